This design comes from an exercise in tuning for small area, a short achievable clock period and few clock cycles per item on the open sky130 flow, not from production work. RTL that was checked went through simulation tests only; none was proved equivalent to the original. Order is by start time. A run may have started before the one above it ended, and the first run may already hold edits. Some runs may be left out. An edit can pass the tests and still lose a function that they never use. For run 15, only the layout was checked, not whether the RTL still works.

===== flow/config.mk =====
export PLATFORM = sky130hd
export DESIGN_NAME = ryunt_rs_dec
export DESIGN_NICKNAME = ryunt_rs_dec
export VERILOG_FILES = /design/flow/design.v
export SDC_FILE = /design/flow/constraint.sdc
export NUM_CORES = 4
export LEC_CHECK = 0
export CAP_MARGIN = 20
export CORE_MARGIN = 2
export CORE_UTILIZATION = 40
export SLEW_MARGIN = 20

===== flow/constraint.sdc =====
create_clock -name core_clock -period 12.0 [get_ports {clk}]
set_input_delay 2.4000 -clock core_clock [delete_from_list [all_inputs] [get_ports {clk}]]
set_output_delay 2.4000 -clock core_clock [all_outputs]
set_load 0.01 [all_outputs]

===== flow/design.v =====
module ryunt_rs_dec (
  input  wire       clk,
  input  wire       rst,         
  input  wire       in_valid,
  output wire       in_ready,
  input  wire [7:0] in_data,
  input  wire       in_erase,
  output wire       out_valid,
  output wire [7:0] out_data,
  output wire       out_last,
  output wire       out_fail,
  output wire [2:0] out_ncorr
);
  localparam [2:0] S_LOAD  = 3'd0,
                   S_BM    = 3'd1,
                   S_OMEGA = 3'd2,
                   S_CHIEN = 3'd3,
                   S_OUT   = 3'd4;
  function [7:0] gf_mul(input [7:0] a, input [7:0] b);
    integer i;
    reg [7:0] p, aa;
    begin
      p  = 8'h00;
      aa = a;
      for (i = 0; i < 8; i = i + 1) begin
        if (b[i]) p = p ^ aa;
        aa = {aa[6:0], 1'b0} ^ (aa[7] ? 8'h1d : 8'h00);
      end
      gf_mul = p;
    end
  endfunction
  function [7:0] gf_inv(input [7:0] a);
    case (a)
      8'h00: gf_inv = 8'h00;
      8'h01: gf_inv = 8'h01;
      8'h02: gf_inv = 8'h8e;
      8'h03: gf_inv = 8'hf4;
      8'h04: gf_inv = 8'h47;
      8'h05: gf_inv = 8'ha7;
      8'h06: gf_inv = 8'h7a;
      8'h07: gf_inv = 8'hba;
      8'h08: gf_inv = 8'had;
      8'h09: gf_inv = 8'h9d;
      8'h0a: gf_inv = 8'hdd;
      8'h0b: gf_inv = 8'h98;
      8'h0c: gf_inv = 8'h3d;
      8'h0d: gf_inv = 8'haa;
      8'h0e: gf_inv = 8'h5d;
      8'h0f: gf_inv = 8'h96;
      8'h10: gf_inv = 8'hd8;
      8'h11: gf_inv = 8'h72;
      8'h12: gf_inv = 8'hc0;
      8'h13: gf_inv = 8'h58;
      8'h14: gf_inv = 8'he0;
      8'h15: gf_inv = 8'h3e;
      8'h16: gf_inv = 8'h4c;
      8'h17: gf_inv = 8'h66;
      8'h18: gf_inv = 8'h90;
      8'h19: gf_inv = 8'hde;
      8'h1a: gf_inv = 8'h55;
      8'h1b: gf_inv = 8'h80;
      8'h1c: gf_inv = 8'ha0;
      8'h1d: gf_inv = 8'h83;
      8'h1e: gf_inv = 8'h4b;
      8'h1f: gf_inv = 8'h2a;
      8'h20: gf_inv = 8'h6c;
      8'h21: gf_inv = 8'hed;
      8'h22: gf_inv = 8'h39;
      8'h23: gf_inv = 8'h51;
      8'h24: gf_inv = 8'h60;
      8'h25: gf_inv = 8'h56;
      8'h26: gf_inv = 8'h2c;
      8'h27: gf_inv = 8'h8a;
      8'h28: gf_inv = 8'h70;
      8'h29: gf_inv = 8'hd0;
      8'h2a: gf_inv = 8'h1f;
      8'h2b: gf_inv = 8'h4a;
      8'h2c: gf_inv = 8'h26;
      8'h2d: gf_inv = 8'h8b;
      8'h2e: gf_inv = 8'h33;
      8'h2f: gf_inv = 8'h6e;
      8'h30: gf_inv = 8'h48;
      8'h31: gf_inv = 8'h89;
      8'h32: gf_inv = 8'h6f;
      8'h33: gf_inv = 8'h2e;
      8'h34: gf_inv = 8'ha4;
      8'h35: gf_inv = 8'hc3;
      8'h36: gf_inv = 8'h40;
      8'h37: gf_inv = 8'h5e;
      8'h38: gf_inv = 8'h50;
      8'h39: gf_inv = 8'h22;
      8'h3a: gf_inv = 8'hcf;
      8'h3b: gf_inv = 8'ha9;
      8'h3c: gf_inv = 8'hab;
      8'h3d: gf_inv = 8'h0c;
      8'h3e: gf_inv = 8'h15;
      8'h3f: gf_inv = 8'he1;
      8'h40: gf_inv = 8'h36;
      8'h41: gf_inv = 8'h5f;
      8'h42: gf_inv = 8'hf8;
      8'h43: gf_inv = 8'hd5;
      8'h44: gf_inv = 8'h92;
      8'h45: gf_inv = 8'h4e;
      8'h46: gf_inv = 8'ha6;
      8'h47: gf_inv = 8'h04;
      8'h48: gf_inv = 8'h30;
      8'h49: gf_inv = 8'h88;
      8'h4a: gf_inv = 8'h2b;
      8'h4b: gf_inv = 8'h1e;
      8'h4c: gf_inv = 8'h16;
      8'h4d: gf_inv = 8'h67;
      8'h4e: gf_inv = 8'h45;
      8'h4f: gf_inv = 8'h93;
      8'h50: gf_inv = 8'h38;
      8'h51: gf_inv = 8'h23;
      8'h52: gf_inv = 8'h68;
      8'h53: gf_inv = 8'h8c;
      8'h54: gf_inv = 8'h81;
      8'h55: gf_inv = 8'h1a;
      8'h56: gf_inv = 8'h25;
      8'h57: gf_inv = 8'h61;
      8'h58: gf_inv = 8'h13;
      8'h59: gf_inv = 8'hc1;
      8'h5a: gf_inv = 8'hcb;
      8'h5b: gf_inv = 8'h63;
      8'h5c: gf_inv = 8'h97;
      8'h5d: gf_inv = 8'h0e;
      8'h5e: gf_inv = 8'h37;
      8'h5f: gf_inv = 8'h41;
      8'h60: gf_inv = 8'h24;
      8'h61: gf_inv = 8'h57;
      8'h62: gf_inv = 8'hca;
      8'h63: gf_inv = 8'h5b;
      8'h64: gf_inv = 8'hb9;
      8'h65: gf_inv = 8'hc4;
      8'h66: gf_inv = 8'h17;
      8'h67: gf_inv = 8'h4d;
      8'h68: gf_inv = 8'h52;
      8'h69: gf_inv = 8'h8d;
      8'h6a: gf_inv = 8'hef;
      8'h6b: gf_inv = 8'hb3;
      8'h6c: gf_inv = 8'h20;
      8'h6d: gf_inv = 8'hec;
      8'h6e: gf_inv = 8'h2f;
      8'h6f: gf_inv = 8'h32;
      8'h70: gf_inv = 8'h28;
      8'h71: gf_inv = 8'hd1;
      8'h72: gf_inv = 8'h11;
      8'h73: gf_inv = 8'hd9;
      8'h74: gf_inv = 8'he9;
      8'h75: gf_inv = 8'hfb;
      8'h76: gf_inv = 8'hda;
      8'h77: gf_inv = 8'h79;
      8'h78: gf_inv = 8'hdb;
      8'h79: gf_inv = 8'h77;
      8'h7a: gf_inv = 8'h06;
      8'h7b: gf_inv = 8'hbb;
      8'h7c: gf_inv = 8'h84;
      8'h7d: gf_inv = 8'hcd;
      8'h7e: gf_inv = 8'hfe;
      8'h7f: gf_inv = 8'hfc;
      8'h80: gf_inv = 8'h1b;
      8'h81: gf_inv = 8'h54;
      8'h82: gf_inv = 8'ha1;
      8'h83: gf_inv = 8'h1d;
      8'h84: gf_inv = 8'h7c;
      8'h85: gf_inv = 8'hcc;
      8'h86: gf_inv = 8'he4;
      8'h87: gf_inv = 8'hb0;
      8'h88: gf_inv = 8'h49;
      8'h89: gf_inv = 8'h31;
      8'h8a: gf_inv = 8'h27;
      8'h8b: gf_inv = 8'h2d;
      8'h8c: gf_inv = 8'h53;
      8'h8d: gf_inv = 8'h69;
      8'h8e: gf_inv = 8'h02;
      8'h8f: gf_inv = 8'hf5;
      8'h90: gf_inv = 8'h18;
      8'h91: gf_inv = 8'hdf;
      8'h92: gf_inv = 8'h44;
      8'h93: gf_inv = 8'h4f;
      8'h94: gf_inv = 8'h9b;
      8'h95: gf_inv = 8'hbc;
      8'h96: gf_inv = 8'h0f;
      8'h97: gf_inv = 8'h5c;
      8'h98: gf_inv = 8'h0b;
      8'h99: gf_inv = 8'hdc;
      8'h9a: gf_inv = 8'hbd;
      8'h9b: gf_inv = 8'h94;
      8'h9c: gf_inv = 8'hac;
      8'h9d: gf_inv = 8'h09;
      8'h9e: gf_inv = 8'hc7;
      8'h9f: gf_inv = 8'ha2;
      8'ha0: gf_inv = 8'h1c;
      8'ha1: gf_inv = 8'h82;
      8'ha2: gf_inv = 8'h9f;
      8'ha3: gf_inv = 8'hc6;
      8'ha4: gf_inv = 8'h34;
      8'ha5: gf_inv = 8'hc2;
      8'ha6: gf_inv = 8'h46;
      8'ha7: gf_inv = 8'h05;
      8'ha8: gf_inv = 8'hce;
      8'ha9: gf_inv = 8'h3b;
      8'haa: gf_inv = 8'h0d;
      8'hab: gf_inv = 8'h3c;
      8'hac: gf_inv = 8'h9c;
      8'had: gf_inv = 8'h08;
      8'hae: gf_inv = 8'hbe;
      8'haf: gf_inv = 8'hb7;
      8'hb0: gf_inv = 8'h87;
      8'hb1: gf_inv = 8'he5;
      8'hb2: gf_inv = 8'hee;
      8'hb3: gf_inv = 8'h6b;
      8'hb4: gf_inv = 8'heb;
      8'hb5: gf_inv = 8'hf2;
      8'hb6: gf_inv = 8'hbf;
      8'hb7: gf_inv = 8'haf;
      8'hb8: gf_inv = 8'hc5;
      8'hb9: gf_inv = 8'h64;
      8'hba: gf_inv = 8'h07;
      8'hbb: gf_inv = 8'h7b;
      8'hbc: gf_inv = 8'h95;
      8'hbd: gf_inv = 8'h9a;
      8'hbe: gf_inv = 8'hae;
      8'hbf: gf_inv = 8'hb6;
      8'hc0: gf_inv = 8'h12;
      8'hc1: gf_inv = 8'h59;
      8'hc2: gf_inv = 8'ha5;
      8'hc3: gf_inv = 8'h35;
      8'hc4: gf_inv = 8'h65;
      8'hc5: gf_inv = 8'hb8;
      8'hc6: gf_inv = 8'ha3;
      8'hc7: gf_inv = 8'h9e;
      8'hc8: gf_inv = 8'hd2;
      8'hc9: gf_inv = 8'hf7;
      8'hca: gf_inv = 8'h62;
      8'hcb: gf_inv = 8'h5a;
      8'hcc: gf_inv = 8'h85;
      8'hcd: gf_inv = 8'h7d;
      8'hce: gf_inv = 8'ha8;
      8'hcf: gf_inv = 8'h3a;
      8'hd0: gf_inv = 8'h29;
      8'hd1: gf_inv = 8'h71;
      8'hd2: gf_inv = 8'hc8;
      8'hd3: gf_inv = 8'hf6;
      8'hd4: gf_inv = 8'hf9;
      8'hd5: gf_inv = 8'h43;
      8'hd6: gf_inv = 8'hd7;
      8'hd7: gf_inv = 8'hd6;
      8'hd8: gf_inv = 8'h10;
      8'hd9: gf_inv = 8'h73;
      8'hda: gf_inv = 8'h76;
      8'hdb: gf_inv = 8'h78;
      8'hdc: gf_inv = 8'h99;
      8'hdd: gf_inv = 8'h0a;
      8'hde: gf_inv = 8'h19;
      8'hdf: gf_inv = 8'h91;
      8'he0: gf_inv = 8'h14;
      8'he1: gf_inv = 8'h3f;
      8'he2: gf_inv = 8'he6;
      8'he3: gf_inv = 8'hf0;
      8'he4: gf_inv = 8'h86;
      8'he5: gf_inv = 8'hb1;
      8'he6: gf_inv = 8'he2;
      8'he7: gf_inv = 8'hf1;
      8'he8: gf_inv = 8'hfa;
      8'he9: gf_inv = 8'h74;
      8'hea: gf_inv = 8'hf3;
      8'heb: gf_inv = 8'hb4;
      8'hec: gf_inv = 8'h6d;
      8'hed: gf_inv = 8'h21;
      8'hee: gf_inv = 8'hb2;
      8'hef: gf_inv = 8'h6a;
      8'hf0: gf_inv = 8'he3;
      8'hf1: gf_inv = 8'he7;
      8'hf2: gf_inv = 8'hb5;
      8'hf3: gf_inv = 8'hea;
      8'hf4: gf_inv = 8'h03;
      8'hf5: gf_inv = 8'h8f;
      8'hf6: gf_inv = 8'hd3;
      8'hf7: gf_inv = 8'hc9;
      8'hf8: gf_inv = 8'h42;
      8'hf9: gf_inv = 8'hd4;
      8'hfa: gf_inv = 8'he8;
      8'hfb: gf_inv = 8'h75;
      8'hfc: gf_inv = 8'h7f;
      8'hfd: gf_inv = 8'hff;
      8'hfe: gf_inv = 8'h7e;
      8'hff: gf_inv = 8'hfd;
      default: gf_inv = 8'h00;
    endcase
  endfunction
  function [7:0] alpha_pow(input integer j);
    case (j)
      0: alpha_pow = 8'h01;
      1: alpha_pow = 8'h02;
      2: alpha_pow = 8'h04;
      3: alpha_pow = 8'h08;
      4: alpha_pow = 8'h10;
      5: alpha_pow = 8'h20;
      default: alpha_pow = 8'h40;
    endcase
  endfunction
  function [7:0] chien_start(input integer j);
    case (j)
      0: chien_start = 8'h01;
      1: chien_start = 8'hec;
      2: chien_start = 8'hfa;
      3: chien_start = 8'hce;
      4: chien_start = 8'hf3;
      5: chien_start = 8'h11;
      default: chien_start = 8'h8a;
    endcase
  endfunction
  localparam [7:0] ALPHA_133  = 8'h6d;    
  localparam [7:0] ALPHA_INV  = 8'h8e;    
  reg  [2:0] state;
  reg  [7:0] cnt;                  
  reg  [7:0] buf_q [0:127];        
  reg  [7:0] syn   [0:5];          
  reg  [7:0] xpos;                 
  reg  [2:0] ecnt;                 
  reg  [7:0] lam   [0:6];          
  reg  [7:0] bpol  [0:6];          
  reg  [3:0] blen;                 
  reg  [2:0] ldeg;                 
  reg  [7:0] lam_t [0:6];          
  reg  [7:0] om_t  [0:5];          
  reg  [2:0] nroot;                
  reg  [7:0] cpos  [0:5];          
  reg  [7:0] cval  [0:5];          
  reg  [2:0] ncorr;                
  reg        fail;
  integer j;
  integer ib, ic, io, ie, je;
  reg  [7:0] delta, delta_inv;
  reg  [7:0] lam_n [0:6];
  reg  [7:0] bpol_n[0:6];
  reg  [3:0] blen_n;
  wire [3:0] r_step = cnt[3:0];             
  always @* begin
    delta = 8'h00;
    for (ib = 0; ib < 6; ib = ib + 1)
      if (ib < r_step) delta = delta ^ gf_mul(lam[ib], syn[r_step - 4'd1 - ib[3:0]]);
    delta_inv = gf_inv(delta);
    blen_n = blen;
    for (ib = 0; ib < 7; ib = ib + 1) begin
      lam_n[ib]  = lam[ib] ^ gf_mul(delta, (ib == 0) ? 8'h00 : bpol[ib-1]);
      bpol_n[ib] = (ib == 0) ? 8'h00 : bpol[ib-1];
    end
    if (delta != 8'h00 && {blen, 1'b0} <= {1'b0, r_step} - 5'd1 + {2'b00, ecnt}) begin
      for (ib = 0; ib < 7; ib = ib + 1)
        bpol_n[ib] = gf_mul(delta_inv, lam[ib]);
      blen_n = r_step + {1'b0, ecnt} - blen;
    end
    if (delta == 8'h00) begin
      for (ib = 0; ib < 7; ib = ib + 1)
        lam_n[ib] = lam[ib];
    end
  end
  reg [7:0] lam_sum, om_sum, odd_sum, err_val;
  always @* begin
    lam_sum = 8'h00;
    odd_sum = 8'h00;
    om_sum  = 8'h00;
    for (ic = 0; ic < 7; ic = ic + 1) begin
      lam_sum = lam_sum ^ lam_t[ic];
      if (ic[0]) odd_sum = odd_sum ^ lam_t[ic];
    end
    for (ic = 0; ic < 6; ic = ic + 1)
      om_sum = om_sum ^ om_t[ic];
    err_val = gf_mul(om_sum, gf_inv(odd_sum));
  end
  reg [7:0] out_byte;
  always @* begin
    out_byte = buf_q[cnt[6:0]];
    if (!fail)
      for (io = 0; io < 6; io = io + 1)
        if (io < nroot && cpos[io] == cnt)
          out_byte = out_byte ^ cval[io];
  end
  assign in_ready  = (state == S_LOAD);
  assign out_valid = (state == S_OUT);
  assign out_data  = out_byte;
  assign out_last  = (state == S_OUT) && (cnt == 8'd127);
  assign out_fail  = fail;
  assign out_ncorr = fail ? 3'd0 : ncorr;
  reg [7:0] om_n [0:5];
  always @* begin
    for (je = 0; je < 6; je = je + 1) begin
      om_n[je] = 8'h00;
      for (ie = 0; ie < 6; ie = ie + 1)
        if (ie <= je) om_n[je] = om_n[je] ^ gf_mul(syn[ie], lam[je-ie]);
    end
  end
  always @(posedge clk) begin
    if (rst) begin
      state <= S_LOAD;
      cnt   <= 8'd0;
    end else begin
      case (state)
        S_LOAD: if (in_valid) begin
          if (cnt < 8'd128) buf_q[cnt[6:0]] <= in_data;
          for (j = 0; j < 6; j = j + 1)
            syn[j] <= ((cnt == 8'd0) ? 8'h00 : gf_mul(syn[j], alpha_pow(j))) ^ in_data;
          if (cnt == 8'd0) begin
            lam[0] <= 8'h01;
            for (j = 1; j < 7; j = j + 1)
              lam[j] <= (in_erase && j == 1) ? ALPHA_133 : 8'h00;
            ecnt <= in_erase ? 3'd1 : 3'd0;
            xpos <= gf_mul(ALPHA_133, ALPHA_INV);
          end else begin
            if (in_erase && ecnt != 3'd7) begin
              for (j = 1; j < 7; j = j + 1)
                lam[j] <= lam[j] ^ gf_mul(xpos, lam[j-1]);
              ecnt <= ecnt + 3'd1;
            end
            xpos <= gf_mul(xpos, ALPHA_INV);
          end
          if (cnt == 8'd133) begin
            state <= S_BM;
            cnt   <= 8'd0;
          end else begin
            cnt <= cnt + 8'd1;
          end
        end
        S_BM: begin
          if (cnt == 8'd0) begin
            for (j = 0; j < 7; j = j + 1) bpol[j] <= lam[j];
            blen <= {1'b0, ecnt};
          end else if ({1'b0, r_step} > {2'b00, ecnt}) begin
            for (j = 0; j < 7; j = j + 1) begin
              lam[j]  <= lam_n[j];
              bpol[j] <= bpol_n[j];
            end
            blen <= blen_n;
          end
          if (cnt == 8'd6) begin
            state <= S_OMEGA;
            cnt   <= 8'd0;
          end else begin
            cnt <= cnt + 8'd1;
          end
        end
        S_OMEGA: begin
          for (j = 0; j < 6; j = j + 1)
            om_t[j] <= gf_mul(om_n[j], chien_start(j));
          for (j = 0; j < 7; j = j + 1)
            lam_t[j] <= gf_mul(lam[j], chien_start(j));
          ldeg <= 3'd0;
          for (j = 1; j < 7; j = j + 1)
            if (lam[j] != 8'h00) ldeg <= j[2:0];
          nroot <= 3'd0;
          ncorr <= 3'd0;
          state <= S_CHIEN;
          cnt   <= 8'd0;
        end
        S_CHIEN: begin
          if (lam_sum == 8'h00 && nroot != 3'd7) begin
            if (nroot < 3'd6) begin
              cpos[nroot] <= cnt;
              cval[nroot] <= err_val;
            end
            nroot <= nroot + 3'd1;
            if (err_val != 8'h00) ncorr <= ncorr + 3'd1;
          end
          for (j = 0; j < 7; j = j + 1)
            lam_t[j] <= gf_mul(lam_t[j], alpha_pow(j));
          for (j = 0; j < 6; j = j + 1)
            om_t[j] <= gf_mul(om_t[j], alpha_pow(j));
          if (cnt == 8'd133) begin
            state <= S_OUT;
            cnt   <= 8'd0;
          end else begin
            cnt <= cnt + 8'd1;
          end
        end
        S_OUT: begin
          if (cnt == 8'd127) begin
            state <= S_LOAD;
            cnt   <= 8'd0;
          end else begin
            cnt <= cnt + 8'd1;
          end
        end
        default: begin
          state <= S_LOAD;
          cnt   <= 8'd0;
        end
      endcase
    end
  end
  wire [2:0] nroot_fin = (state == S_CHIEN && lam_sum == 8'h00 && nroot != 3'd7) ?
                         nroot + 3'd1 : nroot;
  always @(posedge clk) begin
    if (state == S_CHIEN && cnt == 8'd133)
      fail <= (ecnt == 3'd7) || (ldeg != nroot_fin) ||
              ({1'b0, ldeg, 1'b0} > 5'd6 + {2'b00, ecnt}) ||
              ({1'b0, ldeg} != blen);
  end
endmodule

===== flow/run.sh =====
#!/bin/bash
# synth_recipe.tcl (not shown) runs the flow's synth.tcl, then flattens the netlist and writes it again
# the make line also repeats each setting of config.mk as NAME=value (left out here)
make -C /OpenROAD-flow-scripts/flow DESIGN_CONFIG=/design/flow/config.mk WORK_HOME=/design/flow/orfs CLKGATE_MAP_FILE= SYNTH_SCRIPT=/design/flow/synth_recipe.tcl finish

==> impl_metrics.yaml, run 1 <==
run_status:
  outcome: "timing/DRC/antenna clean"
sta:
  worstMarginPinSlew_ps: 1270
  skew_ps: 78.5
  hold_violations: 0
  slew_headroom_pct: 15.3
  fin_tns_setup_ps: 0
  setup_viol: 0
  fin_crit_sh_pct: 93.0
  whs_ps: 591
  drv_slew: 0
  rsz0062_at_grt: "no"
  layout_min_cycle_time_ps: 11160
  fmax_mhz: 89.6
place:
  dp_hpwl_mm: 274
  place.gp.congestion: 0.992
  io_buffers: 26
  dp_cells: 13800
synthesis:
  synthFlopType: "edfxtp_1"
  synth_edf_count: 1385
  synth_compound_area_share_pct: 9.30
  ys_warn_count: 9
  synth-xor-area-share_pct: 25.4
  synth_area_sq_um: 106000
  syn_inst: 10800
  synthArstFlopShare_pct: 0
  avgSynthCellArea_sq_um: 9.82
  synthDistinctLibCells: 112
  synthMuxAreaShare_pct: 8.05
  ys_seq_area_share_pct: 39.6
  synth_nets: 10900
  synthSimpleGateAreaFrac_pct: 13.1
  synth_comb_area_leader: "XOR/XNOR gates"
  ys_seq_elements: 1403
  synthAdderAreaFrac_pct: 0.888
finish:
  syn_to_final_growth_pct: 8.44
  stdcell_count: 14100
  utilization_pct: 43.7
  fillCellCount: 24800
  multi_input_area_sq_um: 60400
  seqCellArea_sq_um: 42000
  layout.nets: 10500
  drive_above_1_share_pct: 10.0
route:
  vias: 85400
  via_per_inst: 6.08
  drtAntennaViolNets: 0
  drtPass1Iterations: 9
  wl_mm: 413
  wl_per_cell_um: 29.4
  drcViolationCount: 0
  drtIter0Drc: 12700
clock_tree:
  cts_tree: "done"
  cts_buffer_depth: 3
  htreeDepth: 4
  clockRootBuffer: "clkbuf_16"
  clock-sinks: 1403
  cts_setup_buffers: 0
  cts_buffers: 144
  cts_resized: 0
  clkTransAtPathRegs_ps: 60
  holdBufCountCts: 0
  clk-insertion-delay-late_ps: 860
job:
  maxCapViolCount: 0
setup_path:
  critical_path_peak_fanout: 48
  arrival_ps: 11800
  cpPeakStageDelay_ps: 840
  worstSetupStartpointType: "flop"
  end_kind: "flop"
  crit_type: "flop to flop"
  slowest_stage: "xor3_2"
  worstPathRequired_ps: 12650
floorplan:
  io_pins: 27
  die_area_sq_um: 269000
  start_util_pct: 40.3
  core_area_sq_um: 263000
  die_h_um: 519
  die_x_um: 519
  row_count: 188
global_route:
  grt_pass1_vias: 81500
  grt-ovfl-total: 0
  grt_pass1_wl_mm: 592
  grtUsageTotal_pct: 29.7
  antenna_found_initial: 14
  grt_max_degree: 101
worst_hold_path:
  hold_path_class: "flop to flop"
## cell usage after synthesis, types with 18 or more instances
library cell	count	share of area (%)
a21o_1	20	0.14
nand3_1	120	0.57
a31oi_1	36	0.21
nand2b_1	38	0.22
a22oi_1	145	1.0
a222oi_1	26	0.25
a311oi_1	21	0.17
edfxtp_1	1385	39
buf_2	89	0.42
or3_1	22	0.13
o21ai_0	398	1.9
nand4_1	21	0.12
nor2b_1	30	0.18
o311ai_0	22	0.18
ha_1	68	0.80
xnor3_1	46	0.98
inv_1	71	0.25
o211ai_1	59	0.42
mux2_2	21	0.22
nor4_1	35	0.21
o22ai_1	95	0.56
xor2_1	612	5.1
o31ai_1	22	0.16
o21ai_1	22	0.10
buf_1	212	0.75
and3_1	20	0.12
nor3_1	101	0.48
a211oi_1	56	0.40
a21oi_1	355	1.7
xnor2_1	2264	19
and2_1	30	0.18
mux2i_1	67	0.63
mux4_2	336	7.1
a221oi_1	37	0.31
clkbuf_1	580	2.1
nor2_1	681	2.4
nand2_1	2270	8.0
dfxtp_1	18	0.34
## layout by cell type (no fill, tap or decap), types with 35 or more instances in the layout
cell / n
nand2_1: 2270
xnor2_1: 2248
edfxtp_1: 1385
nor2_1: 673
xor2_1: 601
o21ai_0: 398
buf_4: 356
a21oi_1: 354
mux4_2: 336
a22oi_1: 145
clkbuf_16: 145
nand3_1: 120
nor3_1: 98
o22ai_1: 95
inv_1: 69
mux2i_1: 67
ha_1: 67
o211ai_1: 59
a211oi_1: 56
clkinv_1: 46
xnor3_1: 43
nand2b_1: 37
a221oi_1: 36
a31oi_1: 36
clkbuf_1: 35
## path summary, 6_finish.rpt
| check | cells after the start | from | to | slack [ps] |
|---|---|---|---|---|
| worst max-delay path | 29 | cnt[1] | bpol[4][7] | 840 |
| worst min-delay path | 2 | om_t[2][5] | om_t[2][7] | 590 |
| worst max register to register | 29 | cnt[1] | bpol[4][7] | 840 |
| worst min register to register | 2 | om_t[2][5] | om_t[2][7] | 590 |
## per-stage QoR
stage	worst slack (ps)	area (sq um)
global placement	1260	110000
detailed placement	1220	110000
floorplan	1160	106000
finish	841	115000
CTS	1190	115000
global route	590	115000
## flip-flops by register name, indices dropped and copies added, names as in the netlist, named ones only
register and count:
ecnt 3, cpos 48, fail 1, state 3, ncorr 3, ldeg 3
blen 4, cnt 8, xpos 8, om_t 48, buf_q 1024, syn 48
cval 48, nroot 3, lam 48, bpol 48, lam_t 48
## worst max-delay path: cells and delay by family, from the launching register on
kind,cells,cell delay (ps)
multiplexers,1,520
AO/OA/AOI/OAI,8,2990
flip-flops,1,310
buffers and inverters,3,930
AND/OR/NAND/NOR,6,1350
XOR/XNOR,9,3910
adder cells (fa/ha/maj),2,920
## layer usage
| metal | vias up | global-route usage [%] | part of all wire [%] |
|---|---|---|---|
| met5 | - | 0 | 0.013 |
| met4 | 6 | 15.2 | 5.9 |
| met3 | 1328 | 6.22 | 11 |
| met2 | 5394 | 45.7 | 44 |
| met1 | 42300 | 39.5 | 39 |
| li1 | 36400 | - | - |
## logic make-up after synthesis
kind of cell	count (synthesis)
xor gates and xnor gates	2950
AOI/OAI and AO/OA	1515
muxes	427
buffers and inverters	996
adders and majority gates	73
and+or+nand+nor	3423
DFF	1403
## final cells by class
type / count / area share (%)
inverters: 89 / 0.292
clock buffers: 181 / 3.29
diodes: 10 / 0.0218
multi-input cells: 8388 / 52.6
well taps: 3515 / 3.83
flip-flops and latches: 1403 / 36.5
repair buffers: 387 / 2.70
clock inverters: 77 / 0.731
Testbench counts, summed over its fixed seeds: cycles 646,400, items 1,600.
Power of run 1 is not shown: the default activity estimate is doubtful for this run.
==> inputs of run 2 (changes only) <==
--- a/flow/design.v
+++ b/flow/design.v
@@ -11,11 +11,9 @@
   output wire       out_fail,
   output wire [2:0] out_ncorr
 );
-  localparam [2:0] S_LOAD  = 3'd0,
-                   S_BM    = 3'd1,
-                   S_OMEGA = 3'd2,
-                   S_CHIEN = 3'd3,
-                   S_OUT   = 3'd4;
+  localparam integer RING  = 135;
+  localparam integer PORTS = 9;
+  localparam integer SP    = 15;
   function [7:0] gf_mul(input [7:0] a, input [7:0] b);
     integer i;
     reg [7:0] p, aa;
@@ -301,201 +299,331 @@
       default: alpha_pow = 8'h40;
     endcase
   endfunction
-  function [7:0] chien_start(input integer j);
+  function [7:0] alpha_ipow(input integer j);
     case (j)
-      0: chien_start = 8'h01;
-      1: chien_start = 8'hec;
-      2: chien_start = 8'hfa;
-      3: chien_start = 8'hce;
-      4: chien_start = 8'hf3;
-      5: chien_start = 8'h11;
-      default: chien_start = 8'h8a;
+      0: alpha_ipow = 8'h01;
+      1: alpha_ipow = 8'h8e;
+      2: alpha_ipow = 8'h47;
+      3: alpha_ipow = 8'had;
+      4: alpha_ipow = 8'hd8;
+      5: alpha_ipow = 8'h6c;
+      default: alpha_ipow = 8'h36;
     endcase
   endfunction
-  localparam [7:0] ALPHA_133  = 8'h6d;    
-  localparam [7:0] ALPHA_INV  = 8'h8e;    
-  reg  [2:0] state;
-  reg  [7:0] cnt;                  
-  reg  [7:0] buf_q [0:127];        
-  reg  [7:0] syn   [0:5];          
-  reg  [7:0] xpos;                 
-  reg  [2:0] ecnt;                 
-  reg  [7:0] lam   [0:6];          
-  reg  [7:0] bpol  [0:6];          
-  reg  [3:0] blen;                 
-  reg  [2:0] ldeg;                 
-  reg  [7:0] lam_t [0:6];          
-  reg  [7:0] om_t  [0:5];          
-  reg  [2:0] nroot;                
-  reg  [7:0] cpos  [0:5];          
-  reg  [7:0] cval  [0:5];          
-  reg  [2:0] ncorr;                
-  reg        fail;
-  integer j;
-  integer ib, ic, io, ie, je;
-  reg  [7:0] delta, delta_inv;
-  reg  [7:0] lam_n [0:6];
-  reg  [7:0] bpol_n[0:6];
-  reg  [3:0] blen_n;
-  wire [3:0] r_step = cnt[3:0];             
+  integer i, j;
+  reg  [8*RING-1:0] ring;
+  reg  [3:0] dw_port, dr_port;     
+  reg  [3:0] dw_off,  dr_off;      
+  reg  [7:0] occ;                  
+  reg  [7:0] rd_cnt;               
+  reg  [7:0] ib;                   
+  reg        cap_pending;          
+  reg        res_valid;            
+  localparam [3:0] E_IDLE = 4'd0, E_BMD = 4'd1, E_BMC = 4'd2, E_BMU = 4'd3,
+                   E_OM   = 4'd4, E_CHK = 4'd5, E_WAIT = 4'd6, E_CH = 4'd7,
+                   E_FL   = 4'd8, E_POST = 4'd9;
+  reg  [3:0] est;
+  wire aligned_w = (dw_off == 4'd0);
+  wire aligned_r = (dr_off == 4'd0);
+  wire rd_now    = aligned_r && ((rd_cnt != 8'd0) || res_valid);
+  wire space     = (occ != RING) || rd_now;
+  wire wr_ok     = aligned_w && space &&
+                   !((ib == 8'd0) && cap_pending && (est != E_IDLE));
+  wire wr        = in_valid && wr_ok;
+  assign in_ready = wr_ok;
+  always @(posedge clk) begin
+    ring <= {ring[8*RING-9:0], ring[8*RING-1 -: 8]};
+    for (i = 0; i < PORTS; i = i + 1)
+      if (wr && dw_port == i) ring[8*i*SP +: 8] <= in_data;
+  end
+  reg [7:0] tap;
   always @* begin
-    delta = 8'h00;
-    for (ib = 0; ib < 6; ib = ib + 1)
-      if (ib < r_step) delta = delta ^ gf_mul(lam[ib], syn[r_step - 4'd1 - ib[3:0]]);
-    delta_inv = gf_inv(delta);
-    blen_n = blen;
-    for (ib = 0; ib < 7; ib = ib + 1) begin
-      lam_n[ib]  = lam[ib] ^ gf_mul(delta, (ib == 0) ? 8'h00 : bpol[ib-1]);
-      bpol_n[ib] = (ib == 0) ? 8'h00 : bpol[ib-1];
-    end
-    if (delta != 8'h00 && {blen, 1'b0} <= {1'b0, r_step} - 5'd1 + {2'b00, ecnt}) begin
-      for (ib = 0; ib < 7; ib = ib + 1)
-        bpol_n[ib] = gf_mul(delta_inv, lam[ib]);
-      blen_n = r_step + {1'b0, ecnt} - blen;
-    end
-    if (delta == 8'h00) begin
-      for (ib = 0; ib < 7; ib = ib + 1)
-        lam_n[ib] = lam[ib];
+    tap = ring[8*(RING-1) +: 8];
+    for (i = 1; i < PORTS; i = i + 1)
+      if (dr_port == i) tap = ring[8*(i*SP-1) +: 8];
+  end
+  always @(posedge clk) begin
+    if (rst) begin
+      dw_port <= 4'd0; dw_off <= 4'd0;
+      dr_port <= 4'd0; dr_off <= 4'd0;
+      occ <= 8'd0;
+      ib  <= 8'd0;
+      rd_cnt <= 8'd0;
+    end else begin
+      if (!wr) begin
+        if (dw_off == SP-1) begin
+          dw_off  <= 4'd0;
+          dw_port <= (dw_port == PORTS-1) ? 4'd0 : dw_port + 4'd1;
+        end else dw_off <= dw_off + 4'd1;
+      end
+      if (!rd_now) begin
+        if (dr_off == SP-1) begin
+          dr_off  <= 4'd0;
+          dr_port <= (dr_port == PORTS-1) ? 4'd0 : dr_port + 4'd1;
+        end else dr_off <= dr_off + 4'd1;
+      end
+      occ <= occ + {7'd0, wr} - {7'd0, rd_now};
+      if (wr) ib <= (ib == 8'd133) ? 8'd0 : ib + 8'd1;
+      if (rd_now) rd_cnt <= (rd_cnt == 8'd133) ? 8'd0 : rd_cnt + 8'd1;
     end
   end
-  reg [7:0] lam_sum, om_sum, odd_sum, err_val;
+  reg [7:0] sacc [0:5];
+  reg [7:0] gacc [1:6];
+  reg [2:0] ecnt;
+  reg [7:0] tg [0:6];
+  reg [2:0] ec0;
+  reg       er;
   always @* begin
-    lam_sum = 8'h00;
-    odd_sum = 8'h00;
-    om_sum  = 8'h00;
-    for (ic = 0; ic < 7; ic = ic + 1) begin
-      lam_sum = lam_sum ^ lam_t[ic];
-      if (ic[0]) odd_sum = odd_sum ^ lam_t[ic];
+    tg[0] = 8'h01;
+    for (j = 1; j < 7; j = j + 1)
+      tg[j] = (ib == 8'd0) ? 8'h00 : gf_mul(gacc[j], alpha_pow(j));
+    ec0 = (ib == 8'd0) ? 3'd0 : ecnt;
+    er  = in_erase && (ec0 != 3'd7);
+  end
+  always @(posedge clk) begin
+    if (wr) begin
+      for (j = 0; j < 6; j = j + 1)
+        sacc[j] <= ((ib == 8'd0) ? 8'h00 : gf_mul(sacc[j], alpha_pow(j))) ^ in_data;
+      for (j = 1; j < 7; j = j + 1)
+        gacc[j] <= tg[j] ^ (er ? tg[j-1] : 8'h00);
+      ecnt <= ec0 + {2'd0, er};
     end
-    for (ic = 0; ic < 6; ic = ic + 1)
-      om_sum = om_sum ^ om_t[ic];
-    err_val = gf_mul(om_sum, gf_inv(odd_sum));
   end
-  reg [7:0] out_byte;
+  wire clean = (sacc[0] == 8'h00) && (sacc[1] == 8'h00) && (sacc[2] == 8'h00) &&
+               (sacc[3] == 8'h00) && (sacc[4] == 8'h00) && (sacc[5] == 8'h00);
+  reg [7:0] S [0:5];
+  reg [7:0] L [1:6];       
+  reg [7:0] Q [1:6];       
+  reg [7:0] O [0:5];       
+  reg [7:0] acc, cc, dbinv;
+  reg       lc;
+  reg [2:0] f;
+  reg [3:0] blen;
+  reg [2:0] r, li, si, oj;
+  reg [7:0] k;
+  reg [2:0] nfound, ldeg_q;
+  reg       efail, fast;
+  reg       fl;
+  reg       p1v, p2v;
+  reg [7:0] p1pos, p1om, p1odd, p2pos, p2om, p2inv;
+  reg       res_fail;
+  reg [2:0] res_ncorr, res_n;
+  reg [7:0] cpos [0:5];
+  reg [7:0] cval [0:5];
+  reg [7:0] ma, mb;
   always @* begin
-    out_byte = buf_q[cnt[6:0]];
-    if (!fail)
-      for (io = 0; io < 6; io = io + 1)
-        if (io < nroot && cpos[io] == cnt)
-          out_byte = out_byte ^ cval[io];
-  end
-  assign in_ready  = (state == S_LOAD);
-  assign out_valid = (state == S_OUT);
-  assign out_data  = out_byte;
-  assign out_last  = (state == S_OUT) && (cnt == 8'd127);
-  assign out_fail  = fail;
-  assign out_ncorr = fail ? 3'd0 : ncorr;
-  reg [7:0] om_n [0:5];
+    case (est)
+      E_BMD, E_OM: begin ma = L[li]; mb = S[si]; end
+      E_BMC:       begin ma = acc;   mb = dbinv; end
+      E_BMU:       begin ma = cc;    mb = Q[li]; end
+      default:     begin ma = p2om;  mb = p2inv; end
+    endcase
+  end
+  wire [7:0] mp = gf_mul(ma, mb);
+  wire [7:0] inv_in  = (est == E_BMC) ? acc : p1odd;
+  wire [7:0] inv_out = gf_inv(inv_in);
+  reg [7:0] lsum, odd, osum;
   always @* begin
-    for (je = 0; je < 6; je = je + 1) begin
-      om_n[je] = 8'h00;
-      for (ie = 0; ie < 6; ie = ie + 1)
-        if (ie <= je) om_n[je] = om_n[je] ^ gf_mul(syn[ie], lam[je-ie]);
+    lsum = 8'h01;
+    odd  = 8'h00;
+    for (j = 1; j < 7; j = j + 1) begin
+      lsum = lsum ^ L[j];
+      if (j % 2 == 1) odd = odd ^ L[j];
     end
+    osum = 8'h00;
+    for (j = 0; j < 6; j = j + 1) osum = osum ^ O[j];
+  end
+  wire root = (lsum == 8'h00);
+  reg [2:0] ldeg;
+  always @* begin
+    ldeg = 3'd0;
+    for (j = 1; j < 7; j = j + 1)
+      if (L[j] != 8'h00) ldeg = j[2:0];
   end
+  wire lc_now = ({blen, 1'b0} <= {2'b00, r} - 5'd1 + {2'b00, f});
   always @(posedge clk) begin
+    p2v   <= p1v;
+    p2pos <= p1pos;
+    p2om  <= p1om;
+    p2inv <= inv_out;
+    p1v   <= 1'b0;
+    if (p2v) begin
+      cpos[res_n] <= p2pos;
+      cval[res_n] <= mp;
+      res_n <= res_n + 3'd1;
+    end
     if (rst) begin
-      state <= S_LOAD;
-      cnt   <= 8'd0;
+      est       <= E_IDLE;
+      res_valid <= 1'b0;
+      cap_pending <= 1'b0;
+      p1v <= 1'b0;
+      p2v <= 1'b0;
     end else begin
-      case (state)
-        S_LOAD: if (in_valid) begin
-          if (cnt < 8'd128) buf_q[cnt[6:0]] <= in_data;
-          for (j = 0; j < 6; j = j + 1)
-            syn[j] <= ((cnt == 8'd0) ? 8'h00 : gf_mul(syn[j], alpha_pow(j))) ^ in_data;
-          if (cnt == 8'd0) begin
-            lam[0] <= 8'h01;
-            for (j = 1; j < 7; j = j + 1)
-              lam[j] <= (in_erase && j == 1) ? ALPHA_133 : 8'h00;
-            ecnt <= in_erase ? 3'd1 : 3'd0;
-            xpos <= gf_mul(ALPHA_133, ALPHA_INV);
-          end else begin
-            if (in_erase && ecnt != 3'd7) begin
-              for (j = 1; j < 7; j = j + 1)
-                lam[j] <= lam[j] ^ gf_mul(xpos, lam[j-1]);
-              ecnt <= ecnt + 3'd1;
-            end
-            xpos <= gf_mul(xpos, ALPHA_INV);
+      if (wr && ib == 8'd133) cap_pending <= 1'b1;
+      if (rd_now && rd_cnt == 8'd127) res_valid <= 1'b0;
+      case (est)
+        E_IDLE: if (cap_pending) begin
+          cap_pending <= 1'b0;
+          for (j = 0; j < 6; j = j + 1) begin
+            S[j] <= sacc[j];
+            O[j] <= sacc[j];
           end
-          if (cnt == 8'd133) begin
-            state <= S_BM;
-            cnt   <= 8'd0;
+          for (j = 1; j < 7; j = j + 1) L[j] <= gacc[j];
+          Q[1] <= 8'h01;
+          for (j = 2; j < 7; j = j + 1) Q[j] <= gacc[j-1];
+          f     <= ecnt;
+          blen  <= {1'b0, ecnt};
+          dbinv <= 8'h01;
+          oj <= 3'd1;
+          if (ecnt == 3'd7 || clean) begin
+            if (!res_valid) begin
+              res_valid <= 1'b1;
+              res_fail  <= (ecnt == 3'd7);
+              res_n     <= 3'd0;
+              res_ncorr <= 3'd0;
+            end else begin
+              efail <= (ecnt == 3'd7);
+              fast  <= 1'b1;
+              est   <= E_POST;
+            end
+          end else if (ecnt == 3'd6) begin
+            li  <= 3'd1;
+            si  <= 3'd0;
+            est <= E_OM;
           end else begin
-            cnt <= cnt + 8'd1;
+            r   <= ecnt + 3'd1;
+            acc <= sacc[ecnt];
+            li  <= 3'd1;
+            si  <= ecnt - 3'd1;
+            est <= E_BMD;
           end
         end
-        S_BM: begin
-          if (cnt == 8'd0) begin
-            for (j = 0; j < 7; j = j + 1) bpol[j] <= lam[j];
-            blen <= {1'b0, ecnt};
-          end else if ({1'b0, r_step} > {2'b00, ecnt}) begin
-            for (j = 0; j < 7; j = j + 1) begin
-              lam[j]  <= lam_n[j];
-              bpol[j] <= bpol_n[j];
+        E_BMD: begin
+          if (li < r) begin
+            acc <= acc ^ mp;
+            li  <= li + 3'd1;
+            si  <= si - 3'd1;
+          end else
+            est <= E_BMC;
+        end
+        E_BMC: begin
+          if (acc == 8'h00) begin
+            Q[1] <= 8'h00;
+            for (j = 2; j < 7; j = j + 1) Q[j] <= Q[j-1];
+            if (r == 3'd6) begin
+              li <= 3'd1; si <= 3'd0; est <= E_OM;
+            end else begin
+              r <= r + 3'd1; acc <= S[r]; li <= 3'd1; si <= r - 3'd1; est <= E_BMD;
             end
-            blen <= blen_n;
-          end
-          if (cnt == 8'd6) begin
-            state <= S_OMEGA;
-            cnt   <= 8'd0;
           end else begin
-            cnt <= cnt + 8'd1;
+            cc <= mp;
+            lc <= lc_now;
+            if (lc_now) begin
+              dbinv <= inv_out;
+              blen  <= {1'b0, r} + {1'b0, f} - blen;
+            end
+            li  <= 3'd6;
+            est <= E_BMU;
           end
         end
-        S_OMEGA: begin
-          for (j = 0; j < 6; j = j + 1)
-            om_t[j] <= gf_mul(om_n[j], chien_start(j));
-          for (j = 0; j < 7; j = j + 1)
-            lam_t[j] <= gf_mul(lam[j], chien_start(j));
-          ldeg <= 3'd0;
-          for (j = 1; j < 7; j = j + 1)
-            if (lam[j] != 8'h00) ldeg <= j[2:0];
-          nroot <= 3'd0;
-          ncorr <= 3'd0;
-          state <= S_CHIEN;
-          cnt   <= 8'd0;
+        E_BMU: begin
+          L[li] <= L[li] ^ mp;
+          if (li != 3'd6) Q[li+1] <= lc ? L[li] : Q[li];
+          if (li == 3'd1) begin
+            Q[1] <= lc ? 8'h01 : 8'h00;
+            if (r == 3'd6) begin
+              li <= 3'd1; si <= 3'd0; est <= E_OM;
+            end else begin
+              r <= r + 3'd1; acc <= S[r]; li <= 3'd1; si <= r - 3'd1; est <= E_BMD;
+            end
+          end else
+            li <= li - 3'd1;
         end
-        S_CHIEN: begin
-          if (lam_sum == 8'h00 && nroot != 3'd7) begin
-            if (nroot < 3'd6) begin
-              cpos[nroot] <= cnt;
-              cval[nroot] <= err_val;
+        E_OM: begin
+          O[oj] <= O[oj] ^ mp;
+          if (li == oj) begin
+            if (oj == 3'd5) est <= E_CHK;
+            else begin
+              oj <= oj + 3'd1; li <= 3'd1; si <= oj;
             end
-            nroot <= nroot + 3'd1;
-            if (err_val != 8'h00) ncorr <= ncorr + 3'd1;
-          end
-          for (j = 0; j < 7; j = j + 1)
-            lam_t[j] <= gf_mul(lam_t[j], alpha_pow(j));
-          for (j = 0; j < 6; j = j + 1)
-            om_t[j] <= gf_mul(om_t[j], alpha_pow(j));
-          if (cnt == 8'd133) begin
-            state <= S_OUT;
-            cnt   <= 8'd0;
           end else begin
-            cnt <= cnt + 8'd1;
+            li <= li + 3'd1; si <= si - 3'd1;
           end
         end
-        S_OUT: begin
-          if (cnt == 8'd127) begin
-            state <= S_LOAD;
-            cnt   <= 8'd0;
-          end else begin
-            cnt <= cnt + 8'd1;
+        E_CHK: begin
+          ldeg_q <= ldeg;
+          if (({1'b0, ldeg, 1'b0} > 5'd6 + {2'b00, f}) || ({1'b0, ldeg} != blen)) begin
+            efail <= 1'b1; fast <= 1'b1; est <= E_POST;
+          end else if (ldeg == 3'd0) begin
+            efail <= 1'b0; fast <= 1'b1; est <= E_POST;
+          end else
+            est <= E_WAIT;
+        end
+        E_WAIT: if (!res_valid) begin
+          res_n     <= 3'd0;
+          res_ncorr <= 3'd0;
+          nfound    <= 3'd0;
+          k         <= 8'd133;
+          est       <= E_CH;
+        end
+        E_CH: begin
+          p1v   <= root;
+          p1pos <= k;
+          p1om  <= osum;
+          p1odd <= odd;
+          if (root) begin
+            nfound <= nfound + 3'd1;
+            if (osum != 8'h00 && odd != 8'h00) res_ncorr <= res_ncorr + 3'd1;
+          end
+          for (j = 1; j < 7; j = j + 1) L[j] <= gf_mul(L[j], alpha_ipow(j));
+          for (j = 1; j < 6; j = j + 1) O[j] <= gf_mul(O[j], alpha_ipow(j));
+          k <= k - 8'd1;
+          if ((root && nfound + 3'd1 == ldeg_q) || k == 8'd0) begin
+            fl  <= 1'b0;
+            est <= E_FL;
+          end
+        end
+        E_FL: begin
+          fl <= 1'b1;
+          if (fl) begin
+            efail <= (nfound != ldeg_q);
+            fast  <= 1'b0;
+            est   <= E_POST;
           end
         end
-        default: begin
-          state <= S_LOAD;
-          cnt   <= 8'd0;
+        E_POST: if (!res_valid) begin
+          res_valid <= 1'b1;
+          res_fail  <= efail;
+          if (fast) begin
+            res_n     <= 3'd0;
+            res_ncorr <= 3'd0;
+          end
+          est <= E_IDLE;
         end
+        default: est <= E_IDLE;
       endcase
     end
   end
-  wire [2:0] nroot_fin = (state == S_CHIEN && lam_sum == 8'h00 && nroot != 3'd7) ?
-                         nroot + 3'd1 : nroot;
+  reg [7:0] corr;
+  always @* begin
+    corr = 8'h00;
+    for (i = 0; i < 6; i = i + 1)
+      if (i < res_n && cpos[i] == rd_cnt) corr = corr ^ cval[i];
+  end
+  reg       ov, ol, of;
+  reg [7:0] od;
+  reg [2:0] onc;
   always @(posedge clk) begin
-    if (state == S_CHIEN && cnt == 8'd133)
-      fail <= (ecnt == 3'd7) || (ldeg != nroot_fin) ||
-              ({1'b0, ldeg, 1'b0} > 5'd6 + {2'b00, ecnt}) ||
-              ({1'b0, ldeg} != blen);
+    if (rst) ov <= 1'b0;
+    else     ov <= rd_now && (rd_cnt < 8'd128);
+    od  <= tap ^ (res_fail ? 8'h00 : corr);
+    ol  <= (rd_cnt == 8'd127);
+    of  <= res_fail;
+    onc <= res_fail ? 3'd0 : res_ncorr;
   end
+  assign out_valid = ov;
+  assign out_data  = od;
+  assign out_last  = ol;
+  assign out_fail  = of;
+  assign out_ncorr = onc;
 endmodule
==> run 2 against run 1 <==
Net effect:
- worst setup slack better by 5000 ps
- routed wire length shrank 61%
- design area shrank 39%
- utilization rose by 1.7 points
- global-route usage fell by 9.4 points
- critical path type is now flop to output pin
==> impl_metrics.yaml, run 2 <==
finish:
  layout_common_cells: "dfxtp_1, edfxtp_1, nand2_1"
  utilization_pct: 45.4
  largest_register_ffs: 1080
  layout.nets: 5245
  drive_above_1_share_pct: 10.3
  final_design_area_no_fill_sq_um: 70000
  syn_to_final_growth_pct: 13.0
  final_common_cell: "dfxtp_1"
sta:
  rsz0062_at_grt: "no"
  drv_slew: 0
  slew_headroom_pct: 15.8
  layout_min_cycle_time_ps: 6120
  fin_crit_sh_pct: 51.0
  worstMarginPinSlew_ps: 1260
  setup_viol: 0
  fmax_mhz: 163
  hold_violations: 0
  skew_ps: 85.9
  fin_tns_setup_ps: 0
route:
  drtAntennaViolNets: 0
  drcViolationCount: 0
  wl_mm: 163
  vias: 39300
  drtPass1Iterations: 6
  via_per_inst: 5.38
  wl_per_cell_um: 22.3
  drtIter0Drc: 4193
clock_tree:
  clock-sinks: 1699
  htreeDepth: 4
  cts_tree: "done"
  cts_setup_buffers: 0
  clockRootBuffer: "clkbuf_16"
  holdBufCountCts: 0
  clkTransAtPathRegs_ps: 60
  clk-insertion-delay-late_ps: 790
  cts_buffers: 162
  cts_resized: 0
  cts_buffer_depth: 3
synthesis:
  synth_area_leader_cell: "dfxtp_1"
  synth_common_cells: "dfxtp_1, edfxtp_1, nand2_1"
  avgSynthCellArea_sq_um: 12.0
  ys_warn_count: 5
  syn_inst: 5158
  synth_edf_count: 524
  synth_top_cells_by_area: "dfxtp_1, edfxtp_1, xnor2_1"
  synth_nets: 5271
  synthFlopType: "dfxtp_1"
  ys_seq_area_share_pct: 63.4
  yosysTopAreaCellShare_pct: 38.0
  synthDistinctLibCells: 96
  synthArstFlopShare_pct: 0
  ys_seq_elements: 1699
  synth_area_sq_um: 62000
  yosysMostFrequentCell: "dfxtp_1"
floorplan:
  row_count: 144
  core_area_sq_um: 154000
  start_util_pct: 40.2
  die_x_um: 398
  die_area_sq_um: 158000
  die_h_um: 398
  io_pins: 27
global_route:
  grt_pass1_wl_mm: 243
  grtUsageTotal_pct: 20.3
  grt-ovfl-total: 0
  grt_pass1_vias: 37500
  antenna_found_initial: 6
  grt_max_degree: 70
setup_path:
  arrival_ps: 3720
  crit_type: "flop to output pin"
  end_kind: "output pin"
  worstPathRequired_ps: 9600
  worstSetupStartpointType: "flop"
  critical_path_peak_fanout: 11
  reg2reg_slack_ps: 6340
place:
  dp_hpwl_mm: 109
  io_buffers: 26
  place.gp.congestion: 0.937
  placed_area_sq_um: 64400
job:
  maxCapViolCount: 0
worst_hold_path:
  hold_path_class: "flop to flop"
run_status:
  outcome: "timing/DRC/antenna clean"
run 2: changes by cell type after synthesis, moves of 182 or more:
cell | before | now
nor2_1 | 681 | 341
xor2_1 | 612 | 175
buf_1 | 212 | 30
mux4_2 | 336 | 39
xnor2_1 | 2264 | 379
clkbuf_1 | 580 | 223
o21ai_0 | 398 | 201
edfxtp_1 | 1385 | 524
dfxtp_1 | 18 | 1175
nand2_1 | 2270 | 474
run 2: routing by layer:
layer  track usage, %  share of wire, %  vias up
met5                0                 0        -
met4             8.23               4.2        0
met3             3.54               7.1      379
met2             32.0                46     1632
met1             27.7                43    19200
li1                 -                 -    18100
run 2: cell families (layout without fill, tap and decap cells):
family	count (synthesis)	after routing	synth area share [%]
xor gates and xnor gates	577	577	8.55
buffers and inverters	403	514	2.58
and+or+nand+nor	1246	1246	9.14
other	0	1	0
adders and majority gates	101	101	2.10
AOI/OAI and AO/OA	902	902	9.45
DFF	1699	1699	63.4
muxes	230	230	4.82
run 2: final timing paths:
kind | startpoint | endpoint | depth (start not counted)
max | rd_cnt[0] | in_ready | 7
min | ring[1005] | ring[1013] | 0
max reg2reg | est[2] | L[3][7] | 10
min reg2reg | ring[1005] | ring[1013] | 0
run 2: worst max-delay path, cell delays in order (launching register included):
cell,delay (ps)
dfxtp_1,650
inv_1,130
ha_1,210
nor4b_1,130
a21boi_1,430
nor3_1,120
a311oi_1,620
clkdlybuf4s50_1,670
run 2: final cells by class:
class | count | area (sq um)
multi-input combinational | 3056 | 21300
fill | 13900 | 84100
antenna | 1 | 2.50
tap | 2044 | 2560
timing repair buffer | 98 | 796
clock inverter | 82 | 1120
sequential | 1699 | 39300
clock buffer | 219 | 4510
inverter | 115 | 433
run 2: through the flow:
step	hold WS, ps	setup WS, ps	cells
global route	273	5730	7313
global placement	309	6300	7011
detailed placement	312	6190	7011
finish	269	5880	7314
CTS	265	5750	7312
floorplan	310	3790	5158
Testbench counts for the RTL of run 2, summed over its fixed seeds: cycles 312,340, items 1,600.
Power of run 2 is not shown: the default activity estimate is doubtful for this run.
==> inputs of run 3 (changes only) <==
--- a/flow/design.v
+++ b/flow/design.v
@@ -311,6 +311,14 @@
     endcase
   endfunction
   integer i, j;
+  localparam [3:0] E_IDLE = 4'd0, E_BMD = 4'd1, E_BMC = 4'd2, E_BMU = 4'd3,
+                   E_OM   = 4'd4, E_CHK = 4'd5, E_WAIT = 4'd6, E_CH = 4'd7,
+                   E_FL   = 4'd8, E_POST = 4'd9;
+  reg  [3:0] est, est_n;
+  reg  [9:0] eoh;
+  wire s_idle = eoh[0], s_bmd = eoh[1], s_bmc = eoh[2], s_bmu = eoh[3],
+       s_om   = eoh[4], s_chk = eoh[5], s_wait = eoh[6], s_ch = eoh[7],
+       s_fl   = eoh[8], s_post = eoh[9];
   reg  [8*RING-1:0] ring;
   reg  [3:0] dw_port, dr_port;     
   reg  [3:0] dw_off,  dr_off;      
@@ -319,22 +327,50 @@
   reg  [7:0] ib;                   
   reg        cap_pending;          
   reg        res_valid;            
-  localparam [3:0] E_IDLE = 4'd0, E_BMD = 4'd1, E_BMC = 4'd2, E_BMU = 4'd3,
-                   E_OM   = 4'd4, E_CHK = 4'd5, E_WAIT = 4'd6, E_CH = 4'd7,
-                   E_FL   = 4'd8, E_POST = 4'd9;
-  reg  [3:0] est;
-  wire aligned_w = (dw_off == 4'd0);
+  reg        rdy_q;                
+  reg  [PORTS-1:0] wsel;           
+  wire wr        = in_valid && rdy_q;
   wire aligned_r = (dr_off == 4'd0);
   wire rd_now    = aligned_r && ((rd_cnt != 8'd0) || res_valid);
-  wire space     = (occ != RING) || rd_now;
-  wire wr_ok     = aligned_w && space &&
-                   !((ib == 8'd0) && cap_pending && (est != E_IDLE));
-  wire wr        = in_valid && wr_ok;
-  assign in_ready = wr_ok;
+  wire own       = !(s_idle || s_post);
+  wire acc_busy  = cap_pending || own;
+  assign in_ready = rdy_q;
+  reg  [3:0] dw_off_n, dw_port_n, dr_off_n, dr_port_n;
+  reg  [7:0] occ_n, rd_cnt_n, ib_n;
+  reg        cap_n, resv_n, post, consume, own_n, rdy_n;
+  wire       fastcond;
+  always @* begin
+    if (wr) begin
+      dw_off_n = dw_off; dw_port_n = dw_port;
+    end else if (dw_off == SP-1) begin
+      dw_off_n = 4'd0; dw_port_n = (dw_port == PORTS-1) ? 4'd0 : dw_port + 4'd1;
+    end else begin
+      dw_off_n = dw_off + 4'd1; dw_port_n = dw_port;
+    end
+    if (rd_now) begin
+      dr_off_n = dr_off; dr_port_n = dr_port;
+    end else if (dr_off == SP-1) begin
+      dr_off_n = 4'd0; dr_port_n = (dr_port == PORTS-1) ? 4'd0 : dr_port + 4'd1;
+    end else begin
+      dr_off_n = dr_off + 4'd1; dr_port_n = dr_port;
+    end
+    occ_n    = occ + {7'd0, wr} - {7'd0, rd_now};
+    rd_cnt_n = rd_now ? ((rd_cnt == 8'd133) ? 8'd0 : rd_cnt + 8'd1) : rd_cnt;
+    ib_n     = wr ? ((ib == 8'd133) ? 8'd0 : ib + 8'd1) : ib;
+    cap_n    = (cap_pending && !s_idle) || (wr && ib == 8'd133);
+    consume  = rd_now && (rd_cnt == 8'd127);
+    post     = !res_valid && ((s_idle && cap_pending && fastcond) || s_post);
+    resv_n   = post || (res_valid && !consume);
+    own_n    = !(est_n == E_IDLE || est_n == E_POST);
+    rdy_n    = (dw_off_n == 4'd0) &&
+               ((occ_n != RING) ||
+                ((dr_off_n == 4'd0) && ((rd_cnt_n != 8'd0) || resv_n))) &&
+               !((ib_n != 8'd0) && (cap_n || own_n));
+  end
   always @(posedge clk) begin
     ring <= {ring[8*RING-9:0], ring[8*RING-1 -: 8]};
     for (i = 0; i < PORTS; i = i + 1)
-      if (wr && dw_port == i) ring[8*i*SP +: 8] <= in_data;
+      if (in_valid && wsel[i]) ring[8*i*SP +: 8] <= in_data;
   end
   reg [7:0] tap;
   always @* begin
@@ -349,259 +385,311 @@
       occ <= 8'd0;
       ib  <= 8'd0;
       rd_cnt <= 8'd0;
+      cap_pending <= 1'b0;
+      res_valid <= 1'b0;
+      rdy_q <= 1'b0;
+      wsel  <= {PORTS{1'b0}};
     end else begin
-      if (!wr) begin
-        if (dw_off == SP-1) begin
-          dw_off  <= 4'd0;
-          dw_port <= (dw_port == PORTS-1) ? 4'd0 : dw_port + 4'd1;
-        end else dw_off <= dw_off + 4'd1;
-      end
-      if (!rd_now) begin
-        if (dr_off == SP-1) begin
-          dr_off  <= 4'd0;
-          dr_port <= (dr_port == PORTS-1) ? 4'd0 : dr_port + 4'd1;
-        end else dr_off <= dr_off + 4'd1;
-      end
-      occ <= occ + {7'd0, wr} - {7'd0, rd_now};
-      if (wr) ib <= (ib == 8'd133) ? 8'd0 : ib + 8'd1;
-      if (rd_now) rd_cnt <= (rd_cnt == 8'd133) ? 8'd0 : rd_cnt + 8'd1;
+      dw_port <= dw_port_n; dw_off <= dw_off_n;
+      dr_port <= dr_port_n; dr_off <= dr_off_n;
+      occ <= occ_n;
+      ib  <= ib_n;
+      rd_cnt <= rd_cnt_n;
+      cap_pending <= cap_n;
+      res_valid <= resv_n;
+      rdy_q <= rdy_n;
+      for (i = 0; i < PORTS; i = i + 1)
+        wsel[i] <= rdy_n && (dw_port_n == i);
     end
   end
-  reg [7:0] sacc [0:5];
-  reg [7:0] gacc [1:6];
-  reg [2:0] ecnt;
-  reg [7:0] tg [0:6];
-  reg [2:0] ec0;
-  reg       er;
-  always @* begin
-    tg[0] = 8'h01;
-    for (j = 1; j < 7; j = j + 1)
-      tg[j] = (ib == 8'd0) ? 8'h00 : gf_mul(gacc[j], alpha_pow(j));
-    ec0 = (ib == 8'd0) ? 3'd0 : ecnt;
-    er  = in_erase && (ec0 != 3'd7);
-  end
-  always @(posedge clk) begin
-    if (wr) begin
-      for (j = 0; j < 6; j = j + 1)
-        sacc[j] <= ((ib == 8'd0) ? 8'h00 : gf_mul(sacc[j], alpha_pow(j))) ^ in_data;
-      for (j = 1; j < 7; j = j + 1)
-        gacc[j] <= tg[j] ^ (er ? tg[j-1] : 8'h00);
-      ecnt <= ec0 + {2'd0, er};
-    end
-  end
-  wire clean = (sacc[0] == 8'h00) && (sacc[1] == 8'h00) && (sacc[2] == 8'h00) &&
-               (sacc[3] == 8'h00) && (sacc[4] == 8'h00) && (sacc[5] == 8'h00);
-  reg [7:0] S [0:5];
-  reg [7:0] L [1:6];       
+  reg [7:0] sacc [0:5];    
+  reg [7:0] gacc [1:6];    
+  reg [2:0] ecnt;          
+  reg       b0_pend, b0_e;
+  reg [7:0] b0_d;
   reg [7:0] Q [1:6];       
-  reg [7:0] O [0:5];       
   reg [7:0] acc, cc, dbinv;
   reg       lc;
-  reg [2:0] f;
   reg [3:0] blen;
   reg [2:0] r, li, si, oj;
   reg [7:0] k;
   reg [2:0] nfound, ldeg_q;
   reg       efail, fast;
-  reg       fl;
+  reg [1:0] fl;
+  reg       pend;                        
+  reg [7:0] pd_pos, pd_om, pd_odd;
   reg       p1v, p2v;
   reg [7:0] p1pos, p1om, p1odd, p2pos, p2om, p2inv;
   reg       res_fail;
   reg [2:0] res_ncorr, res_n;
   reg [7:0] cpos [0:5];
   reg [7:0] cval [0:5];
-  reg [7:0] ma, mb;
-  always @* begin
-    case (est)
-      E_BMD, E_OM: begin ma = L[li]; mb = S[si]; end
-      E_BMC:       begin ma = acc;   mb = dbinv; end
-      E_BMU:       begin ma = cc;    mb = Q[li]; end
-      default:     begin ma = p2om;  mb = p2inv; end
+  function [7:0] selS(input [2:0] x);
+    case (x)
+      3'd0: selS = sacc[0]; 3'd1: selS = sacc[1]; 3'd2: selS = sacc[2];
+      3'd3: selS = sacc[3]; 3'd4: selS = sacc[4]; 3'd5: selS = sacc[5];
+      default: selS = 8'h00;
+    endcase
+  endfunction
+  function [7:0] selL(input [2:0] x);
+    case (x)
+      3'd1: selL = gacc[1]; 3'd2: selL = gacc[2]; 3'd3: selL = gacc[3];
+      3'd4: selL = gacc[4]; 3'd5: selL = gacc[5]; 3'd6: selL = gacc[6];
+      default: selL = 8'h00;
+    endcase
+  endfunction
+  function [7:0] selQ(input [2:0] x);
+    case (x)
+      3'd1: selQ = Q[1]; 3'd2: selQ = Q[2]; 3'd3: selQ = Q[3];
+      3'd4: selQ = Q[4]; 3'd5: selQ = Q[5]; 3'd6: selQ = Q[6];
+      default: selQ = 8'h00;
     endcase
+  endfunction
+  reg [7:0] tg [0:6];
+  reg [7:0] bs [0:5];
+  reg [2:0] ec0;
+  reg       er, first;
+  always @* begin
+    first = (ib == 8'd0);
+    for (j = 0; j < 6; j = j + 1)
+      bs[j] = b0_pend ? b0_d : sacc[j];
+    tg[0] = 8'h01;
+    for (j = 1; j < 7; j = j + 1)
+      tg[j] = first ? 8'h00 :
+              b0_pend ? ((j == 1 && b0_e) ? alpha_pow(1) : 8'h00) :
+              gf_mul(gacc[j], alpha_pow(j));
+    ec0 = first ? 3'd0 : b0_pend ? {2'd0, b0_e} : ecnt;
+    er  = in_erase && (ec0 != 3'd7);
   end
-  wire [7:0] mp = gf_mul(ma, mb);
-  wire [7:0] inv_in  = (est == E_BMC) ? acc : p1odd;
+  assign fastcond = (ecnt == 3'd7) ||
+                    ((sacc[0] == 8'h00) && (sacc[1] == 8'h00) && (sacc[2] == 8'h00) &&
+                     (sacc[3] == 8'h00) && (sacc[4] == 8'h00) && (sacc[5] == 8'h00));
+  wire       s_dot = s_bmd || s_om;
+  wire [7:0] ma1 = s_dot ? selL(li) : s_bmc ? acc : s_bmu ? cc : p2om;
+  wire [7:0] mb1 = s_dot ? selS(si) : s_bmc ? dbinv : s_bmu ? selQ(li) : p2inv;
+  wire [7:0] ma2 = s_dot ? selL(li + 3'd1) : cc;
+  wire [7:0] mb2 = s_dot ? selS(si - 3'd1) : s_bmu ? selQ(li - 3'd1) : 8'h00;
+  wire [7:0] mp1 = gf_mul(ma1, mb1);
+  wire [7:0] mp2 = gf_mul(ma2, mb2);
+  wire [7:0] inv_in  = s_bmc ? acc : p1odd;
   wire [7:0] inv_out = gf_inv(inv_in);
-  reg [7:0] lsum, odd, osum;
+  reg [7:0] N [1:6];
+  reg [7:0] N2 [1:6];
+  reg [7:0] NU [1:5];
+  reg [7:0] NU2 [1:5];
+  reg [7:0] lsum1, odd1, osum1, lsum2, odd2, osum2;
   always @* begin
-    lsum = 8'h01;
-    odd  = 8'h00;
     for (j = 1; j < 7; j = j + 1) begin
-      lsum = lsum ^ L[j];
-      if (j % 2 == 1) odd = odd ^ L[j];
+      N[j]  = gf_mul(gacc[j], alpha_ipow(j));
+      N2[j] = gf_mul(N[j], alpha_ipow(j));
+    end
+    for (j = 1; j < 6; j = j + 1) begin
+      NU[j]  = gf_mul(sacc[j], alpha_ipow(j));
+      NU2[j] = gf_mul(NU[j], alpha_ipow(j));
+    end
+    lsum1 = 8'h01; odd1 = 8'h00; lsum2 = 8'h01; odd2 = 8'h00;
+    for (j = 1; j < 7; j = j + 1) begin
+      lsum1 = lsum1 ^ gacc[j];
+      lsum2 = lsum2 ^ N[j];
+      if (j % 2 == 1) begin
+        odd1 = odd1 ^ gacc[j];
+        odd2 = odd2 ^ N[j];
+      end
+    end
+    osum1 = sacc[0]; osum2 = sacc[0];
+    for (j = 1; j < 6; j = j + 1) begin
+      osum1 = osum1 ^ sacc[j];
+      osum2 = osum2 ^ NU[j];
     end
-    osum = 8'h00;
-    for (j = 0; j < 6; j = j + 1) osum = osum ^ O[j];
   end
-  wire root = (lsum == 8'h00);
+  wire root1 = (lsum1 == 8'h00);
+  wire root2 = (lsum2 == 8'h00) && (k != 8'd0);
+  wire rootx = root1 || root2;
+  wire nz1   = (osum1 != 8'h00) && (odd1 != 8'h00);
+  wire nz2   = (osum2 != 8'h00) && (odd2 != 8'h00);
+  wire [2:0] nfound_n = nfound + {2'd0, root1} + {2'd0, root2};
+  wire ch_done = (nfound_n == ldeg_q) || (k <= 8'd1);
   reg [2:0] ldeg;
   always @* begin
     ldeg = 3'd0;
     for (j = 1; j < 7; j = j + 1)
-      if (L[j] != 8'h00) ldeg = j[2:0];
+      if (gacc[j] != 8'h00) ldeg = j[2:0];
+  end
+  wire chk_fail = ({1'b0, ldeg, 1'b0} > 5'd6 + {2'b00, ecnt}) || ({1'b0, ldeg} != blen);
+  wire lc_now = ({blen, 1'b0} <= {2'b00, r} - 5'd1 + {2'b00, ecnt});
+  wire [2:0] bm_top = (r == 3'd6) ? 3'd6 : r;
+  wire bmd_last = (li + 3'd2 > r - 3'd1);
+  wire om_last  = (li + 3'd2 > oj);
+  always @* begin
+    est_n = est;
+    case (est)
+      E_IDLE: if (cap_pending) begin
+        if (fastcond)          est_n = res_valid ? E_POST : E_IDLE;
+        else if (ecnt == 3'd6) est_n = E_OM;
+        else if (ecnt == 3'd0) est_n = E_BMC;
+        else                   est_n = E_BMD;
+      end
+      E_BMD: if (bmd_last) est_n = E_BMC;
+      E_BMC: if (acc == 8'h00) est_n = (r == 3'd6) ? E_OM : E_BMD;
+             else              est_n = E_BMU;
+      E_BMU: if (li <= 3'd2)   est_n = (r == 3'd6) ? E_OM : E_BMD;
+      E_OM:  if (om_last && oj == 3'd1) est_n = E_CHK;
+      E_CHK: est_n = (chk_fail || ldeg == 3'd0) ? E_POST : E_WAIT;
+      E_WAIT: if (!res_valid) est_n = E_CH;
+      E_CH:  if (!pend && ch_done) est_n = E_FL;
+      E_FL:  if (fl == 2'd2) est_n = E_POST;
+      E_POST: if (!res_valid) est_n = E_IDLE;
+      default: est_n = E_IDLE;
+    endcase
+  end
+  always @(posedge clk) begin
+    if (rst) begin
+      est <= E_IDLE;
+      eoh <= 10'd1;
+    end else begin
+      est <= est_n;
+      for (i = 0; i < 10; i = i + 1) eoh[i] <= (est_n == i);
+    end
   end
-  wire lc_now = ({blen, 1'b0} <= {2'b00, r} - 5'd1 + {2'b00, f});
   always @(posedge clk) begin
     p2v   <= p1v;
     p2pos <= p1pos;
     p2om  <= p1om;
     p2inv <= inv_out;
-    p1v   <= 1'b0;
     if (p2v) begin
       cpos[res_n] <= p2pos;
-      cval[res_n] <= mp;
+      cval[res_n] <= mp1;
       res_n <= res_n + 3'd1;
     end
-    if (rst) begin
-      est       <= E_IDLE;
-      res_valid <= 1'b0;
-      cap_pending <= 1'b0;
-      p1v <= 1'b0;
-      p2v <= 1'b0;
-    end else begin
-      if (wr && ib == 8'd133) cap_pending <= 1'b1;
-      if (rd_now && rd_cnt == 8'd127) res_valid <= 1'b0;
-      case (est)
-        E_IDLE: if (cap_pending) begin
-          cap_pending <= 1'b0;
-          for (j = 0; j < 6; j = j + 1) begin
-            S[j] <= sacc[j];
-            O[j] <= sacc[j];
-          end
-          for (j = 1; j < 7; j = j + 1) L[j] <= gacc[j];
-          Q[1] <= 8'h01;
-          for (j = 2; j < 7; j = j + 1) Q[j] <= gacc[j-1];
-          f     <= ecnt;
-          blen  <= {1'b0, ecnt};
-          dbinv <= 8'h01;
-          oj <= 3'd1;
-          if (ecnt == 3'd7 || clean) begin
-            if (!res_valid) begin
-              res_valid <= 1'b1;
-              res_fail  <= (ecnt == 3'd7);
-              res_n     <= 3'd0;
-              res_ncorr <= 3'd0;
-            end else begin
-              efail <= (ecnt == 3'd7);
-              fast  <= 1'b1;
-              est   <= E_POST;
-            end
-          end else if (ecnt == 3'd6) begin
-            li  <= 3'd1;
-            si  <= 3'd0;
-            est <= E_OM;
-          end else begin
-            r   <= ecnt + 3'd1;
-            acc <= sacc[ecnt];
-            li  <= 3'd1;
-            si  <= ecnt - 3'd1;
-            est <= E_BMD;
-          end
-        end
-        E_BMD: begin
-          if (li < r) begin
-            acc <= acc ^ mp;
-            li  <= li + 3'd1;
-            si  <= si - 3'd1;
-          end else
-            est <= E_BMC;
-        end
-        E_BMC: begin
-          if (acc == 8'h00) begin
-            Q[1] <= 8'h00;
-            for (j = 2; j < 7; j = j + 1) Q[j] <= Q[j-1];
-            if (r == 3'd6) begin
-              li <= 3'd1; si <= 3'd0; est <= E_OM;
-            end else begin
-              r <= r + 3'd1; acc <= S[r]; li <= 3'd1; si <= r - 3'd1; est <= E_BMD;
-            end
-          end else begin
-            cc <= mp;
-            lc <= lc_now;
-            if (lc_now) begin
-              dbinv <= inv_out;
-              blen  <= {1'b0, r} + {1'b0, f} - blen;
-            end
-            li  <= 3'd6;
-            est <= E_BMU;
-          end
-        end
-        E_BMU: begin
-          L[li] <= L[li] ^ mp;
-          if (li != 3'd6) Q[li+1] <= lc ? L[li] : Q[li];
-          if (li == 3'd1) begin
-            Q[1] <= lc ? 8'h01 : 8'h00;
-            if (r == 3'd6) begin
-              li <= 3'd1; si <= 3'd0; est <= E_OM;
-            end else begin
-              r <= r + 3'd1; acc <= S[r]; li <= 3'd1; si <= r - 3'd1; est <= E_BMD;
-            end
-          end else
-            li <= li - 3'd1;
-        end
-        E_OM: begin
-          O[oj] <= O[oj] ^ mp;
-          if (li == oj) begin
-            if (oj == 3'd5) est <= E_CHK;
-            else begin
-              oj <= oj + 3'd1; li <= 3'd1; si <= oj;
-            end
-          end else begin
-            li <= li + 3'd1; si <= si - 3'd1;
-          end
-        end
-        E_CHK: begin
-          ldeg_q <= ldeg;
-          if (({1'b0, ldeg, 1'b0} > 5'd6 + {2'b00, f}) || ({1'b0, ldeg} != blen)) begin
-            efail <= 1'b1; fast <= 1'b1; est <= E_POST;
-          end else if (ldeg == 3'd0) begin
-            efail <= 1'b0; fast <= 1'b1; est <= E_POST;
-          end else
-            est <= E_WAIT;
-        end
-        E_WAIT: if (!res_valid) begin
-          res_n     <= 3'd0;
-          res_ncorr <= 3'd0;
-          nfound    <= 3'd0;
-          k         <= 8'd133;
-          est       <= E_CH;
-        end
-        E_CH: begin
-          p1v   <= root;
-          p1pos <= k;
-          p1om  <= osum;
-          p1odd <= odd;
-          if (root) begin
-            nfound <= nfound + 3'd1;
-            if (osum != 8'h00 && odd != 8'h00) res_ncorr <= res_ncorr + 3'd1;
-          end
-          for (j = 1; j < 7; j = j + 1) L[j] <= gf_mul(L[j], alpha_ipow(j));
-          for (j = 1; j < 6; j = j + 1) O[j] <= gf_mul(O[j], alpha_ipow(j));
-          k <= k - 8'd1;
-          if ((root && nfound + 3'd1 == ldeg_q) || k == 8'd0) begin
-            fl  <= 1'b0;
-            est <= E_FL;
-          end
-        end
-        E_FL: begin
-          fl <= 1'b1;
-          if (fl) begin
-            efail <= (nfound != ldeg_q);
-            fast  <= 1'b0;
-            est   <= E_POST;
-          end
-        end
-        E_POST: if (!res_valid) begin
-          res_valid <= 1'b1;
-          res_fail  <= efail;
-          if (fast) begin
-            res_n     <= 3'd0;
-            res_ncorr <= 3'd0;
-          end
-          est <= E_IDLE;
+    p1v <= 1'b0;
+    if (pend) begin
+      p1v    <= 1'b1;
+      p1pos  <= pd_pos;
+      p1om   <= pd_om;
+      p1odd  <= pd_odd;
+    end else if (s_ch) begin
+      p1v    <= rootx;
+      p1pos  <= root1 ? k : k - 8'd1;
+      p1om   <= root1 ? osum1 : osum2;
+      p1odd  <= root1 ? odd1 : odd2;
+    end
+    pend   <= s_ch && !pend && root1 && root2;
+    pd_pos <= k - 8'd1;
+    pd_om  <= osum2;
+    pd_odd <= odd2;
+    if (wr) begin
+      if (first && acc_busy) begin
+        b0_pend <= 1'b1;
+        b0_d    <= in_data;
+        b0_e    <= in_erase;
+      end else begin
+        b0_pend <= 1'b0;
+        for (j = 0; j < 6; j = j + 1)
+          sacc[j] <= (first ? 8'h00 : gf_mul(bs[j], alpha_pow(j))) ^ in_data;
+        for (j = 1; j < 7; j = j + 1)
+          gacc[j] <= tg[j] ^ (er ? tg[j-1] : 8'h00);
+        ecnt <= ec0 + {2'd0, er};
+      end
+    end
+    if (s_idle && cap_pending) begin
+      Q[1] <= 8'h01;
+      for (j = 2; j < 7; j = j + 1) Q[j] <= gacc[j-1];
+      blen  <= {1'b0, ecnt};
+      dbinv <= 8'h01;
+      efail <= (ecnt == 3'd7);
+      fast  <= 1'b1;
+      oj <= 3'd5;
+      r   <= ecnt + 3'd1;
+      acc <= selS(ecnt);
+      li  <= 3'd1;
+      si  <= (ecnt == 3'd6) ? 3'd4 : ecnt - 3'd1;
+      if (post) begin
+        res_fail  <= (ecnt == 3'd7);
+        res_n     <= 3'd0;
+        res_ncorr <= 3'd0;
+      end
+    end
+    if (s_bmd) begin
+      acc <= acc ^ mp1 ^ mp2;
+      li  <= li + 3'd2;
+      si  <= si - 3'd2;
+    end
+    if (s_bmc) begin
+      if (acc == 8'h00) begin
+        Q[1] <= 8'h00;
+        for (j = 2; j < 7; j = j + 1) Q[j] <= Q[j-1];
+      end else begin
+        cc <= mp1;
+        lc <= lc_now;
+        if (lc_now) begin
+          dbinv <= inv_out;
+          blen  <= {1'b0, r} + {1'b0, ecnt} - blen;
         end
-        default: est <= E_IDLE;
-      endcase
+      end
+      li <= (acc == 8'h00) ? 3'd1 : bm_top;
+    end
+    if (s_bmu) begin
+      gacc[li] <= gacc[li] ^ mp1;
+      if (li != 3'd6) Q[li+3'd1] <= lc ? gacc[li] : Q[li];
+      if (li >= 3'd2) begin
+        gacc[li-3'd1] <= gacc[li-3'd1] ^ mp2;
+        Q[li] <= lc ? gacc[li-3'd1] : Q[li-3'd1];
+      end
+      if (li <= 3'd2) begin
+        Q[1] <= lc ? 8'h01 : 8'h00;
+        li <= 3'd1;
+      end else
+        li <= li - 3'd2;
+    end
+    if ((s_bmc && acc == 8'h00) || (s_bmu && li <= 3'd2)) begin
+      r   <= r + 3'd1;
+      acc <= selS(r);
+      si  <= (r == 3'd6) ? 3'd4 : r - 3'd1;
+    end
+    if (s_om) begin
+      sacc[oj] <= sacc[oj] ^ mp1 ^ mp2;
+      if (om_last) begin
+        oj <= oj - 3'd1; li <= 3'd1; si <= oj - 3'd2;
+      end else begin
+        li <= li + 3'd2; si <= si - 3'd2;
+      end
+    end
+    if (s_chk) begin
+      ldeg_q <= ldeg;
+      efail  <= chk_fail;
+      fast   <= 1'b1;
+    end
+    if (s_wait && !res_valid) begin
+      res_n     <= 3'd0;
+      res_ncorr <= 3'd0;
+      nfound    <= 3'd0;
+      k         <= 8'd133;
+      fl        <= 2'd0;
+    end
+    if (s_ch && !pend) begin
+      nfound <= nfound_n;
+      res_ncorr <= res_ncorr + {2'd0, root1 && nz1} + {2'd0, root2 && nz2};
+      for (j = 1; j < 7; j = j + 1) gacc[j] <= N2[j];
+      for (j = 1; j < 6; j = j + 1) sacc[j] <= NU2[j];
+      k <= k - 8'd2;
+    end
+    if (s_fl) begin
+      fl    <= fl + 2'd1;
+      efail <= (nfound != ldeg_q);
+      fast  <= 1'b0;
+    end
+    if (s_post && post) begin
+      res_fail <= efail;
+      if (fast) begin
+        res_n     <= 3'd0;
+        res_ncorr <= 3'd0;
+      end
+    end
+    if (rst) begin
+      b0_pend <= 1'b0;
+      p1v  <= 1'b0;
+      p2v  <= 1'b0;
+      pend <= 1'b0;
     end
   end
   reg [7:0] corr;
==> run 3 against run 2 <==
Net effect:
- clock skew down 34 ps
- non-clock buffer count up 61
- via count up 22%
- routed wire length up 26%
- first-iteration DRC count up 45%
- die area up 7.3%
- synthesized cell count up 19%
- final cell count up 14%
- design area up 6.7%
- global-route usage up 3.3 points
- worst hold slack better by 13 ps
- sequential share of layout area down 8.2 points
- highest routed layer is now met5
==> impl_metrics.yaml, run 3 <==
route:
  routedLengthMet1_mm: 86.9
  wl_met3_mm: 21.0
  wl_met2_mm: 86.9
  drtPass1Iterations: 11
  drtIter0Drc: 6093
  vias: 47800
  via_per_inst: 5.73
  top_layer: "met5"
  wl_per_cell_um: 24.6
  drcViolationCount: 0
  drtAntennaViolNets: 0
  wl_mm: 205
global_route:
  grt_pass1_vias: 44700
  grt-ovfl-total: 0
  grt_pass1_wl_mm: 300
  grt_max_degree: 92
  grtUsageTotal_pct: 23.6
  antenna_found_initial: 3
finish:
  stdcell_count: 8345
  fillCellCount: 15200
  largest_register_ffs: 1080
  layout.nets: 6157
  final_common_cell: "dfxtp_1"
  syn_to_final_growth_pct: 12.2
  final_design_area_no_fill_sq_um: 74700
  seqCellArea_sq_um: 35800
  multi_input_area_sq_um: 28700
  drive_above_1_share_pct: 11.8
  layout_common_cells: "dfxtp_1, nand2_1, xnor2_1"
clock_tree:
  cts_buffer_depth: 3
  clkTransAtPathRegs_ps: 70
  clock-sinks: 1603
  clockRootBuffer: "clkbuf_16"
  htreeDepth: 4
  cts_buffers: 157
  cts_tree: "done"
  holdBufCountCts: 0
  cts_resized: 0
  clk-insertion-delay-late_ps: 810
  cts_setup_buffers: 0
synthesis:
  avgSynthCellArea_sq_um: 10.8
  synthFlopType: "dfxtp_1"
  synth_top_cells_by_area: "dfxtp_1, edfxtp_1, xnor2_1"
  synthArstFlopShare_pct: 0
  synth_area_leader_cell: "dfxtp_1"
  synth_area_sq_um: 66600
  yosysTopAreaCellShare_pct: 37.2
  ys_seq_elements: 1603
  yosysMostFrequentCell: "dfxtp_1"
  synth_common_cells: "dfxtp_1, nand2_1, xnor2_1"
  ys_seq_area_share_pct: 53.7
  syn_inst: 6138
  synthDistinctLibCells: 100
  synth_nets: 6275
  ys_warn_count: 7
  synth_edf_count: 367
place:
  dp_hpwl_mm: 138
  io_buffers: 26
  place.gp.congestion: 0.985
  dp_cells: 8050
  placed_area_sq_um: 69000
floorplan:
  start_util_pct: 40.3
  die_h_um: 412
  row_count: 149
  core_area_sq_um: 165000
  die_area_sq_um: 170000
  io_pins: 27
  die_x_um: 412
sta:
  drv_slew: 0
  worstMarginPinSlew_ps: 1240
  fmax_mhz: 142
  rsz0062_at_grt: "no"
  fin_tns_setup_ps: 0
  slew_headroom_pct: 17.1
  setup_viol: 0
  skew_ps: 51.8
  fin_crit_sh_pct: 58.6
  whs_ps: 282
  layout_min_cycle_time_ps: 7030
  hold_violations: 0
setup_path:
  critical_path_peak_fanout: 34
  path_cells: "buf_4, inv_1, buf_4, ha_1, buf_4, nor2b_1, a221oi_1, a31oi_2, xnor2_2, xnor2_2, nor2_1, xnor2_1, xnor3_1, xnor2_2, xor2_1, a21oi_1"
  cpPeakStageDelay_ps: 990
  crit_type: "flop to flop"
  end_kind: "flop"
  worstSetupStartpointType: "flop"
  reg2reg_slack_ps: 4970
  arrival_ps: 7500
  worstPathRequired_ps: 12470
  slowest_stage: "xor2_1"
  path_buf_inv: 4
  critical-path-top-delay-family: "XOR/XNOR gates"
run_status:
  outcome: "timing/DRC/antenna clean"
worst_hold_path:
  hold_path_class: "flop to flop"
job:
  maxCapViolCount: 0
==> run 3: worst paths after layout <==
kind	start	cells after the start	to
worst min-delay path	ring[256]	0	ring[264]
worst max-delay path	li[0]	16	sacc[0][7]
worst min register to register	ring[256]	0	ring[264]
worst max register to register	li[0]	16	sacc[0][7]
==> run 3: routing by layer <==
| metal | global-route usage [%] | vias up |
|---|---|---|
| li1 | - | 21400 |
| met1 | 32.8 | 23100 |
| met2 | 34.5 | 2724 |
| met3 | 5.58 | 603 |
| met4 | 11.0 | 4 |
| met5 | 0 | - |
==> run 3: logic make-up (layout without fill, tap and decap cells) <==
group,after synthesis,count (layout),share of synthesized area [%]
buffers and inverters,579,594,3.41
DFF,1603,1603,53.7
and+or+nand+nor,1410,1410,9.42
adders and majority gates,125,125,2.43
AOI/OAI and AO/OA,1239,1239,12.1
other,0,3,0
xor gates and xnor gates,832,832,11.8
muxes,350,350,7.09
==> run 3: final cells by class <==
type	instances	share of cell area, %
clock buffer	214	5.99
timing repair buffer	159	1.67
antenna	3	0.0100
tap	2189	3.67
sequential	1603	47.9
inverter	143	0.719
multi-input combinational	3956	38.4
clock inverter	78	1.64
==> run 3: metrics by stage <==
| step | util, % | setup slack (ps) |
|---|---|---|
| 4_1_cts | 45.2 | 5240 |
| 5_1_grt | 45.2 | 4590 |
| 3_3_place_gp | 41.8 | 5030 |
| 6_report | 45.2 | 4970 |
| 2_1_floorplan | - | 5950 |
| 3_5_place_dp | 41.8 | 5020 |
==> run 3: worst reg2reg max path: stages, from the launching register on <==
cell and delay (ps):
edfxtp_1 360, buf_4 270, inv_1 280, buf_4 430
ha_1 240, buf_4 300, nor2b_1 600, a221oi_1 210
a31oi_2 750, xnor2_2 270, xnor2_2 470, nor2_1 100
xnor2_1 150, xnor3_1 670, xnor2_2 460, xor2_1 1000
a21oi_1 170
Testbench counts for the RTL of run 3, summed over its fixed seeds: cycles 268,165, items 1,600.
Power of run 3 is not shown: the default activity estimate is doubtful for this run.
==> inputs of run 4 (changes only) <==
==> flow/flow/run.sh (new file) <==
#!/bin/bash
# Standard ORFS layout, with timing repair aiming for a setup margin beyond
# the design's clock period (the SDC is unchanged).
set -euo pipefail
bash standard.sh SETUP_SLACK_MARGIN=8 finish > flow_make.log 2>&1
==> flow/standard.sh (new file) <==
#!/bin/bash
# synth_recipe.tcl (not shown) runs the flow's synth.tcl, then flattens the netlist and writes it again
# the make line also repeats each setting of config.mk as NAME=value (left out here)
make -C /OpenROAD-flow-scripts/flow DESIGN_CONFIG=/design/flow/config.mk WORK_HOME=/design/flow/orfs CLKGATE_MAP_FILE= SYNTH_SCRIPT=/design/flow/synth_recipe.tcl "${@:-finish}"
removed: flow/run.sh
==> run 4 against run 3 <==
Net effect:
- maximum frequency is 44% higher
- worst hold slack better by 18 ps
- first-iteration DRC count is 20% higher
- critical path type unchanged
- highest routed layer unchanged
==> impl_metrics.yaml, run 4 <==
clock_tree:
  cts_buffers: 158
  cts_buffer_depth: 3
  clockRootBuffer: "clkbuf_16"
  clock-sinks: 1603
  cts_tree: "done"
  clk-insertion-delay-late_ps: 820
  holdBufCountCts: 0
  clkTransAtPathRegs_ps: 60
  htreeDepth: 4
synthesis:
  synthFlopType: "dfxtp_1"
  synthDistinctLibCells: 100
  synthArstFlopShare_pct: 0
  yosysTopAreaCellShare_pct: 37.2
  synth_top_cells_by_area: "dfxtp_1, edfxtp_1, xnor2_1"
  synth_area_sq_um: 66600
  ys_warn_count: 7
  ys_seq_area_share_pct: 53.7
  ys_seq_elements: 1603
  synth_area_leader_cell: "dfxtp_1"
  avgSynthCellArea_sq_um: 10.8
  syn_inst: 6138
  yosysMostFrequentCell: "dfxtp_1"
  synth_edf_count: 367
  synth_common_cells: "dfxtp_1, nand2_1, xnor2_1"
  synth_nets: 6275
route:
  via_per_inst: 5.83
  vias: 51100
  drtAntennaViolNets: 0
  wl_per_cell_um: 25.6
  drtPass1Iterations: 10
  drtIter0Drc: 7338
  wl_mm: 224
  drcViolationCount: 0
worst_hold_path:
  min-delay-start: "ring[927]"
  hold_path_class: "flop to flop"
floorplan:
  die_h_um: 412
  core_area_sq_um: 165000
  die_area_sq_um: 170000
  start_util_pct: 40.3
  row_count: 149
  die_x_um: 412
  io_pins: 27
setup_path:
  cp.depth: 21
  crit_type: "flop to flop"
  path_cells: "buf_4, xor2_1, xnor2_2, xnor2_1, xnor2_1, xnor2_1, nand4_1, buf_6, fa_2, inv_2, ha_4, xor2_1, nor3_1, a22o_1, o22a_1, o2111ai_2, nor3_1, a21o_1, a31oi_4, or3b_4, nor4_4"
  critical_path_peak_fanout: 6
  slowest_stage: "edfxtp_1"
  worstSetupEndpoint: "wsel[5]"
  startpoint: "gacc[3][1]"
  rr_worst_depth: 21
  worstPathRequired_ps: 12730
  critical-path-top-delay-family: "XOR/XNOR gates"
  arrival_ps: 5630
  end_kind: "flop"
  path_buf_inv: 3
  cp_common_cell: "xnor2_1"
  reg2reg_slack_ps: 7110
  cpPeakStageDelay_ps: 520
  worstSetupStartpointType: "flop"
  timing.rr.start: "gacc[3][1]"
  worstReg2RegEnd: "wsel[5]"
sta:
  rsz0062_at_grt: "yes"
  fin_tns_setup_ps: 0
  worstMarginPinSlew_ps: 1120
  drv_slew: 0
  hold_violations: 0
  slew_headroom_pct: 25.1
  fin_crit_sh_pct: 40.8
  fmax_mhz: 204
  setup_viol: 0
  skew_ps: 72.8
  layout_min_cycle_time_ps: 4890
finish:
  layout_common_cells: "dfxtp_1, nand2_1, xnor2_1"
  drive_above_1_share_pct: 24.3
  multi_input_area_sq_um: 32100
  fillCellCount: 14300
  stdcell_count: 8773
  layout.nets: 6580
  syn_to_final_growth_pct: 24.3
  final_common_cell: "dfxtp_1"
  seqCellArea_sq_um: 35800
  largest_register_ffs: 1080
global_route:
  grt-ovfl-total: 0
  antenna_found_initial: 15
  grt_pass1_wl_mm: 323
  grt_max_degree: 78
  grt_pass1_vias: 47900
  grtUsageTotal_pct: 25.6
job:
  maxCapViolCount: 0
place:
  place.gp.congestion: 0.985
  io_buffers: 26
  dp_hpwl_mm: 141
  dp_cells: 8043
run_status:
  outcome: "timing/DRC/antenna clean"
## run 4: cell counts after synthesis
No cell type changed its count.
## run 4: kinds of logic (layout without fill, tap and decap cells)
| family | after synthesis | count (layout) | synth area share, % |
|---|---|---|---|
| multiplexers | 350 | 350 | 7.09 |
| other | 0 | 8 | 0 |
| adder cells (fa/ha/maj) | 125 | 125 | 2.43 |
| AO/OA/AOI/OAI | 1239 | 1239 | 12.1 |
| XOR/XNOR | 832 | 832 | 11.8 |
| AND/OR/NAND/NOR | 1410 | 1411 | 9.42 |
| flip-flops | 1603 | 1603 | 53.7 |
| buffers and inverters | 579 | 1016 | 3.41 |
## run 4: how the worst min path moves through the flow
stage | to | slack [ps] | cells past startpoint
after floorplan | ring[1000] | 310 | 0
after global placement | ring[534] | 310 | 0
after detailed placement | ring[14] | 310 | 0
after CTS | ring[423] | 300 | 0
after global routing | ring[896] | 310 | 0
final | ring[935] | 300 | 0
## run 4: final cells by class
| type | instances | area share, % |
|---|---|---|
| Antenna cell | 8 | 0.0242 |
| Clock buffer | 219 | 5.62 |
| Clock inverter | 74 | 1.37 |
| Inverter | 143 | 0.723 |
| Multi-Input combinational cell | 3957 | 38.8 |
| Sequential cell | 1603 | 43.2 |
| Tap cell | 2189 | 3.31 |
| Timing Repair Buffer | 578 | 6.94 |
| Timing Repair inverter | 2 | 0.0151 |
## run 4: stage by stage
stage	hold WS [ps]	setup slack, ps	utilization [%]	area, sq um
3_3_place_gp	310	5830	42.2	69600
3_5_place_dp	312	5850	42.2	69600
2_1_floorplan	310	6540	-	67500
5_1_grt	305	7030	50.1	82700
4_1_cts	298	7090	48.7	80500
6_report	300	7110	50.1	82700
## run 4: timing repair
item	in CTS	in global routing
cloned	13	1
endpoints found under the setup margin	424	224
gates resized for setup	435	282
pin swaps	159	155
setup buffers	309	106
## run 4: metal layers
layer	vias up	global-route usage (%)	wire, um
met5	-	0	330
met4	16	13.3	14100
met1	24600	34.5	90200
met2	3355	36.3	92500
met3	950	8.33	27100
li1	22200	-	-
Power of run 4 is not shown: the default activity estimate is doubtful for this run.
==> inputs of run 5 (changes only) <==
==> flow/run.sh (new file) <==
#!/bin/bash
# synth_recipe.tcl (not shown) runs the flow's synth.tcl, then flattens the netlist and writes it again
# the make line also repeats each setting of config.mk as NAME=value (left out here)
make -C /OpenROAD-flow-scripts/flow DESIGN_CONFIG=/design/flow/config.mk WORK_HOME=/design/flow/orfs CLKGATE_MAP_FILE= SYNTH_SCRIPT=/design/flow/synth_recipe.tcl finish
--- a/flow/config.mk
+++ b/flow/config.mk
@@ -8,4 +8,5 @@
 export CAP_MARGIN = 20
 export CORE_MARGIN = 2
 export CORE_UTILIZATION = 40
+export CTS_BUF_LIST = sky130_fd_sc_hd__clkbuf_8
 export SLEW_MARGIN = 20
removed: flow/flow/run.sh
removed: flow/standard.sh
==> run 5 against run 4 <==
Net effect:
- still clean
- worst hold slack worse by 24 ps
- flip-flop and latch count did not move
- count of clock-buffer cells in the layout grew 81
- clock skew is 11 ps higher
- critical path type unchanged
- highest routed layer is now met4
==> impl_metrics.yaml, run 5 <==
floorplan:
  start_util_pct: 40.3
  die_area_sq_um: 170000
  core_area_sq_um: 165000
  die_h_um: 412
  die_x_um: 412
  io_pins: 27
  row_count: 149
route:
  wl_mm: 205
  vias: 48100
  drtAntennaViolNets: 0
  wl_per_cell_um: 24.1
  drtPass1Iterations: 9
  drcViolationCount: 0
  drtIter0Drc: 5960
  via_per_inst: 5.66
sta:
  skew_ps: 84.0
  hold_violations: 0
  fin_crit_sh_pct: 58.2
  fmax_mhz: 143
  fin_tns_setup_ps: 0
  layout_min_cycle_time_ps: 6990
  rsz0062_at_grt: "no"
  setup_viol: 0
  drv_slew: 0
  worstMarginPinSlew_ps: 1300
  slew_headroom_pct: 13.5
global_route:
  grt-ovfl-total: 0
  grt_pass1_vias: 45500
  grt_max_degree: 92
  antenna_found_initial: 3
  grt_pass1_wl_mm: 300
  grtUsageTotal_pct: 23.6
place:
  dp_hpwl_mm: 138
  io_buffers: 26
  place.gp.congestion: 0.985
clock_tree:
  clock-sinks: 1603
  cts_buffer_depth: 3
  cts_buffers: 240
  holdBufCountCts: 0
  cts_tree: "done"
  cts_resized: 0
  cts_setup_buffers: 0
  clkTransAtPathRegs_ps: 70
  clockRootBuffer: "clkbuf_8"
  htreeDepth: 4
  clk-insertion-delay-late_ps: 990
worst_hold_path:
  hold_path_class: "flop to flop"
  min-delay-start: "ring[392]"
synthesis:
  synth_area_sq_um: 66600
  ys_warn_count: 7
  ys_seq_elements: 1603
  yosysTopAreaCellShare_pct: 37.2
  syn_inst: 6138
  yosysMostFrequentCell: "dfxtp_1"
  synth_nets: 6275
  synthDistinctLibCells: 100
  synthFlopType: "dfxtp_1"
  synth_top_cells_by_area: "dfxtp_1, edfxtp_1, xnor2_1"
  synth_area_leader_cell: "dfxtp_1"
  synth_common_cells: "dfxtp_1, nand2_1, xnor2_1"
  avgSynthCellArea_sq_um: 10.8
  ys_seq_area_share_pct: 53.7
  synth_edf_count: 367
  synthArstFlopShare_pct: 0
setup_path:
  critical_path_peak_fanout: 34
  slowest_stage: "xor2_1"
  worstPathRequired_ps: 12620
  path_buf_inv: 4
  arrival_ps: 7610
  end_kind: "flop"
  critical-path-top-delay-family: "XOR/XNOR gates"
  crit_type: "flop to flop"
  startpoint: "li[0]"
  path_cells: "buf_4, inv_1, buf_4, ha_1, buf_4, nor2b_1, a221oi_1, a31oi_2, xnor2_2, xnor2_2, nor2_1, xnor2_1, xnor3_1, xnor2_2, xor2_1, o21ai_0"
  timing.rr.start: "li[0]"
  worstSetupStartpointType: "flop"
  cpPeakStageDelay_ps: 950
run_status:
  outcome: "timing/DRC/antenna clean"
finish:
  syn_to_final_growth_pct: 11.7
  layout.nets: 6240
  final_common_cell: "dfxtp_1"
  drive_above_1_share_pct: 13.2
  largest_register_ffs: 1080
  layout_common_cells: "dfxtp_1, nand2_1, xnor2_1"
job:
  maxCapViolCount: 0
## run 5: area by class of cell
type | count | area (sq um)
well taps | 2189 | 2740
repair buffers | 159 | 1250
flip-flops and latches | 1603 | 35800
multi-input cells | 3956 | 28700
fillers | 15400 | 90800
clock buffers | 300 | 4130
clock inverters | 144 | 1200
inverters | 143 | 537
diodes | 7 | 17.5
## run 5: worst paths after layout
path | end | slack, ps | depth (start not counted)
setup / recovery | sacc[1][7] | 5010 | 16
hold / removal | ring[400] | 280 | 0
setup reg to reg | sacc[1][7] | 5010 | 16
hold reg to reg | ring[400] | 280 | 0
## run 5: logic make-up (layout without fill, tap and decap cells)
kind of cell | count (synthesis) | count (layout) | share of synthesized area (%)
other cells | 0 | 7 | 0
mux | 350 | 350 | 7.09
fa+ha+maj | 125 | 125 | 2.43
simple gates | 1410 | 1410 | 9.42
buf+inv | 579 | 746 | 3.41
compound gates | 1239 | 1239 | 12.1
xor+xnor | 832 | 832 | 11.8
flops | 1603 | 1603 | 53.7
## run 5: per-stage QoR
stage / std cells / setup slack (ps) / hold WS [ps] / area (sq um) / util (%)
after floorplan: 6138 / 5950 / 310 / 66600 / -
after global placement: 8048 / 5030 / 310 / 69000 / 41.8
after detailed placement: 8050 / 5020 / 312 / 69000 / 41.8
after CTS: 8494 / 5230 / 247 / 74300 / 45.0
after global routing: 8495 / 4440 / 265 / 74300 / 45.0
final: 8501 / 5010 / 276 / 74300 / 45.0
## run 5: layer usage
metal / share of wire, % / up-vias / GRT usage, %
met1: 42 / 23300 / 32.6
met3: 11 / 577 / 6.08
met5: 0 / - / 0
met2: 42 / 2678 / 34.5
li1: - / 21600 / -
met4: 4.6 / 0 / 10.6
## run 5: worst reg2reg max path: cells and delay by family (launching register included)
family                     cells  cell delay, ps
xor gates and xnor gates       6            2990
DFF                            1             350
AOI/OAI and AO/OA              3            1140
adders and majority gates      1             240
buffers and inverters          4            1280
and+or+nand+nor                2             700
Power of run 5 is not shown: the default activity estimate is doubtful for this run.
==> inputs of run 6 (changes only) <==
==> flow/design.v (replaced) <==
module ryunt_rs_dec (
  input  wire       clk,
  input  wire       rst,         
  input  wire       in_valid,
  output wire       in_ready,
  input  wire [7:0] in_data,
  input  wire       in_erase,
  output wire       out_valid,
  output wire [7:0] out_data,
  output wire       out_last,
  output wire       out_fail,
  output wire [2:0] out_ncorr
);
  localparam integer RING  = 135;
  localparam integer PORTS = 9;
  localparam integer SP    = 15;
  function [7:0] gf_mul(input [7:0] a, input [7:0] b);
    integer i;
    reg [7:0] p, aa;
    begin
      p  = 8'h00;
      aa = a;
      for (i = 0; i < 8; i = i + 1) begin
        if (b[i]) p = p ^ aa;
        aa = {aa[6:0], 1'b0} ^ (aa[7] ? 8'h1d : 8'h00);
      end
      gf_mul = p;
    end
  endfunction
  function [3:0] g4_mul(input [3:0] a, input [3:0] b);
    integer n; reg [3:0] p, aa;
    begin
      p = 4'h0; aa = a;
      for (n = 0; n < 4; n = n + 1) begin
        if (b[n]) p = p ^ aa;
        aa = {aa[2:0], 1'b0} ^ (aa[3] ? 4'h3 : 4'h0);
      end
      g4_mul = p;
    end
  endfunction
  function [3:0] g4_inv(input [3:0] a);
    case (a)
      4'h0: g4_inv = 4'h0;
      4'h1: g4_inv = 4'h1;
      4'h2: g4_inv = 4'h9;
      4'h3: g4_inv = 4'he;
      4'h4: g4_inv = 4'hd;
      4'h5: g4_inv = 4'hb;
      4'h6: g4_inv = 4'h7;
      4'h7: g4_inv = 4'h6;
      4'h8: g4_inv = 4'hf;
      4'h9: g4_inv = 4'h2;
      4'ha: g4_inv = 4'hc;
      4'hb: g4_inv = 4'h5;
      4'hc: g4_inv = 4'ha;
      4'hd: g4_inv = 4'h4;
      4'he: g4_inv = 4'h3;
      4'hf: g4_inv = 4'h8;
      default: g4_inv = 4'h0;
    endcase
  endfunction
  function [7:0] gf_inv(input [7:0] a);
    reg [7:0] c; reg [3:0] d, di; reg [7:0] e;
    begin
      c = {a[5], a[2] ^ a[5] ^ a[6], a[1] ^ a[3] ^ a[4], a[4] ^ a[7], a[3] ^ a[4] ^ a[5] ^ a[6], a[2] ^ a[4] ^ a[6], a[2] ^ a[3] ^ a[6] ^ a[7], a[0] ^ a[1] ^ a[2] ^ a[3] ^ a[4] ^ a[6] ^ a[7]};
      d = g4_mul(g4_mul(c[7:4], c[7:4]), 4'h8) ^ g4_mul(c[7:4], c[3:0]) ^ g4_mul(c[3:0], c[3:0]);
      di = g4_inv(d);
      e = {g4_mul(c[7:4], di), g4_mul(c[3:0] ^ c[7:4], di)};
      gf_inv = {e[2] ^ e[4] ^ e[6] ^ e[7], e[1] ^ e[3] ^ e[4] ^ e[6], e[7], e[2] ^ e[6] ^ e[7], e[1] ^ e[2] ^ e[4], e[1] ^ e[3] ^ e[4] ^ e[7], e[1] ^ e[4] ^ e[5] ^ e[6] ^ e[7], e[0] ^ e[2] ^ e[4] ^ e[5]};
    end
  endfunction
  function [11:0] gf_inv_a(input [7:0] a);
    reg [7:0] c; reg [3:0] d;
    begin
      c = {a[5], a[2] ^ a[5] ^ a[6], a[1] ^ a[3] ^ a[4], a[4] ^ a[7], a[3] ^ a[4] ^ a[5] ^ a[6], a[2] ^ a[4] ^ a[6], a[2] ^ a[3] ^ a[6] ^ a[7], a[0] ^ a[1] ^ a[2] ^ a[3] ^ a[4] ^ a[6] ^ a[7]};
      d = g4_mul(g4_mul(c[7:4], c[7:4]), 4'h8) ^ g4_mul(c[7:4], c[3:0]) ^ g4_mul(c[3:0], c[3:0]);
      gf_inv_a = {c, g4_inv(d)};
    end
  endfunction
  function [7:0] gf_inv_b(input [11:0] x);
    reg [7:0] e;
    begin
      e = {g4_mul(x[11:8], x[3:0]), g4_mul(x[7:4] ^ x[11:8], x[3:0])};
      gf_inv_b = {e[2] ^ e[4] ^ e[6] ^ e[7], e[1] ^ e[3] ^ e[4] ^ e[6], e[7], e[2] ^ e[6] ^ e[7], e[1] ^ e[2] ^ e[4], e[1] ^ e[3] ^ e[4] ^ e[7], e[1] ^ e[4] ^ e[5] ^ e[6] ^ e[7], e[0] ^ e[2] ^ e[4] ^ e[5]};
    end
  endfunction
  function [7:0] alpha_pow(input integer j);
    case (j)
      0: alpha_pow = 8'h01;
      1: alpha_pow = 8'h02;
      2: alpha_pow = 8'h04;
      3: alpha_pow = 8'h08;
      4: alpha_pow = 8'h10;
      5: alpha_pow = 8'h20;
      default: alpha_pow = 8'h40;
    endcase
  endfunction
  function [7:0] alpha_ipow(input integer j);
    case (j)
      0: alpha_ipow = 8'h01;
      1: alpha_ipow = 8'h8e;
      2: alpha_ipow = 8'h47;
      3: alpha_ipow = 8'had;
      4: alpha_ipow = 8'hd8;
      5: alpha_ipow = 8'h6c;
      default: alpha_ipow = 8'h36;
    endcase
  endfunction
  integer i, j;
  localparam [3:0] E_IDLE = 4'd0, E_BMD = 4'd1, E_BMC = 4'd2, E_BMU = 4'd3,
                   E_OM   = 4'd4, E_CHK = 4'd5, E_WAIT = 4'd6, E_CH = 4'd7,
                   E_FL   = 4'd8, E_POST = 4'd9;
  reg  [3:0] est, est_n;
  reg  [9:0] eoh;
  wire s_idle = eoh[0], s_bmd = eoh[1], s_bmc = eoh[2], s_bmu = eoh[3],
       s_om   = eoh[4], s_chk = eoh[5], s_wait = eoh[6], s_ch = eoh[7],
       s_fl   = eoh[8], s_post = eoh[9];
  reg  [8*RING-1:0] ring;
  reg  [3:0] dw_port, dr_port;     
  reg  [3:0] dw_off,  dr_off;      
  reg  [7:0] occ;                  
  reg        occ_full, occ_full1;    
  reg  [7:0] rd_cnt;               
  reg  [7:0] ib;                   
  reg        cap_pending;          
  reg        res_valid;            
  reg        rdy_q;                
  reg  [PORTS-1:0] wsel;           
  wire wr        = in_valid && rdy_q;
  wire aligned_r = (dr_off == 4'd0);
  wire rd_now    = aligned_r && ((rd_cnt != 8'd0) || res_valid);
  wire own       = !(s_idle || s_post);
  wire acc_busy  = cap_pending || own;
  assign in_ready = rdy_q;
  reg  [3:0] dw0_off, dw0_port, dr_off_n, dr_port_n;
  reg  [7:0] occ0, occ1, rd_cnt_n, ib1;
  reg        cap0, cap1, resv_n, post, consume, own_nc, rdnext, rdy0, rdy1;
  reg  [PORTS-1:0] wsel0, wsel1;
  wire       fastcond;
  always @* begin
    if (rd_now) begin
      dr_off_n = dr_off; dr_port_n = dr_port;
    end else if (dr_off == SP-1) begin
      dr_off_n = 4'd0; dr_port_n = (dr_port == PORTS-1) ? 4'd0 : dr_port + 4'd1;
    end else begin
      dr_off_n = dr_off + 4'd1; dr_port_n = dr_port;
    end
    rd_cnt_n = rd_now ? ((rd_cnt == 8'd133) ? 8'd0 : rd_cnt + 8'd1) : rd_cnt;
    consume  = rd_now && (rd_cnt == 8'd127);
    post     = !res_valid && ((s_idle && cap_pending && fastcond) || s_post);
    resv_n   = post || (res_valid && !consume);
    own_nc   = own || (s_idle && cap_pending && !fastcond);
    rdnext   = (dr_off_n == 4'd0) &&
               ((rd_now ? (rd_cnt != 8'd133) : (rd_cnt != 8'd0)) || resv_n);
    if (dw_off == SP-1) begin
      dw0_off = 4'd0; dw0_port = (dw_port == PORTS-1) ? 4'd0 : dw_port + 4'd1;
    end else begin
      dw0_off = dw_off + 4'd1; dw0_port = dw_port;
    end
    occ0 = occ - {7'd0, rd_now};
    occ1 = occ + 8'd1 - {7'd0, rd_now};
    ib1  = (ib == 8'd133) ? 8'd0 : ib + 8'd1;
    cap0 = cap_pending && !s_idle;
    cap1 = cap0 || (ib == 8'd133);
    rdy0 = (dw0_off == 4'd0) && (!(occ_full && !rd_now) || rdnext) &&
           !((ib != 8'd0) && (cap0 || own_nc));
    rdy1 = (dw_off == 4'd0) &&
           (!((occ_full1 && !rd_now) || (occ_full && rd_now)) || rdnext) &&
           !((ib1 != 8'd0) && (cap1 || own_nc));
    for (i = 0; i < PORTS; i = i + 1) begin
      wsel0[i] = rdy0 && (dw0_port == i);
      wsel1[i] = rdy1 && (dw_port == i);
    end
  end
  always @(posedge clk) begin
    ring <= {ring[8*RING-9:0], ring[8*RING-1 -: 8]};
    for (i = 0; i < PORTS; i = i + 1)
      if (in_valid && wsel[i]) ring[8*i*SP +: 8] <= in_data;
  end
  reg [7:0] tap;
  always @* begin
    tap = ring[8*(RING-1) +: 8];
    for (i = 1; i < PORTS; i = i + 1)
      if (dr_port == i) tap = ring[8*(i*SP-1) +: 8];
  end
  always @(posedge clk) begin
    if (rst) begin
      dw_port <= 4'd0; dw_off <= 4'd0;
      dr_port <= 4'd0; dr_off <= 4'd0;
      occ <= 8'd0;
      occ_full <= 1'b0; occ_full1 <= 1'b0;
      ib  <= 8'd0;
      rd_cnt <= 8'd0;
      cap_pending <= 1'b0;
      res_valid <= 1'b0;
      rdy_q <= 1'b0;
      wsel  <= {PORTS{1'b0}};
    end else begin
      if (!wr) begin
        dw_port <= dw0_port; dw_off <= dw0_off;
      end
      dr_port <= dr_port_n; dr_off <= dr_off_n;
      occ <= wr ? occ1 : occ0;
      occ_full  <= wr ? (occ1 == RING) : (occ0 == RING);
      occ_full1 <= wr ? (occ1 == RING - 1) : (occ0 == RING - 1);
      if (wr) ib <= ib1;
      rd_cnt <= rd_cnt_n;
      cap_pending <= wr ? cap1 : cap0;
      res_valid <= resv_n;
      rdy_q <= wr ? rdy1 : rdy0;
      wsel  <= wr ? wsel1 : wsel0;
    end
  end
  reg [7:0] sacc [0:5];    
  reg [7:0] gacc [1:6];    
  reg [2:0] ecnt;          
  reg       b0_pend, b0_e;
  reg [7:0] b0_d;
  reg [7:0] Q [1:6];       
  reg [7:0] acc, cc, dbinv;
  reg       lc;
  reg [3:0] blen;
  reg [2:0] r, li, si, oj;
  reg [2:0] r_n, li_n, si_n, oj_n;
  reg [6:0] li_oh;         
  reg [5:0] si_oh, oj_oh;
  reg [7:0] k;
  reg [2:0] nfound, ldeg_q;
  reg       efail, fast;
  reg [1:0] fl;
  reg       pend;                        
  reg [7:0] pd_pos, pd_om, pd_odd;
  reg       p1v, p2v;
  reg [7:0] p1pos, p1om, p1odd, p2pos, p2om, p2inv;
  reg       p15v, dbupd;
  reg [7:0] p15pos, p15om;
  reg       res_fail;
  reg [2:0] res_ncorr, res_n;
  reg [7:0] cpos [0:5];
  reg [7:0] cval [0:5];
  function [7:0] selS(input [2:0] x);
    case (x)
      3'd0: selS = sacc[0]; 3'd1: selS = sacc[1]; 3'd2: selS = sacc[2];
      3'd3: selS = sacc[3]; 3'd4: selS = sacc[4]; 3'd5: selS = sacc[5];
      default: selS = 8'h00;
    endcase
  endfunction
  reg [7:0] tg [0:6];
  reg [7:0] bs [0:5];
  reg [2:0] ec0;
  reg       er, first;
  always @* begin
    first = (ib == 8'd0);
    for (j = 0; j < 6; j = j + 1)
      bs[j] = b0_pend ? b0_d : sacc[j];
    tg[0] = 8'h01;
    for (j = 1; j < 7; j = j + 1)
      tg[j] = first ? 8'h00 :
              b0_pend ? ((j == 1 && b0_e) ? alpha_pow(1) : 8'h00) :
              gf_mul(gacc[j], alpha_pow(j));
    ec0 = first ? 3'd0 : b0_pend ? {2'd0, b0_e} : ecnt;
    er  = in_erase && (ec0 != 3'd7);
  end
  assign fastcond = (ecnt == 3'd7) ||
                    ((sacc[0] == 8'h00) && (sacc[1] == 8'h00) && (sacc[2] == 8'h00) &&
                     (sacc[3] == 8'h00) && (sacc[4] == 8'h00) && (sacc[5] == 8'h00));
  reg [7:0] oL0, oL1, oS0, oS1, oQ0, oQ1;
  always @* begin
    oL0 = 8'h00; oL1 = 8'h00; oS0 = 8'h00; oS1 = 8'h00; oQ0 = 8'h00; oQ1 = 8'h00;
    for (j = 1; j < 7; j = j + 1) begin
      oL0 = oL0 | ({8{li_oh[j]}} & gacc[j]);           
      oL1 = oL1 | ({8{li_oh[j-1]}} & gacc[j]);         
      oQ0 = oQ0 | ({8{li_oh[j]}} & Q[j]);              
      if (j < 6) oQ1 = oQ1 | ({8{li_oh[j+1]}} & Q[j]);  
    end
    for (j = 0; j < 6; j = j + 1) begin
      oS0 = oS0 | ({8{si_oh[j]}} & sacc[j]);           
      if (j < 5) oS1 = oS1 | ({8{si_oh[j+1]}} & sacc[j]);  
    end
  end
  wire       s_dot = s_bmd || s_om;
  wire [7:0] ma1 = ({8{s_dot}} & oL0) | ({8{s_bmc}} & acc) | ({8{s_bmu}} & cc) |
                   ({8{!(s_dot || s_bmc || s_bmu)}} & p2om);
  wire [7:0] mb1 = ({8{s_dot}} & oS0) | ({8{s_bmc}} & dbinv) | ({8{s_bmu}} & oQ0) |
                   ({8{!(s_dot || s_bmc || s_bmu)}} & p2inv);
  wire [7:0] ma2 = ({8{s_dot}} & oL1) | ({8{s_bmu}} & cc);
  wire [7:0] mb2 = ({8{s_dot}} & oS1) | ({8{s_bmu}} & oQ1);
  wire [7:0] mp1 = gf_mul(ma1, mb1);
  wire [7:0] mp2 = gf_mul(ma2, mb2);
  wire [7:0]  inv_in = s_bmc ? acc : p1odd;
  reg  [11:0] inva;
  always @(posedge clk) inva <= gf_inv_a(inv_in);
  wire [7:0]  inv_out = gf_inv_b(inva);
  reg [7:0] N [1:6];
  reg [7:0] N2 [1:6];
  reg [7:0] NU [1:5];
  reg [7:0] NU2 [1:5];
  reg [7:0] lsum1, odd1, osum1, lsum2, odd2, osum2;
  always @* begin
    for (j = 1; j < 7; j = j + 1) begin
      N[j]  = gf_mul(gacc[j], alpha_ipow(j));
      N2[j] = gf_mul(N[j], alpha_ipow(j));
    end
    for (j = 1; j < 6; j = j + 1) begin
      NU[j]  = gf_mul(sacc[j], alpha_ipow(j));
      NU2[j] = gf_mul(NU[j], alpha_ipow(j));
    end
    lsum1 = 8'h01; odd1 = 8'h00; lsum2 = 8'h01; odd2 = 8'h00;
    for (j = 1; j < 7; j = j + 1) begin
      lsum1 = lsum1 ^ gacc[j];
      lsum2 = lsum2 ^ N[j];
      if (j % 2 == 1) begin
        odd1 = odd1 ^ gacc[j];
        odd2 = odd2 ^ N[j];
      end
    end
    osum1 = sacc[0]; osum2 = sacc[0];
    for (j = 1; j < 6; j = j + 1) begin
      osum1 = osum1 ^ sacc[j];
      osum2 = osum2 ^ NU[j];
    end
  end
  wire root1 = (lsum1 == 8'h00);
  wire root2 = (lsum2 == 8'h00) && (k != 8'd0);
  wire rootx = root1 || root2;
  wire nz1   = (osum1 != 8'h00) && (odd1 != 8'h00);
  wire nz2   = (osum2 != 8'h00) && (odd2 != 8'h00);
  wire [2:0] nfound_n = nfound + {2'd0, root1} + {2'd0, root2};
  reg  need1, need2, kle1;     
  wire ch_done = kle1 || ((root1 && root2) ? need2 : (root1 || root2) ? need1 : 1'b0);
  reg [2:0] ldeg;
  always @* begin
    ldeg = 3'd0;
    for (j = 1; j < 7; j = j + 1)
      if (gacc[j] != 8'h00) ldeg = j[2:0];
  end
  wire chk_fail = ({1'b0, ldeg, 1'b0} > 5'd6 + {2'b00, ecnt}) || ({1'b0, ldeg} != blen);
  wire lc_now = ({blen, 1'b0} <= {2'b00, r} - 5'd1 + {2'b00, ecnt});
  wire [2:0] bm_top = (r == 3'd6) ? 3'd6 : r;
  wire bmd_last = (li + 3'd2 > r - 3'd1);
  wire om_last  = (li + 3'd2 > oj);
  wire next_iter = (s_bmc && acc == 8'h00) || (s_bmu && li <= 3'd2);
  always @* begin
    li_n = li; si_n = si; oj_n = oj; r_n = r;
    if (s_idle && cap_pending) begin
      oj_n = 3'd5; r_n = ecnt + 3'd1; li_n = 3'd1;
      si_n = (ecnt == 3'd6) ? 3'd4 : ecnt - 3'd1;
    end
    if (s_bmd) begin li_n = li + 3'd2; si_n = si - 3'd2; end
    if (s_bmc) li_n = (acc == 8'h00) ? 3'd1 : bm_top;
    if (s_bmu) li_n = (li <= 3'd2) ? 3'd1 : li - 3'd2;
    if (next_iter) begin r_n = r + 3'd1; si_n = (r == 3'd6) ? 3'd4 : r - 3'd1; end
    if (s_om) begin
      if (om_last) begin oj_n = oj - 3'd1; li_n = 3'd1; si_n = oj - 3'd2; end
      else begin li_n = li + 3'd2; si_n = si - 3'd2; end
    end
  end
  always @(posedge clk) begin
    li <= li_n; si <= si_n; oj <= oj_n; r <= r_n;
    for (i = 0; i < 7; i = i + 1) li_oh[i] <= (li_n == i);
    for (i = 0; i < 6; i = i + 1) begin
      si_oh[i] <= (si_n == i);
      oj_oh[i] <= (oj_n == i);
    end
  end
  always @* begin
    est_n = est;
    case (est)
      E_IDLE: if (cap_pending) begin
        if (fastcond)          est_n = res_valid ? E_POST : E_IDLE;
        else if (ecnt == 3'd6) est_n = E_OM;
        else if (ecnt == 3'd0) est_n = E_BMC;
        else                   est_n = E_BMD;
      end
      E_BMD: if (bmd_last) est_n = E_BMC;
      E_BMC: if (acc == 8'h00) est_n = (r == 3'd6) ? E_OM : E_BMD;
             else              est_n = E_BMU;
      E_BMU: if (li <= 3'd2)   est_n = (r == 3'd6) ? E_OM : E_BMD;
      E_OM:  if (om_last && oj == 3'd1) est_n = E_CHK;
      E_CHK: est_n = (chk_fail || ldeg == 3'd0) ? E_POST : E_WAIT;
      E_WAIT: if (!res_valid) est_n = E_CH;
      E_CH:  if (!pend && ch_done) est_n = E_FL;
      E_FL:  if (fl == 2'd3) est_n = E_POST;
      E_POST: if (!res_valid) est_n = E_IDLE;
      default: est_n = E_IDLE;
    endcase
  end
  always @(posedge clk) begin
    if (rst) begin
      est <= E_IDLE;
      eoh <= 10'd1;
    end else begin
      est <= est_n;
      for (i = 0; i < 10; i = i + 1) eoh[i] <= (est_n == i);
    end
  end
  always @(posedge clk) begin
    p15v   <= p1v;
    p15pos <= p1pos;
    p15om  <= p1om;
    p2v   <= p15v;
    p2pos <= p15pos;
    p2om  <= p15om;
    p2inv <= inv_out;
    dbupd <= s_bmc && (acc != 8'h00) && lc_now;
    if (dbupd) dbinv <= inv_out;
    if (p2v) begin
      cpos[res_n] <= p2pos;
      cval[res_n] <= mp1;
      res_n <= res_n + 3'd1;
    end
    p1v <= 1'b0;
    if (pend) begin
      p1v    <= 1'b1;
      p1pos  <= pd_pos;
      p1om   <= pd_om;
      p1odd  <= pd_odd;
    end else if (s_ch) begin
      p1v    <= rootx;
      p1pos  <= root1 ? k : k - 8'd1;
      p1om   <= root1 ? osum1 : osum2;
      p1odd  <= root1 ? odd1 : odd2;
    end
    pend   <= s_ch && !pend && root1 && root2;
    pd_pos <= k - 8'd1;
    pd_om  <= osum2;
    pd_odd <= odd2;
    if (wr) begin
      if (first && acc_busy) begin
        b0_pend <= 1'b1;
        b0_d    <= in_data;
        b0_e    <= in_erase;
      end else begin
        b0_pend <= 1'b0;
        for (j = 0; j < 6; j = j + 1)
          sacc[j] <= (first ? 8'h00 : gf_mul(bs[j], alpha_pow(j))) ^ in_data;
        for (j = 1; j < 7; j = j + 1)
          gacc[j] <= tg[j] ^ (er ? tg[j-1] : 8'h00);
        ecnt <= ec0 + {2'd0, er};
      end
    end
    if (s_idle && cap_pending) begin
      Q[1] <= 8'h01;
      for (j = 2; j < 7; j = j + 1) Q[j] <= gacc[j-1];
      blen  <= {1'b0, ecnt};
      dbinv <= 8'h01;
      efail <= (ecnt == 3'd7);
      fast  <= 1'b1;
      acc <= selS(ecnt);
      if (post) begin
        res_fail  <= (ecnt == 3'd7);
        res_n     <= 3'd0;
        res_ncorr <= 3'd0;
      end
    end
    if (s_bmd) begin
      acc <= acc ^ mp1 ^ mp2;
    end
    if (s_bmc) begin
      if (acc == 8'h00) begin
        Q[1] <= 8'h00;
        for (j = 2; j < 7; j = j + 1) Q[j] <= Q[j-1];
      end else begin
        cc <= mp1;
        lc <= lc_now;
        if (lc_now)
          blen  <= {1'b0, r} + {1'b0, ecnt} - blen;
      end
    end
    if (s_bmu) begin
      for (j = 1; j < 7; j = j + 1) begin
        if (li_oh[j]) gacc[j] <= gacc[j] ^ mp1;
        if (j < 6 && li_oh[j+1]) gacc[j] <= gacc[j] ^ mp2;
        if (j >= 2 && (li_oh[j-1] || li_oh[j])) Q[j] <= lc ? gacc[j-1] : Q[j-1];
      end
      if (li_oh[1] || li_oh[2]) Q[1] <= lc ? 8'h01 : 8'h00;
    end
    if (next_iter) acc <= selS(r);
    if (s_om) begin
      for (j = 1; j < 6; j = j + 1)
        if (oj_oh[j]) sacc[j] <= sacc[j] ^ mp1 ^ mp2;
    end
    if (s_chk) begin
      ldeg_q <= ldeg;
      efail  <= chk_fail;
      fast   <= 1'b1;
    end
    if (s_wait && !res_valid) begin
      res_n     <= 3'd0;
      res_ncorr <= 3'd0;
      nfound    <= 3'd0;
      k         <= 8'd133;
      kle1      <= 1'b0;
      need1     <= (ldeg_q == 3'd1);
      need2     <= (ldeg_q == 3'd2);
      fl        <= 2'd0;
    end
    if (s_ch && !pend) begin
      nfound <= nfound_n;
      need1  <= (nfound_n + 3'd1 == ldeg_q);
      need2  <= (nfound_n + 3'd2 == ldeg_q);
      kle1   <= (k <= 8'd3);
      res_ncorr <= res_ncorr + {2'd0, root1 && nz1} + {2'd0, root2 && nz2};
      for (j = 1; j < 7; j = j + 1) gacc[j] <= N2[j];
      for (j = 1; j < 6; j = j + 1) sacc[j] <= NU2[j];
      k <= k - 8'd2;
    end
    if (s_fl) begin
      fl    <= fl + 2'd1;
      efail <= (nfound != ldeg_q);
      fast  <= 1'b0;
    end
    if (s_post && post) begin
      res_fail <= efail;
      if (fast) begin
        res_n     <= 3'd0;
        res_ncorr <= 3'd0;
      end
    end
    if (rst) begin
      b0_pend <= 1'b0;
      p1v  <= 1'b0;
      p15v <= 1'b0;
      p2v  <= 1'b0;
      dbupd <= 1'b0;
      pend <= 1'b0;
    end
  end
  reg [7:0] corr;
  always @* begin
    corr = 8'h00;
    for (i = 0; i < 6; i = i + 1)
      if (i < res_n && cpos[i] == rd_cnt) corr = corr ^ cval[i];
  end
  reg       ov, ol, of;
  reg [7:0] od;
  reg [2:0] onc;
  always @(posedge clk) begin
    if (rst) ov <= 1'b0;
    else     ov <= rd_now && (rd_cnt < 8'd128);
    od  <= tap ^ (res_fail ? 8'h00 : corr);
    ol  <= (rd_cnt == 8'd127);
    of  <= res_fail;
    onc <= res_fail ? 3'd0 : res_ncorr;
  end
  assign out_valid = ov;
  assign out_data  = od;
  assign out_last  = ol;
  assign out_fail  = of;
  assign out_ncorr = onc;
endmodule
--- a/flow/config.mk
+++ b/flow/config.mk
@@ -8,5 +8,7 @@
 export CAP_MARGIN = 20
 export CORE_MARGIN = 2
 export CORE_UTILIZATION = 40
-export CTS_BUF_LIST = sky130_fd_sc_hd__clkbuf_8
+export CTS_BUF_LIST = sky130_fd_sc_hd__clkbuf_16
+export CTS_CLUSTER_DIAMETER = 60
+export CTS_CLUSTER_SIZE = 24
 export SLEW_MARGIN = 20
==> run 6 against run 5 <==
Net effect:
- largest cell class unchanged
- register-to-register slack better by 1200 ps
- flip-flop and latch count rose by 2
- clock skew decreased by 25 ps
- via count is 14% lower
- first-iteration DRC count fell by 19%
- maximum frequency grew 21%
- area after synthesis shrank 8.1%
- critical path depth decreased by 3
- highest routed layer is now met5
- non-clock buffer count shrank 18
==> impl_metrics.yaml, run 6 <==
finish:
  utilization_pct: 44.2
  final_common_cell: "dfxtp_1"
  final_design_area_no_fill_sq_um: 67100
  largest_register_ffs: 1080
  drive_above_1_share_pct: 8.00
  diodes: 0
  layout_common_cells: "dfxtp_1, xnor2_1, nor2_1"
  layout.nets: 5667
  syn_to_final_growth_pct: 9.70
sta:
  fin_crit_sh_pct: 48.3
  layout_min_cycle_time_ps: 5790
  fin_tns_setup_ps: 0
  rsz0062_at_grt: "no"
  hold_violations: 0
  slew_headroom_pct: 22.3
  fmax_mhz: 173
  skew_ps: 58.8
  setup_viol: 0
  drv_slew: 0
  whs_ps: 315
  worstMarginPinSlew_ps: 1160
synthesis:
  synth_common_cells: "dfxtp_1, xnor2_1, nor2_1"
  avgSynthCellArea_sq_um: 10.8
  synth_area_sq_um: 61200
  synth_nets: 5789
  synth_edf_count: 180
  synthDistinctLibCells: 96
  synth_top_cells_by_area: "dfxtp_1, edfxtp_1, xnor2_1"
  ys_seq_area_share_pct: 55.5
  synth_area_leader_cell: "dfxtp_1"
  yosysMostFrequentCell: "dfxtp_1"
  synthFlopType: "dfxtp_1"
  yosysTopAreaCellShare_pct: 46.6
  ys_warn_count: 11
  synthArstFlopShare_pct: 0
  syn_inst: 5669
  ys_seq_elements: 1605
floorplan:
  core_area_sq_um: 152000
  die_x_um: 395
  die_area_sq_um: 156000
  start_util_pct: 40.3
  io_pins: 27
  die_h_um: 395
  row_count: 143
place:
  placed_area_sq_um: 63400
  dp_hpwl_mm: 114
  io_buffers: 26
  place.gp.congestion: 0.967
global_route:
  grtUsageTotal_pct: 20.8
  grt_pass1_wl_mm: 250
  grt_pass1_vias: 39400
  grt-ovfl-total: 0
  grt_max_degree: 65
  antenna_found_initial: 5
setup_path:
  slowest_stage: "xnor2_2"
  worstPathRequired_ps: 12460
  path_buf_inv: 2
  crit_type: "flop to flop"
  cpPeakStageDelay_ps: 850
  path_cells: "buf_4, nor2_2, buf_4, a31oi_1, nor2_2, xnor3_1, xnor2_1, nand2_1, xnor3_1, xnor2_2, xnor2_1, a221oi_1, a21oi_1"
  end_kind: "flop"
  critical-path-top-delay-family: "XOR/XNOR gates"
  worstSetupStartpointType: "flop"
  critical_path_peak_fanout: 26
  arrival_ps: 6250
route:
  drtAntennaViolNets: 0
  via_per_inst: 5.45
  drcViolationCount: 0
  drtIter0Drc: 4844
  wl_per_cell_um: 21.9
  wl_mm: 167
  vias: 41600
  drtPass1Iterations: 13
clock_tree:
  cts_buffers: 108
  cts_tree: "done"
  cts_buffer_depth: 3
  cts_resized: 0
  cts_setup_buffers: 0
  holdBufCountCts: 0
  clkTransAtPathRegs_ps: 90
  clock-sinks: 1605
  clockRootBuffer: "clkbuf_16"
  htreeDepth: 3
  clk-insertion-delay-late_ps: 780
run_status:
  outcome: "timing/DRC/antenna clean"
job:
  maxCapViolCount: 0
worst_hold_path:
  hold_path_class: "flop to flop"
## run 6: changes by cell type after synthesis, moves of 70 or more
| cell | before | now |
|---|---|---|
| a22oi_1 | 69 | 158 |
| dfxtp_1 | 1236 | 1425 |
| edfxtp_1 | 367 | 180 |
| mux2_2 | 158 | 86 |
| mux4_2 | 80 | 0 |
| nand2_1 | 591 | 405 |
| o211ai_1 | 122 | 20 |
| o21ai_0 | 316 | 216 |
| xnor2_1 | 532 | 602 |
## run 6: metrics by stage
stage,instances,setup slack (ps)
floorplan,5669,7760
global placement,7465,6240
detailed placement,7466,6350
CTS,7639,6390
global route,7640,6070
finish,7640,6210
## run 6: logic make-up (layout without fill, tap and decap cells)
group / after synthesis / after routing / share of synthesized area, %
AO/OA/AOI/OAI: 1142 / 1142 / 12.4
buffers and inverters: 509 / 450 / 3.25
multiplexers: 165 / 165 / 2.88
adder cells (fa/ha/maj): 108 / 108 / 2.28
flip-flops: 1605 / 1605 / 55.5
AND/OR/NAND/NOR: 1217 / 1217 / 9.05
XOR/XNOR: 923 / 923 / 14.7
## run 6: final cells by class
class,count,area [sq um]
fillers,14200,84800
multi-input cells,3555,25300
flip-flops and latches,1605,33900
clock inverters,63,902
inverters,136,510
repair buffers,141,1110
well taps,2030,2540
clock buffers,110,2750
## run 6: metal layers
metal / part of all wire, % / GRT usage, % / routed length (um) / up-vias
li1: - / - / - / 19300
met3: 8.6 / 4.30 / 14500 / 451
met4: 4.3 / 8.23 / 7200 / 4
met1: 44 / 29.0 / 73800 / 20000
met2: 43 / 31.6 / 71900 / 1822
met5: 0.020 / 0 / 34 / -
## run 6: final timing paths
| kind | startpoint | end | slack [ps] | cells past startpoint |
|---|---|---|---|---|
| worst max-delay path | eoh[4] | acc[7] | 6210 | 13 |
| worst max register to register | eoh[4] | acc[7] | 6210 | 13 |
| worst min register to register | ring[931] | ring[939] | 320 | 0 |
| worst min-delay path | ring[931] | ring[939] | 320 | 0 |
Testbench counts for the RTL of run 6, summed over its fixed seeds: cycles 268,705, items 1,600.
Power of run 6 is not shown: the default activity estimate is doubtful for this run.
==> inputs of run 7 (changes only) <==
==> flow/flow/run.sh (new file) <==
#!/bin/bash
# Standard ORFS layout, with timing repair aiming for a setup margin beyond
# the design's clock period (the SDC is unchanged).
set -euo pipefail
bash standard.sh SETUP_SLACK_MARGIN=8 finish > flow_make.log 2>&1
==> flow/standard.sh (new file) <==
#!/bin/bash
# synth_recipe.tcl (not shown) runs the flow's synth.tcl, then flattens the netlist and writes it again
# the make line also repeats each setting of config.mk as NAME=value (left out here)
make -C /OpenROAD-flow-scripts/flow DESIGN_CONFIG=/design/flow/config.mk WORK_HOME=/design/flow/orfs CLKGATE_MAP_FILE= SYNTH_SCRIPT=/design/flow/synth_recipe.tcl "${@:-finish}"
--- a/flow/config.mk
+++ b/flow/config.mk
@@ -8,7 +8,4 @@
 export CAP_MARGIN = 20
 export CORE_MARGIN = 2
 export CORE_UTILIZATION = 40
-export CTS_BUF_LIST = sky130_fd_sc_hd__clkbuf_16
-export CTS_CLUSTER_DIAMETER = 60
-export CTS_CLUSTER_SIZE = 24
 export SLEW_MARGIN = 20
removed: flow/run.sh
==> run 7 against run 6 <==
Net effect:
- via count up 3.6%
- critical path depth down 1
- worst hold slack worse by 11 ps
- design area rose by 8.1%
- worst setup slack better by 1800 ps
- utilization is 3.6 points higher
- final cell count grew 3.9%
- maximum frequency grew 45%
==> impl_metrics.yaml, run 7 <==
route:
  drtIter0Drc: 4898
  drcViolationCount: 0
  drtAntennaViolNets: 0
  wl_mm: 176
  vias: 43100
  wl_per_cell_um: 22.1
  drtPass1Iterations: 7
  via_per_inst: 5.43
finish:
  layout_common_cells: "dfxtp_1, xnor2_1, nor2_1"
  final_common_cell: "dfxtp_1"
  drive_above_1_share_pct: 16.2
  layout.nets: 5894
  largest_register_ffs: 1080
  fillCellCount: 13500
  syn_to_final_growth_pct: 18.6
  utilization_pct: 47.7
sta:
  fin_crit_sh_pct: 33.2
  fin_tns_setup_ps: 0
  worstMarginPinSlew_ps: 1170
  rsz0062_at_grt: "yes"
  hold_violations: 0
  skew_ps: 43.2
  slew_headroom_pct: 21.4
  drv_slew: 0
  fmax_mhz: 251
  layout_min_cycle_time_ps: 3980
  setup_viol: 0
synthesis:
  synth_nets: 5789
  synthArstFlopShare_pct: 0
  synth_top_cells_by_area: "dfxtp_1, edfxtp_1, xnor2_1"
  synth_common_cells: "dfxtp_1, xnor2_1, nor2_1"
  ys_seq_area_share_pct: 55.5
  syn_inst: 5669
  synth_edf_count: 180
  synthDistinctLibCells: 96
  ys_seq_elements: 1605
  yosysTopAreaCellShare_pct: 46.6
  yosysMostFrequentCell: "dfxtp_1"
  avgSynthCellArea_sq_um: 10.8
  ys_warn_count: 11
  synthFlopType: "dfxtp_1"
  synth_area_sq_um: 61200
  synth_area_leader_cell: "dfxtp_1"
floorplan:
  start_util_pct: 40.3
  die_x_um: 395
  core_area_sq_um: 152000
  row_count: 143
  die_h_um: 395
  io_pins: 27
  die_area_sq_um: 156000
clock_tree:
  cts_buffer_depth: 3
  clockRootBuffer: "clkbuf_16"
  htreeDepth: 4
  cts_tree: "done"
  holdBufCountCts: 0
  clkTransAtPathRegs_ps: 70
  cts_buffers: 154
  clk-insertion-delay-late_ps: 800
  clock-sinks: 1605
worst_hold_path:
  min-delay-start: "ring[981]"
  hold_path_class: "flop to flop"
setup_path:
  critical-path-top-delay-family: "compound AO/OA/AOI/OAI gates"
  end_kind: "flop"
  slowest_stage: "dfxtp_1"
  worstSetupStartpointType: "flop"
  cpPeakStageDelay_ps: 700
  path_cells: "a22oi_1, a32oi_4, xnor3_2, buf_4, buf_4, nor2_2, xor2_4, xnor2_4, buf_4, a221o_1, a32oi_1, a21oi_1"
  arrival_ps: 4600
  critical_path_peak_fanout: 9
  cp_common_cell: "buf_4"
  startpoint: "gacc[1][2]"
  timing.rr.start: "gacc[1][2]"
  path_buf_inv: 3
  worstPathRequired_ps: 12610
  crit_type: "flop to flop"
place:
  place.gp.congestion: 0.983
  dp_hpwl_mm: 115
  io_buffers: 26
global_route:
  antenna_found_initial: 4
  grtUsageTotal_pct: 21.8
  grt-ovfl-total: 0
  grt_pass1_wl_mm: 260
  grt_max_degree: 66
  grt_pass1_vias: 40800
run_status:
  outcome: "timing/DRC/antenna clean"
job:
  maxCapViolCount: 0
run 7: cell counts after synthesis:
No cell type changed its count.
run 7: worst reg2reg max path: cells and delay by family (launching register included):
family / cells / cell delay, ps
AOI/OAI and AO/OA: 5 / 1340
xor gates and xnor gates: 3 / 1060
buffers and inverters: 3 / 520
DFF: 1 / 700
and+or+nand+nor: 1 / 200
run 7: final cells by class:
class	instances	area, sq um	area share (%)
Multi-Input combinational cell	3556	26900	37.0
Clock buffer	222	4460	6.15
Tap cell	2030	2540	3.50
Clock inverter	64	970	1.34
Timing Repair Buffer	321	3110	4.29
Inverter	136	529	0.730
Sequential cell	1605	34000	46.9
Antenna cell	1	2.50	0.00345
run 7: path summary, 6_finish.rpt:
kind | slack, ps | cells past startpoint | endpoint
setup / recovery | 8020 | 12 | gacc[5][0]
hold / removal | 300 | 0 | ring[989]
setup reg to reg | 8020 | 12 | gacc[5][0]
hold reg to reg | 300 | 0 | ring[989]
run 7: metrics by stage:
step	area, sq um	cells	hold WS, ps	worst slack [ps]
final	72500	7935	304	8020
after global routing	72500	7934	313	7910
after CTS	71000	7849	302	7970
after detailed placement	63600	7479	312	6420
after global placement	63600	7479	310	6390
after floorplan	61200	5669	310	7910
run 7: repair_timing:
item,CTS,global route
endpoints found under the setup margin,203,128
resized for setup,268,180
setup buffers,78,82
pin swaps,53,81
gates cloned,6,3
run 7: cells by family after synthesis:
kind of cell	count (synthesis)	synth area share (%)
DFF	1605	55.5
muxes	165	2.88
and+or+nand+nor	1217	9.05
AOI/OAI and AO/OA	1142	12.4
buffers and inverters	509	3.25
adders and majority gates	108	2.28
xor gates and xnor gates	923	14.7
run 7: per-layer routing:
metal / vias to the layer above / GRT usage, % / wire length, um
met5: - / 0 / 8
met4: 2 / 9.86 / 8830
met3: 514 / 5.19 / 15800
met2: 2017 / 32.8 / 75700
met1: 20800 / 29.5 / 75300
li1: 19800 / - / -
Power of run 7 is not shown: the default activity estimate is doubtful for this run.
==> inputs of run 8 (changes only) <==
==> flow/flow/run.sh (replaced) <==
#!/bin/bash
# The standard ORFS layout (standard.sh, unchanged scripts and SDC),
# with timing repair asked to leave a setup margin of 8 ns at the design's
# 12 ns clock, so that the layout's achieved period comes out near 4 ns.
# make's full output goes to flow_make.log here; ORFS's own per-step logs
# stay under orfs/logs.
set -euo pipefail
bash standard.sh SETUP_SLACK_MARGIN=8 finish > flow_make.log 2>&1
--- a/flow/config.mk
+++ b/flow/config.mk
@@ -8,4 +8,7 @@
 export CAP_MARGIN = 20
 export CORE_MARGIN = 2
 export CORE_UTILIZATION = 40
+export CTS_BUF_LIST = sky130_fd_sc_hd__clkbuf_16
+export CTS_CLUSTER_DIAMETER = 60
+export CTS_CLUSTER_SIZE = 24
 export SLEW_MARGIN = 20
==> run 8 against run 7 <==
Net effect:
- still clean on timing, DRC and antenna
- count of clock-buffer cells in the layout shrank 108
- critical path depth grew 2
- register-to-register slack lost 90 ps
- non-clock buffer count shrank 18
- sequential share of layout area grew 1.2 points
- area after synthesis is the same
- via count shrank 1.3%
- largest cell class unchanged
- highest routed layer unchanged
==> impl_metrics.yaml, run 8 <==
setup_path:
  cp_common_cell: "buf_4"
  timing.rr.start: "eoh[4]"
  worstSetupStartpointType: "flop"
  critical-path-top-delay-family: "XOR/XNOR gates"
  arrival_ps: 4580
  slowest_stage: "xor3_4"
  critical_path_peak_fanout: 13
  crit_type: "flop to flop"
  reg2reg_slack_ps: 7930
  cpPeakStageDelay_ps: 560
  path_buf_inv: 3
  path_cells: "buf_12, nor2_4, buf_4, buf_4, a21oi_2, or2_2, nand2_1, xor2_1, xnor3_1, xor3_2, xor3_4, xnor2_2, a221oi_2, a21oi_1"
  worstPathRequired_ps: 12510
  end_kind: "flop"
  worstReg2RegEnd: "acc[3]"
  rr_worst_depth: 14
global_route:
  grt_pass1_vias: 40200
  grt_max_degree: 66
  grt_pass1_wl_mm: 257
  antenna_found_initial: 3
  grtUsageTotal_pct: 21.5
  grt-ovfl-total: 0
finish:
  drive_above_1_share_pct: 14.8
  final_design_area_no_fill_sq_um: 70700
  syn_to_final_growth_pct: 15.6
  multi_input_area_sq_um: 26700
  layout_common_cells: "dfxtp_1, xnor2_1, nor2_1"
  final_common_cell: "dfxtp_1"
  layout.nets: 5834
  largest_register_ffs: 1080
  utilization_pct: 46.5
  seqCellArea_sq_um: 34000
  fillCellCount: 13700
synthesis:
  syn_inst: 5669
  ys_seq_elements: 1605
  ys_warn_count: 11
  synth_area_sq_um: 61200
  yosysMostFrequentCell: "dfxtp_1"
  synth_common_cells: "dfxtp_1, xnor2_1, nor2_1"
  synth_top_cells_by_area: "dfxtp_1, edfxtp_1, xnor2_1"
  synth_edf_count: 180
  avgSynthCellArea_sq_um: 10.8
  yosysTopAreaCellShare_pct: 46.6
  synthArstFlopShare_pct: 0
  ys_seq_area_share_pct: 55.5
  synth_area_leader_cell: "dfxtp_1"
  synth_nets: 5789
  synthFlopType: "dfxtp_1"
  synthDistinctLibCells: 96
sta:
  fmax_mhz: 246
  fin_crit_sh_pct: 33.9
  worst_slack_ps: 7930
  drv_slew: 0
  fin_tns_setup_ps: 0
  hold_violations: 0
  worstMarginPinSlew_ps: 1080
  layout_min_cycle_time_ps: 4070
  slew_headroom_pct: 27.6
  setup_viol: 0
  rsz0062_at_grt: "yes"
  skew_ps: 82.3
floorplan:
  row_count: 143
  die_x_um: 395
  core_area_sq_um: 152000
  io_pins: 27
  die_area_sq_um: 156000
  die_h_um: 395
  start_util_pct: 40.3
route:
  drcViolationCount: 0
  drtPass1Iterations: 8
  wl_per_cell_um: 22.2
  drtAntennaViolNets: 0
  via_per_inst: 5.44
  vias: 42500
  wl_mm: 173
  drtIter0Drc: 4974
run_status:
  outcome: "timing/DRC/antenna clean"
worst_hold_path:
  holdPathStages: 0
  hold_path_class: "flop to flop"
  whs_endpoint: "ring[212]"
  min-delay-start: "ring[204]"
clock_tree:
  clk-insertion-delay-late_ps: 800
  cts_tree: "done"
  clockRootBuffer: "clkbuf_16"
  clkTransAtPathRegs_ps: 90
  htreeDepth: 3
  holdBufCountCts: 0
  cts_buffer_depth: 3
  clock-sinks: 1605
  cts_buffers: 113
job:
  maxCapViolCount: 0
place:
  placed_area_sq_um: 63600
  io_buffers: 26
  place.gp.congestion: 0.983
  dpl_worst_slack_ps: 6420
  dp_hpwl_mm: 115
## run 8: stage by stage
stage               hold WS [ps]  instances
finish                       275       7818
global route                 273       7817
CTS                          264       7756
detailed placement           312       7479
global placement             310       7479
floorplan                    310       5669
## run 8: cell type report
| type | instances | share of cell area [%] |
|---|---|---|
| diodes | 1 | 0.00354 |
| clock buffers | 114 | 4.04 |
| clock inverters | 74 | 1.47 |
| inverters | 136 | 0.747 |
| multi-input cells | 3555 | 37.8 |
| flip-flops and latches | 1605 | 48.1 |
| well taps | 2030 | 3.59 |
| repair buffers | 303 | 4.21 |
## run 8: worst max path at each step
stage,startpoint,to,depth (start not counted)
after global placement,in_valid,sacc[4][7],11
after detailed placement,in_valid,sacc[4][7],11
after global routing,eoh[3],sacc[5][3],14
after CTS,eoh[2],gacc[5][1],13
after floorplan,gacc[1][6],need1,17
final,eoh[4],acc[3],14
## run 8: cells by family (layout without fill, tap and decap cells)
kind of cell             after synthesis  after routing  share of synthesized area, %
AND/OR/NAND/NOR                     1217           1217                          9.05
flip-flops                          1605           1605                          55.5
adder cells (fa/ha/maj)              108            108                          2.28
AO/OA/AOI/OAI                       1142           1142                          12.4
XOR/XNOR                             923            923                          14.7
buffers and inverters                509            627                          3.25
multiplexers                         165            165                          2.88
other                                  0              1                             0
## run 8: timing repair
item                                    4_1_cts  5_1_grt
endpoints found under the setup margin      205      121
endpoints found under the hold margin         0        0
cloned                                        6        1
setup buffers                                83       60
pin swaps                                    57       74
gates resized for setup                     268      154
## run 8: worst register-to-register path, cell delays in order, from the launching register on
cell and delay [ps]:
dfxtp_2 390, buf_12 170, nor2_4 70, buf_4 180, buf_4 160, a21oi_2 370
or2_2 290, nand2_1 90, xor2_1 170, xnor3_1 400, xor3_2 470, xor3_4 560
xnor2_2 180, a221oi_2 260, a21oi_1 60
## run 8: metal layers
layer	part of all wire [%]	vias to the layer above	global-route usage [%]
met3	9.2	470	4.82
met4	4.7	2	9.38
met1	43	20400	29.5
met5	0.0046	-	0
met2	43	2022	32.5
li1	-	19700	-
Power of run 8 is not shown: the default activity estimate is doubtful for this run.
==> inputs of run 9 (changes only) <==
--- a/flow/flow/run.sh
+++ b/flow/flow/run.sh
@@ -5,4 +5,4 @@
 # make's full output goes to flow_make.log here; ORFS's own per-step logs
 # stay under orfs/logs.
 set -euo pipefail
-bash standard.sh SETUP_SLACK_MARGIN=8 finish > flow_make.log 2>&1
+bash standard.sh SETUP_SLACK_MARGIN=8.5 finish > flow_make.log 2>&1
==> run 9 against run 8 <==
Net effect:
- clock skew down 5.5 ps
- design area grew 6.7%
- area after synthesis did not move
- synthesized cell count unchanged
- sequential share of layout area shrank 2.9 points
- register-to-register slack lost 60 ps
- first-iteration DRC count down 1.8%
- global-route usage increased by 0.95 points
- non-clock buffer count rose by 223
- final cell count up 2.7%
==> impl_metrics.yaml, run 9 <==
run_status:
  outcome: "timing/DRC/antenna clean"
synthesis:
  synth_top_cells_by_area: "dfxtp_1, edfxtp_1, xnor2_1"
  ys_seq_elements: 1605
  synthDistinctLibCells: 96
  yosysMostFrequentCell: "dfxtp_1"
  ys_seq_area_share_pct: 55.5
  avgSynthCellArea_sq_um: 10.8
  synthFlopType: "dfxtp_1"
  synth_area_leader_cell: "dfxtp_1"
  ys_warn_count: 11
  syn_inst: 5669
  synth_edf_count: 180
  synth_area_sq_um: 61200
  yosysTopAreaCellShare_pct: 46.6
  synth_common_cells: "dfxtp_1, xnor2_1, nor2_1"
  synthArstFlopShare_pct: 0
  synth_nets: 5789
route:
  wl_mm: 182
  drtPass1Iterations: 9
  drcViolationCount: 0
  drtAntennaViolNets: 0
  vias: 44400
  drtIter0Drc: 4885
  wl_per_cell_um: 22.7
  via_per_inst: 5.53
finish:
  largest_register_ffs: 1080
  final_common_cell: "dfxtp_1"
  syn_to_final_growth_pct: 23.3
  stdcell_count: 8026
  layout_common_cells: "dfxtp_1, xnor2_1, nor2_1"
  layout.nets: 6052
  diodes: 0
  drive_above_1_share_pct: 22.7
setup_path:
  end_kind: "flop"
  reg2reg_slack_ps: 7870
  startpoint: "li_oh[3]"
  arrival_ps: 4780
  critical_path_peak_fanout: 6
  critical-path-top-delay-family: "XOR/XNOR gates"
  path_buf_inv: 3
  slowest_stage: "xnor3_4"
  cp.depth: 13
  crit_type: "flop to flop"
  rr_worst_depth: 13
  timing.rr.start: "li_oh[3]"
  worstSetupStartpointType: "flop"
  path_cells: "bufbuf_16, a222oi_1, a32o_2, xnor2_2, nor2_1, xnor3_1, xor2_1, xnor3_4, xor2_4, buf_12, buf_8, xnor2_4, o311ai_2"
  worstPathRequired_ps: 12650
  cpPeakStageDelay_ps: 580
place:
  dp_hpwl_mm: 113
  io_buffers: 26
  place.gp.congestion: 0.976
  dp_cells: 7468
floorplan:
  core_area_sq_um: 152000
  die_x_um: 395
  die_h_um: 395
  row_count: 143
  start_util_pct: 40.3
  die_area_sq_um: 156000
  io_pins: 27
sta:
  fmax_mhz: 242
  layout_min_cycle_time_ps: 4130
  fin_crit_sh_pct: 34.4
  worstMarginPinSlew_ps: 1170
  whs_ps: 281
  fin_tns_setup_ps: 0
  drv_slew: 0
  slew_headroom_pct: 21.3
  rsz0062_at_grt: "yes"
  hold_violations: 0
  setup_viol: 0
  skew_ps: 76.8
global_route:
  grt_max_degree: 60
  antenna_found_initial: 5
  grt_pass1_vias: 41600
  grtUsageTotal_pct: 22.5
  grt-ovfl-total: 0
  grt_pass1_wl_mm: 269
clock_tree:
  clockRootBuffer: "clkbuf_16"
  cts_buffers: 105
  cts_tree: "done"
  clk-insertion-delay-late_ps: 780
  clkTransAtPathRegs_ps: 90
  cts_buffer_depth: 3
  clock-sinks: 1605
  htreeDepth: 3
  holdBufCountCts: 0
worst_hold_path:
  hold_path_class: "flop to flop"
  min-delay-start: "ring[945]"
  holdPathStages: 0
job:
  maxCapViolCount: 0
-- run 9: cells by family (layout without fill, tap and decap cells) --
family / count (synthesis) / in the layout / share of synthesized area (%)
XOR/XNOR: 923 / 924 / 14.7
AND/OR/NAND/NOR: 1217 / 1219 / 9.05
flip-flops: 1605 / 1605 / 55.5
adder cells (fa/ha/maj): 108 / 108 / 2.28
multiplexers: 165 / 165 / 2.88
AO/OA/AOI/OAI: 1142 / 1142 / 12.4
buffers and inverters: 509 / 833 / 3.25
-- run 9: final timing paths --
kind,to
worst max-delay path,sacc[5][5]
worst min-delay path,ring[953]
worst max register to register,sacc[5][5]
worst min register to register,ring[953]
-- run 9: layout make-up --
class | count | area (sq um)
clock inverters | 65 | 996
repair buffers | 526 | 5630
clock buffers | 106 | 2650
well taps | 2030 | 2540
fillers | 13100 | 76500
inverters | 136 | 563
multi-input cells | 3558 | 28900
flip-flops and latches | 1605 | 34100
-- run 9: repair_timing --
action                     CTS  global route
pin swaps                  208           182
setup buffers              236           132
gates resized for setup    660           353
gates cloned                18             0
setup endpoints to repair  246           262
-- run 9: metrics by stage --
stage	worst slack, ps	area [sq um]	util (%)
6_report	7870	75400	49.6
5_1_grt	7800	75400	49.6
4_1_cts	7970	72600	47.8
3_5_place_dp	5890	63900	42.1
3_3_place_gp	5870	63900	42.1
2_1_floorplan	8320	61900	-
-- run 9: routing by layer --
layer | GRT usage [%] | vias up | routed length [um]
met5 | 0 | - | 21
met1 | 30.4 | 21300 | 75000
met4 | 10.4 | 4 | 10800
li1 | - | 20100 | -
met3 | 4.86 | 620 | 17400
met2 | 34.2 | 2298 | 78700
Power of run 9 is not shown: the default activity estimate is doubtful for this run.
==> inputs of run 10 (changes only) <==
--- a/flow/flow/run.sh
+++ b/flow/flow/run.sh
@@ -5,4 +5,4 @@
 # make's full output goes to flow_make.log here; ORFS's own per-step logs
 # stay under orfs/logs.
 set -euo pipefail
-bash standard.sh SETUP_SLACK_MARGIN=8.5 finish > flow_make.log 2>&1
+bash standard.sh SETUP_SLACK_MARGIN=8 finish > flow_make.log 2>&1
--- a/flow/config.mk
+++ b/flow/config.mk
@@ -7,7 +7,7 @@
 export LEC_CHECK = 0
 export CAP_MARGIN = 20
 export CORE_MARGIN = 2
-export CORE_UTILIZATION = 40
+export CORE_UTILIZATION = 60
 export CTS_BUF_LIST = sky130_fd_sc_hd__clkbuf_16
 export CTS_CLUSTER_DIAMETER = 60
 export CTS_CLUSTER_SIZE = 24
==> run 10 against run 9 <==
Net effect:
- count of clock-buffer cells in the layout shrank 6
- design area shrank 7.8%
- global-route usage is 9.3 points higher
- non-clock buffer count shrank 195
- critical path depth rose by 2
- routed wire length decreased by 5.3%
- worst hold slack better by 19 ps
- area after synthesis unchanged
- register-to-register slack improved by 40 ps
- synthesized cell count unchanged
- die area shrank 33%
==> impl_metrics.yaml, run 10 <==
synthesis:
  synth_edf_count: 180
  ys_seq_area_share_pct: 55.5
  synth_top_cells_by_area: "dfxtp_1, edfxtp_1, xnor2_1"
  synth_area_sq_um: 61200
  synth_nets: 5789
  avgSynthCellArea_sq_um: 10.8
  ys_seq_elements: 1605
  yosysTopAreaCellShare_pct: 46.6
  synth_area_leader_cell: "dfxtp_1"
  synthDistinctLibCells: 96
  yosysMostFrequentCell: "dfxtp_1"
  synthArstFlopShare_pct: 0
  synthFlopType: "dfxtp_1"
  synth_common_cells: "dfxtp_1, xnor2_1, nor2_1"
  syn_inst: 5669
  ys_warn_count: 11
sta:
  setup_viol: 0
  skew_ps: 61.1
  worstMarginPinSlew_ps: 1140
  drv_slew: 0
  fin_crit_sh_pct: 34.1
  layout_min_cycle_time_ps: 4090
  rsz0062_at_grt: "yes"
  slew_headroom_pct: 23.7
  fin_tns_setup_ps: 0
  fmax_mhz: 245
  hold_violations: 0
place:
  io_buffers: 26
  dp_hpwl_mm: 115
  dp_cells: 6811
  placed_area_sq_um: 62600
  place.gp.congestion: 0.980
finish:
  drive_above_1_share_pct: 15.1
  stdcell_count: 7150
  largest_register_ffs: 1080
  final_design_area_no_fill_sq_um: 69600
  layout_common_cells: "dfxtp_1, xnor2_1, nor2_1"
  layout.nets: 5847
  syn_to_final_growth_pct: 13.8
  final_common_cell: "dfxtp_1"
  utilization_pct: 68.6
route:
  wl_mm: 172
  vias: 43300
  drtPass1Iterations: 10
  wl_per_cell_um: 24.1
  via_per_inst: 6.05
  drtAntennaViolNets: 0
  drcViolationCount: 0
  drtIter0Drc: 5663
clock_tree:
  holdBufCountCts: 0
  cts_buffer_depth: 3
  htreeDepth: 3
  cts_tree: "done"
  clk-insertion-delay-late_ps: 720
  clockRootBuffer: "clkbuf_16"
  cts_buffers: 98
  clkTransAtPathRegs_ps: 80
  clock-sinks: 1605
global_route:
  grtUsageTotal_pct: 31.8
  antenna_found_initial: 5
  grt-ovfl-total: 0
  grt_max_degree: 64
  grt_pass1_wl_mm: 250
  grt_pass1_vias: 39100
run_status:
  outcome: "timing/DRC/antenna clean"
job:
  maxCapViolCount: 0
setup_path:
  arrival_ps: 4550
  end_kind: "flop"
  worstPathRequired_ps: 12460
  worstSetupStartpointType: "flop"
  crit_type: "flop to flop"
  critical_path_peak_fanout: 16
floorplan:
  io_pins: 27
  core_area_sq_um: 101000
  die_h_um: 323
  die_area_sq_um: 104000
  start_util_pct: 60.3
  die_x_um: 323
  row_count: 117
worst_hold_path:
  hold_path_class: "flop to flop"
run 10: cell count changes in the layout (fill, tap and decap cells not counted), sizes merged, moves of 2 or more:
cell,previous run,this run
clkdlybuf4s50,8,6
diode,0,2
bufinv,3,0
clkinv,33,15
dlygate4sd2,0,11
dlymetal6s2s,0,6
inv,159,167
buf,512,295
run 10: through the flow:
step,worst slack [ps],hold slack [ps]
3_3_place_gp,6380,310
3_5_place_dp,6410,312
6_report,7910,300
5_1_grt,7860,294
4_1_cts,7930,288
2_1_floorplan,7910,310
run 10: worst max-delay path: stages, from the launching register on:
cell      delay, ps
dfxtp_2         370
buf_12          170
or4_4           590
o21ai_4         250
buf_6           140
nor2_4           60
xnor3_2         430
xnor2_2         210
buf_6           150
nand2_2          60
xnor3_4         510
xor2_2          180
buf_6           160
xor2_1          150
a221oi_1        310
a21oi_1          80
run 10: cell families after synthesis:
logic type      synth area share (%)
simple gates                    9.05
flops                           55.5
fa+ha+maj                       2.28
mux                             2.88
xor+xnor                        14.7
buf+inv                         3.25
compound gates                  12.4
run 10: cell type report:
type                    instances  area, sq um
diodes                          2         5.00
clock buffers                 100         2500
clock inverters                53          652
fillers                      7631        31900
inverters                     136          547
multi-input cells            3555        26800
flip-flops and latches       1605        34100
well taps                    1368         1710
repair buffers                331         3240
run 10: final timing paths:
kind                  start        to  slack (ps)  cells after the start
setup reg to reg     eoh[1]    acc[5]        7910                     15
hold / removal    p15pos[2]  p2pos[2]         300                      0
setup / recovery     eoh[1]    acc[5]        7910                     15
hold reg to reg   p15pos[2]  p2pos[2]         300                      0
run 10: metal layers:
metal  track usage, %  up-vias  wire, um
met5                0        -        13
met3             7.46      589     18300
met2             44.5     2373     70100
met4             12.8        2      8210
li1                 -    19700         -
met1             47.2    20600     75700
run 10: what timing repair did:
item	4_1_cts	5_1_grt
gates resized for setup	248	230
setup endpoints to repair	206	126
gates cloned	6	6
setup buffers	73	99
pin swaps	49	84
Power of run 10 is not shown: the default activity estimate is doubtful for this run.
==> inputs of run 11 (changes only) <==
--- a/flow/design.v
+++ b/flow/design.v
@@ -217,7 +217,7 @@
   reg       b0_pend, b0_e;
   reg [7:0] b0_d;
   reg [7:0] Q [1:6];       
-  reg [7:0] acc, cc, dbinv;
+  reg [7:0] acc, dbinv;     
   reg       lc;
   reg [3:0] blen;
   reg [2:0] r, li, si, oj;
@@ -229,7 +229,7 @@
   reg       efail, fast;
   reg [1:0] fl;
   reg       pend;                        
-  reg [7:0] pd_pos, pd_om, pd_odd;
+  reg [7:0] pd_om, pd_odd;
   reg       p1v, p2v;
   reg [7:0] p1pos, p1om, p1odd, p2pos, p2om, p2inv;
   reg       p15v, dbupd;
@@ -279,11 +279,11 @@
     end
   end
   wire       s_dot = s_bmd || s_om;
-  wire [7:0] ma1 = ({8{s_dot}} & oL0) | ({8{s_bmc}} & acc) | ({8{s_bmu}} & cc) |
+  wire [7:0] ma1 = ({8{s_dot}} & oL0) | ({8{s_bmc || s_bmu}} & acc) |
                    ({8{!(s_dot || s_bmc || s_bmu)}} & p2om);
   wire [7:0] mb1 = ({8{s_dot}} & oS0) | ({8{s_bmc}} & dbinv) | ({8{s_bmu}} & oQ0) |
                    ({8{!(s_dot || s_bmc || s_bmu)}} & p2inv);
-  wire [7:0] ma2 = ({8{s_dot}} & oL1) | ({8{s_bmu}} & cc);
+  wire [7:0] ma2 = ({8{s_dot}} & oL1) | ({8{s_bmu}} & acc);
   wire [7:0] mb2 = ({8{s_dot}} & oS1) | ({8{s_bmu}} & oQ1);
   wire [7:0] mp1 = gf_mul(ma1, mb1);
   wire [7:0] mp2 = gf_mul(ma2, mb2);
@@ -412,7 +412,7 @@
     p1v <= 1'b0;
     if (pend) begin
       p1v    <= 1'b1;
-      p1pos  <= pd_pos;
+      p1pos  <= k + 8'd1;
       p1om   <= pd_om;
       p1odd  <= pd_odd;
     end else if (s_ch) begin
@@ -422,7 +422,6 @@
       p1odd  <= root1 ? odd1 : odd2;
     end
     pend   <= s_ch && !pend && root1 && root2;
-    pd_pos <= k - 8'd1;
     pd_om  <= osum2;
     pd_odd <= odd2;
     if (wr) begin
@@ -461,7 +460,7 @@
         Q[1] <= 8'h00;
         for (j = 2; j < 7; j = j + 1) Q[j] <= Q[j-1];
       end else begin
-        cc <= mp1;
+        acc <= mp1;
         lc <= lc_now;
         if (lc_now)
           blen  <= {1'b0, r} + {1'b0, ecnt} - blen;
==> run 11 against run 10 <==
Net effect:
- still clean on timing, DRC and antenna
- area after synthesis is 1.0% higher
- non-clock buffer count fell by 36
- die area is 1.0% higher
- maximum frequency up 0.40%
- flip-flop and latch count fell by 15
- via count increased by 2.2%
==> impl_metrics.yaml, run 11 <==
sta:
  drv_slew: 0
  worstMarginPinSlew_ps: 1170
  fin_crit_sh_pct: 33.9
  hold_violations: 0
  rsz0062_at_grt: "yes"
  fmax_mhz: 246
  skew_ps: 48.3
  fin_tns_setup_ps: 0
  slew_headroom_pct: 20.7
  layout_min_cycle_time_ps: 4070
  setup_viol: 0
finish:
  stdcell_count: 7225
  diodes: 0
  layout_common_cells: "dfxtp_1, xnor2_1, nor2_1"
  drive_above_1_share_pct: 15.0
  largest_register_ffs: 1080
  layout.nets: 5917
  final_common_cell: "dfxtp_1"
  final_design_area_no_fill_sq_um: 70200
  syn_to_final_growth_pct: 13.6
  fillCellCount: 7680
floorplan:
  io_pins: 27
  die_x_um: 325
  row_count: 117
  die_h_um: 325
  start_util_pct: 60.6
  core_area_sq_um: 102000
  die_area_sq_um: 106000
clock_tree:
  cts_buffers: 103
  holdBufCountCts: 0
  clk-insertion-delay-late_ps: 730
  clkTransAtPathRegs_ps: 80
  clockRootBuffer: "clkbuf_16"
  clock-sinks: 1590
  cts_tree: "done"
  htreeDepth: 3
  cts_buffer_depth: 3
global_route:
  grt_pass1_wl_mm: 262
  grtUsageTotal_pct: 32.7
  antenna_found_initial: 6
  grt_pass1_vias: 41000
  grt_max_degree: 67
  grt-ovfl-total: 0
synthesis:
  synth_common_cells: "dfxtp_1, xnor2_1, nor2_1"
  ys_warn_count: 11
  synth_edf_count: 164
  synthDistinctLibCells: 109
  synth_area_sq_um: 61800
  synth_nets: 5891
  avgSynthCellArea_sq_um: 10.7
  syn_inst: 5769
  ys_seq_elements: 1590
  synth_area_leader_cell: "dfxtp_1"
  synthArstFlopShare_pct: 0
  yosysMostFrequentCell: "dfxtp_1"
  ys_seq_area_share_pct: 54.2
  synth_top_cells_by_area: "dfxtp_1, xnor2_1, edfxtp_1"
  synthFlopType: "dfxtp_1"
  yosysTopAreaCellShare_pct: 46.2
setup_path:
  crit_type: "flop to flop"
  worstSetupStartpointType: "flop"
  worstPathRequired_ps: 12540
  arrival_ps: 4610
  slowest_stage: "xnor3_4"
  critical_path_peak_fanout: 6
  end_kind: "flop"
  path_cells: "buf_12, a222oi_1, a21oi_4, or2_4, nand2_2, xnor3_1, xnor3_1, xnor3_2, xnor3_4, xor2_1, a211oi_1, a311oi_1"
  cpPeakStageDelay_ps: 630
  cp_common_cell: "xnor3_1"
route:
  vias: 44200
  drtPass1Iterations: 13
  drtAntennaViolNets: 0
  drtIter0Drc: 5346
  wl_per_cell_um: 24.9
  drcViolationCount: 0
  via_per_inst: 6.12
  wl_mm: 180
worst_hold_path:
  hold_path_class: "flop to flop"
run_status:
  outcome: "timing/DRC/antenna clean"
place:
  io_buffers: 26
  place.gp.congestion: 0.994
  placed_area_sq_um: 63000
  dp_hpwl_mm: 119
  dp_cells: 6896
job:
  maxCapViolCount: 0
-- run 11: kinds of logic after synthesis --
group           after synthesis  synth area share [%]
compound gates             1151                  12.7
buf+inv                     530                  3.70
xor+xnor                    907                  14.7
flops                      1590                  54.2
simple gates               1321                  9.70
mux                         160                  2.76
fa+ha+maj                   110                  2.30
-- run 11: worst paths after layout --
kind              startpoint  endpoint  slack, ps  cells after the start
hold reg to reg     p15om[0]   p2om[0]        290                      0
setup reg to reg    li_oh[5]    acc[5]       7930                     12
setup / recovery    li_oh[5]    acc[5]       7930                     12
hold / removal      p15om[0]   p2om[0]        290                      0
-- run 11: final cells by class --
class,instances,area [sq um],share of cell area (%)
clock buffer,105,2630,3.75
clock inverter,62,805,1.15
inverter,154,627,0.893
multi-input combinational,3651,27700,39.5
sequential,1590,33600,47.9
tap,1368,1710,2.44
timing repair buffer,295,3040,4.33
-- run 11: per-layer routing --
layer  routed length [um]  global-route usage [%]
met1                75000                    45.9
met2                73700                    46.6
met3                20700                    8.86
met4                10800                    16.2
met5                   22                       0
-- run 11: what timing repair did --
action | in CTS | in global routing
gates resized for setup | 289 | 187
cloned | 6 | 11
setup endpoints to repair | 183 | 111
pin swaps | 42 | 69
setup buffers | 82 | 62
-- run 11: worst max-delay path: cells and delay by family, from the launching register on --
kind | cells | cell delay [ps]
xor+xnor | 5 | 1960
compound gates | 4 | 940
simple gates | 2 | 410
flops | 1 | 410
buf+inv | 1 | 170
-- run 11: per-stage QoR --
stage                     hold WS [ps]  setup WS (ps)  util [%]
after floorplan                    310           7920         -
after global placement             309           6340      61.8
after detailed placement           312           6280      61.8
after CTS                          260           8000      67.2
after global routing               272           7840      68.9
final                              286           7930      68.9
Testbench counts for the RTL of run 11, summed over its fixed seeds: cycles 268,705, items 1,600.
Power of run 11 is not shown: the default activity estimate is doubtful for this run.
==> inputs of run 12 (changes only) <==
--- a/flow/flow/run.sh
+++ b/flow/flow/run.sh
@@ -5,4 +5,4 @@
 # make's full output goes to flow_make.log here; ORFS's own per-step logs
 # stay under orfs/logs.
 set -euo pipefail
-bash standard.sh SETUP_SLACK_MARGIN=8 finish > flow_make.log 2>&1
+bash standard.sh SETUP_SLACK_MARGIN=7.5 finish > flow_make.log 2>&1
==> run 12 against run 11 <==
Net effect:
- global-route usage fell by 0.66 points
- highest routed layer is now met4
- flip-flop and latch count unchanged
- non-clock buffer count is 123 lower
- design area down 4.0%
- still clean
- clock skew shrank 0.63 ps
- critical endpoint is now sacc[5][5]
- maximum frequency down 9.1%
==> impl_metrics.yaml, run 12 <==
route:
  via_per_inst: 6.07
  drtIter0Drc: 5296
  vias: 43100
  drcViolationCount: 0
  drtAntennaViolNets: 0
  drtPass1Iterations: 11
  wl_mm: 173
  wl_per_cell_um: 24.4
setup_path:
  worstPathRequired_ps: 12560
  arrival_ps: 5040
  end_kind: "flop"
  worstSetupStartpointType: "flop"
  crit_type: "flop to flop"
  critical_path_peak_fanout: 10
clock_tree:
  clock-sinks: 1590
  clockRootBuffer: "clkbuf_16"
  cts_tree: "done"
  clkTransAtPathRegs_ps: 90
  cts_buffers: 103
  clk-insertion-delay-late_ps: 720
  cts_buffer_depth: 3
  htreeDepth: 3
  holdBufCountCts: 0
synthesis:
  synth_edf_count: 164
  synthDistinctLibCells: 109
  yosysTopAreaCellShare_pct: 46.2
  ys_seq_elements: 1590
  synth_common_cells: "dfxtp_1, xnor2_1, nor2_1"
  synth_area_leader_cell: "dfxtp_1"
  yosysMostFrequentCell: "dfxtp_1"
  synth_nets: 5891
  synth_top_cells_by_area: "dfxtp_1, xnor2_1, edfxtp_1"
  synth_area_sq_um: 61800
  ys_seq_area_share_pct: 54.2
  ys_warn_count: 11
  synthArstFlopShare_pct: 0
  avgSynthCellArea_sq_um: 10.7
  syn_inst: 5769
  synthFlopType: "dfxtp_1"
floorplan:
  die_x_um: 325
  core_area_sq_um: 102000
  io_pins: 27
  row_count: 117
  start_util_pct: 60.6
  die_h_um: 325
  die_area_sq_um: 106000
sta:
  fin_crit_sh_pct: 37.3
  skew_ps: 47.6
  drv_slew: 0
  setup_viol: 0
  worstMarginPinSlew_ps: 1170
  fin_tns_setup_ps: 0
  hold_violations: 0
  rsz0062_at_grt: "yes"
  slew_headroom_pct: 21.1
  layout_min_cycle_time_ps: 4480
  fmax_mhz: 223
run_status:
  outcome: "timing/DRC/antenna clean"
global_route:
  grt_max_degree: 65
  antenna_found_initial: 2
  grt-ovfl-total: 0
  grtUsageTotal_pct: 32.1
  grt_pass1_wl_mm: 257
  grt_pass1_vias: 40500
finish:
  layout.nets: 5795
  final_common_cell: "dfxtp_1"
  syn_to_final_growth_pct: 9.08
  drive_above_1_share_pct: 10.3
  largest_register_ffs: 1080
  layout_common_cells: "dfxtp_1, xnor2_1, nor2_1"
  utilization_pct: 66.1
place:
  place.gp.congestion: 1.01
  dp_hpwl_mm: 118
  io_buffers: 26
worst_hold_path:
  hold_path_class: "flop to flop"
job:
  maxCapViolCount: 0
==> run 12: worst max-delay path, cell delays in order, from the launching register on <==
cell and delay (ps):
dfxtp_1 720, a222oi_1 210, a21oi_1 460, nor2_1 300
nor2_1 170, xnor3_1 390, xnor3_1 380, xnor3_4 620
xnor3_4 470, buf_12 200, xnor2_1 120, o211ai_1 150
o21ai_0 120
==> run 12: per-stage QoR <==
step	hold slack, ps	worst slack, ps	instance area (sq um)	cells
floorplan	310	7580	61800	5769
global placement	310	6480	62900	6892
detailed placement	312	6460	62900	6892
CTS	309	7490	66800	7066
global route	301	7450	67400	7099
finish	310	7520	67400	7101
==> run 12: cells by family (layout without fill, tap and decap cells) <==
| family | Yosys count | after routing | synth area share (%) |
|---|---|---|---|
| muxes | 160 | 160 | 2.76 |
| buffers and inverters | 530 | 489 | 3.70 |
| AOI/OAI and AO/OA | 1151 | 1151 | 12.7 |
| adders and majority gates | 110 | 110 | 2.30 |
| DFF | 1590 | 1590 | 54.2 |
| xor gates and xnor gates | 907 | 907 | 14.7 |
| other | 0 | 2 | 0 |
| and+or+nand+nor | 1321 | 1324 | 9.70 |
==> run 12: per-layer routing <==
metal | global-route usage [%] | wire length [um] | vias to the layer above | part of all wire [%]
met5 | 0 | 0 | - | 0
met4 | 14.3 | 8540 | 0 | 4.9
met3 | 7.71 | 17400 | 524 | 10
met2 | 46.5 | 72300 | 2126 | 42
met1 | 45.5 | 74900 | 20700 | 43
li1 | - | - | 19700 | -
==> run 12: worst paths after layout <==
check | from | cells past startpoint | slack (ps) | to
worst max register to register | sacc[2][0] | 12 | 7520 | sacc[5][5]
worst min-delay path | ring[414] | 0 | 310 | ring[422]
worst min register to register | ring[414] | 0 | 310 | ring[422]
worst max-delay path | sacc[2][0] | 12 | 7520 | sacc[5][5]
==> run 12: layout make-up <==
type / instances / area (sq um)
fillers: 8038 / 34500
flip-flops and latches: 1590 / 33500
multi-input cells: 3652 / 26600
clock buffers: 106 / 2650
well taps: 1368 / 1710
repair buffers: 172 / 1480
clock inverters: 57 / 798
inverters: 154 / 609
diodes: 2 / 5.00
==> run 12: repair_timing <==
action / in CTS / in global routing
cloned: 3 / 0
gates resized for setup: 76 / 80
hold endpoints to repair: 0 / 0
pin swaps: 5 / 17
setup buffers: 8 / 33
setup endpoints to repair: 128 / 68
Power of run 12 is not shown: the default activity estimate is doubtful for this run.
==> inputs of run 13 (changes only) <==
--- a/flow/design.v
+++ b/flow/design.v
@@ -128,7 +128,9 @@
   reg  [PORTS-1:0] wsel;           
   wire wr        = in_valid && rdy_q;
   wire aligned_r = (dr_off == 4'd0);
-  wire rd_now    = aligned_r && ((rd_cnt != 8'd0) || res_valid);
+  wire pipe_empty;
+  reg  pend, p1v, p15v, p2v;       
+  wire rd_now    = aligned_r && ((rd_cnt != 8'd0) || (res_valid && pipe_empty));
   wire own       = !(s_idle || s_post);
   wire acc_busy  = cap_pending || own;
   assign in_ready = rdy_q;
@@ -151,7 +153,8 @@
     resv_n   = post || (res_valid && !consume);
     own_nc   = own || (s_idle && cap_pending && !fastcond);
     rdnext   = (dr_off_n == 4'd0) &&
-               ((rd_now ? (rd_cnt != 8'd133) : (rd_cnt != 8'd0)) || resv_n);
+               ((rd_now ? (rd_cnt != 8'd133) : (rd_cnt != 8'd0)) ||
+                (resv_n && !(pend || p1v || p15v || s_ch)));
     if (dw_off == SP-1) begin
       dw0_off = 4'd0; dw0_port = (dw_port == PORTS-1) ? 4'd0 : dw_port + 4'd1;
     end else begin
@@ -228,11 +231,9 @@
   reg [2:0] nfound, ldeg_q;
   reg       efail, fast;
   reg [1:0] fl;
-  reg       pend;                        
   reg [7:0] pd_om, pd_odd;
-  reg       p1v, p2v;
   reg [7:0] p1pos, p1om, p1odd, p2pos, p2om, p2inv;
-  reg       p15v, dbupd;
+  reg       dbupd;
   reg [7:0] p15pos, p15om;
   reg       res_fail;
   reg [2:0] res_ncorr, res_n;
@@ -335,10 +336,13 @@
       if (gacc[j] != 8'h00) ldeg = j[2:0];
   end
   wire chk_fail = ({1'b0, ldeg, 1'b0} > 5'd6 + {2'b00, ecnt}) || ({1'b0, ldeg} != blen);
+  assign pipe_empty = !(pend || p1v || p15v || p2v);
   wire lc_now = ({blen, 1'b0} <= {2'b00, r} - 5'd1 + {2'b00, ecnt});
   wire [2:0] bm_top = (r == 3'd6) ? 3'd6 : r;
   wire bmd_last = (li + 3'd2 > r - 3'd1);
   wire om_last  = (li + 3'd2 > oj);
+  wire om_done  = s_om && om_last && (oj == 3'd1);
+  wire [2:0] ldeg_cur = s_wait ? ldeg_q : ldeg;
   wire next_iter = (s_bmc && acc == 8'h00) || (s_bmu && li <= 3'd2);
   always @* begin
     li_n = li; si_n = si; oj_n = oj; r_n = r;
@@ -376,11 +380,10 @@
       E_BMC: if (acc == 8'h00) est_n = (r == 3'd6) ? E_OM : E_BMD;
              else              est_n = E_BMU;
       E_BMU: if (li <= 3'd2)   est_n = (r == 3'd6) ? E_OM : E_BMD;
-      E_OM:  if (om_last && oj == 3'd1) est_n = E_CHK;
-      E_CHK: est_n = (chk_fail || ldeg == 3'd0) ? E_POST : E_WAIT;
+      E_OM:  if (om_last && oj == 3'd1)
+               est_n = (chk_fail || ldeg == 3'd0) ? E_POST : res_valid ? E_WAIT : E_CH;
       E_WAIT: if (!res_valid) est_n = E_CH;
-      E_CH:  if (!pend && ch_done) est_n = E_FL;
-      E_FL:  if (fl == 2'd3) est_n = E_POST;
+      E_CH:  if (!pend && ch_done) est_n = E_POST;
       E_POST: if (!res_valid) est_n = E_IDLE;
       default: est_n = E_IDLE;
     endcase
@@ -479,20 +482,19 @@
       for (j = 1; j < 6; j = j + 1)
         if (oj_oh[j]) sacc[j] <= sacc[j] ^ mp1 ^ mp2;
     end
-    if (s_chk) begin
+    if (om_done) begin
       ldeg_q <= ldeg;
       efail  <= chk_fail;
       fast   <= 1'b1;
     end
-    if (s_wait && !res_valid) begin
+    if ((om_done && !res_valid) || (s_wait && !res_valid)) begin
       res_n     <= 3'd0;
       res_ncorr <= 3'd0;
       nfound    <= 3'd0;
       k         <= 8'd133;
       kle1      <= 1'b0;
-      need1     <= (ldeg_q == 3'd1);
-      need2     <= (ldeg_q == 3'd2);
-      fl        <= 2'd0;
+      need1     <= (ldeg_cur == 3'd1);
+      need2     <= (ldeg_cur == 3'd2);
     end
     if (s_ch && !pend) begin
       nfound <= nfound_n;
@@ -503,11 +505,10 @@
       for (j = 1; j < 7; j = j + 1) gacc[j] <= N2[j];
       for (j = 1; j < 6; j = j + 1) sacc[j] <= NU2[j];
       k <= k - 8'd2;
-    end
-    if (s_fl) begin
-      fl    <= fl + 2'd1;
-      efail <= (nfound != ldeg_q);
-      fast  <= 1'b0;
+      if (ch_done) begin
+        efail <= (nfound_n != ldeg_q);
+        fast  <= 1'b0;
+      end
     end
     if (s_post && post) begin
       res_fail <= efail;
--- a/flow/flow/run.sh
+++ b/flow/flow/run.sh
@@ -5,4 +5,4 @@
 # make's full output goes to flow_make.log here; ORFS's own per-step logs
 # stay under orfs/logs.
 set -euo pipefail
-bash standard.sh SETUP_SLACK_MARGIN=7.5 finish > flow_make.log 2>&1
+bash standard.sh SETUP_SLACK_MARGIN=8 finish > flow_make.log 2>&1
==> run 13 against run 12 <==
Net effect:
- die area is 2.1% lower
- area after synthesis decreased by 2.2%
- non-clock buffer count rose by 100
- maximum frequency increased by 12%
- utilization rose by 2.3 points
- clock skew shrank 6.9 ps
- count of clock-buffer cells in the layout rose by 2
- first-iteration DRC count grew 6.9%
==> impl_metrics.yaml, run 13 <==
place:
  dp_hpwl_mm: 116
  dp_cells: 6732
  io_buffers: 26
  place.gp.congestion: 1.00
global_route:
  grt_max_degree: 96
  antenna_found_initial: 9
  grt_pass1_wl_mm: 257
  grt_pass1_vias: 39700
  grtUsageTotal_pct: 33.2
  grt-ovfl-total: 0
synthesis:
  ys_seq_area_share_pct: 55.2
  synth_area_sq_um: 60400
  synth_top_cells_by_area: "dfxtp_1, xnor2_1, edfxtp_1"
  synth_nets: 5807
  synth_common_cells: "dfxtp_1, xnor2_1, nor2_1"
  synth_edf_count: 161
  yosysMostFrequentCell: "dfxtp_1"
  synthArstFlopShare_pct: 0
  yosysTopAreaCellShare_pct: 47.2
  syn_inst: 5687
  ys_seq_elements: 1586
  synthFlopType: "dfxtp_1"
  avgSynthCellArea_sq_um: 10.6
  ys_warn_count: 11
  synthDistinctLibCells: 97
  synth_area_leader_cell: "dfxtp_1"
setup_path:
  end_kind: "flop"
  cpPeakStageDelay_ps: 670
  critical_path_peak_fanout: 7
  worstSetupStartpointType: "flop"
  worstPathRequired_ps: 12640
  crit_type: "flop to flop"
  path_cells: "buf_12, nor4_4, buf_6, buf_8, buf_6, a221oi_4, xnor3_1, buf_4, xnor2_4, nor2_2, xnor2_2, xnor3_4, xor2_4, buf_12, xnor2_1, a211o_1, o21ai_0"
  arrival_ps: 4650
  slowest_stage: "xnor3_4"
sta:
  drv_slew: 0
  worstMarginPinSlew_ps: 1260
  skew_ps: 40.7
  hold_violations: 0
  rsz0062_at_grt: "yes"
  fin_tns_setup_ps: 0
  fin_crit_sh_pct: 33.4
  fmax_mhz: 249
  setup_viol: 0
  slew_headroom_pct: 15.3
  layout_min_cycle_time_ps: 4010
floorplan:
  die_h_um: 321
  die_area_sq_um: 103000
  row_count: 116
  die_x_um: 321
  core_area_sq_um: 100000
  start_util_pct: 60.4
  io_pins: 27
finish:
  final_common_cell: "dfxtp_1"
  drive_above_1_share_pct: 14.3
  utilization_pct: 68.4
  syn_to_final_growth_pct: 13.2
  fillCellCount: 7535
  stdcell_count: 7057
  largest_register_ffs: 1080
  layout.nets: 5813
  layout_common_cells: "dfxtp_1, xnor2_1, nor2_1"
clock_tree:
  clock-sinks: 1586
  cts_buffer_depth: 3
  htreeDepth: 3
  cts_buffers: 106
  clkTransAtPathRegs_ps: 90
  cts_tree: "done"
  clk-insertion-delay-late_ps: 730
  clockRootBuffer: "clkbuf_16"
worst_hold_path:
  hold_path_class: "flop to flop"
route:
  via_per_inst: 6.10
  drcViolationCount: 0
  routedLengthMet1_mm: 74.3
  drtAntennaViolNets: 0
  top_layer: "met5"
  vias: 43000
  wl_met2_mm: 72.7
  drtIter0Drc: 5661
  drtPass1Iterations: 16
  wl_met3_mm: 21.6
  wl_mm: 178
  wl_per_cell_um: 25.3
job:
  maxCapViolCount: 0
run_status:
  outcome: "timing/DRC/antenna clean"
run 13: final timing paths:
kind	cells after the start	startpoint	endpoint	slack, ps
worst max-delay path	17	eoh[2]	sacc[2][4]	7990
worst max register to register	17	eoh[2]	sacc[2][4]	7990
worst min register to register	0	ring[931]	ring[939]	290
worst min-delay path	0	ring[931]	ring[939]	290
run 13: routing by layer:
metal,vias up,GRT usage (%)
li1,19600,-
met1,20400,47.0
met2,2456,47.3
met3,620,8.87
met4,6,15.2
met5,-,0
run 13: area by class of cell:
| cell class | count | area [sq um] | share of cell area (%) |
|---|---|---|---|
| clock buffers | 108 | 2700 | 3.95 |
| repair buffers | 272 | 2760 | 4.03 |
| well taps | 1298 | 1620 | 2.37 |
| diodes | 4 | 10.0 | 0.0146 |
| multi-input cells | 3598 | 26500 | 38.7 |
| flip-flops and latches | 1586 | 33500 | 49.0 |
| clock inverters | 62 | 795 | 1.16 |
| inverters | 129 | 510 | 0.746 |
run 13: cells by family (layout without fill, tap and decap cells):
kind of cell | after synthesis | after routing | synth area share [%]
flops | 1586 | 1586 | 55.2
buf+inv | 506 | 571 | 3.33
fa+ha+maj | 108 | 108 | 2.31
simple gates | 1219 | 1219 | 9.13
mux | 154 | 154 | 2.73
compound gates | 1194 | 1194 | 12.9
xor+xnor | 920 | 923 | 14.4
other cells | 0 | 4 | 0
run 13: metrics by stage:
stage                     hold WS [ps]  setup slack, ps  cell area, sq um
after detailed placement           312             6420             61600
after global placement             310             6470             61600
after CTS                          279             7960             66600
after floorplan                    310             7990             60500
final                              293             7990             68400
after global routing               275             7920             68400
run 13: critical path, delay by kind of cell (launching register included):
kind            cells  cell delay, ps
compound gates      3             730
buf+inv             6             870
simple gates        2             130
flops               1             360
xor+xnor            6            1830
run 13: what timing repair did:
item	4_1_cts	5_1_grt
resized for setup	215	221
endpoints found under the hold margin	0	0
endpoints found under the setup margin	207	119
gates cloned	3	10
setup buffers	54	84
hold buffers	0	0
pin swaps	44	67
Testbench counts for the RTL of run 13, summed over its fixed seeds: cycles 266,110, items 1,600.
Power of run 13 is not shown: the default activity estimate is doubtful for this run.
==> inputs of run 14 (changes only) <==
==> flow/run.sh (new file) <==
#!/bin/bash
# synth_recipe.tcl (not shown) runs the flow's synth.tcl, then flattens the netlist and writes it again
# the make line also repeats each setting of config.mk as NAME=value (left out here)
make -C /OpenROAD-flow-scripts/flow DESIGN_CONFIG=/design/flow/config.mk WORK_HOME=/design/flow/orfs CLKGATE_MAP_FILE= SYNTH_SCRIPT=/design/flow/synth_recipe.tcl finish
--- a/flow/config.mk
+++ b/flow/config.mk
@@ -11,4 +11,5 @@
 export CTS_BUF_LIST = sky130_fd_sc_hd__clkbuf_16
 export CTS_CLUSTER_DIAMETER = 60
 export CTS_CLUSTER_SIZE = 24
+export SETUP_SLACK_MARGIN = 5
 export SLEW_MARGIN = 20
removed: flow/flow/run.sh
removed: flow/standard.sh
==> run 14 against run 13 <==
Net effect:
- count of clock-buffer cells in the layout is 4 lower
- design area is 4.7% lower
- synthesized cell count stayed put
- worst hold slack better by 16 ps
- routed wire length is 3.3% lower
==> impl_metrics.yaml, run 14 <==
setup_path:
  startpoint: "eoh[3]"
  crit_type: "flop to flop"
  critical_path_peak_fanout: 37
  timing.rr.start: "eoh[3]"
  arrival_ps: 6220
  end_kind: "flop"
  reg2reg_slack_ps: 6380
  worstSetupStartpointType: "flop"
  worstReg2RegEnd: "sacc[4][3]"
  rr_worst_depth: 13
  worstPathRequired_ps: 12600
synthesis:
  synth_area_sq_um: 60400
  synth_top_cells_by_area: "dfxtp_1, xnor2_1, edfxtp_1"
  synth_comb_area_leader: "XOR/XNOR gates"
  yosysMostFrequentCell: "dfxtp_1"
  synthAdderAreaFrac_pct: 2.31
  yosysTopAreaCellShare_pct: 47.2
  ys_warn_count: 11
  synth_area_leader_cell: "dfxtp_1"
  synthFlopType: "dfxtp_1"
  synthArstFlopShare_pct: 0
  synth_compound_area_share_pct: 12.9
  synth_common_cells: "dfxtp_1, xnor2_1, nor2_1"
  synthMuxAreaShare_pct: 2.73
  synth-xor-area-share_pct: 14.4
  synth_edf_count: 161
  synthDistinctLibCells: 97
  ys_seq_area_share_pct: 55.2
  synth_nets: 5807
  syn_inst: 5687
  avgSynthCellArea_sq_um: 10.6
  ys_seq_elements: 1586
  synthSimpleGateAreaFrac_pct: 9.13
clock_tree:
  cts_buffers: 104
  clk-insertion-delay-late_ps: 740
  clock-sinks: 1586
  clockRootBuffer: "clkbuf_16"
  cts_resized: 0
  cts_buffer_depth: 3
  clkTransAtPathRegs_ps: 80
  cts_setup_buffers: 0
  holdBufCountCts: 0
  htreeDepth: 3
  cts_tree: "done"
finish:
  drive_above_1_share_pct: 7.83
  layout.nets: 5671
  layout_common_cells: "dfxtp_1, xnor2_1, nor2_1"
  syn_to_final_growth_pct: 7.88
  utilization_pct: 65.2
  multi_input_area_sq_um: 25200
  final_common_cell: "dfxtp_1"
  stdcell_count: 6911
  seqCellArea_sq_um: 33400
  fillCellCount: 7889
  largest_register_ffs: 1080
floorplan:
  core_area_sq_um: 100000
  start_util_pct: 60.4
  die_x_um: 321
  io_pins: 27
  die_area_sq_um: 103000
  row_count: 116
  die_h_um: 321
worst_hold_path:
  hold_path_class: "flop to flop"
  holdPathStages: 0
  min-delay-start: "ring[735]"
  whs_endpoint: "ring[743]"
place:
  dp_hpwl_mm: 117
  io_buffers: 26
  place.gp.congestion: 1.04
  dp_cells: 6743
global_route:
  grt-ovfl-total: 0
  antenna_found_initial: 9
  grt_pass1_wl_mm: 254
  grt_max_degree: 73
  grtUsageTotal_pct: 32.8
  grt_pass1_vias: 39200
sta:
  drv_slew: 0
  fin_crit_sh_pct: 46.8
  fin_tns_setup_ps: 0
  slew_headroom_pct: 24.4
  worstMarginPinSlew_ps: 1130
  fmax_mhz: 178
  rsz0062_at_grt: "no"
  skew_ps: 32.2
  setup_viol: 0
  hold_violations: 0
  layout_min_cycle_time_ps: 5620
job:
  maxCapViolCount: 0
route:
  via_per_inst: 6.07
  wl_per_cell_um: 24.9
  drcViolationCount: 0
  drtPass1Iterations: 9
  wl_mm: 172
  vias: 42000
  drtAntennaViolNets: 0
  drtIter0Drc: 4962
run_status:
  outcome: "timing/DRC/antenna clean"
run 14: cell counts after synthesis:
Identical to the previous run, type by type.
run 14: cell families after synthesis:
logic type | count (synthesis)
compound gates | 1194
xor+xnor | 920
fa+ha+maj | 108
buf+inv | 506
flops | 1586
mux | 154
simple gates | 1219
run 14: worst max path at each step:
stage	end	slack (ps)	depth (start not counted)
finish	sacc[4][3]	6380	13
global route	sacc[4][3]	6130	13
CTS	sacc[4][3]	6520	13
detailed placement	sacc[4][7]	6040	11
global placement	sacc[4][7]	6110	11
floorplan	sacc[2][1]	7740	9
run 14: cell type report:
class                           instances  area share [%]
Timing Repair Buffer                  135            1.65
Clock buffer                          104            3.99
Clock inverter                         61            1.34
Inverter                              129           0.743
Tap cell                             1298            2.49
Sequential cell                      1586            51.2
Multi-Input combinational cell       3595            38.6
Antenna cell                            3          0.0115
run 14: critical path, cell delays in order (launching register included):
cell and delay, ps:
dfxtp_2 490, buf_4 360, nor4_4 860, a22oi_1 190, nand2_1 470, xnor3_1 540
nor2_1 120, xnor3_1 410, xnor3_1 390, xnor3_2 790, xor2_4 390, xnor2_1 170
a21oi_1 90, o21bai_1 170
run 14: per-layer routing:
| layer | vias to the layer above | track usage, % | part of all wire, % |
|---|---|---|---|
| met2 | 2107 | 47.0 | 41 |
| met4 | 8 | 15.1 | 5.4 |
| met1 | 20000 | 46.2 | 43 |
| met5 | - | 0 | 0.030 |
| li1 | 19300 | - | - |
| met3 | 526 | 8.68 | 11 |
run 14: through the flow:
step | worst slack [ps] | area [sq um] | hold WS [ps]
floorplan | 7740 | 60400 | 310
global placement | 6110 | 61700 | 310
detailed placement | 6040 | 61700 | 312
CTS | 6520 | 65200 | 311
global route | 6130 | 65200 | 319
finish | 6380 | 65200 | 309
Power of run 14 is not shown: the default activity estimate is doubtful for this run.
==> inputs of run 15 (changes only) <==
--- a/flow/design.v
+++ b/flow/design.v
@@ -225,8 +225,6 @@
   reg [3:0] blen;
   reg [2:0] r, li, si, oj;
   reg [2:0] r_n, li_n, si_n, oj_n;
-  reg [6:0] li_oh;         
-  reg [5:0] si_oh, oj_oh;
   reg [7:0] k;
   reg [2:0] nfound, ldeg_q;
   reg       efail, fast;
@@ -265,27 +263,29 @@
   assign fastcond = (ecnt == 3'd7) ||
                     ((sacc[0] == 8'h00) && (sacc[1] == 8'h00) && (sacc[2] == 8'h00) &&
                      (sacc[3] == 8'h00) && (sacc[4] == 8'h00) && (sacc[5] == 8'h00));
-  reg [7:0] oL0, oL1, oS0, oS1, oQ0, oQ1;
+  reg [6:1] a1L, b1Q;
+  reg [6:2] a2L;
+  reg [5:1] b2Q, wS;
+  reg [5:0] b1S;
+  reg [4:0] b2S;
+  reg       a1acc, a1p2, b1db, a2acc;
+  reg [7:0] ma1, mb1, ma2, mb2;
   always @* begin
-    oL0 = 8'h00; oL1 = 8'h00; oS0 = 8'h00; oS1 = 8'h00; oQ0 = 8'h00; oQ1 = 8'h00;
+    ma1 = ({8{a1acc}} & acc) | ({8{a1p2}} & p2om);
+    mb1 = ({8{b1db}} & dbinv) | ({8{a1p2}} & p2inv);
+    ma2 = {8{a2acc}} & acc;
+    mb2 = 8'h00;
     for (j = 1; j < 7; j = j + 1) begin
-      oL0 = oL0 | ({8{li_oh[j]}} & gacc[j]);           
-      oL1 = oL1 | ({8{li_oh[j-1]}} & gacc[j]);         
-      oQ0 = oQ0 | ({8{li_oh[j]}} & Q[j]);              
-      if (j < 6) oQ1 = oQ1 | ({8{li_oh[j+1]}} & Q[j]);  
+      ma1 = ma1 | ({8{a1L[j]}} & gacc[j]);               
+      mb1 = mb1 | ({8{b1Q[j]}} & Q[j]);                  
+      if (j >= 2) ma2 = ma2 | ({8{a2L[j]}} & gacc[j]);   
+      if (j < 6)  mb2 = mb2 | ({8{b2Q[j]}} & Q[j]);      
     end
     for (j = 0; j < 6; j = j + 1) begin
-      oS0 = oS0 | ({8{si_oh[j]}} & sacc[j]);           
-      if (j < 5) oS1 = oS1 | ({8{si_oh[j+1]}} & sacc[j]);  
+      mb1 = mb1 | ({8{b1S[j]}} & sacc[j]);               
+      if (j < 5) mb2 = mb2 | ({8{b2S[j]}} & sacc[j]);    
     end
   end
-  wire       s_dot = s_bmd || s_om;
-  wire [7:0] ma1 = ({8{s_dot}} & oL0) | ({8{s_bmc || s_bmu}} & acc) |
-                   ({8{!(s_dot || s_bmc || s_bmu)}} & p2om);
-  wire [7:0] mb1 = ({8{s_dot}} & oS0) | ({8{s_bmc}} & dbinv) | ({8{s_bmu}} & oQ0) |
-                   ({8{!(s_dot || s_bmc || s_bmu)}} & p2inv);
-  wire [7:0] ma2 = ({8{s_dot}} & oL1) | ({8{s_bmu}} & acc);
-  wire [7:0] mb2 = ({8{s_dot}} & oS1) | ({8{s_bmu}} & oQ1);
   wire [7:0] mp1 = gf_mul(ma1, mb1);
   wire [7:0] mp2 = gf_mul(ma2, mb2);
   wire [7:0]  inv_in = s_bmc ? acc : p1odd;
@@ -359,14 +359,42 @@
       else begin li_n = li + 3'd2; si_n = si - 3'd2; end
     end
   end
+  wire start_bm = s_idle && cap_pending && !fastcond;
+  wire nx_bmd = (start_bm && ecnt != 3'd0 && ecnt != 3'd6) || (s_bmd && !bmd_last) ||
+                (next_iter && r != 3'd6);
+  wire nx_bmc = (start_bm && ecnt == 3'd0) || (s_bmd && bmd_last);
+  wire nx_bmu = (s_bmc && acc != 8'h00) || (s_bmu && li > 3'd2);
+  wire nx_om  = (start_bm && ecnt == 3'd6) || (next_iter && r == 3'd6) ||
+                (s_om && !(om_last && oj == 3'd1));
+  wire nx_dot = nx_bmd || nx_om;
   always @(posedge clk) begin
-    li <= li_n; si <= si_n; oj <= oj_n; r <= r_n;
-    for (i = 0; i < 7; i = i + 1) li_oh[i] <= (li_n == i);
-    for (i = 0; i < 6; i = i + 1) begin
-      si_oh[i] <= (si_n == i);
-      oj_oh[i] <= (oj_n == i);
+    if (rst) begin
+      a1L <= 6'd0; b1Q <= 6'd0; a2L <= 5'd0; b2Q <= 5'd0; wS <= 5'd0;
+      b1S <= 6'd0; b2S <= 5'd0;
+      a1acc <= 1'b0; a1p2 <= 1'b0; b1db <= 1'b0; a2acc <= 1'b0;
+    end else begin
+      for (i = 1; i < 7; i = i + 1) begin
+        a1L[i] <= nx_dot && (li_n == i);
+        b1Q[i] <= nx_bmu && (li_n == i);
+        if (i >= 2) a2L[i] <= nx_dot && (li_n + 3'd1 == i);
+        if (i < 6) begin
+          b2Q[i] <= nx_bmu && (li_n == i + 1);
+          wS[i]  <= nx_om && (oj_n == i);
+        end
+      end
+      for (i = 0; i < 6; i = i + 1) begin
+        b1S[i] <= nx_dot && (si_n == i);
+        if (i < 5) b2S[i] <= nx_dot && (si_n == i + 1);
+      end
+      a1acc <= nx_bmc || nx_bmu;
+      a1p2  <= !(nx_dot || nx_bmc || nx_bmu);
+      b1db  <= nx_bmc;
+      a2acc <= nx_bmu;
     end
   end
+  always @(posedge clk) begin
+    li <= li_n; si <= si_n; oj <= oj_n; r <= r_n;
+  end
   always @* begin
     est_n = est;
     case (est)
@@ -469,19 +497,15 @@
           blen  <= {1'b0, r} + {1'b0, ecnt} - blen;
       end
     end
-    if (s_bmu) begin
-      for (j = 1; j < 7; j = j + 1) begin
-        if (li_oh[j]) gacc[j] <= gacc[j] ^ mp1;
-        if (j < 6 && li_oh[j+1]) gacc[j] <= gacc[j] ^ mp2;
-        if (j >= 2 && (li_oh[j-1] || li_oh[j])) Q[j] <= lc ? gacc[j-1] : Q[j-1];
-      end
-      if (li_oh[1] || li_oh[2]) Q[1] <= lc ? 8'h01 : 8'h00;
+    for (j = 1; j < 7; j = j + 1) begin
+      if (b1Q[j]) gacc[j] <= gacc[j] ^ mp1;
+      if (j < 6 && b2Q[j]) gacc[j] <= gacc[j] ^ mp2;
+      if (j >= 2 && (b1Q[j-1] || b1Q[j])) Q[j] <= lc ? gacc[j-1] : Q[j-1];
     end
+    if (b1Q[1] || b1Q[2]) Q[1] <= lc ? 8'h01 : 8'h00;
     if (next_iter) acc <= selS(r);
-    if (s_om) begin
-      for (j = 1; j < 6; j = j + 1)
-        if (oj_oh[j]) sacc[j] <= sacc[j] ^ mp1 ^ mp2;
-    end
+    for (j = 1; j < 6; j = j + 1)
+      if (wS[j]) sacc[j] <= sacc[j] ^ mp1 ^ mp2;
     if (om_done) begin
       ldeg_q <= ldeg;
       efail  <= chk_fail;
==> flow/flow/run.sh (new file) <==
#!/bin/bash
# The standard ORFS layout (standard.sh, unchanged scripts and SDC),
# with timing repair asked to leave a setup margin of 8 ns at the design's
# 12 ns clock, so that the layout's achieved period comes out near 4 ns.
# make's full output goes to flow_make.log here; ORFS's own per-step logs
# stay under orfs/logs.
set -euo pipefail
bash standard.sh SETUP_SLACK_MARGIN=8 finish > flow_make.log 2>&1
==> flow/standard.sh (new file) <==
#!/bin/bash
# synth_recipe.tcl (not shown) runs the flow's synth.tcl, then flattens the netlist and writes it again
# the make line also repeats each setting of config.mk as NAME=value (left out here)
make -C /OpenROAD-flow-scripts/flow DESIGN_CONFIG=/design/flow/config.mk WORK_HOME=/design/flow/orfs CLKGATE_MAP_FILE= SYNTH_SCRIPT=/design/flow/synth_recipe.tcl "${@:-finish}"
--- a/flow/config.mk
+++ b/flow/config.mk
@@ -11,5 +11,4 @@
 export CTS_BUF_LIST = sky130_fd_sc_hd__clkbuf_16
 export CTS_CLUSTER_DIAMETER = 60
 export CTS_CLUSTER_SIZE = 24
-export SETUP_SLACK_MARGIN = 5
 export SLEW_MARGIN = 20
removed: flow/run.sh
==> run 15 against run 14 <==
Net effect:
- still clean on timing, DRC and antenna
- count of clock-buffer cells in the layout is 2 higher
- clock skew up 17 ps
- final cell count is 2.6% higher
- die area increased by 1.6%
- maximum frequency up 40%
- non-clock buffer count is 242 higher
- flip-flop and latch count rose by 14
- worst setup slack improved by 1600 ps
- utilization grew 3.4 points
- first-iteration DRC count up 26%
- critical path type unchanged
- critical endpoint is now need2
- highest routed layer unchanged
==> impl_metrics.yaml, run 15 <==
synthesis:
  ys_seq_elements: 1600
  synth_edf_count: 249
  synthFlopType: "dfxtp_1"
  synthDistinctLibCells: 99
  ys_warn_count: 12
  synth_area_leader_cell: "dfxtp_1"
  synthArstFlopShare_pct: 0
  synth_area_sq_um: 61400
  synth_common_cells: "dfxtp_1, xnor2_1, nor2_1"
  syn_inst: 5522
  yosysMostFrequentCell: "dfxtp_1"
  avgSynthCellArea_sq_um: 11.1
  synth_nets: 5644
  synth_top_cells_by_area: "dfxtp_1, edfxtp_1, xnor2_1"
  ys_seq_area_share_pct: 56.2
  yosysTopAreaCellShare_pct: 44.0
sta:
  rsz0062_at_grt: "yes"
  setup_viol: 0
  fmax_mhz: 249
  slew_headroom_pct: 14.3
  layout_min_cycle_time_ps: 4010
  fin_crit_sh_pct: 33.4
  worstMarginPinSlew_ps: 1280
  fin_tns_setup_ps: 0
  hold_violations: 0
  skew_ps: 48.7
  drv_slew: 0
finish:
  syn_to_final_growth_pct: 13.6
  final_common_cell: "dfxtp_1"
  drive_above_1_share_pct: 14.7
  layout.nets: 5778
  largest_register_ffs: 1080
  layout_common_cells: "dfxtp_1, xnor2_1, nor2_1"
  fillCellCount: 7673
global_route:
  grt_max_degree: 63
  antenna_found_initial: 12
  grt_pass1_wl_mm: 264
  grt_pass1_vias: 39400
  grtUsageTotal_pct: 34.4
  grt-ovfl-total: 0
floorplan:
  die_h_um: 324
  io_pins: 27
  core_area_sq_um: 102000
  row_count: 117
  die_area_sq_um: 105000
  start_util_pct: 60.4
  die_x_um: 324
setup_path:
  timing.rr.start: "gacc[3][1]"
  reg2reg_slack_ps: 7990
  end_kind: "flop"
  worstPathRequired_ps: 12480
  worstSetupStartpointType: "flop"
  crit_type: "flop to flop"
  critical_path_peak_fanout: 5
  arrival_ps: 4490
  startpoint: "gacc[3][1]"
place:
  dp_hpwl_mm: 121
  io_buffers: 26
  place.gp.congestion: 1.02
route:
  drcViolationCount: 0
  drtAntennaViolNets: 0
  drtPass1Iterations: 13
  wl_per_cell_um: 26.1
  drtIter0Drc: 6253
  vias: 42900
  via_per_inst: 6.05
  wl_mm: 185
clock_tree:
  holdBufCountCts: 0
  cts_buffers: 104
  clock-sinks: 1600
  cts_tree: "done"
  clk-insertion-delay-late_ps: 750
  clockRootBuffer: "clkbuf_16"
  clkTransAtPathRegs_ps: 80
  htreeDepth: 3
  cts_buffer_depth: 3
worst_hold_path:
  min-delay-start: "ring[877]"
  hold_path_class: "flop to flop"
run_status:
  outcome: "timing/DRC/antenna clean"
job:
  maxCapViolCount: 0
-- run 15: cell type report --
cell class | instances | area [sq um] | share of cell area [%]
diodes | 3 | 7.51 | 0.0108
repair buffers | 377 | 3250 | 4.67
well taps | 1368 | 1710 | 2.45
flip-flops and latches | 1600 | 34500 | 49.5
clock inverters | 63 | 818 | 1.17
inverters | 165 | 631 | 0.904
repair inverters | 1 | 7.51 | 0.0108
clock buffers | 106 | 2650 | 3.80
multi-input cells | 3407 | 26100 | 37.4
-- run 15: critical path: stages (launching register included) --
cell      delay, ps
edfxtp_1        560
buf_4           220
xor3_2          470
xor3_1          330
xor2_4          250
xnor2_1         100
and4_1          190
nand4_1          90
buf_4           160
inv_1            80
fa_2            360
ha_4            190
xnor2_4         180
xor2_1          150
buf_4           140
mux2i_1         180
o32ai_1         100
-- run 15: per-stage QoR --
step / std cells / util (%) / worst slack, ps / hold WS [ps] / area [sq um]
after detailed placement: 6655 / 61.7 / 6750 / 312 / 62700
after floorplan: 5522 / - / 8010 / 310 / 61500
after global placement: 6655 / 61.7 / 6750 / 309 / 62700
final: 7090 / 68.6 / 7990 / 322 / 69700
after global routing: 7088 / 68.6 / 7900 / 331 / 69700
after CTS: 6969 / 67.0 / 7920 / 323 / 68100
-- run 15: routing by layer --
metal | wire, um | part of all wire (%) | global-route usage, % | vias to the layer above
met1 | 75100 | 41 | 48.1 | 20500
met4 | 12100 | 6.5 | 18.6 | 10
met3 | 22600 | 12 | 9.65 | 684
li1 | - | - | - | 19200
met5 | 68 | 0.037 | 0 | -
met2 | 74900 | 41 | 48.3 | 2565
-- run 15: what timing repair did --
action,CTS,global route
pin swaps,15,48
gates cloned,1,3
resized for setup,128,117
setup buffers,144,115
hold endpoints to repair,0,0
setup endpoints to repair,269,210
-- run 15: path summary, 6_finish.rpt --
kind,end,cells past startpoint
setup / recovery,need2,16
hold / removal,ring[885],0
setup reg to reg,need2,16
hold reg to reg,ring[885],0
-- run 15: cell families after synthesis --
kind of cell	count (synthesis)	share of synthesized area (%)
buffers and inverters	516	3.50
AO/OA/AOI/OAI	981	10.8
XOR/XNOR	963	15.3
adder cells (fa/ha/maj)	111	2.33
AND/OR/NAND/NOR	1182	8.92
multiplexers	169	2.93
flip-flops	1600	56.2
Power of run 15 is not shown: the default activity estimate is doubtful for this run.
==> inputs of run 16 (changes only) <==
==> flow/design.v: back to that of run 13 <==
--- a/flow/flow/run.sh
+++ b/flow/flow/run.sh
@@ -5,4 +5,4 @@
 # make's full output goes to flow_make.log here; ORFS's own per-step logs
 # stay under orfs/logs.
 set -euo pipefail
-bash standard.sh SETUP_SLACK_MARGIN=8 finish > flow_make.log 2>&1
+bash standard.sh SETUP_SLACK_MARGIN=8.2 finish > flow_make.log 2>&1
==> run 16 against run 15 <==
Net effect:
- flip-flop and latch count decreased by 14
- critical path type unchanged
- first-iteration DRC count decreased by 16%
- count of clock-buffer cells in the layout decreased by 1
- global-route usage decreased by 2.4 points
- still clean on timing, DRC and antenna
- critical endpoint is now sacc[2][1]
- clock skew increased by 19 ps
==> impl_metrics.yaml, run 16 <==
run_status:
  outcome: "timing/DRC/antenna clean"
global_route:
  grt_pass1_wl_mm: 251
  grt_max_degree: 65
  grtUsageTotal_pct: 32.0
  grt-ovfl-total: 0
  grt_pass1_vias: 39800
  antenna_found_initial: 2
synthesis:
  syn_inst: 5687
  synth_area_sq_um: 60400
  synth_area_leader_cell: "dfxtp_1"
  ys_warn_count: 11
  ys_seq_elements: 1586
  synth_edf_count: 161
  synthDistinctLibCells: 97
  synth_common_cells: "dfxtp_1, xnor2_1, nor2_1"
  yosysTopAreaCellShare_pct: 47.2
  synthArstFlopShare_pct: 0
  synth_nets: 5807
  synthFlopType: "dfxtp_1"
  ys_seq_area_share_pct: 55.2
  avgSynthCellArea_sq_um: 10.6
  yosysMostFrequentCell: "dfxtp_1"
  synth_top_cells_by_area: "dfxtp_1, xnor2_1, edfxtp_1"
floorplan:
  start_util_pct: 60.4
  row_count: 116
  io_pins: 27
  core_area_sq_um: 100000
  die_h_um: 321
  die_area_sq_um: 103000
  die_x_um: 321
setup_path:
  crit_type: "flop to flop"
  arrival_ps: 4640
  worstSetupStartpointType: "flop"
  critical_path_peak_fanout: 29
  worstPathRequired_ps: 12670
  critical-path-top-delay-family: "compound AO/OA/AOI/OAI gates"
  path_cells: "inv_1, buf_4, a31oi_1, nor3b_4, buf_4, a21oi_1, xnor2_1, xnor2_1, xnor3_1, buf_4, xnor2_1, buf_4, o311ai_0, a21oi_1, a21oi_1"
  slowest_stage: "a31oi_1"
  cpPeakStageDelay_ps: 660
  end_kind: "flop"
  cp_common_cell: "buf_4"
  path_buf_inv: 5
clock_tree:
  clockRootBuffer: "clkbuf_16"
  clock-sinks: 1586
  htreeDepth: 3
  cts_buffers: 104
  holdBufCountCts: 0
  cts_buffer_depth: 3
  clkTransAtPathRegs_ps: 90
  clk-insertion-delay-late_ps: 740
  cts_tree: "done"
sta:
  fmax_mhz: 252
  layout_min_cycle_time_ps: 3970
  hold_violations: 0
  rsz0062_at_grt: "yes"
  fin_tns_setup_ps: 0
  setup_viol: 0
  slew_headroom_pct: 21.2
  skew_ps: 67.3
  worstMarginPinSlew_ps: 1180
  drv_slew: 0
  fin_crit_sh_pct: 33.1
place:
  io_buffers: 26
  place.gp.congestion: 0.979
  dp_hpwl_mm: 110
finish:
  fillCellCount: 7424
  layout.nets: 5883
  final_common_cell: "dfxtp_1"
  syn_to_final_growth_pct: 15.1
  layout_common_cells: "dfxtp_1, xnor2_1, nor2_1"
  largest_register_ffs: 1080
  drive_above_1_share_pct: 16.8
job:
  maxCapViolCount: 0
route:
  drtAntennaViolNets: 0
  drtIter0Drc: 5265
  wl_per_cell_um: 24.3
  via_per_inst: 6.07
  wl_mm: 173
  vias: 43300
  drtPass1Iterations: 10
  drcViolationCount: 0
worst_hold_path:
  hold_path_class: "flop to flop"
-- run 16: cell count changes after synthesis, moves of 21 or more --
cell      delta
a21oi_1    +102
edfxtp_1    -88
dfxtp_1     +74
nor2_1      +69
o21ai_0     +53
o22ai_1     +43
clkbuf_1    +32
a221oi_1    -31
inv_1       -30
o221ai_1    +26
and3_1      +24
nand2_1     -23
nor2b_1     -21
-- run 16: final timing paths --
check,cells after the start,endpoint,startpoint,slack [ps]
worst max register to register,15,sacc[2][1],eoh[3],8030
worst max-delay path,15,sacc[2][1],eoh[3],8030
worst min register to register,0,ring[998],ring[990],320
worst min-delay path,0,ring[998],ring[990],320
-- run 16: area by class of cell --
type                    instances  area, sq um  area share (%)
diodes                          1         2.50         0.00360
clock buffers                 105         2630            3.78
clock inverters                63          818            1.18
inverters                     129          522           0.750
multi-input cells            3599        27000            38.9
flip-flops and latches       1586        33600            48.3
well taps                    1298         1620            2.33
repair buffers                343         3360            4.84
-- run 16: kinds of logic (layout without fill, tap and decap cells) --
family          Yosys count  after routing  synth area share, %
flops                  1586           1586                 55.2
simple gates           1219           1222                 9.13
compound gates         1194           1194                 12.9
xor+xnor                920            921                 14.4
buf+inv                 506            640                 3.33
mux                     154            154                 2.73
fa+ha+maj               108            108                 2.31
other cells               0              1                    0
-- run 16: through the flow --
stage                     worst slack, ps  util [%]  std cells  hold slack, ps  cell area [sq um]
after floorplan                      8190         -       5687             310              60500
after global placement               5890      61.7       6728             310              61700
after detailed placement             5840      61.7       6728             312              61700
after CTS                            8070      67.2       7009             321              67200
after global routing                 7980      69.6       7123             322              69600
final                                8030      69.6       7124             324              69600
-- run 16: per-layer routing --
layer	track usage, %	up-vias	wire length, um
met2	48.3	2322	73700
met1	43.4	20500	70500
met4	16.9	2	11500
met3	6.67	690	17200
li1	-	19700	-
met5	0	-	13
-- run 16: repair_timing --
item,4_1_cts,5_1_grt
setup endpoints to repair,223,133
gates cloned,7,7
setup buffers,106,107
pin swaps,54,116
hold endpoints to repair,0,0
resized for setup,293,288
Testbench counts for the RTL of run 16, summed over its fixed seeds: cycles 266,110, items 1,600.
Power of run 16 is not shown: the default activity estimate is doubtful for this run.
==> inputs of run 17 (changes only) <==
--- a/flow/flow/run.sh
+++ b/flow/flow/run.sh
@@ -5,4 +5,4 @@
 # make's full output goes to flow_make.log here; ORFS's own per-step logs
 # stay under orfs/logs.
 set -euo pipefail
-bash standard.sh SETUP_SLACK_MARGIN=8.2 finish > flow_make.log 2>&1
+bash standard.sh SETUP_SLACK_MARGIN=8 finish > flow_make.log 2>&1
--- a/flow/config.mk
+++ b/flow/config.mk
@@ -11,4 +11,5 @@
 export CTS_BUF_LIST = sky130_fd_sc_hd__clkbuf_16
 export CTS_CLUSTER_DIAMETER = 60
 export CTS_CLUSTER_SIZE = 24
+export GPL_TIMING_DRIVEN = 1
 export SLEW_MARGIN = 20
==> run 17 against run 16 <==
Net effect:
- synthesized cell count unchanged
- routed wire length up 3.1%
- via count down 0.51%
- highest routed layer unchanged
- register-to-register slack worse by 40 ps
- critical path depth up 2
- area after synthesis unchanged
- first-iteration DRC count up 7.5%
- still clean
- final cell count down 0.94%
- non-clock buffer count down 71
==> impl_metrics.yaml, run 17 <==
run_status:
  outcome: "timing/DRC/antenna clean"
sta:
  fin_crit_sh_pct: 33.4
  setup_viol: 0
  fmax_mhz: 249
  fin_tns_setup_ps: 0
  hold_violations: 0
  worstMarginPinSlew_ps: 1260
  layout_min_cycle_time_ps: 4010
  slew_headroom_pct: 15.3
  rsz0062_at_grt: "yes"
  skew_ps: 40.7
  drv_slew: 0
global_route:
  grt_pass1_wl_mm: 257
  grt-ovfl-total: 0
  antenna_found_initial: 9
  grt_pass1_vias: 39700
  grtUsageTotal_pct: 33.2
  grt_max_degree: 96
clock_tree:
  cts_buffer_depth: 3
  clkTransAtPathRegs_ps: 90
  cts_buffers: 106
  htreeDepth: 3
  clockRootBuffer: "clkbuf_16"
  clk-insertion-delay-late_ps: 730
  clock-sinks: 1586
  cts_tree: "done"
floorplan:
  row_count: 116
  io_pins: 27
  die_area_sq_um: 103000
  start_util_pct: 60.4
  die_h_um: 321
  core_area_sq_um: 100000
  die_x_um: 321
place:
  dp_hpwl_mm: 116
  place.gp.congestion: 1.00
  io_buffers: 26
  dp_cells: 6732
  placed_area_sq_um: 61600
route:
  drcViolationCount: 0
  wl_per_cell_um: 25.3
  drtAntennaViolNets: 0
  drtIter0Drc: 5661
  vias: 43000
  wl_mm: 178
  via_per_inst: 6.10
  drtPass1Iterations: 16
setup_path:
  end_kind: "flop"
  worstSetupStartpointType: "flop"
  worstPathRequired_ps: 12640
  critical_path_peak_fanout: 7
  arrival_ps: 4650
  crit_type: "flop to flop"
synthesis:
  syn_inst: 5687
  synthDistinctLibCells: 97
  synthFlopType: "dfxtp_1"
  yosysMostFrequentCell: "dfxtp_1"
  yosysTopAreaCellShare_pct: 47.2
  synth_top_cells_by_area: "dfxtp_1, xnor2_1, edfxtp_1"
  avgSynthCellArea_sq_um: 10.6
  synth_area_sq_um: 60400
  synth_nets: 5807
  synthArstFlopShare_pct: 0
  synth_area_leader_cell: "dfxtp_1"
  ys_seq_area_share_pct: 55.2
  synth_edf_count: 161
  ys_seq_elements: 1586
  ys_warn_count: 11
  synth_common_cells: "dfxtp_1, xnor2_1, nor2_1"
finish:
  layout_common_cells: "dfxtp_1, xnor2_1, nor2_1"
  layout.nets: 5813
  drive_above_1_share_pct: 14.3
  largest_register_ffs: 1080
  final_design_area_no_fill_sq_um: 68400
  stdcell_count: 7057
  final_common_cell: "dfxtp_1"
  syn_to_final_growth_pct: 13.2
job:
  maxCapViolCount: 0
worst_hold_path:
  hold_path_class: "flop to flop"
-- run 17: cell counts after synthesis --
No cell type changed its count.
-- run 17: final cells by class --
cell class,instances,area (sq um)
Multi-Input combinational cell,3598,26500
Clock buffer,108,2700
Antenna cell,4,10.0
Clock inverter,62,795
Fill cell,7535,31600
Tap cell,1298,1620
Timing Repair Buffer,272,2760
Inverter,129,510
Sequential cell,1586,33500
-- run 17: critical path, stage by stage (launching register included) --
cell	delay, ps
dfxtp_4	360
buf_12	130
nor4_4	50
buf_6	130
buf_8	140
buf_6	140
a221oi_4	370
xnor3_1	400
buf_4	170
xnor2_4	240
nor2_2	80
xnor2_2	190
xnor3_4	670
xor2_4	210
buf_12	160
xnor2_1	120
a211o_1	290
o21ai_0	70
-- run 17: cell families (layout without fill, tap and decap cells) --
kind of cell	Yosys count	in the layout	share of synthesized area, %
compound gates	1194	1194	12.9
mux	154	154	2.73
other cells	0	4	0
xor+xnor	920	923	14.4
simple gates	1219	1219	9.13
flops	1586	1586	55.2
fa+ha+maj	108	108	2.31
buf+inv	506	571	3.33
-- run 17: what timing repair did --
action / 4_1_cts / 5_1_grt
hold buffers: 0 / 0
resized for setup: 215 / 221
pin swaps: 44 / 67
cloned: 3 / 10
hold endpoints to repair: 0 / 0
setup buffers: 54 / 84
endpoints found under the setup margin: 207 / 119
-- run 17: final timing paths --
path	slack [ps]	depth (start not counted)	start	endpoint
worst min register to register	290	0	ring[931]	ring[939]
worst min-delay path	290	0	ring[931]	ring[939]
worst max register to register	7990	17	eoh[2]	sacc[2][4]
worst max-delay path	7990	17	eoh[2]	sacc[2][4]
-- run 17: layer usage --
metal	share of wire, %	global-route usage, %	vias up
met1	42	47.0	20400
li1	-	-	19600
met3	12	8.87	620
met4	5.4	15.2	6
met2	41	47.3	2456
met5	0.021	0	-
-- run 17: through the flow --
| stage | hold WS (ps) | utilization [%] | worst slack, ps |
|---|---|---|---|
| finish | 293 | 68.4 | 7990 |
| global route | 275 | 68.4 | 7920 |
| CTS | 279 | 66.6 | 7960 |
| detailed placement | 312 | 61.6 | 6420 |
| global placement | 310 | 61.6 | 6470 |
| floorplan | 310 | - | 7990 |
Power of run 17 is not shown: the default activity estimate is doubtful for this run.

==> afterwards: timing with drivers on the ports <==
The results above use ideal ports. As a check the final layouts listed here were re-extracted and re-timed, cells and wires unchanged.
Step 1: set_driving_cell puts a clkbuf_16 on clk and a buf_2 on each other input, an assumption about the parent block.
Step 2, shift: input delay + t, output delay - t, t = (earliest + latest rising clock arrival at the registers) / 2. This alone moves slack from input paths to output paths.
Slacks: ideal / step 1 / step 2; pairs: ideal / step 1.
| run | t, ns | setup WS [ns] | latest minus earliest clock arrival (ns) | cell pins on the clock port's net |
|---|---|---|---|---|
| run 1 | 0.930 | 0.841 / 0.841 / 0.841 | 0.083 / 0.084 | 1 |
| run 2 | 0.825 | 5.878 / 5.805 / 6.199 | 0.087 / 0.087 | 1 |
| run 3 | 0.868 | 4.969 / 4.969 / 4.969 | 0.061 / 0.060 | 1 |
| run 4 | 0.863 | 7.105 / 7.105 / 6.473 | 0.074 / 0.075 | 1 |
| run 5 | 1.027 | 5.010 / 5.010 / 5.002 | 0.084 / 0.084 | 1 |
| run 6 | 0.823 | 6.207 / 6.207 / 6.207 | 0.059 / 0.059 | 1 |
| run 7 | 0.857 | 8.017 / 7.986 / 7.344 | 0.053 / 0.053 | 1 |
| run 8 | 0.834 | 7.930 / 7.930 / 7.358 | 0.100 / 0.101 | 1 |
| run 9 | 0.818 | 7.871 / 7.871 / 7.480 | 0.081 / 0.081 | 1 |
| run 10 | 0.758 | 7.911 / 7.911 / 7.322 | 0.061 / 0.061 | 1 |
| run 11 | 0.784 | 7.927 / 7.927 / 7.315 | 0.056 / 0.056 | 1 |
| run 12 | 0.768 | 7.518 / 7.518 / 7.024 | 0.048 / 0.048 | 1 |
| run 13 | 0.791 | 7.987 / 7.971 / 7.217 | 0.041 / 0.042 | 1 |
| run 14 | 0.798 | 6.379 / 6.379 / 5.757 | 0.035 / 0.035 | 1 |
| run 15 | 0.797 | 7.991 / 7.991 / 7.346 | 0.048 / 0.049 | 1 |
| run 16 | 0.786 | 8.026 / 8.026 / 7.521 | 0.069 / 0.068 | 1 |
| run 17 | 0.791 | 7.987 / 7.971 / 7.217 | 0.041 / 0.042 | 1 |
After both steps every run listed still meets setup and hold.
